Context: an optimization exercise on an open-source flow, tuned for small area, a short achievable clock period and few clock cycles per item. The choices shown serve that exercise and are no tape-out recipe. RTL that was checked went through simulation tests only; none was proved equivalent to the original. Order is by start time. A run may have started before the one above it ended, and the first run may already hold edits. The series may have gaps, and a smaller design here may also do less where the tests do not look. For runs 3 to 5, 8, 13 to 16, 18 and 19, only the layout was checked, not whether the RTL still works. No activity file was given, so power comes from the tool's default toggle rates.

**config.mk**
```make
export PLATFORM = sky130hd
export DESIGN_NAME = aligned_sum16
export DESIGN_NICKNAME = aligned_sum16
export VERILOG_FILES = /design/flow/design.v
export SDC_FILE = /design/flow/constraint.sdc
export NUM_CORES = 4
export LEC_CHECK = 0
export CAP_MARGIN = 20
export CORE_MARGIN = 2
export CORE_UTILIZATION = 40
export SETUP_SLACK_MARGIN = 0.3
export SLEW_MARGIN = 20
```
**constraint.sdc**
```tcl
create_clock -name core_clock -period 14.0 [get_ports {clk}]
set_input_delay 2.8000 -clock core_clock [delete_from_list [all_inputs] [get_ports {clk}]]
set_output_delay 2.8000 -clock core_clock [all_outputs]
set_load 0.01 [all_outputs]
```
**run.sh**
```bash
#!/bin/bash
# synth_recipe.tcl (not shown) runs the flow's synth.tcl, then flattens the netlist and writes it again
# the make line also repeats each setting of config.mk as NAME=value (left out here)
make -C /OpenROAD-flow-scripts/flow DESIGN_CONFIG=/design/flow/config.mk WORK_HOME=/design/flow/orfs CLKGATE_MAP_FILE= SYNTH_SCRIPT=/design/flow/synth_recipe.tcl finish
```
**design.v**
```verilog
module aligned_sum16 (
    input  wire        clk,
    input  wire        rst,           
    input  wire        in_valid,
    output wire        in_ready,
    input  wire [31:0] in_a,
    input  wire [31:0] in_b,
    output reg         out_valid,
    output reg  [31:0] out_result,
    output reg  [5:0]  out_flush,     
    output reg  [4:0]  out_inf        
);
    localparam [1:0] S_IN  = 2'd0,
                     S_SUM = 2'd1,
                     S_RND = 2'd2;
    localparam [31:0] CANON_NAN = 32'h7fc0_0000;
    reg [1:0] fsm;
    reg [3:0] cnt;
    reg               t_sign [0:15];
    reg        [47:0] t_n    [0:15];
    reg signed [10:0] t_e    [0:15];
    reg               any_nan;      
    reg               inf_pos;      
    reg               inf_neg;
    reg               any_nz;       
    reg               all_negz;     
    reg signed [10:0] emax;         
    reg        [5:0]  flush_cnt;
    reg        [4:0]  inf_cnt;
    reg signed [33:0] acc;          
    wire [7:0]  a_ex   = in_a[30:23];
    wire [7:0]  b_ex   = in_b[30:23];
    wire        a_nan  = (a_ex == 8'hff) && (in_a[22:0] != 23'd0);
    wire        b_nan  = (b_ex == 8'hff) && (in_b[22:0] != 23'd0);
    wire        a_inf  = (a_ex == 8'hff) && (in_a[22:0] == 23'd0);
    wire        b_inf  = (b_ex == 8'hff) && (in_b[22:0] == 23'd0);
    wire        a_zero = (a_ex == 8'h00);                           
    wire        b_zero = (b_ex == 8'h00);
    wire        a_sub  = a_zero && (in_a[22:0] != 23'd0);
    wire        b_sub  = b_zero && (in_b[22:0] != 23'd0);
    wire [23:0] a_n    = {1'b1, in_a[22:0]};
    wire [23:0] b_n    = {1'b1, in_b[22:0]};
    wire signed [10:0] a_e = $signed({3'b000, a_ex}) - 11'sd150;
    wire signed [10:0] b_e = $signed({3'b000, b_ex}) - 11'sd150;
    wire        p_sign = in_a[31] ^ in_b[31];
    wire        p_nan  = a_nan || b_nan || (a_inf && b_zero) || (b_inf && a_zero);
    wire        p_inf  = !p_nan && (a_inf || b_inf);
    wire        p_zero = !p_nan && !p_inf && (a_zero || b_zero);
    wire        p_fin  = !p_nan && !p_inf && !p_zero;
    wire [47:0] p_n    = a_n * b_n;
    wire signed [10:0] p_e   = a_e + b_e;
    wire signed [10:0] p_top = p_e + (p_n[47] ? 11'sd47 : 11'sd46);    
    wire [47:0] p_norm = p_n[47] ? p_n : {p_n[46:0], 1'b0};
    wire        p_ovf  = p_fin && ((p_top > 11'sd127) ||
                                   ((p_top == 11'sd127) && (p_norm[47:24] == 24'hff_ffff) &&
                                    (p_norm[23:0] != 24'd0)));
    wire        p_keep = p_fin && !p_ovf;                              
    wire        first     = (cnt == 4'd0);
    wire        f_any_nz  = first ? 1'b0 : any_nz;
    wire signed [10:0] f_emax = first ? 11'sd0 : emax;
    wire               s_sign = t_sign[cnt];
    wire        [47:0] s_n    = t_n[cnt];
    wire signed [11:0] s_sh   = $signed({emax[10], emax}) - $signed({t_e[cnt][10], t_e[cnt]})
                                - 12'sd26;
    wire        [47:0] s_m    = (s_sh < 12'sd0 || s_sh > 12'sd47) ? 48'd0 : (s_n >> s_sh[5:0]);
    wire signed [33:0] s_term = s_sign ? -$signed({6'd0, s_m[27:0]}) : $signed({6'd0, s_m[27:0]});
    wire               r_neg = acc[33];
    wire        [32:0] r_mag = r_neg ? -acc[32:0] : acc[32:0];
    reg         [5:0]  r_bl;                  
    integer            i;
    always @(*) begin
        r_bl = 6'd0;
        for (i = 0; i < 33; i = i + 1)
            if (r_mag[i]) r_bl = i + 1;
    end
    wire        [5:0]  r_sh   = (r_bl > 6'd24) ? (r_bl - 6'd24) : 6'd0;
    wire        [32:0] r_q    = (r_bl > 6'd24) ? (r_mag >> r_sh) : (r_mag << (6'd24 - r_bl));
    wire        [32:0] r_rem  = r_mag & ((33'd1 << r_sh) - 33'd1);
    wire        [32:0] r_half = (r_sh == 6'd0) ? 33'd0 : (33'd1 << (r_sh - 6'd1));
    wire               r_up   = (r_sh != 6'd0) &&
                                ((r_rem > r_half) || ((r_rem == r_half) && r_q[0]));
    wire        [24:0] r_qr   = r_q[24:0] + {24'd0, r_up};
    wire               r_cy   = r_qr[24];
    wire        [22:0] r_frac = r_cy ? 23'd0 : r_qr[22:0];
    wire signed [11:0] r_top  = $signed({emax[10], emax}) - 12'sd27 + $signed({6'd0, r_bl})
                                + $signed({11'd0, r_cy});
    wire               r_over = r_top > 12'sd127;
    wire               r_tiny = r_top < -12'sd126;
    wire        [7:0]  r_bexp = r_top[7:0] + 8'd127;
    assign in_ready = (fsm == S_IN);
    always @(posedge clk) begin
        if (rst) begin
            fsm       <= S_IN;
            cnt       <= 4'd0;
            out_valid <= 1'b0;
        end else begin
            out_valid <= 1'b0;
            case (fsm)
                S_IN: begin
                    if (in_valid) begin
                        t_sign[cnt] <= p_sign;
                        t_n[cnt]    <= p_keep ? p_n : 48'd0;
                        t_e[cnt]    <= p_e;
                        any_nan   <= (first ? 1'b0 : any_nan) | p_nan;
                        inf_pos   <= (first ? 1'b0 : inf_pos) | ((p_inf || p_ovf) && !p_sign);
                        inf_neg   <= (first ? 1'b0 : inf_neg) | ((p_inf || p_ovf) && p_sign);
                        all_negz  <= (first ? 1'b1 : all_negz) & p_zero & p_sign;
                        flush_cnt <= (first ? 6'd0 : flush_cnt) + {5'd0, a_sub} + {5'd0, b_sub};
                        inf_cnt   <= (first ? 5'd0 : inf_cnt) + {4'd0, p_ovf};
                        any_nz    <= f_any_nz | p_keep;
                        if (p_keep && (!f_any_nz || p_top > f_emax))
                            emax <= p_top;
                        else
                            emax <= f_emax;
                        cnt <= cnt + 4'd1;
                        if (cnt == 4'd15) begin
                            acc <= 34'sd0;
                            fsm <= S_SUM;
                        end
                    end
                end
                S_SUM: begin
                    acc <= acc + s_term;
                    cnt <= cnt + 4'd1;
                    if (cnt == 4'd15)
                        fsm <= S_RND;
                end
                S_RND: begin
                    out_valid <= 1'b1;
                    out_inf   <= inf_cnt;
                    out_flush <= flush_cnt;
                    if (any_nan || (inf_pos && inf_neg))
                        out_result <= CANON_NAN;                        
                    else if (inf_pos || inf_neg)
                        out_result <= {inf_neg, 8'hff, 23'd0};
                    else if (!any_nz)
                        out_result <= {all_negz, 31'd0};                
                    else if (r_mag == 33'd0)
                        out_result <= 32'd0;                            
                    else if (r_over)
                        out_result <= {r_neg, 8'hff, 23'd0};
                    else if (r_tiny) begin
                        out_result <= {r_neg, 31'd0};                   
                        out_flush  <= flush_cnt + 6'd1;
                    end else
                        out_result <= {r_neg, r_bexp, r_frac};
                    fsm <= S_IN;
                end
                default: fsm <= S_IN;
            endcase
        end
    end
endmodule
```
==> results of run 1 <==
==> per-stage QoR <==
stage	std cells	setup WS, ns	setup TNS (ns)	utilization, %
2_1_floorplan	5866	0.3032	0	-
3_3_place_gp	8491	-0.8223	-351.20	43.74
3_5_place_dp	8491	-0.8710	-538.65	43.75
4_1_cts	8687	0.3490	0	45.72
5_1_grt	8701	0.2655	0	45.92
6_report	8701	0.7327	0	45.92
==> what timing repair did <==
item,4_1_cts,5_1_grt
resized for setup,13,63
setup buffers,0,14
hold buffers,0,0
pin swaps,0,21
setup endpoints to repair,702,824
==> metal layers <==
layer | vias up | global-route usage (%) | part of all wire [%]
li1 | 21767 | - | -
met1 | 25365 | 30.34 | 42
met2 | 1700 | 36.10 | 48
met3 | 347 | 2.709 | 6.2
met4 | 0 | 6.632 | 3.2
met5 | - | 0 | 0
==> layout make-up <==
cell class                      instances  area [um2]  share of cell area (%)
Multi-Input combinational cell       3862       38400                   45.82
Sequential cell                      1059       31710                   37.83
Timing Repair Buffer                  553        4742                   5.658
Tap cell                             2385        2984                   3.561
Clock buffer                          122        2733                   3.261
Inverter                              646        2425                   2.893
Clock inverter                         74       815.8                  0.9734
==> synthesized netlist by cell type (34+ instances only) <==
| cell type | count |
|---|---|
| fa_1 | 487 |
| xnor2_1 | 127 |
| buf_1 | 44 |
| nor4_1 | 34 |
| xor2_1 | 110 |
| o21ai_0 | 123 |
| nand4_1 | 41 |
| and2_1 | 238 |
| a21oi_1 | 138 |
| inv_1 | 640 |
| nand2_1 | 542 |
| ha_1 | 320 |
| clkbuf_1 | 213 |
| nor3_1 | 106 |
| edfxtp_1 | 1048 |
| o211ai_1 | 38 |
| mux2_2 | 57 |
| mux4_2 | 333 |
| mux2i_1 | 96 |
| a211oi_1 | 42 |
| a21o_1 | 51 |
| nand3_1 | 78 |
| nor2_1 | 349 |
==> registers in the layout, indices dropped and copies added, names as in the netlist, 6 cells and up, named ones only <==
signal	cells
t_n	768
t_e	160
acc	34
out_result	32
t_sign	16
emax	11
flush_cnt	6
out_flush	6
==> final timing paths <==
kind / cells after the start / endpoint / start
worst max-delay path: 47 / t_n[3][19] / in_a[8]
worst min-delay path: 0 / out_inf[0] / inf_cnt[0]
worst max register to register: 63 / out_result[3] / acc[16]
worst min register to register: 0 / out_inf[0] / inf_cnt[0]
==> kinds of logic (layout without fill, tap and decap cells) <==
logic type | count (synthesis) | after routing | synth area share (%)
AND/OR/NAND/NOR | 1608 | 1608 | 10.68
flip-flops | 1059 | 1059 | 43.25
buffers and inverters | 945 | 1395 | 5.027
adder cells (fa/ha/maj) | 807 | 807 | 18.77
AO/OA/AOI/OAI | 705 | 705 | 6.842
multiplexers | 488 | 488 | 12.47
XOR/XNOR | 242 | 242 | 2.959
other | 1 | 12 | 0.005118
==> worst max-delay path, delay by kind of cell <==
family	cells	cell delay, ns
buffers and inverters	13	2.12
adders and majority gates	10	4.18
xor gates and xnor gates	1	0.24
AOI/OAI and AO/OA	9	1.52
and+or+nand+nor	14	2.81
==> cell usage in the layout, fill, tap and decap left out, types with 121 or more instances in the layout <==
cell	count
edfxtp_1	1048
inv_1	640
nand2_1	542
fa_1	486
buf_4	412
mux4_2	333
nor2_1	322
ha_1	317
and2_1	237
a21oi_1	136
xnor2_1	121
==> impl_metrics.yaml, run 1 <==
outcome:
  outcome: "complete, no violations"
routing:
  drc_errors: 0
  via_per_inst: 5.652
  wl_per_cell_um: 23.53
  dr.pass1.iters: 6
  ant_nets: 0
  vias: 49179
  wl_mm: 204.7
  detail_route.iter0.violations: 4262
cts:
  cts.htree.levels: 3
  cts.sinks: 1059
  cts_tree: "built"
  cts-root-buf: "clkbuf_16"
  cts_buffers: 106
  clock_path_buffers: 3
  clock_latency_ns: 0.74
  cts.clk_slew.worst_paths_ns: 0.06
die:
  design.portCount: 112
  die-area_um2: 186600
  die_h_um: 432.0
  start_util_pct: 40.15
  coreArea_um2: 182500
  fp.dieW_um: 432.0
  num_rows: 157
sta:
  fin_crit_ns: 13.27
  fmax_ghz: 0.07537
  hold_ws_ns: 0.5095
  setup_viol: 0
  max_slew.worst_pin.slew_ns: 1.123
  relSlewSlack_pct: 25.15
  fin_skew_ns: 0.05336
  finalCritPeriodShare_pct: 94.77
  hold_violations: 0
  slew_viol_final: 0
  rsz0062_at_grt: "true"
min_path:
  hold_path.class: "reg -> reg"
synthesis:
  syn_inst: 5855
  synth-async-reset-ratio_pct: 0
  synth_top_area_share_pct: 42.95
  synthTopCellsByArea: "edfxtp_1, fa_1, mux4_2"
  ys_seq_area_share_pct: 43.25
  synth_seq_cells: 1059
  yosys_warnings: 1
  synth_edf_count: 1048
  avgSynthCellArea_um2: 12.51
  netlist_area_um2: 73270
  synth-main-ff-cell: "edfxtp_1"
  yosysUniqueCellTypes: 118
  synth_top_area_cell: "edfxtp_1"
run:
  cap_violations: 0
global_route:
  grt_util_all_layers_pct: 21.91
  grt_pass1_wl_mm: 311.1
  antenna_found_initial: 1
  overflow: 0
  grt_max_degree: 145
  grt_pass1_vias: 49356
worst_setup_path:
  r2r_setup_slack_ns: 0.97
  critical_path.most_common_cell: "fa_1"
  critical_path_class: "in -> reg"
  slowest_delay_ns: 0.73
  cp_data_required_time_ns: 14.39
  critical_path.endpoint_type: "flop"
  start_kind: "primary input"
  cpMaxStageDelayCell: "nor2_1"
  worstPathArrival_ns: 13.66
  crit_path_max_fanout: 16
final_layout:
  diodes: 0
  num-nets-final: 7102
  area_growth_pct: 14.37
  final_area_um2: 83800
  drive_above_1_share_pct: 18.67
  fillers: 16345
placement:
  io_buffers: 111
  dpl_cell_area_um2: 79840
  dp_hpwl_mm: 145.6
  gp_congestion: 0.9517
Testbench counts, summed over its fixed seeds: cycles 10,568, sums 320.
Power of run 1 is not shown: default switching activity piles up to over one toggle a cycle in this logic, so the estimate is an artifact.
## Run 2: large edit since run 1, in outline
design.v: 153 -> 3350 lines; modules unchanged: 0
  aligned_sum16: edited, 153 -> 259 lines
  mul_tree: new, 3091 lines, shown in part
==> module aligned_sum16 as of run 2 <==
module aligned_sum16 (
    input  wire        clk,
    input  wire        rst,           
    input  wire        in_valid,
    output wire        in_ready,
    input  wire [31:0] in_a,
    input  wire [31:0] in_b,
    output reg         out_valid,
    output reg  [31:0] out_result,
    output reg  [5:0]  out_flush,     
    output wire [4:0]  out_inf        
);
    localparam [31:0] CANON_NAN = 32'h7fc0_0000;
    reg  [3:0]  cnt;                  
    reg  [15:0] rsv;                  
    wire        acc_in  = in_valid & in_ready;
    wire        in_last = (cnt == 4'd15);
    assign in_ready = ~rsv[3];
    always @(posedge clk) begin
        if (rst) begin
            cnt <= 4'd0;
            rsv <= 16'd0;
        end else begin
            if (acc_in) cnt <= cnt + 4'd1;
            if (acc_in && in_last)
                rsv <= 16'd0;
            else
                rsv <= {rsv[0], rsv[15:4], rsv[3] | acc_in, rsv[2:1]};
        end
    end
    reg        s0_v, s0_first, s0_last;
    reg [31:0] s0_a, s0_b;
    always @(posedge clk) begin
        s0_a <= in_a;
        s0_b <= in_b;
        s0_first <= (cnt == 4'd0);
        s0_last  <= in_last;
        s0_v     <= acc_in & ~rst;
    end
    wire [7:0] a_ex   = s0_a[30:23];
    wire [7:0] b_ex   = s0_b[30:23];
    wire       a_fz   = (s0_a[22:0] == 23'd0);
    wire       b_fz   = (s0_b[22:0] == 23'd0);
    wire       a_max  = (a_ex == 8'hff);
    wire       b_max  = (b_ex == 8'hff);
    wire       a_zero = (a_ex == 8'h00);              
    wire       b_zero = (b_ex == 8'h00);
    wire       a_nan  = a_max & ~a_fz;
    wire       b_nan  = b_max & ~b_fz;
    wire       a_inf  = a_max & a_fz;
    wire       b_inf  = b_max & b_fz;
    wire       p_nan  = a_nan | b_nan | (a_inf & b_zero) | (b_inf & a_zero);
    wire       p_inf  = ~p_nan & (a_inf | b_inf);
    wire       p_zero = ~p_nan & ~p_inf & (a_zero | b_zero);
    wire       p_fin  = ~p_nan & ~p_inf & ~p_zero;
    wire [1:0] p_sub  = {1'b0, a_zero & ~a_fz} + {1'b0, b_zero & ~b_fz};
    wire [8:0] e_sum  = {1'b0, a_ex} + {1'b0, b_ex};   
    wire [47:0] t_x, t_y;
    mul_tree u_mul (.fa(s0_a[22:0]), .fb(s0_b[22:0]), .x(t_x), .y(t_y));
    reg        s1_v, s1_first, s1_last;
    reg        s1_sign, s1_nan, s1_inf, s1_zero, s1_fin;
    reg [1:0]  s1_sub;
    reg [8:0]  s1_c0;                 
    reg        s1_gt, s1_ge, s1_eq;   
    reg [47:0] s1_x, s1_y;
    always @(posedge clk) begin
        s1_v     <= s0_v & ~rst;
        s1_first <= s0_first;
        s1_last  <= s0_last;
        s1_sign  <= s0_a[31] ^ s0_b[31];
        s1_nan   <= p_nan;
        s1_inf   <= p_inf;
        s1_zero  <= p_zero;
        s1_fin   <= p_fin;
        s1_sub   <= p_sub;
        s1_c0    <= e_sum + 9'd25;
        s1_gt    <= (e_sum > 9'd381);
        s1_ge    <= (e_sum >= 9'd381);
        s1_eq    <= (e_sum == 9'd381);
        s1_x     <= t_x;
        s1_y     <= t_y;
    end
    wire [47:0] p     = s1_x + s1_y;
    wire        p_hi  = p[47];
    wire        p_ovf = s1_fin & (p_hi ? s1_ge
                                       : (s1_gt | (s1_eq & (&p[46:23]) & (|p[22:0]))));
    wire        p_keep = s1_fin & ~p_ovf;
    wire [8:0]  p_code = p_hi ? (s1_c0 + 9'd1) : s1_c0;
    reg        s2_v, s2_first, s2_last;
    reg        s2_sign, s2_nan, s2_infp, s2_infn, s2_negz, s2_ovf, s2_keep;
    reg [1:0]  s2_sub;
    reg [8:0]  s2_code;
    reg [25:0] s2_m;
    always @(posedge clk) begin
        s2_v     <= s1_v & ~rst;
        s2_first <= s1_first;
        s2_last  <= s1_last;
        s2_sign  <= s1_sign;
        s2_nan   <= s1_nan;
        s2_infp  <= (s1_inf | p_ovf) & ~s1_sign;
        s2_infn  <= (s1_inf | p_ovf) & s1_sign;
        s2_negz  <= s1_zero & s1_sign;
        s2_ovf   <= p_ovf;
        s2_keep  <= p_keep;
        s2_sub   <= s1_sub;
        s2_code  <= p_keep ? p_code : 9'd0;
        s2_m     <= p_hi ? p[46:21] : p[45:20];
    end
    reg [35:0] ring [0:15];           
    integer k;
    always @(posedge clk) begin
        for (k = 0; k < 15; k = k + 1)
            ring[k] <= ring[k + 1];
        ring[15] <= s2_v ? {s2_sign, s2_code, s2_m} : ring[0];
    end
    reg        f_nan, f_infp, f_infn, f_nz, f_negz;
    reg [8:0]  f_e;
    reg [5:0]  f_flush;
    reg [4:0]  f_inf;
    wire       n_nan   = (s2_first ? 1'b0 : f_nan)  | s2_nan;
    wire       n_infp  = (s2_first ? 1'b0 : f_infp) | s2_infp;
    wire       n_infn  = (s2_first ? 1'b0 : f_infn) | s2_infn;
    wire       n_nz    = (s2_first ? 1'b0 : f_nz)   | s2_keep;
    wire       n_negz  = (s2_first ? 1'b1 : f_negz) & s2_negz;
    wire [8:0] n_e     = (s2_first || s2_code > f_e) ? s2_code : f_e;
    wire [5:0] n_flush = (s2_first ? 6'd0 : f_flush) + {4'd0, s2_sub};
    wire [4:0] n_inf   = (s2_first ? 5'd0 : f_inf) + {4'd0, s2_ovf};
    always @(posedge clk) begin
        if (s2_v) begin
            f_nan   <= n_nan;
            f_infp  <= n_infp;
            f_infn  <= n_infn;
            f_nz    <= n_nz;
            f_negz  <= n_negz;
            f_e     <= n_e;
            f_flush <= n_flush;
            f_inf   <= n_inf;
        end
    end
    reg        k_nan, k_inf, k_infn, k_nz, k_negz;
    reg [8:0]  k_e;
    reg [5:0]  k_flush;
    reg [4:0]  k_inf_cnt;
    reg        k_act;
    reg [3:0]  k_cnt;
    always @(posedge clk) begin
        if (s2_v && s2_last) begin
            k_nan     <= n_nan | (n_infp & n_infn);
            k_inf     <= n_infp | n_infn;
            k_infn    <= n_infn;
            k_nz      <= n_nz;
            k_negz    <= n_negz;
            k_e       <= n_e;
            k_flush   <= n_flush;
            k_inf_cnt <= n_inf;
        end
        if (rst) begin
            k_act <= 1'b0;
            k_cnt <= 4'd0;
        end else if (s2_v && s2_last) begin
            k_act <= 1'b1;
            k_cnt <= 4'd0;
        end else if (k_act) begin
            k_cnt <= k_cnt + 4'd1;
            if (k_cnt == 4'd15) k_act <= 1'b0;
        end
    end
    wire        h_sign = ring[0][35];
    wire [8:0]  h_code = ring[0][34:26];
    wire [26:0] h_m    = {1'b1, ring[0][25:0]};
    wire [8:0]  h_sh   = k_e - h_code;
    wire [26:0] h_al   = (h_sh > 9'd26) ? 27'd0 : (h_m >> h_sh[4:0]);
    reg         c1_v, c1_first, c1_last, c1_sign;
    reg  [26:0] c1_m;
    always @(posedge clk) begin
        c1_v     <= k_act & ~rst;
        c1_first <= (k_cnt == 4'd0);
        c1_last  <= (k_cnt == 4'd15);
        c1_sign  <= h_sign;
        c1_m     <= h_al;
    end
    reg  [31:0] acc;                  
    reg         acc_done;
    wire [31:0] acc_base = c1_first ? 32'd0 : acc;
    wire [31:0] acc_add  = {5'd0, c1_m} ^ {32{c1_sign}};
    always @(posedge clk) begin
        if (c1_v) acc <= acc_base + acc_add + {31'd0, c1_sign};
        acc_done <= c1_v & c1_last & ~rst;
    end
    reg        r_nan, r_inf, r_infn, r_nz, r_negz;
    reg [8:0]  r_e;
    reg [5:0]  r_flush;
    reg [4:0]  r_inf_cnt;
    always @(posedge clk) begin
        if (k_act && k_cnt == 4'd15) begin
            r_nan     <= k_nan;
            r_inf     <= k_inf;
            r_infn    <= k_infn;
            r_nz      <= k_nz;
            r_negz    <= k_negz;
            r_e       <= k_e;
            r_flush   <= k_flush;
            r_inf_cnt <= k_inf_cnt;
        end
    end
    assign out_inf = r_inf_cnt;
    reg        u1_v, u1_neg;
    reg [30:0] u1_mag;
    always @(posedge clk) begin
        u1_v   <= acc_done & ~rst;
        u1_neg <= acc[31];
        u1_mag <= acc[31] ? (~acc[30:0] + 31'd1) : acc[30:0];
    end
    reg [4:0] lz;
    integer j;
    always @(*) begin
        lz = 5'd31;
        for (j = 0; j < 31; j = j + 1)
            if (u1_mag[j]) lz = 5'd30 - j[4:0];
    end
    wire [30:0] nrm = u1_mag << lz;
    wire        rnd_up = nrm[6] & ((|nrm[5:0]) | nrm[7]);
    reg        u2_v, u2_neg, u2_zero, u2_up;
    reg [23:0] u2_q;
    reg [8:0]  u2_top;                
    always @(posedge clk) begin
        u2_v    <= u1_v & ~rst;
        u2_neg  <= u1_neg;
        u2_zero <= (u1_mag == 31'd0);
        u2_up   <= rnd_up;
        u2_q    <= nrm[30:7];
        u2_top  <= r_e + 9'd4 - {4'd0, lz};
    end
    wire [24:0] qr    = {1'b0, u2_q} + {24'd0, u2_up};
    wire        cy    = qr[24];
    wire [9:0]  top   = {1'b0, u2_top} + {9'd0, cy};
    wire        over  = top > 10'd406;
    wire        tiny  = top < 10'd153;
    wire [7:0]  bexp  = top[7:0] - 8'd152;
    always @(posedge clk) begin
        out_valid <= u2_v & ~rst;
        out_flush <= r_flush;
        if (r_nan)
            out_result <= CANON_NAN;
        else if (r_inf)
            out_result <= {r_infn, 8'hff, 23'd0};
        else if (!r_nz)
            out_result <= {r_negz, 31'd0};
        else if (u2_zero)
            out_result <= 32'd0;
        else if (over)
            out_result <= {u2_neg, 8'hff, 23'd0};
        else if (tiny) begin
            out_result <= {u2_neg, 31'd0};
            out_flush  <= r_flush + 6'd1;
        end else
            out_result <= {u2_neg, bexp, qr[22:0]};
    end
endmodule
==> module mul_tree as of run 2, first 101 of 3091 lines <==
module mul_tree (
    input  wire [22:0] fa,
    input  wire [22:0] fb,
    output wire [47:0] x,
    output wire [47:0] y
);
    wire pp_0_0;
    wire pp_0_1;
    wire pp_0_2;
    wire pp_0_3;
    wire pp_0_4;
    wire pp_0_5;
    wire pp_0_6;
    wire pp_0_7;
    wire pp_0_8;
    wire pp_0_9;
    wire pp_0_10;
    wire pp_0_11;
    wire pp_0_12;
    wire pp_0_13;
    wire pp_0_14;
    wire pp_0_15;
    wire pp_0_16;
    wire pp_0_17;
    wire pp_0_18;
    wire pp_0_19;
    wire pp_0_20;
    wire pp_0_21;
    wire pp_0_22;
    wire pp_1_0;
    wire pp_1_1;
    wire pp_1_2;
    wire pp_1_3;
    wire pp_1_4;
    wire pp_1_5;
    wire pp_1_6;
    wire pp_1_7;
    wire pp_1_8;
    wire pp_1_9;
    wire pp_1_10;
    wire pp_1_11;
    wire pp_1_12;
    wire pp_1_13;
    wire pp_1_14;
    wire pp_1_15;
    wire pp_1_16;
    wire pp_1_17;
    wire pp_1_18;
    wire pp_1_19;
    wire pp_1_20;
    wire pp_1_21;
    wire pp_1_22;
    wire pp_2_0;
    wire pp_2_1;
    wire pp_2_2;
    wire pp_2_3;
    wire pp_2_4;
    wire pp_2_5;
    wire pp_2_6;
    wire pp_2_7;
    wire pp_2_8;
    wire pp_2_9;
    wire pp_2_10;
    wire pp_2_11;
    wire pp_2_12;
    wire pp_2_13;
    wire pp_2_14;
    wire pp_2_15;
    wire pp_2_16;
    wire pp_2_17;
    wire pp_2_18;
    wire pp_2_19;
    wire pp_2_20;
    wire pp_2_21;
    wire pp_2_22;
    wire pp_3_0;
    wire pp_3_1;
    wire pp_3_2;
    wire pp_3_3;
    wire pp_3_4;
    wire pp_3_5;
    wire pp_3_6;
    wire pp_3_7;
    wire pp_3_8;
    wire pp_3_9;
    wire pp_3_10;
    wire pp_3_11;
    wire pp_3_12;
    wire pp_3_13;
    wire pp_3_14;
    wire pp_3_15;
    wire pp_3_16;
    wire pp_3_17;
    wire pp_3_18;
    wire pp_3_19;
    wire pp_3_20;
    wire pp_3_21;
    wire pp_3_22;
    wire pp_4_0;
    wire pp_4_1;
    wire pp_4_2;
==> impl_metrics.yaml, run 2 <==
pwr:
  vdd_drop_max_uv: 128.2
  p_per_area_nw_per_um2: 184.7
  p_sw_mw: 3.817
  p_int_mw: 6.855
  sequentialPowerShare_pct: 35.3
  clkPwrFrac_pct: 27.2
  power.leakage_nw: 25.22
  p_comb_share_pct: 37.5
  switching_share_pct: 35.76
  power_mw: 10.67
routing:
  wl_mm: 117.1
  via_per_inst: 4.911
  detail_route.iter0.violations: 1684
  wl_per_cell_um: 18.06
  vias: 31831
  dr.pass1.iters: 5
  ant_nets: 0
  drc_errors: 0
cts:
  cts_tree: "built"
  clock_path_buffers: 3
  ctsResizeCount: 0
  hold_buffers: 0
  cts.htree.levels: 3
  cts_buffers: 107
  cts-root-buf: "clkbuf_16"
  post_cts_buffers: 0
  clock_latency_ns: 0.74
  cts.clk_slew.worst_paths_ns: 0.06
  cts.sinks: 1077
sta:
  fin_crit_ns: 5.229
  worst_slack_ns: 8.771
  relSlewSlack_pct: 20.55
  hold_ws_ns: 0.2797
  hold_violations: 0
  max_slew.worst_pin.slew_ns: 1.190
  rsz0062_at_grt: "false"
  slew_viol_final: 0
  finalCritPeriodShare_pct: 37.35
  fin_skew_ns: 0.06579
  setup_viol: 0
  tns_ns: 0
  fmax_ghz: 0.1913
final_layout:
  multiInputGateArea_um2: 25690
  num-nets-final: 5438
  layout.area.seq_um2: 22640
  largest_reg_flops: 576
  area_growth_pct: 12.98
  layout_common_cells: "dfxtp_1, inv_1, fa_1"
  final_common_cell: "dfxtp_1"
  diodes: 0
  fillers: 11854
  drive_above_1_share_pct: 7.137
  top_regs: "ring x576, s1_x x46, s1_y x46"
  final_core_util_pct: 45.42
  regMostFlops: "ring"
min_path:
  hold_path.class: "reg -> reg"
  holdCritStartpoint: "ring[1][24]"
  min_path_cells: 0
worst_setup_path:
  path_cells: "and2_1, fa_1, fa_1, inv_1, fa_1, inv_1, fa_1, inv_1, fa_1, inv_1, fa_1, fa_1"
  crit_start: "s0_b[14]"
  worstPathArrival_ns: 5.80
  r2r_setup_slack_ns: 8.77
  reg2reg_depth: 12
  cpMaxStageDelayCell: "dfxtp_1"
  slowest_delay_ns: 1.11
  cp_data_required_time_ns: 14.57
  r2r_start: "s0_b[14]"
  reg2reg_to: "s1_x[24]"
  critical_path.most_common_cell: "fa_1"
  start_kind: "flop"
  crit_end: "s1_x[24]"
  crit_path_max_fanout: 23
  critical_path.endpoint_type: "flop"
  critical_path_class: "reg -> reg"
synthesis:
  synth_most_common_cell: "dfxtp_1"
  synth-main-ff-cell: "dfxtp_1"
  synth-simple-area-share_pct: 13.32
  yosysUniqueCellTypes: 90
  synth_common_cells: "dfxtp_1, inv_1, fa_1"
  netlist_area_um2: 51130
  synth_top_area_cell: "dfxtp_1"
  synth_comb_area_leader: "adder cells"
  synth-async-reset-ratio_pct: 0
  synth-xor-area-share_pct: 3.443
  syn_inst: 4634
  ys_seq_area_share_pct: 44.26
  avgSynthCellArea_um2: 11.03
  synthMuxAreaShare_pct: 3.940
  synth_seq_cells: 1077
  synth_edf_count: 107
  synthAdderAreaFrac_pct: 22.94
  synth_top_area_share_pct: 37.98
  synthTopCellsByArea: "dfxtp_1, fa_1, edfxtp_1"
  synth_compound_area_share_pct: 6.490
  yosys_warnings: 2
die:
  num_rows: 131
  coreArea_um2: 127200
  fp.dieW_um: 361.5
  start_util_pct: 40.20
  design.portCount: 112
  die-area_um2: 130700
  die_h_um: 361.5
global_route:
  overflow: 0
  antenna_found_initial: 6
  grt_util_all_layers_pct: 18.17
  grt_pass1_vias: 33349
  grt_max_degree: 65
  grt_pass1_wl_mm: 186.3
outcome:
  outcome: "complete, no violations"
run:
  cap_violations: 0
placement:
  dp_hpwl_mm: 83.61
  pre_cts_ws_ns: 8.712
  io_buffers: 111
  gp_congestion: 0.8867
[run 2: cell count changes after synthesis, moves of 32 or more]
cell / delta
inv_1: -69
edfxtp_1: -941
and2_1: +238
buf_1: -32
nand2_1: -317
mux4_2: -322
nor3_1: -53
nor2_1: -135
ha_1: -165
dfxtp_1: +959
clkbuf_1: -54
[run 2: routing by layer]
metal,global-route usage [%],routed length (um),part of all wire (%),up-vias
li1,-,-,-,15073
met1,23.56,51040,44,15645
met2,30.29,55220,47,871
met3,3.206,6635,5.7,242
met4,6.838,4187,3.6,0
met5,0,0,0,-
[run 2: per-stage QoR]
stage          instance area, um2  cells
2_1_floorplan               51130   4634
3_3_place_gp                54090   6280
3_5_place_dp                54090   6280
4_1_cts                     57770   6482
5_1_grt                     57770   6482
6_report                    57770   6482
[run 2: area by class of cell]
cell class              count  share of cell area [%]
clock inverters            48                  0.9812
multi-input cells        2800                   44.47
repair buffers            167                   2.651
flip-flops and latches   1077                   39.19
inverters                 574                   3.730
well taps                1662                   3.600
clock buffers             154                   5.384
[run 2: power by group through the flow]
stage,clock [mW],sequential [mW],combinational (mW)
after floorplan,0,3.73,2.79
after global placement,0,3.82,3.92
after detailed placement,0,3.83,4.02
after CTS,3.00,3.77,4.04
after global routing,3.12,3.80,4.56
final,2.90,3.76,4.00
[run 2: cell families (layout without fill, tap and decap cells)]
family | count (synthesis) | in the layout
AO/OA/AOI/OAI | 508 | 508
adder cells (fa/ha/maj) | 644 | 644
XOR/XNOR | 201 | 201
AND/OR/NAND/NOR | 1267 | 1267
multiplexers | 180 | 180
flip-flops | 1077 | 1077
buffers and inverters | 757 | 943
[run 2: worst max-delay path: cells and delay by family, from the launching register on]
kind                       cells  cell delay [ns]
buffers and inverters          4             0.24
and+or+nand+nor                1             0.27
adders and majority gates      7             3.51
DFF                            1             1.11
[run 2: worst min-delay path by stage]
stage	to	slack, ns
floorplan	ring[0][0]	0.31
global placement	ring[10][11]	0.31
detailed placement	ring[12][30]	0.31
CTS	ring[5][24]	0.27
global route	ring[5][24]	0.28
finish	ring[0][24]	0.28
Testbench counts for the RTL of run 2, summed over its fixed seeds: cycles 5,312, sums 320.
## Run 3: large edit since run 2, in outline
design.v: 3350 -> 2150 lines; modules unchanged: 0
  aligned_sum16: edited, 259 -> 261 lines
  mul_tree: edited, 3091 -> 1889 lines, shown in part
==> module aligned_sum16, changes in run 3 <==
@@ -13,19 +13,20 @@
     localparam [31:0] CANON_NAN = 32'h7fc0_0000;
     reg  [3:0]  cnt;                  
     reg  [15:0] rsv;                  
+    reg         rsv_clr;              
     wire        acc_in  = in_valid & in_ready;
     wire        in_last = (cnt == 4'd15);
-    assign in_ready = ~rsv[3];
+    assign in_ready = ~rsv[3] | rsv_clr;
     always @(posedge clk) begin
         if (rst) begin
-            cnt <= 4'd0;
-            rsv <= 16'd0;
+            cnt     <= 4'd0;
+            rsv     <= 16'd0;
+            rsv_clr <= 1'b0;
         end else begin
             if (acc_in) cnt <= cnt + 4'd1;
-            if (acc_in && in_last)
-                rsv <= 16'd0;
-            else
-                rsv <= {rsv[0], rsv[15:4], rsv[3] | acc_in, rsv[2:1]};
+            rsv_clr <= acc_in & in_last;
+            rsv <= {rsv[0] & ~rsv_clr, rsv[15:4] & {12{~rsv_clr}}, (rsv[3] & ~rsv_clr) | acc_in,
+                    rsv[2:1] & {2{~rsv_clr}}};
         end
     end
     reg        s0_v, s0_first, s0_last;
@@ -183,8 +184,9 @@
     reg         acc_done;
     wire [31:0] acc_base = c1_first ? 32'd0 : acc;
     wire [31:0] acc_add  = {5'd0, c1_m} ^ {32{c1_sign}};
-    always @(posedge clk) begin
-        if (c1_v) acc <= acc_base + acc_add + {31'd0, c1_sign};
+    wire [32:0] acc_sum  = {acc_base, 1'b1} + {acc_add, c1_sign};    
+    always @(posedge clk) begin
+        if (c1_v) acc <= acc_sum[32:1];
         acc_done <= c1_v & c1_last & ~rst;
     end
     reg        r_nan, r_inf, r_infn, r_nz, r_negz;
==> module mul_tree, changes in run 3, first 100 of 3588 lines <==
@@ -4,6 +4,9 @@
     output wire [47:0] x,
     output wire [47:0] y
 );
+    wire bo_0;
+    wire bt_0;
+    wire bn_0;
     wire pp_0_0;
     wire pp_0_1;
     wire pp_0_2;
@@ -27,6 +30,12 @@
     wire pp_0_20;
     wire pp_0_21;
     wire pp_0_22;
+    wire pp_0_23;
+    wire pp_0_24;
+    wire bnn_0;
+    wire bo_1;
+    wire bt_1;
+    wire bn_1;
     wire pp_1_0;
     wire pp_1_1;
     wire pp_1_2;
@@ -50,6 +59,12 @@
     wire pp_1_20;
     wire pp_1_21;
     wire pp_1_22;
+    wire pp_1_23;
+    wire pp_1_24;
+    wire bnn_1;
+    wire bo_2;
+    wire bt_2;
+    wire bn_2;
     wire pp_2_0;
     wire pp_2_1;
     wire pp_2_2;
@@ -73,6 +88,12 @@
     wire pp_2_20;
     wire pp_2_21;
     wire pp_2_22;
+    wire pp_2_23;
+    wire pp_2_24;
+    wire bnn_2;
+    wire bo_3;
+    wire bt_3;
+    wire bn_3;
     wire pp_3_0;
     wire pp_3_1;
     wire pp_3_2;
@@ -96,6 +117,12 @@
     wire pp_3_20;
     wire pp_3_21;
     wire pp_3_22;
+    wire pp_3_23;
+    wire pp_3_24;
+    wire bnn_3;
+    wire bo_4;
+    wire bt_4;
+    wire bn_4;
     wire pp_4_0;
     wire pp_4_1;
     wire pp_4_2;
@@ -119,6 +146,12 @@
     wire pp_4_20;
     wire pp_4_21;
     wire pp_4_22;
+    wire pp_4_23;
+    wire pp_4_24;
+    wire bnn_4;
+    wire bo_5;
+    wire bt_5;
+    wire bn_5;
     wire pp_5_0;
     wire pp_5_1;
     wire pp_5_2;
@@ -142,6 +175,12 @@
     wire pp_5_20;
     wire pp_5_21;
     wire pp_5_22;
+    wire pp_5_23;
+    wire pp_5_24;
+    wire bnn_5;
+    wire bo_6;
+    wire bt_6;
+    wire bn_6;
     wire pp_6_0;
     wire pp_6_1;
     wire pp_6_2;
@@ -165,6 +204,12 @@
     wire pp_6_20;
     wire pp_6_21;
     wire pp_6_22;
+    wire pp_6_23;
+    wire pp_6_24;
+    wire bnn_6;
+    wire bo_7;
+    wire bt_7;
+    wire bn_7;
     wire pp_7_0;
     wire pp_7_1;
--- a/config.mk
+++ b/config.mk
@@ -5,8 +5,9 @@
 export SDC_FILE = /design/flow/constraint.sdc
 export NUM_CORES = 4
 export LEC_CHECK = 0
+export ABC_CLOCK_PERIOD_IN_PS = 3500
 export CAP_MARGIN = 20
 export CORE_MARGIN = 2
 export CORE_UTILIZATION = 40
-export SETUP_SLACK_MARGIN = 0.3
+export SETUP_SLACK_MARGIN = 5
 export SLEW_MARGIN = 20
==> impl_metrics.yaml, run 3 <==
pwr:
  p_int_mw: 6.792
  power.leakage_nw: 23.85
  p_sw_mw: 3.719
  switching_share_pct: 35.38
  clkPwrFrac_pct: 28.0
  p_comb_share_pct: 36.2
  p_per_area_nw_per_um2: 178.4
  sequentialPowerShare_pct: 35.7
  vdd_drop_max_uv: 114.3
sta:
  hold_violations: 0
  fin_skew_ns: 0.06406
  setup_viol: 0
  fmax_ghz: 0.1900
  rsz0062_at_grt: "false"
  slew_viol_final: 0
  max_slew.worst_pin.slew_ns: 1.055
  finalCritPeriodShare_pct: 37.59
  tns_ns: 0
  hold_ws_ns: 0.2827
  fin_crit_ns: 5.263
  relSlewSlack_pct: 29.68
cts:
  cts-root-buf: "clkbuf_16"
  cts_buffers: 105
  ctsResizeCount: 0
  cts.clk_slew.worst_paths_ns: 0.06
  cts_tree: "built"
  clock_latency_ns: 0.74
  clock_path_buffers: 3
  hold_buffers: 0
  cts.htree.levels: 3
  cts.sinks: 1081
  post_cts_buffers: 0
run:
  cap_violations: 0
final_layout:
  num-nets-final: 6024
  area_growth_pct: 11.52
  fillers: 12384
  layout_common_cells: "dfxtp_1, nor2_1, nand2_1"
  regMostFlops: "ring"
  final_common_cell: "dfxtp_1"
  final_core_util_pct: 44.88
  final_area_um2: 58930
  largest_reg_flops: 576
  drive_above_1_share_pct: 6.695
  top_regs: "ring x576, s1_x x48, s1_y x47"
synthesis:
  ys_seq_area_share_pct: 42.98
  synth_seq_cells: 1081
  syn_inst: 5665
  synth-main-ff-cell: "dfxtp_1"
  synthTopCellsByArea: "dfxtp_1, fa_1, edfxtp_1"
  synth_most_common_cell: "dfxtp_1"
  synth-async-reset-ratio_pct: 0
  synth_top_area_cell: "dfxtp_1"
  synth_common_cells: "dfxtp_1, nor2_1, nand2_1"
  yosysUniqueCellTypes: 79
  yosys_warnings: 2
  avgSynthCellArea_um2: 9.328
  synth_top_area_share_pct: 36.90
  synth_edf_count: 107
  netlist_area_um2: 52840
global_route:
  gr-usage-met2_pct: 30.75
  overflow: 0
  grt_max_degree: 94
  grt_util_met1_pct: 25.50
  met3_usage_pct: 4.095
  antenna_found_initial: 7
  grt_pass1_wl_mm: 207.0
  grt_util_all_layers_pct: 19.18
  grt.busiest_layer: "met2"
  grt_pass1_vias: 36905
min_path:
  hold_path.class: "reg -> reg"
  min_path_cells: 0
worst_setup_path:
  start_kind: "flop"
  r2r_setup_slack_ns: 8.74
  worstPathArrival_ns: 5.85
  reg2reg_depth: 12
  critical_path.endpoint_type: "flop"
  path_cells: "buf_4, nand2_1, a211oi_1, o21ai_0, fa_1, inv_1, fa_1, inv_1, fa_1, inv_1, fa_1, fa_1"
  critical_path_class: "reg -> reg"
  crit_path_max_fanout: 93
  critical_path.most_common_cell: "fa_1"
  slowest_delay_ns: 0.66
  cp_data_required_time_ns: 14.58
  cpMaxStageDelayCell: "buf_4"
die:
  num_rows: 133
  die_h_um: 367.5
  design.portCount: 112
  start_util_pct: 40.25
  die-area_um2: 135000
  coreArea_um2: 131300
  fp.dieW_um: 367.5
placement:
  gp_congestion: 0.9287
  dp_hpwl_mm: 93.05
  dpl_cell_area_um2: 55190
  io_buffers: 111
routing:
  wl_per_cell_um: 17.84
  drc_errors: 0
  vias: 39038
  via_per_inst: 5.295
  wl_mm: 131.6
  dr.pass1.iters: 6
  ant_nets: 0
  detail_route.iter0.violations: 3023
outcome:
  outcome: "complete, no violations"
==> run 3: per-layer routing <==
layer  vias up  wire length [um]  share of wire [%]
met5         -                48              0.036
met4         8              4686                3.6
met3       261              9839                7.5
met2      1268             59720                 45
met1     18367             57260                 44
li1      19134                 -                  -
==> run 3: cell type report <==
type                            count  area [um2]  area share, %
Tap cell                         1755        2196          3.726
Timing Repair Buffer              182        1644          2.790
Antenna cell                        2       5.005       0.008493
Clock inverter                     50       693.2          1.176
Inverter                          346        1299          2.204
Multi-Input combinational cell   3814       27300          46.32
Sequential cell                  1081       22750          38.61
Clock buffer                      143        3044          5.166
==> run 3: kinds of logic (layout without fill, tap and decap cells) <==
kind of cell             count (synthesis)  count (layout)  synth area share (%)
flip-flops                            1081            1081                 42.98
multiplexers                           154             154                 3.298
AO/OA/AOI/OAI                         1404            1404                 16.47
XOR/XNOR                               248             248                 4.111
other                                    0               2                     0
adder cells (fa/ha/maj)                482             482                 14.73
AND/OR/NAND/NOR                       1526            1526                 12.90
buffers and inverters                  770             721                 5.505
==> run 3: power by group through the flow <==
stage	sequential, mW	clock (mW)	combinational (mW)
2_1_floorplan	3.74	0	2.75
3_3_place_gp	3.82	0	3.71
3_5_place_dp	3.82	0	3.79
4_1_cts	3.76	3.04	3.80
5_1_grt	3.79	3.17	4.30
6_report	3.76	2.94	3.81
==> run 3: worst paths after layout <==
| check | start | end |
|---|---|---|
| max | s0_b[9] | s1_x[32] |
| min | ring[4][5] | ring[3][5] |
| max reg2reg | s0_b[9] | s1_x[32] |
| min reg2reg | ring[4][5] | ring[3][5] |
==> run 3: metrics by stage <==
step	worst slack (ns)	instances	total power, mW
global placement	8.875	7178	7.530
floorplan	9.379	5665	6.490
CTS	8.807	7371	10.60
finish	8.737	7373	10.51
detailed placement	8.821	7178	7.607
global route	8.535	7371	11.25
==> run 3: critical path: cells and delay by family (launching register included) <==
| family | cells | cell delay, ns |
|---|---|---|
| adder cells (fa/ha/maj) | 5 | 2.69 |
| buffers and inverters | 4 | 0.85 |
| AO/OA/AOI/OAI | 2 | 0.65 |
| AND/OR/NAND/NOR | 1 | 0.58 |
| flip-flops | 1 | 0.31 |
==> run 4: changes to the inputs <==
==> flow/run.sh (new file) <==
#!/bin/bash
set -euo pipefail
bash standard.sh SETUP_SLACK_MARGIN=10 finish > flow_standard.log 2>&1
==> standard.sh (new file) <==
#!/bin/bash
# synth_recipe.tcl (not shown) runs the flow's synth.tcl, then flattens the netlist and writes it again
# the make line also repeats each setting of config.mk as NAME=value (left out here)
make -C /OpenROAD-flow-scripts/flow DESIGN_CONFIG=/design/flow/config.mk WORK_HOME=/design/flow/orfs CLKGATE_MAP_FILE= SYNTH_SCRIPT=/design/flow/synth_recipe.tcl "${@:-finish}"
removed: run.sh
==> impl_metrics.yaml, run 4 <==
placement:
  pre_cts_ws_ns: 8.822
  gp_congestion: 0.9162
  io_buffers: 111
  dpl_cell_area_um2: 55300
  dp_hpwl_mm: 91.80
synthesis:
  netlist_area_um2: 52840
  synth-simple-area-share_pct: 12.90
  synth_top_area_cell: "dfxtp_1"
  synth_comb_area_leader: "compound AO/OA/AOI/OAI gates"
  synth_common_cells: "dfxtp_1, nor2_1, nand2_1"
  yosysUniqueCellTypes: 79
  synthTopCellsByArea: "dfxtp_1, fa_1, edfxtp_1"
  synth_seq_cells: 1081
  syn_inst: 5665
  synth_compound_area_share_pct: 16.47
  avgSynthCellArea_um2: 9.328
  synth_most_common_cell: "dfxtp_1"
  synth_top_area_share_pct: 36.90
  synth-async-reset-ratio_pct: 0
  synth_edf_count: 107
  synth-main-ff-cell: "dfxtp_1"
  synth-xor-area-share_pct: 4.111
  synthAdderAreaFrac_pct: 14.73
  yosys_warnings: 2
  ys_seq_area_share_pct: 42.98
  synthMuxAreaShare_pct: 3.298
final_layout:
  top_regs: "ring x576, s1_x x48, s1_y x47"
  layout_common_cells: "dfxtp_1, nor2_1, nand2_1"
  regMostFlops: "ring"
  num-nets-final: 6293
  final_common_cell: "dfxtp_1"
  drive_above_1_share_pct: 18.57
  area_growth_pct: 23.57
  largest_reg_flops: 576
  final_area_um2: 65300
sta:
  slew_viol_final: 0
  fmax_ghz: 0.2433
  hold_violations: 0
  rsz0062_at_grt: "true"
  worst_slack_ns: 9.890
  hold_ws_ns: 0.2896
  fin_crit_ns: 4.110
  tns_ns: 0
  finalCritPeriodShare_pct: 29.36
  setup_viol: 0
  fin_skew_ns: 0.05401
  max_slew.worst_pin.slew_ns: 1.056
  relSlewSlack_pct: 29.48
die:
  coreArea_um2: 131300
  fp.dieW_um: 367.5
  start_util_pct: 40.25
  design.portCount: 112
  die-area_um2: 135000
  die_h_um: 367.5
  num_rows: 133
routing:
  detail_route.iter0.violations: 4583
  vias: 42128
  ant_nets: 0
  dr.pass1.iters: 7
  via_per_inst: 5.510
  wl_mm: 153.3
  drc_errors: 0
  wl_per_cell_um: 20.05
cts:
  clock_latency_ns: 0.74
  cts_tree: "built"
  cts.htree.levels: 3
  cts.sinks: 1081
  cts.clk_slew.worst_paths_ns: 0.06
  cts_buffers: 108
  clock_path_buffers: 3
  cts-root-buf: "clkbuf_16"
pwr:
  vdd_drop_max_uv: 144.4
  power.leakage_nw: 26.51
  power_mw: 11.41
  p_per_area_nw_per_um2: 174.7
global_route:
  antenna_found_initial: 2
  grt_pass1_wl_mm: 225.9
  grt_max_degree: 71
  grt_util_all_layers_pct: 21.10
  grt_pass1_vias: 39358
  overflow: 0
outcome:
  outcome: "complete, no violations"
min_path:
  min_path_cells: 0
  hold_path.class: "reg -> reg"
  holdCritStartpoint: "ring[1][6]"
  whs_endpoint: "ring[0][6]"
worst_setup_path:
  cp.buffers_inverters: 6
  cpMaxStageDelayCell: "fa_1"
  r2r_setup_slack_ns: 9.89
  crit_path_max_fanout: 8
  worstPathArrival_ns: 4.69
  cp_data_required_time_ns: 14.58
  r2r_start: "s0_b[10]"
  slowest_delay_ns: 0.61
  critPathTopFamily: "adder cells"
  reg2reg_to: "s1_x[31]"
  path_cells: "buf_12, buf_4, buf_4, a21oi_1, o21ai_1, o21ai_2, fa_1, inv_2, fa_1, inv_2, fa_1, inv_2, fa_2, fa_2"
  critical_path.endpoint_type: "flop"
  start_kind: "flop"
  critical_path_class: "reg -> reg"
  reg2reg_depth: 14
run:
  cap_violations: 0
## run 4: cell count changes in the layout (fill, tap and decap cells not counted), moves of 34 or more
cell and change:
inv_1 -49, clkdlybuf4s50_1 -45, o21ai_2 +38, o21ai_0 -116, nor2_1 -37, o21ai_1 +76, dfxtp_1 -38, inv_2 +36
ha_1 -34, buf_4 +94, buf_12 +60, buf_2 +44
## run 4: routing by layer
metal  GRT usage [%]  wire, um
met1           26.79     60770
met2           34.17     70060
met3           4.104     13270
met4           10.67      9156
met5               0        13
## run 4: power breakdown
| part | switching, mW | internal, mW |
|---|---|---|
| sequential | 0.192 | 3.59 |
| combinational | 2.64 | 1.99 |
| clock | 1.27 | 1.71 |
## run 4: how the worst max path moves through the flow
stage,to,depth (start not counted),startpoint
finish,s1_x[31],14,s0_b[10]
global route,u2_top[8],12,u1_mag[29]
CTS,in_ready,2,rsv_clr
detailed placement,s1_x[24],10,s0_b[21]
global placement,s1_x[24],10,s0_b[21]
floorplan,s1_x[24],15,s0_b[15]
## run 4: final cells by class
| class | instances | area [um2] |
|---|---|---|
| inverter | 346 | 1411 |
| fill | 11759 | 66000 |
| tap | 1755 | 2196 |
| timing repair buffer | 443 | 5782 |
| antenna | 1 | 2.502 |
| clock buffer | 138 | 2989 |
| sequential | 1081 | 22870 |
| clock inverter | 63 | 802.0 |
| multi-input combinational | 3819 | 29250 |
## run 4: through the flow
step,util (%),instances
global placement,42.11,7175
detailed placement,42.11,7175
CTS,47.88,7539
global route,49.73,7645
floorplan,-,5665
finish,49.73,7646
## run 4: what timing repair did
action,CTS,global route
setup endpoints to repair,186,127
hold buffers,0,0
cloned,45,26
pin swaps,74,156
resized for setup,653,351
setup buffers,118,80
## run 4: worst register-to-register path, stage by stage, from the launching register on
cell and delay, ns:
dfxtp_4 0.40, buf_12 0.16, buf_4 0.14, buf_4 0.13, a21oi_1 0.06, o21ai_1 0.19
o21ai_2 0.13, fa_1 0.62, inv_2 0.06, fa_1 0.53, inv_2 0.05, fa_1 0.54
inv_2 0.04, fa_2 0.54, fa_2 0.41
## run 4: logic make-up after synthesis
family,Yosys count
buffers and inverters,770
AND/OR/NAND/NOR,1526
XOR/XNOR,248
multiplexers,154
flip-flops,1081
AO/OA/AOI/OAI,1404
adder cells (fa/ha/maj),482
## Run 5: large edit since run 4, in outline
design.v: 2150 -> 3385 lines; modules unchanged: 0
  aligned_sum16: edited, 261 -> 279 lines
  mul_tree_a: new, 2751 lines, shown in part
  mul_tree_b: new, 355 lines, not shown
  removed: mul_tree
==> module aligned_sum16 as of run 5 <==
module aligned_sum16 (
    input  wire        clk,
    input  wire        rst,           
    input  wire        in_valid,
    output wire        in_ready,
    input  wire [31:0] in_a,
    input  wire [31:0] in_b,
    output reg         out_valid,
    output reg  [31:0] out_result,
    output reg  [5:0]  out_flush,     
    output wire [4:0]  out_inf        
);
    localparam [31:0] CANON_NAN = 32'h7fc0_0000;
    reg  [3:0]  cnt;                  
    reg  [15:0] rsv;                  
    reg         rsv_clr;              
    wire        acc_in  = in_valid & in_ready;
    wire        in_last = (cnt == 4'd15);
    assign in_ready = ~rsv[3] | rsv_clr;
    always @(posedge clk) begin
        if (rst) begin
            cnt     <= 4'd0;
            rsv     <= 16'd0;
            rsv_clr <= 1'b0;
        end else begin
            if (acc_in) cnt <= cnt + 4'd1;
            rsv_clr <= acc_in & in_last;
            rsv <= {rsv[0] & ~rsv_clr, rsv[15:4] & {12{~rsv_clr}}, (rsv[3] & ~rsv_clr) | acc_in,
                    rsv[2:1] & {2{~rsv_clr}}};
        end
    end
    reg        s0_v, s0_first, s0_last;
    reg [31:0] s0_a, s0_b;
    always @(posedge clk) begin
        s0_a <= in_a;
        s0_b <= in_b;
        s0_first <= (cnt == 4'd0);
        s0_last  <= in_last;
        s0_v     <= acc_in & ~rst;
    end
    wire [7:0] a_ex   = s0_a[30:23];
    wire [7:0] b_ex   = s0_b[30:23];
    wire       a_fz   = (s0_a[22:0] == 23'd0);
    wire       b_fz   = (s0_b[22:0] == 23'd0);
    wire       a_max  = (a_ex == 8'hff);
    wire       b_max  = (b_ex == 8'hff);
    wire       a_zero = (a_ex == 8'h00);              
    wire       b_zero = (b_ex == 8'h00);
    wire       a_nan  = a_max & ~a_fz;
    wire       b_nan  = b_max & ~b_fz;
    wire       a_inf  = a_max & a_fz;
    wire       b_inf  = b_max & b_fz;
    wire       p_nan  = a_nan | b_nan | (a_inf & b_zero) | (b_inf & a_zero);
    wire       p_inf  = ~p_nan & (a_inf | b_inf);
    wire       p_zero = ~p_nan & ~p_inf & (a_zero | b_zero);
    wire       p_fin  = ~p_nan & ~p_inf & ~p_zero;
    wire [1:0] p_sub  = {1'b0, a_zero & ~a_fz} + {1'b0, b_zero & ~b_fz};
    wire [8:0] e_sum  = {1'b0, a_ex} + {1'b0, b_ex};   
    wire [47:0] t_r0, t_r1, t_r2, t_r3;
    mul_tree_a u_mula (.fa(s0_a[22:0]), .fb(s0_b[22:0]),
                       .r0(t_r0), .r1(t_r1), .r2(t_r2), .r3(t_r3));
    reg        s1_v, s1_first, s1_last;
    reg        s1_sign, s1_nan, s1_inf, s1_zero, s1_fin;
    reg [1:0]  s1_sub;
    reg [8:0]  s1_c0;                 
    reg        s1_gt, s1_ge, s1_eq;   
    reg [47:0] s1_r0, s1_r1, s1_r2, s1_r3;    
    always @(posedge clk) begin
        s1_v     <= s0_v & ~rst;
        s1_first <= s0_first;
        s1_last  <= s0_last;
        s1_sign  <= s0_a[31] ^ s0_b[31];
        s1_nan   <= p_nan;
        s1_inf   <= p_inf;
        s1_zero  <= p_zero;
        s1_fin   <= p_fin;
        s1_sub   <= p_sub;
        s1_c0    <= e_sum + 9'd25;
        s1_gt    <= (e_sum > 9'd381);
        s1_ge    <= (e_sum >= 9'd381);
        s1_eq    <= (e_sum == 9'd381);
        s1_r0    <= t_r0;
        s1_r1    <= t_r1;
        s1_r2    <= t_r2;
        s1_r3    <= t_r3;
    end
    wire [47:0] t_x, t_y;
    mul_tree_b u_mulb (.r0(s1_r0), .r1(s1_r1), .r2(s1_r2), .r3(s1_r3), .x(t_x), .y(t_y));
    wire [47:0] p     = t_x + t_y;
    wire        p_hi  = p[47];
    reg        s2_v, s2_first, s2_last;
    reg        s2_sign, s2_nan, s2_inf, s2_negz, s2_fin, s2_gt, s2_ge, s2_eq, s2_lnz;
    reg [1:0]  s2_sub;
    reg [8:0]  s2_c0;
    reg [27:0] s2_p;                  
    always @(posedge clk) begin
        s2_v     <= s1_v & ~rst;
        s2_first <= s1_first;
        s2_last  <= s1_last;
        s2_sign  <= s1_sign;
        s2_nan   <= s1_nan;
        s2_inf   <= s1_inf;
        s2_negz  <= s1_zero & s1_sign;
        s2_fin   <= s1_fin;
        s2_gt    <= s1_gt;
        s2_ge    <= s1_ge;
        s2_eq    <= s1_eq;
        s2_lnz   <= (p[19:0] != 20'd0);
        s2_sub   <= s1_sub;
        s2_c0    <= s1_c0;
        s2_p     <= p[47:20];
    end
    wire        w_hi   = s2_p[27];                  
    wire [25:0] w_m    = w_hi ? s2_p[26:1] : s2_p[25:0];
    wire [8:0]  w_c    = s2_c0 + {8'd0, w_hi};
    wire       w_ovf  = s2_fin & (w_hi ? s2_ge
                                       : (s2_gt | (s2_eq & (&s2_p[26:3]) &
                                                   ((|s2_p[2:0]) | s2_lnz))));
    wire       w_keep = s2_fin & ~w_ovf;
    wire [8:0] w_code = w_keep ? w_c : 9'd0;
    wire       w_infp = (s2_inf | w_ovf) & ~s2_sign;
    wire       w_infn = (s2_inf | w_ovf) & s2_sign;
    reg [35:0] ring [0:15];           
    integer k;
    always @(posedge clk) begin
        for (k = 0; k < 15; k = k + 1)
            ring[k] <= ring[k + 1];
        ring[15] <= s2_v ? {s2_sign, w_code, w_m} : ring[0];
    end
    reg        f_nan, f_infp, f_infn, f_nz, f_negz;
    reg [8:0]  f_e;
    reg [5:0]  f_flush;
    reg [4:0]  f_inf;
    wire       n_nan   = (s2_first ? 1'b0 : f_nan)  | s2_nan;
    wire       n_infp  = (s2_first ? 1'b0 : f_infp) | w_infp;
    wire       n_infn  = (s2_first ? 1'b0 : f_infn) | w_infn;
    wire       n_nz    = (s2_first ? 1'b0 : f_nz)   | w_keep;
    wire       n_negz  = (s2_first ? 1'b1 : f_negz) & s2_negz;
    wire       w_gt    = w_keep & (w_hi ? (s2_c0 >= f_e) : (s2_c0 > f_e));
    wire [8:0] n_e     = (s2_first || w_gt) ? w_code : f_e;
    wire [5:0] n_flush = (s2_first ? 6'd0 : f_flush) + {4'd0, s2_sub};
    wire [4:0] n_inf   = (s2_first ? 5'd0 : f_inf) + {4'd0, w_ovf};
    always @(posedge clk) begin
        if (s2_v) begin
            f_nan   <= n_nan;
            f_infp  <= n_infp;
            f_infn  <= n_infn;
            f_nz    <= n_nz;
            f_negz  <= n_negz;
            f_e     <= n_e;
            f_flush <= n_flush;
            f_inf   <= n_inf;
        end
    end
    reg        k_nan, k_inf, k_infn, k_nz, k_negz;
    reg [8:0]  k_e;
    reg [5:0]  k_flush;
    reg [4:0]  k_inf_cnt;
    reg        k_act;
    reg [3:0]  k_cnt;
    always @(posedge clk) begin
        if (s2_v && s2_last) begin
            k_nan     <= n_nan | (n_infp & n_infn);
            k_inf     <= n_infp | n_infn;
            k_infn    <= n_infn;
            k_nz      <= n_nz;
            k_negz    <= n_negz;
            k_e       <= n_e;
            k_flush   <= n_flush;
            k_inf_cnt <= n_inf;
        end
        if (rst) begin
            k_act <= 1'b0;
            k_cnt <= 4'd0;
        end else if (s2_v && s2_last) begin
            k_act <= 1'b1;
            k_cnt <= 4'd0;
        end else if (k_act) begin
            k_cnt <= k_cnt + 4'd1;
            if (k_cnt == 4'd15) k_act <= 1'b0;
        end
    end
    wire        h_sign = ring[0][35];
    wire [8:0]  h_code = ring[0][34:26];
    wire [26:0] h_m    = {1'b1, ring[0][25:0]};
    wire [8:0]  h_sh   = k_e - h_code;
    wire [26:0] h_al   = (h_sh > 9'd26) ? 27'd0 : (h_m >> h_sh[4:0]);
    reg         c1_v, c1_first, c1_last, c1_sign;
    reg  [26:0] c1_m;                 
    always @(posedge clk) begin
        c1_v     <= k_act & ~rst;
        c1_first <= (k_cnt == 4'd0);
        c1_last  <= (k_cnt == 4'd15);
        c1_sign  <= h_sign;
        c1_m     <= h_al ^ {27{h_sign}};
    end
    reg  [31:0] acc;                  
    reg         acc_done;
    wire [31:0] acc_base = c1_first ? 32'd0 : acc;
    wire [31:0] acc_add  = {{5{c1_sign}}, c1_m};
    wire [32:0] acc_sum  = {acc_base, 1'b1} + {acc_add, c1_sign};    
    always @(posedge clk) begin
        if (c1_v) acc <= acc_sum[32:1];
        acc_done <= c1_v & c1_last & ~rst;
    end
    reg        r_nan, r_inf, r_infn, r_nz, r_negz;
    reg [8:0]  r_e;
    reg [5:0]  r_flush;
    reg [4:0]  r_inf_cnt;
    always @(posedge clk) begin
        if (k_act && k_cnt == 4'd15) begin
            r_nan     <= k_nan;
            r_inf     <= k_inf;
            r_infn    <= k_infn;
            r_nz      <= k_nz;
            r_negz    <= k_negz;
            r_e       <= k_e;
            r_flush   <= k_flush;
            r_inf_cnt <= k_inf_cnt;
        end
    end
    assign out_inf = r_inf_cnt;
    wire [30:0] mag = acc[31] ? (~acc[30:0] + 31'd1) : acc[30:0];
    reg  [4:0]  lz;                   
    integer j;
    always @(*) begin
        lz = 5'd31;
        for (j = 0; j < 31; j = j + 1)
            if (mag[j]) lz = 5'd30 - j[4:0];
    end
    reg        u1_v, u1_neg, u1_zero;
    reg [30:0] u1_mag;
    reg [4:0]  u1_lz;
    always @(posedge clk) begin
        u1_v    <= acc_done & ~rst;
        u1_neg  <= acc[31];
        u1_mag  <= mag;
        u1_lz   <= lz;
        u1_zero <= (acc == 32'd0);
    end
    wire [30:0] nrm = u1_mag << u1_lz;
    wire        rnd_up = nrm[6] & ((|nrm[5:0]) | nrm[7]);
    reg        u2_v, u2_neg, u2_zero, u2_up, u2_cy;
    reg [23:0] u2_q;
    reg [4:0]  u2_lz;
    always @(posedge clk) begin
        u2_v     <= u1_v & ~rst;
        u2_neg   <= u1_neg;
        u2_zero  <= u1_zero;
        u2_up    <= rnd_up;
        u2_cy    <= rnd_up & (&nrm[30:7]);
        u2_q     <= nrm[30:7];
        u2_lz    <= u1_lz;
    end
    wire [24:0] qr    = {1'b0, u2_q} + {24'd0, u2_up};
    wire [9:0]  top   = {1'b0, r_e} + 10'd4 - {5'd0, u2_lz} + {9'd0, u2_cy};
    wire        over  = top > 10'd406;
    wire        tiny  = top < 10'd153;
    wire [7:0]  bexp  = top[7:0] - 8'd152;
    always @(posedge clk) begin
        out_valid <= u2_v & ~rst;
        out_flush <= r_flush;
        if (r_nan)
            out_result <= CANON_NAN;
        else if (r_inf)
            out_result <= {r_infn, 8'hff, 23'd0};
        else if (!r_nz)
            out_result <= {r_negz, 31'd0};
        else if (u2_zero)
            out_result <= 32'd0;
        else if (over)
            out_result <= {u2_neg, 8'hff, 23'd0};
        else if (tiny) begin
            out_result <= {u2_neg, 31'd0};
            out_flush  <= r_flush + 6'd1;
        end else
            out_result <= {u2_neg, bexp, qr[22:0]};
    end
endmodule
==> module mul_tree_a as of run 5, first 99 of 2751 lines <==
module mul_tree_a (
    input  wire [22:0] fa,
    input  wire [22:0] fb,
    output wire [47:0] r0,
    output wire [47:0] r1,
    output wire [47:0] r2,
    output wire [47:0] r3
);
    wire pp_0_0;
    wire pp_0_1;
    wire pp_0_2;
    wire pp_0_3;
    wire pp_0_4;
    wire pp_0_5;
    wire pp_0_6;
    wire pp_0_7;
    wire pp_0_8;
    wire pp_0_9;
    wire pp_0_10;
    wire pp_0_11;
    wire pp_0_12;
    wire pp_0_13;
    wire pp_0_14;
    wire pp_0_15;
    wire pp_0_16;
    wire pp_0_17;
    wire pp_0_18;
    wire pp_0_19;
    wire pp_0_20;
    wire pp_0_21;
    wire pp_0_22;
    wire pp_1_0;
    wire pp_1_1;
    wire pp_1_2;
    wire pp_1_3;
    wire pp_1_4;
    wire pp_1_5;
    wire pp_1_6;
    wire pp_1_7;
    wire pp_1_8;
    wire pp_1_9;
    wire pp_1_10;
    wire pp_1_11;
    wire pp_1_12;
    wire pp_1_13;
    wire pp_1_14;
    wire pp_1_15;
    wire pp_1_16;
    wire pp_1_17;
    wire pp_1_18;
    wire pp_1_19;
    wire pp_1_20;
    wire pp_1_21;
    wire pp_1_22;
    wire pp_2_0;
    wire pp_2_1;
    wire pp_2_2;
    wire pp_2_3;
    wire pp_2_4;
    wire pp_2_5;
    wire pp_2_6;
    wire pp_2_7;
    wire pp_2_8;
    wire pp_2_9;
    wire pp_2_10;
    wire pp_2_11;
    wire pp_2_12;
    wire pp_2_13;
    wire pp_2_14;
    wire pp_2_15;
    wire pp_2_16;
    wire pp_2_17;
    wire pp_2_18;
    wire pp_2_19;
    wire pp_2_20;
    wire pp_2_21;
    wire pp_2_22;
    wire pp_3_0;
    wire pp_3_1;
    wire pp_3_2;
    wire pp_3_3;
    wire pp_3_4;
    wire pp_3_5;
    wire pp_3_6;
    wire pp_3_7;
    wire pp_3_8;
    wire pp_3_9;
    wire pp_3_10;
    wire pp_3_11;
    wire pp_3_12;
    wire pp_3_13;
    wire pp_3_14;
    wire pp_3_15;
    wire pp_3_16;
    wire pp_3_17;
    wire pp_3_18;
    wire pp_3_19;
    wire pp_3_20;
    wire pp_3_21;
--- a/config.mk
+++ b/config.mk
@@ -5,7 +5,6 @@
 export SDC_FILE = /design/flow/constraint.sdc
 export NUM_CORES = 4
 export LEC_CHECK = 0
-export ABC_CLOCK_PERIOD_IN_PS = 3500
 export CAP_MARGIN = 20
 export CORE_MARGIN = 2
 export CORE_UTILIZATION = 40
==> impl_metrics.yaml, run 5 <==
final_layout:
  top_regs: "ring x576, s1_r0 x46, s1_r1 x45"
  fin_cells: 6451
  area_growth_pct: 13.75
  final_core_util_pct: 45.77
  largest_reg_flops: 576
  num-nets-final: 5319
  layout_common_cells: "dfxtp_1, fa_1, and2_1"
  final_common_cell: "dfxtp_1"
  fillers: 11929
  drive_above_1_share_pct: 9.454
  regMostFlops: "ring"
cts:
  cts_tree: "built"
  cts_buffers: 116
  cts.clk_slew.worst_paths_ns: 0.06
  clock_latency_ns: 0.73
  cts.htree.levels: 3
  hold_buffers: 0
  cts.sinks: 1168
  cts-root-buf: "clkbuf_16"
  clock_path_buffers: 3
pwr:
  p_sw_mw: 4.263
  p_int_mw: 7.698
  vdd_drop_max_uv: 158.9
  sequentialPowerShare_pct: 33.9
  power.leakage_nw: 25.00
  p_comb_share_pct: 39.9
  p_per_area_nw_per_um2: 202.3
  clkPwrFrac_pct: 26.2
  switching_share_pct: 35.64
min_path:
  min_path_cells: 0
  whs_endpoint: "ring[9][30]"
  hold_path.class: "reg -> reg"
  holdCritStartpoint: "ring[10][30]"
sta:
  max_slew.worst_pin.slew_ns: 1.011
  relSlewSlack_pct: 32.29
  rsz0062_at_grt: "true"
  setup_viol: 0
  finalCritPeriodShare_pct: 29.30
  tns_ns: 0
  slew_viol_final: 0
  fin_skew_ns: 0.05093
  hold_ws_ns: 0.2830
  worst_slack_ns: 9.898
  fmax_ghz: 0.2438
  fin_crit_ns: 4.102
  hold_violations: 0
synthesis:
  yosysUniqueCellTypes: 77
  synth_most_common_cell: "dfxtp_1"
  synth_top_area_cell: "dfxtp_1"
  yosys_warnings: 2
  synth_edf_count: 107
  syn_inst: 4491
  netlist_area_um2: 51970
  ys_seq_area_share_pct: 47.05
  synth-main-ff-cell: "dfxtp_1"
  synth_seq_cells: 1168
  synthTopCellsByArea: "dfxtp_1, fa_1, edfxtp_1"
  synth-async-reset-ratio_pct: 0
  synth_common_cells: "dfxtp_1, fa_1, and2_1"
  avgSynthCellArea_um2: 11.57
  synth_top_area_share_pct: 40.87
placement:
  dp_hpwl_mm: 79.10
  placed_cells: 6227
  io_buffers: 111
  pre_cts_ws_ns: 9.499
  gp_congestion: 0.8571
routing:
  drc_errors: 0
  wl_mm: 114.4
  ant_nets: 0
  via_per_inst: 4.871
  dr.pass1.iters: 5
  vias: 31423
  detail_route.iter0.violations: 1656
  wl_per_cell_um: 17.73
global_route:
  grt_max_degree: 72
  grt_util_all_layers_pct: 17.45
  grt_pass1_vias: 33047
  antenna_found_initial: 2
  grt_pass1_wl_mm: 181.9
  overflow: 0
die:
  start_util_pct: 40.24
  die_h_um: 364.5
  coreArea_um2: 129200
  fp.dieW_um: 364.5
  die-area_um2: 132800
  num_rows: 132
  design.portCount: 112
outcome:
  outcome: "complete, no violations"
worst_setup_path:
  worstPathArrival_ns: 1.30
  r2r_start: "s1_r0[4]"
  critical_path_class: "reg -> out"
  r2r_setup_slack_ns: 10.08
  start_kind: "flop"
  reg2reg_depth: 13
  reg2reg_to: "s2_lnz"
  crit_path_max_fanout: 2
  cp_data_required_time_ns: 11.20
  critical_path.endpoint_type: "output pin"
run:
  cap_violations: 0
## run 5: cell types whose count changed after synthesis, sizes merged, moves of 237 or more
cell | previous run | this run
nand2 | 503 | 227
fa | 252 | 489
nor2 | 557 | 268
o21ai | 391 | 84
a21oi | 399 | 156
and2 | 53 | 451
## run 5: how the worst max path moves through the flow
| stage | start | endpoint | slack [ns] | depth (start not counted) |
|---|---|---|---|---|
| 4_1_cts | rsv_clr | in_ready | 9.83 | 2 |
| 6_report | rsv_clr | in_ready | 9.90 | 2 |
| 5_1_grt | s1_r0[4] | s2_lnz | 9.82 | 13 |
| 3_3_place_gp | rst | rsv[8] | 9.54 | 3 |
| 2_1_floorplan | s1_r0[9] | s2_lnz | 10.24 | 11 |
| 3_5_place_dp | s1_r0[9] | s2_p[18] | 9.50 | 11 |
## run 5: critical path, stage by stage (launching register included)
cell	delay [ns]
dfxtp_2	0.31
nand2b_4	0.15
buf_6	0.12
## run 5: cell type report
class	instances	area, um2	area share [%]
multi-input cells	2738	25400	42.96
inverters	405	1520	2.571
repair buffers	178	1533	2.593
diodes	2	5.005	0.008466
clock inverters	64	739.5	1.251
flip-flops and latches	1168	24490	41.43
well taps	1742	2180	3.687
clock buffers	154	3253	5.503
## run 5: per-layer routing
metal	global-route usage (%)	part of all wire, %
met2	29.92	48
met5	0	0
met1	21.90	43
met3	3.418	5.7
met4	6.166	3.4
## run 5: cells by family after synthesis
family	Yosys count	synth area share (%)
muxes	148	3.931
xor gates and xnor gates	198	3.337
and+or+nand+nor	1249	12.61
buffers and inverters	585	4.283
AOI/OAI and AO/OA	498	6.201
DFF	1168	47.05
adders and majority gates	645	22.59
## run 5: per-stage QoR
| step | area, um2 | total power [mW] |
|---|---|---|
| CTS | 58940 | 11.99 |
| global route | 59110 | 12.85 |
| floorplan | 51970 | 7.541 |
| finish | 59120 | 11.96 |
| detailed placement | 55050 | 8.768 |
| global placement | 55050 | 8.707 |
## run 5: timing repair
action                                  in CTS  in global routing
endpoints found under the setup margin      63                 80
setup buffers                                2                  2
gates resized for setup                    206                 38
pin swaps                                    1                  2
## run 5: power groups by stage
stage | clock (mW) | sequential (mW) | combinational, mW
after floorplan | 0 | 4.07 | 3.47
after global placement | 0 | 4.11 | 4.59
after detailed placement | 0 | 4.13 | 4.64
after CTS | 3.23 | 4.06 | 4.71
after global routing | 3.37 | 4.10 | 5.39
final | 3.14 | 4.05 | 4.77
==> run 6: changes to the inputs <==
--- a/design.v
+++ b/design.v
@@ -14,17 +14,20 @@
     reg  [3:0]  cnt;                  
     reg  [15:0] rsv;                  
     reg         rsv_clr;              
+    reg         rdy;                  
     wire        acc_in  = in_valid & in_ready;
     wire        in_last = (cnt == 4'd15);
-    assign in_ready = ~rsv[3] | rsv_clr;
+    assign in_ready = rdy;
     always @(posedge clk) begin
         if (rst) begin
             cnt     <= 4'd0;
             rsv     <= 16'd0;
             rsv_clr <= 1'b0;
+            rdy     <= 1'b1;
         end else begin
             if (acc_in) cnt <= cnt + 4'd1;
             rsv_clr <= acc_in & in_last;
+            rdy     <= ~(rsv[4] & ~rsv_clr) | (acc_in & in_last);
             rsv <= {rsv[0] & ~rsv_clr, rsv[15:4] & {12{~rsv_clr}}, (rsv[3] & ~rsv_clr) | acc_in,
                     rsv[2:1] & {2{~rsv_clr}}};
         end
==> flow/run.sh (replaced) <==
#!/bin/bash
# The standard layout (standard.sh: ORFS from synthesis to the final layout) with two
# changes to how the layout is made; the SDC, the clock period and the steps are the standard
# ones:
#  - the clock tree uses larger sink clusters and no dummy loads, which saves clock buffers.
# ORFS writes each step's full log under orfs/logs/; make's own output goes to flow_standard.log.
set -euo pipefail
bash standard.sh \
  SETUP_SLACK_MARGIN=10 \
  "CTS_ARGS=-sink_clustering_enable -repair_clock_nets -dont_use_dummy_load -sink_clustering_size 25 -sink_clustering_max_diameter 80" \
  finish > flow_standard.log 2>&1
==> impl_metrics.yaml, run 6 <==
outcome:
  outcome: "complete, no violations"
pwr:
  power.leakage_nw: 24.11
  p_comb_share_pct: 44.9
  p_per_area_nw_per_um2: 189.7
  switching_share_pct: 37.02
  sequentialPowerShare_pct: 37.5
  p_sw_mw: 3.995
  vdd_drop_max_uv: 172.4
  clkPwrFrac_pct: 17.6
  p_int_mw: 6.797
synthesis:
  synth-async-reset-ratio_pct: 0
  synth_top_area_share_pct: 40.85
  yosys_warnings: 2
  synth_edf_count: 107
  synth-main-ff-cell: "dfxtp_1"
  synth_common_cells: "dfxtp_1, fa_1, and2_1"
  avgSynthCellArea_um2: 11.57
  synthTopCellsByArea: "dfxtp_1, fa_1, edfxtp_1"
  synth_most_common_cell: "dfxtp_1"
  netlist_area_um2: 52050
  yosysUniqueCellTypes: 85
  ys_seq_area_share_pct: 47.02
  synth_seq_cells: 1169
  syn_inst: 4498
  synth_top_area_cell: "dfxtp_1"
die:
  design.portCount: 112
  die_h_um: 364.7
  fp.dieW_um: 364.7
  die-area_um2: 133000
  num_rows: 132
  coreArea_um2: 129300
  start_util_pct: 40.25
placement:
  dp_hpwl_mm: 79.67
  io_buffers: 111
  gp_congestion: 0.8507
  placed_cells: 6241
  pre_cts_ws_ns: 9.343
global_route:
  grt_pass1_vias: 32237
  grt_util_all_layers_pct: 17.29
  grt_pass1_wl_mm: 179.1
  grt_max_degree: 72
  antenna_found_initial: 2
  overflow: 0
worst_setup_path:
  slowest_delay_ns: 0.38
  critical_path.endpoint_type: "output pin"
  cpMaxStageDelayCell: "edfxtp_1"
  worstPathArrival_ns: 1.21
  cp_data_required_time_ns: 11.20
  path_cells: "buf_2"
  start_kind: "flop"
  crit_path_max_fanout: 1
  critical_path_class: "reg -> out"
  cp.buffers_inverters: 1
  critPathTopFamily: "flip-flops"
routing:
  drc_errors: 0
  via_per_inst: 4.943
  ant_nets: 0
  dr.pass1.iters: 5
  wl_mm: 114.3
  vias: 31242
  detail_route.iter0.violations: 1848
  wl_per_cell_um: 18.08
final_layout:
  regMostFlops: "ring"
  num-nets-final: 5293
  layout_common_cells: "dfxtp_1, fa_1, and2_1"
  diodes: 0
  final_common_cell: "dfxtp_1"
  drive_above_1_share_pct: 6.836
  fin_cells: 6321
  area_growth_pct: 9.308
  largest_reg_flops: 576
  top_regs: "ring x576, s1_r0 x46, s1_r1 x45"
cts:
  cts-root-buf: "clkbuf_16"
  cts_tree: "built"
  cts.htree.levels: 3
  clock_latency_ns: 0.68
  clock_path_buffers: 3
  cts.sinks: 1169
  cts.clk_slew.worst_paths_ns: 0.09
  cts_buffers: 69
  hold_buffers: 0
sta:
  relSlewSlack_pct: 31.41
  slew_viol_final: 0
  worst_slack_ns: 9.986
  setup_viol: 0
  hold_violations: 0
  max_slew.worst_pin.slew_ns: 1.025
  rsz0062_at_grt: "true"
  tns_ns: 0
  fin_crit_ns: 4.014
  fin_skew_ns: 0.08939
  finalCritPeriodShare_pct: 28.67
  hold_ws_ns: 0.2741
  fmax_ghz: 0.2491
min_path:
  hold_path.class: "reg -> reg"
run:
  cap_violations: 0
==> run 6: changes by cell type in the layout (fill, tap and decap cells not counted), moves of 16 or more <==
cell	change
buf_2	+20
buf_6	-22
clkbuf_1	-20
clkbuf_16	-50
clkinv_2	-20
dfxtp_1	+18
dfxtp_2	-17
nor2_1	-16
nor3_1	+36
==> run 6: layer usage <==
metal / vias up / GRT usage [%] / routed length, um
met5: - / 0 / 54
met4: 2 / 6.725 / 4329
met3: 256 / 2.998 / 5606
met2: 734 / 29.25 / 54740
met1: 15516 / 22.01 / 49570
li1: 14734 / - / -
==> run 6: kinds of logic after synthesis <==
kind of cell	after synthesis	synth area share (%)
AOI/OAI and AO/OA	489	6.171
xor gates and xnor gates	188	3.164
adders and majority gates	645	22.56
buffers and inverters	580	4.219
DFF	1169	47.02
muxes	149	3.993
and+or+nand+nor	1278	12.88
==> run 6: worst paths after layout <==
path	startpoint	endpoint	slack, ns	depth (start not counted)
worst max-delay path	r_inf_cnt[2]	out_inf[2]	9.99	1
worst min-delay path	ring[1][35]	ring[0][35]	0.27	0
worst max register to register	s0_a[12]	s1_r0[25]	10.13	10
worst min register to register	ring[1][35]	ring[0][35]	0.27	0
==> run 6: power groups by stage <==
stage	sequential [mW]	combinational, mW	clock [mW]
detailed placement	4.13	4.65	0
finish	4.05	4.84	1.90
CTS	4.06	4.81	1.98
global route	4.10	5.40	2.08
global placement	4.12	4.59	0
floorplan	4.07	3.44	0
==> run 6: timing repair <==
item,in CTS,in global routing
gates cloned,1,0
gates resized for setup,190,17
setup buffers,3,7
pin swaps,6,6
setup endpoints to repair,82,69
==> run 6: per-stage QoR <==
stage	utilization (%)	cell area, um2	power [mW]
after global routing	43.99	56890	11.58
after CTS	43.90	56770	10.85
final	43.99	56890	10.79
after floorplan	-	52050	7.511
after global placement	42.66	55170	8.707
after detailed placement	42.66	55170	8.785
==> run 6: layout make-up <==
| class | instances | area [um2] |
|---|---|---|
| Timing Repair Buffer | 180 | 1425 |
| Multi-Input combinational cell | 2750 | 25530 |
| Sequential cell | 1169 | 24490 |
| Fill cell | 11977 | 72430 |
| Inverter | 411 | 1543 |
| Clock buffer | 69 | 1727 |
| Tap cell | 1742 | 2180 |
Testbench counts for the RTL of run 6, summed over its fixed seeds: cycles 5,312, sums 320.
==> run 7: changes to the inputs <==
--- a/config.mk
+++ b/config.mk
@@ -7,6 +7,6 @@
 export LEC_CHECK = 0
 export CAP_MARGIN = 20
 export CORE_MARGIN = 2
-export CORE_UTILIZATION = 40
+export CORE_UTILIZATION = 60
 export SETUP_SLACK_MARGIN = 5
 export SLEW_MARGIN = 20
==> impl_metrics.yaml, run 7 <==
worst_setup_path:
  cp.buffers_inverters: 3
  crit_path_max_fanout: 6
  path_cells: "fa_1, inv_1, fa_1, inv_2, ha_4, a211o_1, a211oi_4, o2111ai_2, a221o_2, a41oi_4, buf_6, o21ai_2, or4_1, nand3_1"
  slowest_delay_ns: 0.52
  critical_path.most_common_cell: "fa_1"
  worstPathArrival_ns: 4.56
  cp_data_required_time_ns: 14.59
  critical_path.endpoint_type: "flop"
  critPathTopFamily: "compound AO/OA/AOI/OAI gates"
  start_kind: "flop"
  cpMaxStageDelayCell: "fa_1"
  critical_path_class: "reg -> reg"
routing:
  wl_met1_mm: 49.25
  wl_mm: 112.8
  ant_nets: 0
  dr_wl_met2_mm: 53.46
  drc_errors: 0
  wl_per_cell_um: 19.70
  dr.pass1.iters: 5
  route.met3.wl_mm: 6.351
  detail_route.iter0.violations: 1832
  vias: 31346
  via_per_inst: 5.472
  dr.max_layer_used: "met5"
final_layout:
  final_core_util_pct: 64.78
  top_regs: "ring x576, s1_r0 x46, s1_r1 x45"
  area_growth_pct: 7.462
  num-nets-final: 5286
  largest_reg_flops: 576
  regMostFlops: "ring"
  drive_above_1_share_pct: 6.977
  layout_common_cells: "dfxtp_1, fa_1, and2_1"
  fin_cells: 5728
  final_common_cell: "dfxtp_1"
cts:
  cts.clk_slew.worst_paths_ns: 0.10
  clock_path_buffers: 3
  hold_buffers: 0
  cts_tree: "built"
  cts.htree.levels: 2
  cts.sinks: 1169
  clock_latency_ns: 0.69
  cts_buffers: 58
  cts-root-buf: "clkbuf_16"
synthesis:
  synthTopCellsByArea: "dfxtp_1, fa_1, edfxtp_1"
  syn_inst: 4498
  avgSynthCellArea_um2: 11.57
  synth_most_common_cell: "dfxtp_1"
  synth-async-reset-ratio_pct: 0
  synth_edf_count: 107
  synth_top_area_cell: "dfxtp_1"
  yosysUniqueCellTypes: 85
  ys_seq_area_share_pct: 47.02
  synth_seq_cells: 1169
  synth_common_cells: "dfxtp_1, fa_1, and2_1"
  synth_top_area_share_pct: 40.85
  yosys_warnings: 2
  netlist_area_um2: 52050
  synth-main-ff-cell: "dfxtp_1"
sta:
  slew_viol_final: 0
  tns_ns: 0
  fmax_ghz: 0.2520
  fin_skew_ns: 0.07132
  hold_violations: 0
  max_slew.worst_pin.slew_ns: 1.010
  fin_crit_ns: 3.968
  setup_viol: 0
  finalCritPeriodShare_pct: 28.35
  rsz0062_at_grt: "true"
  relSlewSlack_pct: 32.62
placement:
  placed_cells: 5652
  dp_hpwl_mm: 78.91
  io_buffers: 111
  gp_congestion: 0.8826
global_route:
  grt_util_all_layers_pct: 25.81
  antenna_found_initial: 1
  overflow: 0
  grt_pass1_wl_mm: 179.2
  grt_pass1_vias: 32210
  grt_max_degree: 77
die:
  coreArea_um2: 86350
  design.portCount: 112
  die_h_um: 298.5
  num_rows: 108
  die-area_um2: 89120
  fp.dieW_um: 298.5
  start_util_pct: 60.28
pwr:
  switching_share_pct: 37.60
  power.leakage_nw: 23.99
  p_per_area_nw_per_um2: 192.1
  p_int_mw: 6.705
  p_sw_mw: 4.040
  vdd_drop_max_uv: 204.4
  sequentialPowerShare_pct: 37.8
  power_mw: 10.74
  p_comb_share_pct: 46.2
  clkPwrFrac_pct: 16.0
run:
  cap_violations: 0
outcome:
  outcome: "complete, no violations"
min_path:
  hold_path.class: "reg -> reg"
run 7: repair_timing:
item                                    CTS  global route
pin swaps                                 9             4
cloned                                    1             0
endpoints found under the setup margin   84            45
setup buffers                             8             8
gates resized for setup                 204            19
run 7: metal layers:
| layer | track usage (%) | vias to the layer above |
|---|---|---|
| li1 | - | 14751 |
| met1 | 34.88 | 15474 |
| met2 | 42.62 | 866 |
| met3 | 4.297 | 253 |
| met4 | 8.555 | 2 |
| met5 | 0 | - |
run 7: cells by family after synthesis:
kind of cell             synth area share [%]
adder cells (fa/ha/maj)                 22.56
XOR/XNOR                                3.164
multiplexers                            3.993
buffers and inverters                   4.219
flip-flops                              47.02
AND/OR/NAND/NOR                         12.88
AO/OA/AOI/OAI                           6.171
run 7: area by class of cell:
type / instances / area, um2
antenna: 1 / 2.502
clock buffer: 58 / 1451
fill: 6865 / 30420
inverter: 411 / 1546
multi-input combinational: 2750 / 25540
sequential: 1169 / 24500
tap: 1155 / 1445
timing repair buffer: 184 / 1445
run 7: stage by stage:
stage | hold WS [ns] | cell area (um2) | setup WS (ns)
finish | 0.2827 | 55930 | 10.03
global route | 0.2776 | 55930 | 9.877
CTS | 0.2657 | 55820 | 9.847
detailed placement | 0.3121 | 54430 | 9.322
global placement | 0.3095 | 54420 | 9.360
floorplan | 0.3096 | 52050 | 10.29
run 7: power by group through the flow:
stage               registers [mW]  logic [mW]  clock network (mW)
finish                        4.06        4.97                1.72
global route                  4.10        5.50                1.89
floorplan                     4.07        3.44                   0
detailed placement            4.14        4.66                   0
CTS                           4.06        4.89                1.78
global placement              4.13        4.61                   0
run 7: final timing paths:
check / startpoint / end / slack, ns / cells past startpoint
max: s1_r0[4] / s2_p[13] / 10.03 / 14
min: ring[8][27] / ring[7][27] / 0.28 / 0
max reg2reg: s1_r0[4] / s2_p[13] / 10.03 / 14
min reg2reg: ring[8][27] / ring[7][27] / 0.28 / 0
==> run 8: changes to the inputs <==
--- a/design.v
+++ b/design.v
@@ -241,27 +241,16 @@
         u1_lz   <= lz;
         u1_zero <= (acc == 32'd0);
     end
-    wire [30:0] nrm = u1_mag << u1_lz;
+    wire [30:0] nrm    = u1_mag << u1_lz;
     wire        rnd_up = nrm[6] & ((|nrm[5:0]) | nrm[7]);
-    reg        u2_v, u2_neg, u2_zero, u2_up, u2_cy;
-    reg [23:0] u2_q;
-    reg [4:0]  u2_lz;
+    wire        cy     = rnd_up & (&nrm[30:7]);           
+    wire [24:0] qr     = {1'b0, nrm[30:7]} + {24'd0, rnd_up};
+    wire [8:0]  top0   = r_e + 9'd4 - {4'd0, u1_lz};
+    wire        over   = cy ? (top0 > 9'd405) : (top0 > 9'd406);
+    wire        tiny   = cy ? (top0 < 9'd152) : (top0 < 9'd153);
+    wire [7:0]  bexp   = cy ? (top0[7:0] - 8'd151) : (top0[7:0] - 8'd152);
     always @(posedge clk) begin
-        u2_v     <= u1_v & ~rst;
-        u2_neg   <= u1_neg;
-        u2_zero  <= u1_zero;
-        u2_up    <= rnd_up;
-        u2_cy    <= rnd_up & (&nrm[30:7]);
-        u2_q     <= nrm[30:7];
-        u2_lz    <= u1_lz;
-    end
-    wire [24:0] qr    = {1'b0, u2_q} + {24'd0, u2_up};
-    wire [9:0]  top   = {1'b0, r_e} + 10'd4 - {5'd0, u2_lz} + {9'd0, u2_cy};
-    wire        over  = top > 10'd406;
-    wire        tiny  = top < 10'd153;
-    wire [7:0]  bexp  = top[7:0] - 8'd152;
-    always @(posedge clk) begin
-        out_valid <= u2_v & ~rst;
+        out_valid <= u1_v & ~rst;
         out_flush <= r_flush;
         if (r_nan)
             out_result <= CANON_NAN;
@@ -269,15 +258,15 @@
             out_result <= {r_infn, 8'hff, 23'd0};
         else if (!r_nz)
             out_result <= {r_negz, 31'd0};
-        else if (u2_zero)
+        else if (u1_zero)
             out_result <= 32'd0;
         else if (over)
-            out_result <= {u2_neg, 8'hff, 23'd0};
+            out_result <= {u1_neg, 8'hff, 23'd0};
         else if (tiny) begin
-            out_result <= {u2_neg, 31'd0};
+            out_result <= {u1_neg, 31'd0};
             out_flush  <= r_flush + 6'd1;
         end else
-            out_result <= {u2_neg, bexp, qr[22:0]};
+            out_result <= {u1_neg, bexp, qr[22:0]};
     end
 endmodule
 module mul_tree_a (
==> impl_metrics.yaml, run 8 <==
outcome:
  outcome: "complete, no violations"
die:
  die-area_um2: 88080
  coreArea_um2: 85010
  design.portCount: 112
  start_util_pct: 60.50
  fp.dieW_um: 296.8
  die_h_um: 296.8
  num_rows: 107
final_layout:
  diodes: 0
  area_growth_pct: 8.470
  num-nets-final: 5249
  final_common_cell: "dfxtp_1"
  drive_above_1_share_pct: 9.175
  largest_reg_flops: 576
  layout_common_cells: "dfxtp_1, fa_1, and2_1"
  final_core_util_pct: 65.63
  top_regs: "ring x576, s1_r0 x46, s1_r1 x45"
  fillers: 6764
  fin_cells: 5678
  regMostFlops: "ring"
synthesis:
  synth_most_common_cell: "dfxtp_1"
  synth_seq_cells: 1136
  synth-main-ff-cell: "dfxtp_1"
  yosys_warnings: 2
  synthTopCellsByArea: "dfxtp_1, fa_1, edfxtp_1"
  synth_edf_count: 107
  avgSynthCellArea_um2: 11.60
  ys_seq_area_share_pct: 46.30
  syn_inst: 4435
  synth_top_area_share_pct: 40.05
  synth_top_area_cell: "dfxtp_1"
  synth-async-reset-ratio_pct: 0
  synth_common_cells: "dfxtp_1, fa_1, and2_1"
  yosysUniqueCellTypes: 87
  netlist_area_um2: 51440
placement:
  io_buffers: 111
  placed_cells: 5584
  dp_hpwl_mm: 78.64
  gp_congestion: 0.8815
  pre_cts_ws_ns: 9.377
pwr:
  clkPwrFrac_pct: 15.9
  switching_share_pct: 36.55
  vdd_drop_max_uv: 172.2
  p_int_mw: 6.612
  p_comb_share_pct: 46.2
  p_per_area_nw_per_um2: 186.8
  power.leakage_nw: 23.89
  p_sw_mw: 3.809
  sequentialPowerShare_pct: 37.9
sta:
  slew_viol_final: 0
  relSlewSlack_pct: 26.68
  hold_violations: 0
  fmax_ghz: 0.2502
  finalCritPeriodShare_pct: 28.55
  fin_crit_ns: 3.997
  max_slew.worst_pin.slew_ns: 1.098
  fin_skew_ns: 0.09485
  worst_slack_ns: 10.00
  setup_viol: 0
  rsz0062_at_grt: "true"
  tns_ns: 0
global_route:
  grt_util_all_layers_pct: 26.14
  grt_max_degree: 75
  overflow: 0
  grt_pass1_wl_mm: 179.9
  grt_pass1_vias: 31918
  antenna_found_initial: 0
worst_setup_path:
  critical_path.endpoint_type: "flop"
  critical_path_class: "reg -> reg"
  worstPathArrival_ns: 4.60
  crit_path_max_fanout: 4
  cp_data_required_time_ns: 14.61
  start_kind: "flop"
routing:
  wl_mm: 113.8
  drc_errors: 0
  dr.pass1.iters: 5
  vias: 31088
  wl_per_cell_um: 20.04
  ant_nets: 0
  via_per_inst: 5.475
  detail_route.iter0.violations: 1873
cts:
  cts.sinks: 1136
  clock_path_buffers: 3
  cts.clk_slew.worst_paths_ns: 0.09
  hold_buffers: 0
  clock_latency_ns: 0.67
  cts-root-buf: "clkbuf_16"
  cts_buffers: 56
  cts_tree: "built"
  cts.htree.levels: 2
min_path:
  hold_path.class: "reg -> reg"
run:
  cap_violations: 0
run 8: changes by cell type after synthesis, sizes merged, moves of 12 or more:
cell    before   now
a21o        42    54
dfxtp     1062  1029
nand2b      14    26
nor3        79    40
xnor2       91   120
xor2        97    74
run 8: worst max-delay path: stages (launching register included):
cell	delay (ns)
dfxtp_2	0.33
fa_1	0.49
fa_1	0.58
ha_4	0.23
a21o_1	0.17
or3_4	0.34
nor4_4	0.25
o41ai_4	0.15
o21a_2	0.26
a41o_4	0.24
a31oi_4	0.18
o31a_1	0.23
o211ai_1	0.14
a41oi_1	0.26
xnor2_1	0.15
run 8: through the flow:
step	hold slack, ns	total power [mW]	instance area, um2
finish	0.2714	10.42	55790
global route	0.2655	11.20	55790
CTS	0.2653	10.31	55360
detailed placement	0.3121	8.388	53760
global placement	0.3095	8.325	53760
floorplan	0.3096	7.186	51460
run 8: final cells by class:
| class | count | area [um2] | area share (%) |
|---|---|---|---|
| Tap cell | 1144 | 1431 | 2.566 |
| Clock buffer | 56 | 1401 | 2.512 |
| Inverter | 402 | 1520 | 2.725 |
| Sequential cell | 1136 | 23860 | 42.77 |
| Multi-Input combinational cell | 2732 | 25820 | 46.28 |
| Timing Repair Buffer | 208 | 1759 | 3.153 |
run 8: what timing repair did:
| item | in CTS | in global routing |
|---|---|---|
| gates cloned | 2 | 4 |
| resized for setup | 224 | 82 |
| setup buffers | 11 | 21 |
| endpoints found under the setup margin | 106 | 101 |
| pin swaps | 25 | 33 |
run 8: worst paths after layout:
path	from	end	slack (ns)	depth (start not counted)
max reg2reg	s1_r0[9]	s2_p[24]	10.00	14
min	ring[14][0]	ring[13][0]	0.27	0
max	s1_r0[9]	s2_p[24]	10.00	14
min reg2reg	ring[14][0]	ring[13][0]	0.27	0
run 8: per-layer routing:
layer,up-vias,GRT usage (%),share of wire (%)
met3,258,3.423,5.7
met2,927,43.06,47
met4,0,9.826,4.0
met1,15388,35.50,43
li1,14515,-,-
met5,-,0,0
run 8: cells by family after synthesis:
logic type	Yosys count	synth area share [%]
AOI/OAI and AO/OA	487	6.052
xor gates and xnor gates	194	3.303
adders and majority gates	646	22.85
buffers and inverters	570	4.364
DFF	1136	46.30
muxes	149	4.281
and+or+nand+nor	1253	12.85
run 8: power by group through the flow:
| stage | combinational [mW] | clock, mW | sequential (mW) |
|---|---|---|---|
| floorplan | 3.23 | 0 | 3.96 |
| global placement | 4.31 | 0 | 4.02 |
| detailed placement | 4.36 | 0 | 4.03 |
| CTS | 4.65 | 1.71 | 3.95 |
| global route | 5.39 | 1.82 | 3.99 |
| finish | 4.82 | 1.65 | 3.95 |
--- run 9: outline of the changes from run 8 ---
design.v: 3377 -> 2118 lines; modules unchanged: 0
  aligned_sum16: edited, 271 -> 287 lines
  mul_tree_a: edited, 2751 -> 1637 lines, shown in part
  mul_tree_b: edited, 355 -> 194 lines
==> module aligned_sum16, changes in run 9 <==
@@ -33,10 +33,27 @@
         end
     end
     reg        s0_v, s0_first, s0_last;
-    reg [31:0] s0_a, s0_b;
+    reg [31:0] s0_a;
+    reg [31:23] s0_b;                 
+    reg        s0_bfz;                
+    reg [11:0] s0_one, s0_two, s0_neg;    
+    wire [24:0] bb = {1'b1, in_b[22:0], 1'b0};
+    reg  [11:0] d_one, d_two, d_neg;
+    integer g;
+    always @(*) begin
+        for (g = 0; g < 12; g = g + 1) begin
+            d_one[g] = bb[2*g+1] ^ bb[2*g];
+            d_two[g] = (bb[2*g+2] & ~bb[2*g+1] & ~bb[2*g]) | (~bb[2*g+2] & bb[2*g+1] & bb[2*g]);
+            d_neg[g] = bb[2*g+2];
+        end
+    end
     always @(posedge clk) begin
         s0_a <= in_a;
-        s0_b <= in_b;
+        s0_b <= in_b[31:23];
+        s0_bfz <= (in_b[22:0] == 23'd0);
+        s0_one <= d_one;
+        s0_two <= d_two;
+        s0_neg <= d_neg;
         s0_first <= (cnt == 4'd0);
         s0_last  <= in_last;
         s0_v     <= acc_in & ~rst;
@@ -44,7 +61,7 @@
     wire [7:0] a_ex   = s0_a[30:23];
     wire [7:0] b_ex   = s0_b[30:23];
     wire       a_fz   = (s0_a[22:0] == 23'd0);
-    wire       b_fz   = (s0_b[22:0] == 23'd0);
+    wire       b_fz   = s0_bfz;
     wire       a_max  = (a_ex == 8'hff);
     wire       b_max  = (b_ex == 8'hff);
     wire       a_zero = (a_ex == 8'h00);              
@@ -59,15 +76,15 @@
     wire       p_fin  = ~p_nan & ~p_inf & ~p_zero;
     wire [1:0] p_sub  = {1'b0, a_zero & ~a_fz} + {1'b0, b_zero & ~b_fz};
     wire [8:0] e_sum  = {1'b0, a_ex} + {1'b0, b_ex};   
-    wire [47:0] t_r0, t_r1, t_r2, t_r3;
-    mul_tree_a u_mula (.fa(s0_a[22:0]), .fb(s0_b[22:0]),
-                       .r0(t_r0), .r1(t_r1), .r2(t_r2), .r3(t_r3));
+    wire [47:0] t_r0, t_r1, t_r2;
+    mul_tree_a u_mula (.fa(s0_a[22:0]), .one(s0_one), .two(s0_two), .neg(s0_neg),
+                       .r0(t_r0), .r1(t_r1), .r2(t_r2));
     reg        s1_v, s1_first, s1_last;
     reg        s1_sign, s1_nan, s1_inf, s1_zero, s1_fin;
     reg [1:0]  s1_sub;
     reg [8:0]  s1_c0;                 
     reg        s1_gt, s1_ge, s1_eq;   
-    reg [47:0] s1_r0, s1_r1, s1_r2, s1_r3;    
+    reg [47:0] s1_r0, s1_r1, s1_r2;   
     always @(posedge clk) begin
         s1_v     <= s0_v & ~rst;
         s1_first <= s0_first;
@@ -85,10 +102,9 @@
         s1_r0    <= t_r0;
         s1_r1    <= t_r1;
         s1_r2    <= t_r2;
-        s1_r3    <= t_r3;
     end
     wire [47:0] t_x, t_y;
-    mul_tree_b u_mulb (.r0(s1_r0), .r1(s1_r1), .r2(s1_r2), .r3(s1_r3), .x(t_x), .y(t_y));
+    mul_tree_b u_mulb (.r0(s1_r0), .r1(s1_r1), .r2(s1_r2), .x(t_x), .y(t_y));
     wire [47:0] p     = t_x + t_y;
     wire        p_hi  = p[47];
     reg        s2_v, s2_first, s2_last;
==> module mul_tree_a, changes in run 9, first 93 of 3168 lines <==
@@ -1,10 +1,11 @@
 module mul_tree_a (
     input  wire [22:0] fa,
-    input  wire [22:0] fb,
+    input  wire [11:0] one,
+    input  wire [11:0] two,
+    input  wire [11:0] neg,
     output wire [47:0] r0,
     output wire [47:0] r1,
-    output wire [47:0] r2,
-    output wire [47:0] r3
+    output wire [47:0] r2
 );
     wire pp_0_0;
     wire pp_0_1;
@@ -29,6 +30,9 @@
     wire pp_0_20;
     wire pp_0_21;
     wire pp_0_22;
+    wire pp_0_23;
+    wire pp_0_24;
+    wire nn_0;
     wire pp_1_0;
     wire pp_1_1;
     wire pp_1_2;
@@ -52,6 +56,9 @@
     wire pp_1_20;
     wire pp_1_21;
     wire pp_1_22;
+    wire pp_1_23;
+    wire pp_1_24;
+    wire nn_1;
     wire pp_2_0;
     wire pp_2_1;
     wire pp_2_2;
@@ -75,6 +82,9 @@
     wire pp_2_20;
     wire pp_2_21;
     wire pp_2_22;
+    wire pp_2_23;
+    wire pp_2_24;
+    wire nn_2;
     wire pp_3_0;
     wire pp_3_1;
     wire pp_3_2;
@@ -98,6 +108,9 @@
     wire pp_3_20;
     wire pp_3_21;
     wire pp_3_22;
+    wire pp_3_23;
+    wire pp_3_24;
+    wire nn_3;
     wire pp_4_0;
     wire pp_4_1;
     wire pp_4_2;
@@ -121,6 +134,9 @@
     wire pp_4_20;
     wire pp_4_21;
     wire pp_4_22;
+    wire pp_4_23;
+    wire pp_4_24;
+    wire nn_4;
     wire pp_5_0;
     wire pp_5_1;
     wire pp_5_2;
@@ -144,6 +160,9 @@
     wire pp_5_20;
     wire pp_5_21;
     wire pp_5_22;
+    wire pp_5_23;
+    wire pp_5_24;
+    wire nn_5;
     wire pp_6_0;
     wire pp_6_1;
     wire pp_6_2;
@@ -167,6 +186,9 @@
     wire pp_6_20;
     wire pp_6_21;
     wire pp_6_22;
+    wire pp_6_23;
+    wire pp_6_24;
+    wire nn_6;
     wire pp_7_0;
     wire pp_7_1;
     wire pp_7_2;
@@ -190,6 +212,9 @@
     wire pp_7_20;
     wire pp_7_21;
     wire pp_7_22;
+    wire pp_7_23;
+    wire pp_7_24;
+    wire nn_7;
     wire pp_8_0;
==> module mul_tree_b as of run 9 <==
module mul_tree_b (
    input  wire [47:0] r0,
    input  wire [47:0] r1,
    input  wire [47:0] r2,
    output wire [47:0] x,
    output wire [47:0] y
);
    wire bhs_0;
    wire bhc_0;
    wire bhs_1;
    wire bhc_1;
    wire bs_2;
    wire bc_2;
    wire bs_3;
    wire bc_3;
    wire bs_4;
    wire bc_4;
    wire bs_5;
    wire bc_5;
    wire bs_6;
    wire bc_6;
    wire bs_7;
    wire bc_7;
    wire bs_8;
    wire bc_8;
    wire bs_9;
    wire bc_9;
    wire bs_10;
    wire bc_10;
    wire bs_11;
    wire bc_11;
    wire bs_12;
    wire bc_12;
    wire bs_13;
    wire bc_13;
    wire bs_14;
    wire bc_14;
    wire bs_15;
    wire bc_15;
    wire bs_16;
    wire bc_16;
    wire bs_17;
    wire bc_17;
    wire bs_18;
    wire bc_18;
    wire bs_19;
    wire bc_19;
    wire bs_20;
    wire bc_20;
    wire bs_21;
    wire bc_21;
    wire bs_22;
    wire bc_22;
    wire bs_23;
    wire bc_23;
    wire bs_24;
    wire bc_24;
    wire bs_25;
    wire bc_25;
    wire bs_26;
    wire bc_26;
    wire bs_27;
    wire bc_27;
    wire bs_28;
    wire bc_28;
    wire bs_29;
    wire bc_29;
    wire bs_30;
    wire bc_30;
    wire bs_31;
    wire bc_31;
    wire bs_32;
    wire bc_32;
    wire bs_33;
    wire bc_33;
    wire bs_34;
    wire bc_34;
    wire bs_35;
    wire bc_35;
    wire bs_36;
    wire bc_36;
    wire bs_37;
    wire bc_37;
    wire bs_38;
    wire bc_38;
    wire bs_39;
    wire bc_39;
    wire bs_40;
    wire bc_40;
    wire bs_41;
    wire bc_41;
    wire bs_42;
    wire bc_42;
    wire bs_43;
    wire bc_43;
    wire bs_44;
    wire bc_44;
    wire bs_45;
    wire bc_45;
    assign bhs_0 = r0[2] ^ r1[2];
    assign bhc_0 = r0[2] & r1[2];
    assign bhs_1 = r0[3] ^ r1[3];
    assign bhc_1 = r0[3] & r1[3];
    assign bs_2 = r0[4] ^ r1[4] ^ r2[4];
    assign bc_2 = (r0[4] & r1[4]) | (r0[4] & r2[4]) | (r1[4] & r2[4]);
    assign bs_3 = r0[5] ^ r1[5] ^ r2[5];
    assign bc_3 = (r0[5] & r1[5]) | (r0[5] & r2[5]) | (r1[5] & r2[5]);
    assign bs_4 = r0[6] ^ r1[6] ^ r2[6];
    assign bc_4 = (r0[6] & r1[6]) | (r0[6] & r2[6]) | (r1[6] & r2[6]);
    assign bs_5 = r0[7] ^ r1[7] ^ r2[7];
    assign bc_5 = (r0[7] & r1[7]) | (r0[7] & r2[7]) | (r1[7] & r2[7]);
    assign bs_6 = r0[8] ^ r1[8] ^ r2[8];
    assign bc_6 = (r0[8] & r1[8]) | (r0[8] & r2[8]) | (r1[8] & r2[8]);
    assign bs_7 = r0[9] ^ r1[9] ^ r2[9];
    assign bc_7 = (r0[9] & r1[9]) | (r0[9] & r2[9]) | (r1[9] & r2[9]);
    assign bs_8 = r0[10] ^ r1[10] ^ r2[10];
    assign bc_8 = (r0[10] & r1[10]) | (r0[10] & r2[10]) | (r1[10] & r2[10]);
    assign bs_9 = r0[11] ^ r1[11] ^ r2[11];
    assign bc_9 = (r0[11] & r1[11]) | (r0[11] & r2[11]) | (r1[11] & r2[11]);
    assign bs_10 = r0[12] ^ r1[12] ^ r2[12];
    assign bc_10 = (r0[12] & r1[12]) | (r0[12] & r2[12]) | (r1[12] & r2[12]);
    assign bs_11 = r0[13] ^ r1[13] ^ r2[13];
    assign bc_11 = (r0[13] & r1[13]) | (r0[13] & r2[13]) | (r1[13] & r2[13]);
    assign bs_12 = r0[14] ^ r1[14] ^ r2[14];
    assign bc_12 = (r0[14] & r1[14]) | (r0[14] & r2[14]) | (r1[14] & r2[14]);
    assign bs_13 = r0[15] ^ r1[15] ^ r2[15];
    assign bc_13 = (r0[15] & r1[15]) | (r0[15] & r2[15]) | (r1[15] & r2[15]);
    assign bs_14 = r0[16] ^ r1[16] ^ r2[16];
    assign bc_14 = (r0[16] & r1[16]) | (r0[16] & r2[16]) | (r1[16] & r2[16]);
    assign bs_15 = r0[17] ^ r1[17] ^ r2[17];
    assign bc_15 = (r0[17] & r1[17]) | (r0[17] & r2[17]) | (r1[17] & r2[17]);
    assign bs_16 = r0[18] ^ r1[18] ^ r2[18];
    assign bc_16 = (r0[18] & r1[18]) | (r0[18] & r2[18]) | (r1[18] & r2[18]);
    assign bs_17 = r0[19] ^ r1[19] ^ r2[19];
    assign bc_17 = (r0[19] & r1[19]) | (r0[19] & r2[19]) | (r1[19] & r2[19]);
    assign bs_18 = r0[20] ^ r1[20] ^ r2[20];
    assign bc_18 = (r0[20] & r1[20]) | (r0[20] & r2[20]) | (r1[20] & r2[20]);
    assign bs_19 = r0[21] ^ r1[21] ^ r2[21];
    assign bc_19 = (r0[21] & r1[21]) | (r0[21] & r2[21]) | (r1[21] & r2[21]);
    assign bs_20 = r0[22] ^ r1[22] ^ r2[22];
    assign bc_20 = (r0[22] & r1[22]) | (r0[22] & r2[22]) | (r1[22] & r2[22]);
    assign bs_21 = r0[23] ^ r1[23] ^ r2[23];
    assign bc_21 = (r0[23] & r1[23]) | (r0[23] & r2[23]) | (r1[23] & r2[23]);
    assign bs_22 = r0[24] ^ r1[24] ^ r2[24];
    assign bc_22 = (r0[24] & r1[24]) | (r0[24] & r2[24]) | (r1[24] & r2[24]);
    assign bs_23 = r0[25] ^ r1[25] ^ r2[25];
    assign bc_23 = (r0[25] & r1[25]) | (r0[25] & r2[25]) | (r1[25] & r2[25]);
    assign bs_24 = r0[26] ^ r1[26] ^ r2[26];
    assign bc_24 = (r0[26] & r1[26]) | (r0[26] & r2[26]) | (r1[26] & r2[26]);
    assign bs_25 = r0[27] ^ r1[27] ^ r2[27];
    assign bc_25 = (r0[27] & r1[27]) | (r0[27] & r2[27]) | (r1[27] & r2[27]);
    assign bs_26 = r0[28] ^ r1[28] ^ r2[28];
    assign bc_26 = (r0[28] & r1[28]) | (r0[28] & r2[28]) | (r1[28] & r2[28]);
    assign bs_27 = r0[29] ^ r1[29] ^ r2[29];
    assign bc_27 = (r0[29] & r1[29]) | (r0[29] & r2[29]) | (r1[29] & r2[29]);
    assign bs_28 = r0[30] ^ r1[30] ^ r2[30];
    assign bc_28 = (r0[30] & r1[30]) | (r0[30] & r2[30]) | (r1[30] & r2[30]);
    assign bs_29 = r0[31] ^ r1[31] ^ r2[31];
    assign bc_29 = (r0[31] & r1[31]) | (r0[31] & r2[31]) | (r1[31] & r2[31]);
    assign bs_30 = r0[32] ^ r1[32] ^ r2[32];
    assign bc_30 = (r0[32] & r1[32]) | (r0[32] & r2[32]) | (r1[32] & r2[32]);
    assign bs_31 = r0[33] ^ r1[33] ^ r2[33];
    assign bc_31 = (r0[33] & r1[33]) | (r0[33] & r2[33]) | (r1[33] & r2[33]);
    assign bs_32 = r0[34] ^ r1[34] ^ r2[34];
    assign bc_32 = (r0[34] & r1[34]) | (r0[34] & r2[34]) | (r1[34] & r2[34]);
    assign bs_33 = r0[35] ^ r1[35] ^ r2[35];
    assign bc_33 = (r0[35] & r1[35]) | (r0[35] & r2[35]) | (r1[35] & r2[35]);
    assign bs_34 = r0[36] ^ r1[36] ^ r2[36];
    assign bc_34 = (r0[36] & r1[36]) | (r0[36] & r2[36]) | (r1[36] & r2[36]);
    assign bs_35 = r0[37] ^ r1[37] ^ r2[37];
    assign bc_35 = (r0[37] & r1[37]) | (r0[37] & r2[37]) | (r1[37] & r2[37]);
    assign bs_36 = r0[38] ^ r1[38] ^ r2[38];
    assign bc_36 = (r0[38] & r1[38]) | (r0[38] & r2[38]) | (r1[38] & r2[38]);
    assign bs_37 = r0[39] ^ r1[39] ^ r2[39];
    assign bc_37 = (r0[39] & r1[39]) | (r0[39] & r2[39]) | (r1[39] & r2[39]);
    assign bs_38 = r0[40] ^ r1[40] ^ r2[40];
    assign bc_38 = (r0[40] & r1[40]) | (r0[40] & r2[40]) | (r1[40] & r2[40]);
    assign bs_39 = r0[41] ^ r1[41] ^ r2[41];
    assign bc_39 = (r0[41] & r1[41]) | (r0[41] & r2[41]) | (r1[41] & r2[41]);
    assign bs_40 = r0[42] ^ r1[42] ^ r2[42];
    assign bc_40 = (r0[42] & r1[42]) | (r0[42] & r2[42]) | (r1[42] & r2[42]);
    assign bs_41 = r0[43] ^ r1[43] ^ r2[43];
    assign bc_41 = (r0[43] & r1[43]) | (r0[43] & r2[43]) | (r1[43] & r2[43]);
    assign bs_42 = r0[44] ^ r1[44] ^ r2[44];
    assign bc_42 = (r0[44] & r1[44]) | (r0[44] & r2[44]) | (r1[44] & r2[44]);
    assign bs_43 = r0[45] ^ r1[45] ^ r2[45];
    assign bc_43 = (r0[45] & r1[45]) | (r0[45] & r2[45]) | (r1[45] & r2[45]);
    assign bs_44 = r0[46] ^ r1[46] ^ r2[46];
    assign bc_44 = (r0[46] & r1[46]) | (r0[46] & r2[46]) | (r1[46] & r2[46]);
    assign bs_45 = r0[47] ^ r1[47] ^ r2[47];
    assign bc_45 = (r0[47] & r1[47]) | (r0[47] & r2[47]) | (r1[47] & r2[47]);
    assign x = {bs_45, bs_44, bs_43, bs_42, bs_41, bs_40, bs_39, bs_38, bs_37, bs_36, bs_35, bs_34, bs_33, bs_32, bs_31, bs_30, bs_29, bs_28, bs_27, bs_26, bs_25, bs_24, bs_23, bs_22, bs_21, bs_20, bs_19, bs_18, bs_17, bs_16, bs_15, bs_14, bs_13, bs_12, bs_11, bs_10, bs_9, bs_8, bs_7, bs_6, bs_5, bs_4, bs_3, bs_2, bhs_1, bhs_0, r0[1], r0[0]};
    assign y = {bc_44, bc_43, bc_42, bc_41, bc_40, bc_39, bc_38, bc_37, bc_36, bc_35, bc_34, bc_33, bc_32, bc_31, bc_30, bc_29, bc_28, bc_27, bc_26, bc_25, bc_24, bc_23, bc_22, bc_21, bc_20, bc_19, bc_18, bc_17, bc_16, bc_15, bc_14, bc_13, bc_12, bc_11, bc_10, bc_9, bc_8, bc_7, bc_6, bc_5, bc_4, bc_3, bc_2, bhc_1, bhc_0, r2[2], 1'b0, r1[0]};
endmodule
--- a/config.mk
+++ b/config.mk
@@ -5,6 +5,7 @@
 export SDC_FILE = /design/flow/constraint.sdc
 export NUM_CORES = 4
 export LEC_CHECK = 0
+export ABC_AREA = 1
 export CAP_MARGIN = 20
 export CORE_MARGIN = 2
 export CORE_UTILIZATION = 60
==> impl_metrics.yaml, run 9 <==
synthesis:
  yosys_warnings: 2
  synth_top_area_share_pct: 42.00
  synth_seq_cells: 1110
  synth_top_area_cell: "dfxtp_1"
  ys_seq_area_share_pct: 48.72
  synth_common_cells: "dfxtp_1, inv_1, nand2_1"
  synth_edf_count: 107
  netlist_area_um2: 47810
  synth-main-ff-cell: "dfxtp_1"
  synthTopCellsByArea: "dfxtp_1, fa_1, xor2_1"
  synth-async-reset-ratio_pct: 0
  yosysUniqueCellTypes: 71
  syn_inst: 4831
  avgSynthCellArea_um2: 9.896
  synth_most_common_cell: "dfxtp_1"
worst_setup_path:
  slowest_delay_ns: 0.41
  path_cells: "buf_2"
  r2r_setup_slack_ns: 10.22
  r2r_start: "s0_one[4]"
  reg2reg_depth: 9
  cp_data_required_time_ns: 11.20
  critical_path.endpoint_type: "output pin"
  cpMaxStageDelayCell: "edfxtp_1"
  crit_path_max_fanout: 1
  critical_path_class: "reg -> out"
  critPathTopFamily: "flip-flops"
  reg2reg_to: "s1_r0[30]"
  worstPathArrival_ns: 1.18
  cp.buffers_inverters: 1
  start_kind: "flop"
placement:
  gp_congestion: 0.9308
  io_buffers: 111
  placed_cells: 5830
  dp_hpwl_mm: 76.91
final_layout:
  regMostFlops: "ring"
  diodes: 0
  fin_cells: 5893
  layout_common_cells: "dfxtp_1, inv_1, nand2_1"
  final_common_cell: "dfxtp_1"
  largest_reg_flops: 576
  final_core_util_pct: 64.76
  num-nets-final: 5344
  top_regs: "ring x576, s1_r0 x47"
  area_growth_pct: 6.834
  drive_above_1_share_pct: 6.504
sta:
  hold_ws_ns: 0.2278
  tns_ns: 0
  relSlewSlack_pct: 32.66
  max_slew.worst_pin.slew_ns: 1.009
  slew_viol_final: 0
  setup_viol: 0
  fin_skew_ns: 0.1105
  rsz0062_at_grt: "true"
  fin_crit_ns: 3.982
  finalCritPeriodShare_pct: 28.44
  hold_violations: 0
  fmax_ghz: 0.2512
cts:
  clock_path_buffers: 3
  cts.htree.levels: 2
  cts_tree: "built"
  clock_latency_ns: 0.68
  hold_buffers: 0
  cts-root-buf: "clkbuf_16"
  cts.clk_slew.worst_paths_ns: 0.09
  cts.sinks: 1110
  cts_buffers: 54
routing:
  via_per_inst: 5.349
  wl_per_cell_um: 17.71
  vias: 31520
  detail_route.iter0.violations: 2236
  drc_errors: 0
  ant_nets: 0
  dr.pass1.iters: 6
  wl_mm: 104.4
global_route:
  overflow: 0
  grt_pass1_vias: 31089
  grt_util_all_layers_pct: 25.60
  grt_max_degree: 94
  grt.busiest_layer: "met2"
  met3_usage_pct: 3.712
  grt_pass1_wl_mm: 166.8
  gr-usage-met2_pct: 41.53
  antenna_found_initial: 0
  grt_util_met1_pct: 35.15
die:
  fp.dieW_um: 286.3
  coreArea_um2: 78870
  start_util_pct: 60.61
  num_rows: 103
  design.portCount: 112
  die_h_um: 286.3
  die-area_um2: 81950
pwr:
  p_per_area_nw_per_um2: 183.7
  power.leakage_nw: 22.73
  vdd_drop_max_uv: 133.4
outcome:
  outcome: "complete, no violations"
run:
  cap_violations: 0
min_path:
  holdCritStartpoint: "ring[9][5]"
  min_path_cells: 0
  hold_path.class: "reg -> reg"
  whs_endpoint: "ring[8][5]"
## run 9: worst max path at each step
stage	start	endpoint	slack, ns	cells after the start
floorplan	s0_neg[4]	s1_r0[32]	10.33	9
global placement	u1_lz[3]	out_result[10]	9.36	19
detailed placement	u1_lz[3]	out_result[10]	9.33	19
CTS	r_inf_cnt[3]	out_inf[3]	9.97	1
global route	r_inf_cnt[3]	out_inf[3]	9.96	1
finish	r_inf_cnt[3]	out_inf[3]	10.02	1
## run 9: timing repair
action	4_1_cts	5_1_grt
setup buffers	1	5
gates cloned	2	0
pin swaps	0	0
endpoints found under the setup margin	95	91
gates resized for setup	183	34
## run 9: per-layer routing
| layer | vias up | routed length, um |
|---|---|---|
| met5 | - | 0 |
| met4 | 0 | 3810 |
| met3 | 251 | 6373 |
| met2 | 946 | 47530 |
| met1 | 14742 | 46650 |
| li1 | 15581 | - |
## run 9: cell families after synthesis
kind of cell             share of synthesized area, %
buffers and inverters                           6.836
adder cells (fa/ha/maj)                         15.31
flip-flops                                      48.72
multiplexers                                   0.5889
XOR/XNOR                                        7.930
AO/OA/AOI/OAI                                   10.02
AND/OR/NAND/NOR                                 10.60
## run 9: area by class of cell
type	count	area, um2
well taps	1050	1314
repair inverters	2	10.01
clock buffers	54	1351
repair buffers	156	1304
multi-input cells	2875	21310
fillers	6542	27800
inverters	646	2460
flip-flops and latches	1110	23330
## run 9: stage by stage
stage               area, um2  worst slack (ns)  total power, mW
floorplan               47810             10.33            6.725
global placement        49690             9.356            7.729
detailed placement      49690             9.333            7.820
CTS                     50980             9.974            9.419
global route            51070             9.961            10.12
finish                  51070             10.02            9.385
## run 9: power breakdown
group,switching [mW],total [mW],internal [mW]
Clock,0.914,1.60,0.684
Sequential,0.208,3.89,3.69
Combinational,2.39,3.89,1.50
Total,3.51,9.38,5.87
Testbench counts for the RTL of run 9, summed over its fixed seeds: cycles 5,304, sums 320.
==> run 10: changes to the inputs <==
--- a/config.mk
+++ b/config.mk
@@ -5,7 +5,6 @@
 export SDC_FILE = /design/flow/constraint.sdc
 export NUM_CORES = 4
 export LEC_CHECK = 0
-export ABC_AREA = 1
 export CAP_MARGIN = 20
 export CORE_MARGIN = 2
 export CORE_UTILIZATION = 60
==> impl_metrics.yaml, run 10 <==
placement:
  io_buffers: 111
  dp_hpwl_mm: 78.24
  gp_congestion: 0.8861
final_layout:
  largest_reg_flops: 576
  num-nets-final: 4809
  top_regs: "ring x576, s1_r0 x47"
  regMostFlops: "ring"
  final_common_cell: "dfxtp_1"
  diodes: 0
  layout_common_cells: "dfxtp_1, inv_1, xnor2_1"
  area_growth_pct: 7.380
  drive_above_1_share_pct: 7.637
  fillers: 6492
sta:
  rsz0062_at_grt: "true"
  hold_ws_ns: 0.2290
  relSlewSlack_pct: 18.72
  fin_skew_ns: 0.1220
  finalCritPeriodShare_pct: 28.29
  tns_ns: 0
  fin_crit_ns: 3.960
  hold_violations: 0
  fmax_ghz: 0.2525
  setup_viol: 0
  slew_viol_final: 0
  max_slew.worst_pin.slew_ns: 1.218
cts:
  hold_buffers: 0
  cts_buffers: 55
  cts.clk_slew.worst_paths_ns: 0.09
  cts.sinks: 1110
  cts_tree: "built"
  clock_latency_ns: 0.68
  cts-root-buf: "clkbuf_16"
  cts.htree.levels: 2
  clock_path_buffers: 3
synthesis:
  yosysUniqueCellTypes: 96
  ys_seq_area_share_pct: 48.22
  netlist_area_um2: 48300
  synth_common_cells: "dfxtp_1, inv_1, xnor2_1"
  synth_edf_count: 107
  synth_seq_cells: 1110
  avgSynthCellArea_um2: 11.26
  synthMuxAreaShare_pct: 4.145
  synthAdderAreaFrac_pct: 15.15
  synthTopCellsByArea: "dfxtp_1, fa_1, edfxtp_1"
  synth_top_area_cell: "dfxtp_1"
  syn_inst: 4288
  synth_top_area_share_pct: 41.57
  synth-main-ff-cell: "dfxtp_1"
  synth-async-reset-ratio_pct: 0
  synth-simple-area-share_pct: 8.155
  synth_comb_area_leader: "adder cells"
  synth_compound_area_share_pct: 10.77
  synth-xor-area-share_pct: 8.686
  yosys_warnings: 2
  synth_most_common_cell: "dfxtp_1"
routing:
  detail_route.iter0.violations: 2514
  vias: 30474
  via_per_inst: 5.677
  wl_mm: 107.7
  ant_nets: 0
  wl_per_cell_um: 20.07
  drc_errors: 0
  dr.pass1.iters: 7
die:
  design.portCount: 112
  start_util_pct: 60.26
  die_h_um: 287.7
  num_rows: 104
  die-area_um2: 82790
  fp.dieW_um: 287.7
  coreArea_um2: 80160
pwr:
  clkPwrFrac_pct: 16.9
  p_comb_share_pct: 41.7
  p_per_area_nw_per_um2: 183.2
  power.leakage_nw: 21.36
  p_sw_mw: 3.422
  sequentialPowerShare_pct: 41.4
  p_int_mw: 6.080
  vdd_drop_max_uv: 135.5
  switching_share_pct: 36.02
worst_setup_path:
  worstPathArrival_ns: 1.16
  crit_path_max_fanout: 1
  r2r_start: "s0_two[3]"
  critical_path.endpoint_type: "output pin"
  start_kind: "flop"
  critical_path_class: "reg -> out"
  path_cells: "dlygate4sd2_1"
  cp_data_required_time_ns: 11.20
  crit_start: "out_result[21]"
  cp.buffers_inverters: 1
  slowest_delay_ns: 0.29
  cpMaxStageDelayCell: "dfxtp_1"
  critPathTopFamily: "flip-flops"
outcome:
  outcome: "complete, no violations"
global_route:
  grt_pass1_vias: 30025
  grt_util_all_layers_pct: 25.93
  overflow: 0
  grt_pass1_wl_mm: 168.6
  grt_max_degree: 76
  antenna_found_initial: 4
run:
  cap_violations: 0
min_path:
  hold_path.class: "reg -> reg"
  holdCritStartpoint: "ring[8][4]"
-- run 10: cell count changes after synthesis, moves of 40 or more --
cell	previous run	this run
xor2_1	394	132
mux2i_1	18	58
nand2_1	589	175
a22oi_1	1	260
nand3_1	122	40
o21ai_1	42	2
inv_1	599	348
nor2_1	290	226
xnor2_1	37	347
o22ai_1	289	8
nor2b_1	0	64
o21ai_0	182	102
-- run 10: repair_timing --
| action | CTS | global route |
|---|---|---|
| setup buffers | 2 | 11 |
| setup endpoints to repair | 113 | 74 |
| endpoints found under the hold margin | 0 | 0 |
| gates resized for setup | 176 | 41 |
| pin swaps | 1 | 5 |
| gates cloned | 2 | 3 |
-- run 10: layer usage --
| layer | share of wire (%) | wire (um) | track usage (%) |
|---|---|---|---|
| met1 | 45 | 48120 | 35.89 |
| met2 | 46 | 49490 | 42.00 |
| met3 | 6.1 | 6539 | 3.875 |
| met4 | 3.3 | 3589 | 8.562 |
| met5 | 0.0065 | 7 | 0 |
-- run 10: path summary, 6_finish.rpt --
path	slack, ns	endpoint	cells past startpoint
max	10.04	out_result[21]	1
max reg2reg	10.08	s1_r0[25]	8
min	0.23	ring[7][4]	0
min reg2reg	0.23	ring[7][4]	0
-- run 10: stage by stage --
| step | std cells | power, mW | util (%) | instance area, um2 | worst slack [ns] |
|---|---|---|---|---|---|
| 2_1_floorplan | 4288 | 6.849 | - | 48300 | 10.37 |
| 3_3_place_gp | 5294 | 7.837 | 62.60 | 50180 | 9.451 |
| 3_5_place_dp | 5295 | 7.931 | 62.62 | 50190 | 9.449 |
| 4_1_cts | 5354 | 9.553 | 64.38 | 51600 | 10.00 |
| 5_1_grt | 5368 | 10.23 | 64.71 | 51870 | 9.982 |
| 6_report | 5368 | 9.502 | 64.71 | 51870 | 10.04 |
-- run 10: cells by family after synthesis --
kind of cell             count (synthesis)
flip-flops                            1110
AND/OR/NAND/NOR                        784
AO/OA/AOI/OAI                          768
buffers and inverters                  577
XOR/XNOR                               479
adder cells (fa/ha/maj)                432
multiplexers                           138
-- run 10: power groups by stage --
stage	sequential, mW	combinational (mW)	clock, mW
2_1_floorplan	3.88	2.97	0
3_3_place_gp	4.00	3.83	0
3_5_place_dp	4.02	3.91	0
4_1_cts	3.94	3.95	1.66
5_1_grt	3.98	4.48	1.77
6_report	3.94	3.96	1.61
-- run 10: layout make-up --
cell class	count	area (um2)	area share (%)
Clock buffer	55	1376	2.654
Inverter	353	1334	2.572
Tap cell	1060	1326	2.557
Sequential cell	1110	23340	45.01
Timing Repair inverter	1	5.005	0.009649
Timing Repair Buffer	186	1633	3.148
Multi-Input combinational cell	2603	22850	44.05
==> run 11: changes to the inputs <==
--- a/design.v
+++ b/design.v
@@ -240,24 +240,33 @@
     end
     assign out_inf = r_inf_cnt;
     wire [30:0] mag = acc[31] ? (~acc[30:0] + 31'd1) : acc[30:0];
-    reg  [4:0]  lz;                   
-    integer j;
-    always @(*) begin
-        lz = 5'd31;
-        for (j = 0; j < 31; j = j + 1)
-            if (mag[j]) lz = 5'd30 - j[4:0];
-    end
-    reg        u1_v, u1_neg, u1_zero;
+    reg        u1_busy, u1_neg, u1_zero;
     reg [30:0] u1_mag;
-    reg [4:0]  u1_lz;
+    reg [4:0]  u1_lz;                 
+    wire       u1_v = u1_busy & (u1_mag[30] | u1_zero);    
     always @(posedge clk) begin
-        u1_v    <= acc_done & ~rst;
-        u1_neg  <= acc[31];
-        u1_mag  <= mag;
-        u1_lz   <= lz;
-        u1_zero <= (acc == 32'd0);
+        if (acc_done) begin
+            u1_neg  <= acc[31];
+            u1_zero <= (acc == 32'd0);
+            u1_mag  <= mag;
+            u1_lz   <= 5'd0;
+        end else if (u1_busy && !u1_v) begin
+            if (u1_mag[30:27] == 4'd0) begin
+                u1_mag <= {u1_mag[26:0], 4'd0};
+                u1_lz  <= u1_lz + 5'd4;
+            end else begin
+                u1_mag <= {u1_mag[29:0], 1'b0};
+                u1_lz  <= u1_lz + 5'd1;
+            end
+        end
+        if (rst)
+            u1_busy <= 1'b0;
+        else if (acc_done)
+            u1_busy <= 1'b1;
+        else if (u1_v)
+            u1_busy <= 1'b0;
     end
-    wire [30:0] nrm    = u1_mag << u1_lz;
+    wire [30:0] nrm    = u1_mag;
     wire        rnd_up = nrm[6] & ((|nrm[5:0]) | nrm[7]);
     wire        cy     = rnd_up & (&nrm[30:7]);           
     wire [24:0] qr     = {1'b0, nrm[30:7]} + {24'd0, rnd_up};
==> flow/run.sh (replaced) <==
#!/bin/bash
# The standard layout (standard.sh: ORFS from synthesis to the final layout) with three
# changes to how the layout is made; the SDC, the clock period and the steps are the standard
# ones:
#  - the clock tree uses larger sink clusters and no dummy loads, which saves clock buffers;
#  - every input and output port still gets its own buffer, but a plain buf_1 instead of the
#    larger delay buffer ORFS picks by default (the repair may still resize it).
# ORFS writes each step's full log under orfs/logs/; make's own output goes to flow_standard.log.
set -euo pipefail
bash standard.sh \
  SETUP_SLACK_MARGIN=10 \
  "CTS_ARGS=-sink_clustering_enable -repair_clock_nets -dont_use_dummy_load -sink_clustering_size 25 -sink_clustering_max_diameter 80" \
  "BUFFER_PORTS_ARGS=-buffer_cell sky130_fd_sc_hd__buf_1" \
  finish > flow_standard.log 2>&1
--- a/config.mk
+++ b/config.mk
@@ -5,6 +5,7 @@
 export SDC_FILE = /design/flow/constraint.sdc
 export NUM_CORES = 4
 export LEC_CHECK = 0
+export ABC_AREA = 1
 export CAP_MARGIN = 20
 export CORE_MARGIN = 2
 export CORE_UTILIZATION = 60
==> impl_metrics.yaml, run 11 <==
cts:
  cts.htree.levels: 2
  clock_latency_ns: 0.69
  cts-root-buf: "clkbuf_16"
  hold_buffers: 0
  cts_tree: "built"
  post_cts_buffers: 0
  cts.sinks: 1110
  cts.clk_slew.worst_paths_ns: 0.09
  cts_buffers: 57
  clock_path_buffers: 3
routing:
  detail_route.iter0.violations: 3018
  wl_mm: 116.1
  via_per_inst: 5.521
  route.met3.wl_mm: 9.690
  ant_nets: 0
  dr.max_layer_used: "met4"
  dr.pass1.iters: 6
  wl_per_cell_um: 19.55
  wl_met1_mm: 53.29
  vias: 32771
  dr_wl_met2_mm: 49.55
  drc_errors: 0
run:
  cap_violations: 0
placement:
  io_buffers: 111
  placed_cells: 5876
  dp_hpwl_mm: 84.45
  gp_congestion: 0.9738
die:
  start_util_pct: 60.71
  fp.dieW_um: 286.7
  design.portCount: 112
  num_rows: 103
  coreArea_um2: 79000
  die-area_um2: 82210
  die_h_um: 286.7
synthesis:
  synth_top_area_share_pct: 40.49
  yosysUniqueCellTypes: 63
  netlist_area_um2: 47960
  synth_edf_count: 140
  ys_seq_area_share_pct: 49.25
  synth_common_cells: "dfxtp_1, inv_1, nand2_1"
  avgSynthCellArea_um2: 9.844
  synth_seq_cells: 1110
  synth-async-reset-ratio_pct: 0
  synth_most_common_cell: "dfxtp_1"
  syn_inst: 4872
  synth-main-ff-cell: "dfxtp_1"
  synth_top_area_cell: "dfxtp_1"
  yosys_warnings: 2
  synthTopCellsByArea: "dfxtp_1, fa_1, edfxtp_1"
final_layout:
  final_common_cell: "dfxtp_1"
  top_regs: "ring x576, s1_r0 x47"
  layout_common_cells: "dfxtp_1, inv_1, nand2_1"
  num-nets-final: 5389
  diodes: 0
  drive_above_1_share_pct: 4.052
  area_growth_pct: 5.721
  regMostFlops: "ring"
  largest_reg_flops: 576
  fin_cells: 5936
sta:
  max_slew.worst_pin.slew_ns: 1.075
  fin_skew_ns: 0.1117
  hold_ws_ns: 0.2498
  hold_violations: 0
  setup_viol: 0
  tns_ns: 0
  slew_viol_final: 0
  fin_crit_ns: 3.951
  finalCritPeriodShare_pct: 28.22
  rsz0062_at_grt: "false"
  fmax_ghz: 0.2531
  relSlewSlack_pct: 28.26
min_path:
  whs_endpoint: "ring[14][16]"
  min_path_cells: 0
  hold_path.class: "reg -> reg"
  holdCritStartpoint: "ring[15][16]"
worst_setup_path:
  reg2reg_depth: 7
  critPathTopFamily: "flip-flops"
  r2r_start: "s0_neg[6]"
  slowest_delay_ns: 0.35
  path_cells: "buf_1"
  critical_path.endpoint_type: "output pin"
  r2r_setup_slack_ns: 10.14
  worstPathArrival_ns: 1.15
  cp_data_required_time_ns: 11.20
  cp.buffers_inverters: 1
  cpMaxStageDelayCell: "dfxtp_1"
  critical_path_class: "reg -> out"
  reg2reg_to: "s1_r0[22]"
  start_kind: "flop"
  crit_cells: 1
  crit_path_max_fanout: 1
global_route:
  grt_pass1_vias: 31877
  grt_max_degree: 55
  grt_pass1_wl_mm: 180.3
  antenna_found_initial: 3
  grt_util_all_layers_pct: 28.17
  overflow: 0
pwr:
  power.leakage_nw: 21.94
  vdd_drop_max_uv: 125.7
  p_per_area_nw_per_um2: 198.6
outcome:
  outcome: "complete, no violations"
run 11: cell types whose count changed after synthesis, sizes merged, moves of 44 or more:
cell   before  now
o21ai     105  277
mux2i      59    6
nor2b      65    0
nand3      40  127
inv       352  634
o22ai       8  293
xor2      132  364
mux4       44    0
xnor2     347   44
nand2     175  563
a22oi     260    1
nor2      226  380
run 11: metal layers:
metal	up-vias	track usage (%)
met5	-	0
met4	0	8.711
met3	221	5.342
met2	1335	42.59
met1	15412	41.13
li1	15803	-
run 11: layout make-up:
cell class / instances / area, um2
Fill cell: 6482 / 28290
Sequential cell: 1110 / 23630
Multi-Input combinational cell: 2923 / 21190
Inverter: 649 / 2466
Clock buffer: 57 / 1426
Tap cell: 1050 / 1314
Timing Repair Buffer: 144 / 666.9
Timing Repair inverter: 3 / 15.01
run 11: where the power goes:
part	total (mW)	switching (mW)	internal (mW)
clock network	1.65	0.931	0.720
registers	3.93	0.210	3.72
logic	4.49	2.84	1.65
run 11: worst max-delay path by stage:
stage                         from        endpoint
floorplan                s0_neg[4]       s1_r0[32]
global placement         s0_neg[9]       s1_r0[29]
detailed placement      s0_neg[10]       s1_r0[28]
CTS                   r_inf_cnt[1]      out_inf[1]
global route          r_inf_cnt[1]      out_inf[1]
finish              out_result[11]  out_result[11]
run 11: cell families after synthesis:
kind of cell,count (synthesis),synth area share (%)
flops,1110,49.25
compound gates,860,10.24
mux,13,0.2896
xor+xnor,408,7.451
buf+inv,839,6.639
fa+ha+maj,434,15.31
simple gates,1208,10.81
run 11: repair_timing:
item	4_1_cts	5_1_grt
resized for setup	9	10
endpoints found under the hold margin	0	0
endpoints found under the setup margin	17	43
cloned	0	3
run 11: worst reg2reg max path, stage by stage, from the launching register on:
cell and delay (ns):
dfxtp_1 0.87, inv_2 0.48, xor2_1 0.29, fa_1 0.58
fa_1 0.45, fa_1 0.54, inv_1 0.06, fa_1 0.48
run 11: metrics by stage:
step | total power [mW] | area (um2) | setup WS [ns] | util [%]
floorplan | 7.044 | 47960 | 10.33 | -
global placement | 8.318 | 49210 | 9.978 | 62.29
detailed placement | 8.413 | 49210 | 9.853 | 62.29
CTS | 10.06 | 50650 | 10.00 | 64.12
global route | 10.81 | 50710 | 10.00 | 64.19
finish | 10.07 | 50710 | 10.05 | 64.19
Testbench counts for the RTL of run 11, summed over its fixed seeds: cycles 5,313, sums 320.
==> run 12: changes to the inputs <==
--- a/flow/run.sh
+++ b/flow/run.sh
@@ -9,6 +9,6 @@
 set -euo pipefail
 bash standard.sh \
   SETUP_SLACK_MARGIN=10 \
-  "CTS_ARGS=-sink_clustering_enable -repair_clock_nets -dont_use_dummy_load -sink_clustering_size 25 -sink_clustering_max_diameter 80" \
+  "CTS_ARGS=-sink_clustering_enable -repair_clock_nets -dont_use_dummy_load -sink_clustering_size 30 -sink_clustering_max_diameter 80" \
   "BUFFER_PORTS_ARGS=-buffer_cell sky130_fd_sc_hd__buf_1" \
   finish > flow_standard.log 2>&1
==> impl_metrics.yaml, run 12 <==
outcome:
  outcome: "complete, no violations"
sta:
  fin_skew_ns: 0.07869
  fmax_ghz: 0.2527
  rsz0062_at_grt: "true"
  tns_ns: 0
  setup_viol: 0
  hold_violations: 0
  finalCritPeriodShare_pct: 28.27
  slew_viol_final: 0
  fin_crit_ns: 3.957
  max_slew.worst_pin.slew_ns: 1.109
  relSlewSlack_pct: 25.96
synthesis:
  avgSynthCellArea_um2: 9.844
  synthTopCellsByArea: "dfxtp_1, fa_1, edfxtp_1"
  synth-main-ff-cell: "dfxtp_1"
  synth_seq_cells: 1110
  yosysUniqueCellTypes: 63
  netlist_area_um2: 47960
  synth_edf_count: 140
  syn_inst: 4872
  synth-async-reset-ratio_pct: 0
  synth_top_area_share_pct: 40.49
  synth_common_cells: "dfxtp_1, inv_1, nand2_1"
  synth_top_area_cell: "dfxtp_1"
  ys_seq_area_share_pct: 49.25
  yosys_warnings: 2
  synth_most_common_cell: "dfxtp_1"
worst_setup_path:
  reg2reg_depth: 7
  worstPathArrival_ns: 1.16
  crit_cells: 1
  start_kind: "flop"
  critical_path.endpoint_type: "output pin"
  critical_path_class: "reg -> out"
  cp.buffers_inverters: 1
  cp_data_required_time_ns: 11.20
  crit_path_max_fanout: 1
  critPathTopFamily: "flip-flops"
  slowest_delay_ns: 0.39
  path_cells: "clkbuf_2"
  cpMaxStageDelayCell: "edfxtp_1"
routing:
  wl_per_cell_um: 19.64
  ant_nets: 0
  dr.pass1.iters: 7
  detail_route.iter0.violations: 2992
  wl_mm: 116.4
  via_per_inst: 5.511
  drc_errors: 0
  vias: 32672
final_layout:
  layout_common_cells: "dfxtp_1, inv_1, nand2_1"
  final_common_cell: "dfxtp_1"
  area_growth_pct: 5.351
  diodes: 0
  top_regs: "ring x576, s1_r0 x47"
  num-nets-final: 5382
  regMostFlops: "ring"
  fin_cells: 5929
  largest_reg_flops: 576
  drive_above_1_share_pct: 3.915
  fillers: 6500
pwr:
  p_sw_mw: 3.979
  power.leakage_nw: 21.85
  p_int_mw: 6.008
  switching_share_pct: 39.84
  p_per_area_nw_per_um2: 197.7
  p_comb_share_pct: 45.0
  sequentialPowerShare_pct: 39.4
  vdd_drop_max_uv: 157.0
  clkPwrFrac_pct: 15.6
die:
  design.portCount: 112
  coreArea_um2: 79000
  num_rows: 103
  die-area_um2: 82210
  fp.dieW_um: 286.7
  start_util_pct: 60.71
  die_h_um: 286.7
cts:
  cts.htree.levels: 2
  cts_tree: "built"
  hold_buffers: 0
  cts-root-buf: "clkbuf_16"
  cts.sinks: 1110
  cts.clk_slew.worst_paths_ns: 0.10
  cts_buffers: 50
  clock_path_buffers: 3
  clock_latency_ns: 0.66
global_route:
  grt_max_degree: 55
  overflow: 0
  antenna_found_initial: 3
  grt_util_all_layers_pct: 28.17
  grt_pass1_vias: 31749
  grt_pass1_wl_mm: 180.2
min_path:
  min_path_cells: 0
  hold_path.class: "reg -> reg"
placement:
  placed_cells: 5876
  gp_congestion: 0.9738
  io_buffers: 111
  dp_hpwl_mm: 84.45
run:
  cap_violations: 0
run 12: changes by cell type in the layout (fill, tap and decap cells not counted):
cell        delta
clkbuf_2       +1
clkbuf_16      -7
buf_2          -1
clkinvlp_4     -1
clkinv_2       +1
run 12: kinds of logic (layout without fill, tap and decap cells):
kind of cell    after synthesis  count (layout)  synth area share [%]
simple gates               1208            1208                 10.81
flops                      1110            1110                 49.25
compound gates              860             860                 10.24
buf+inv                     839             846                 6.639
fa+ha+maj                   434             434                 15.31
xor+xnor                    408             408                 7.451
mux                          13              13                0.2896
run 12: final cells by class:
class	instances	area [um2]	area share, %
Tap cell	1050	1314	2.600
Inverter	649	2464	4.876
Clock buffer	50	1251	2.476
Timing Repair inverter	3	15.01	0.02971
Multi-Input combinational cell	2923	21190	41.93
Sequential cell	1110	23630	46.76
Timing Repair Buffer	144	666.9	1.320
run 12: stage by stage:
step	power, mW	util [%]	worst slack [ns]	hold WS [ns]	instance area [um2]
after floorplan	7.044	-	10.33	0.3096	47960
after global placement	8.318	62.29	9.978	0.3095	49210
after detailed placement	8.413	62.29	9.853	0.3121	49210
after CTS	9.963	63.90	9.994	0.2503	50480
after global routing	10.71	63.96	9.991	0.2421	50530
final	9.987	63.96	10.04	0.2641	50530
run 12: layer usage:
metal	track usage (%)	vias up	part of all wire, %
li1	-	15776	-
met5	0	-	0
met3	5.684	262	8.4
met2	42.56	1334	43
met1	41.00	15300	46
met4	8.529	0	3.2
run 12: power by group through the flow:
stage	registers (mW)	logic [mW]	clock network (mW)
2_1_floorplan	3.93	3.12	0
3_3_place_gp	4.00	4.32	0
3_5_place_dp	4.01	4.41	0
4_1_cts	3.94	4.42	1.60
5_1_grt	3.98	5.03	1.71
6_report	3.93	4.50	1.56
run 12: timing repair:
| item | 4_1_cts | 5_1_grt |
|---|---|---|
| setup endpoints to repair | 24 | 37 |
| setup buffers | 0 | 0 |
| gates cloned | 0 | 3 |
| resized for setup | 10 | 9 |
run 12: worst paths after layout:
check | from | endpoint | slack, ns
setup / recovery | r_inf_cnt[1] | out_inf[1] | 10.04
hold / removal | ring[15][16] | ring[14][16] | 0.26
setup reg to reg | s0_neg[6] | s1_r0[24] | 10.08
hold reg to reg | ring[15][16] | ring[14][16] | 0.26
==> run 13: changes to the inputs <==
--- a/design.v
+++ b/design.v
@@ -150,26 +150,25 @@
     reg [8:0]  f_e;
     reg [5:0]  f_flush;
     reg [4:0]  f_inf;
-    wire       n_nan   = (s2_first ? 1'b0 : f_nan)  | s2_nan;
-    wire       n_infp  = (s2_first ? 1'b0 : f_infp) | w_infp;
-    wire       n_infn  = (s2_first ? 1'b0 : f_infn) | w_infn;
-    wire       n_nz    = (s2_first ? 1'b0 : f_nz)   | w_keep;
-    wire       n_negz  = (s2_first ? 1'b1 : f_negz) & s2_negz;
+    wire       w_first = s2_v & s2_first;
+    wire       n_nan   = (w_first ? 1'b0 : f_nan)  | (s2_v & s2_nan);
+    wire       n_infp  = (w_first ? 1'b0 : f_infp) | (s2_v & w_infp);
+    wire       n_infn  = (w_first ? 1'b0 : f_infn) | (s2_v & w_infn);
+    wire       n_nz    = (w_first ? 1'b0 : f_nz)   | (s2_v & w_keep);
+    wire       n_negz  = (w_first ? 1'b1 : f_negz) & (~s2_v | s2_negz);
     wire       w_gt    = w_keep & (w_hi ? (s2_c0 >= f_e) : (s2_c0 > f_e));
-    wire [8:0] n_e     = (s2_first || w_gt) ? w_code : f_e;
-    wire [5:0] n_flush = (s2_first ? 6'd0 : f_flush) + {4'd0, s2_sub};
-    wire [4:0] n_inf   = (s2_first ? 5'd0 : f_inf) + {4'd0, w_ovf};
-    always @(posedge clk) begin
-        if (s2_v) begin
-            f_nan   <= n_nan;
-            f_infp  <= n_infp;
-            f_infn  <= n_infn;
-            f_nz    <= n_nz;
-            f_negz  <= n_negz;
-            f_e     <= n_e;
-            f_flush <= n_flush;
-            f_inf   <= n_inf;
-        end
+    wire [8:0] n_e     = (w_first || (s2_v && w_gt)) ? w_code : f_e;
+    wire [5:0] n_flush = (w_first ? 6'd0 : f_flush) + {4'd0, s2_sub & {2{s2_v}}};
+    wire [4:0] n_inf   = (w_first ? 5'd0 : f_inf) + {4'd0, s2_v & w_ovf};
+    always @(posedge clk) begin
+        f_nan   <= n_nan;
+        f_infp  <= n_infp;
+        f_infn  <= n_infn;
+        f_nz    <= n_nz;
+        f_negz  <= n_negz;
+        f_e     <= n_e;
+        f_flush <= n_flush;
+        f_inf   <= n_inf;
     end
     reg        k_nan, k_inf, k_infn, k_nz, k_negz;
     reg [8:0]  k_e;
@@ -219,7 +218,7 @@
     wire [31:0] acc_add  = {{5{c1_sign}}, c1_m};
     wire [32:0] acc_sum  = {acc_base, 1'b1} + {acc_add, c1_sign};    
     always @(posedge clk) begin
-        if (c1_v) acc <= acc_sum[32:1];
+        acc <= acc_sum[32:1];       
         acc_done <= c1_v & c1_last & ~rst;
     end
     reg        r_nan, r_inf, r_infn, r_nz, r_negz;
@@ -244,21 +243,14 @@
     reg [30:0] u1_mag;
     reg [4:0]  u1_lz;                 
     wire       u1_v = u1_busy & (u1_mag[30] | u1_zero);    
+    wire       u1_by4 = (u1_mag[30:27] == 4'd0);
     always @(posedge clk) begin
         if (acc_done) begin
             u1_neg  <= acc[31];
             u1_zero <= (acc == 32'd0);
-            u1_mag  <= mag;
-            u1_lz   <= 5'd0;
-        end else if (u1_busy && !u1_v) begin
-            if (u1_mag[30:27] == 4'd0) begin
-                u1_mag <= {u1_mag[26:0], 4'd0};
-                u1_lz  <= u1_lz + 5'd4;
-            end else begin
-                u1_mag <= {u1_mag[29:0], 1'b0};
-                u1_lz  <= u1_lz + 5'd1;
-            end
         end
+        u1_mag <= acc_done ? mag : (u1_by4 ? {u1_mag[26:0], 4'd0} : {u1_mag[29:0], 1'b0});
+        u1_lz  <= acc_done ? 5'd0 : (u1_lz + (u1_by4 ? 5'd4 : 5'd1));
         if (rst)
             u1_busy <= 1'b0;
         else if (acc_done)
--- a/flow/run.sh
+++ b/flow/run.sh
@@ -9,6 +9,6 @@
 set -euo pipefail
 bash standard.sh \
   SETUP_SLACK_MARGIN=10 \
-  "CTS_ARGS=-sink_clustering_enable -repair_clock_nets -dont_use_dummy_load -sink_clustering_size 30 -sink_clustering_max_diameter 80" \
+  "CTS_ARGS=-sink_clustering_enable -repair_clock_nets -dont_use_dummy_load -sink_clustering_size 25 -sink_clustering_max_diameter 80" \
   "BUFFER_PORTS_ARGS=-buffer_cell sky130_fd_sc_hd__buf_1" \
   finish > flow_standard.log 2>&1
==> impl_metrics.yaml, run 13 <==
min_path:
  min_path_cells: 0
  holdCritStartpoint: "ring[13][23]"
  hold_path.class: "reg -> reg"
final_layout:
  largest_reg_flops: 576
  num-nets-final: 5493
  drive_above_1_share_pct: 3.768
  layout_common_cells: "dfxtp_1, nand2_1, inv_1"
  top_regs: "ring x576, s1_r0 x47"
  area_growth_pct: 5.575
  regMostFlops: "ring"
  final_common_cell: "dfxtp_1"
  diodes: 0
global_route:
  grt_max_degree: 55
  antenna_found_initial: 2
  grt_util_all_layers_pct: 28.10
  grt_pass1_wl_mm: 180.3
  grt_pass1_vias: 32490
  overflow: 0
die:
  design.portCount: 112
  die-area_um2: 81460
  fp.dieW_um: 285.4
  die_h_um: 285.4
  num_rows: 103
  start_util_pct: 60.34
  coreArea_um2: 78740
synthesis:
  ys_seq_area_share_pct: 47.86
  avgSynthCellArea_um2: 9.529
  synth-async-reset-ratio_pct: 0
  synth_top_area_share_pct: 44.58
  syn_inst: 4986
  synth_edf_count: 52
  synthTopCellsByArea: "dfxtp_1, fa_1, xor2_1"
  synth_seq_cells: 1110
  yosysUniqueCellTypes: 63
  synth_common_cells: "dfxtp_1, nand2_1, inv_1"
  synth_most_common_cell: "dfxtp_1"
  yosys_warnings: 2
  netlist_area_um2: 47510
  synth_top_area_cell: "dfxtp_1"
  synth-main-ff-cell: "dfxtp_1"
pwr:
  vdd_drop_max_uv: 127.0
  clkPwrFrac_pct: 15.0
  power.leakage_nw: 22.15
  p_sw_mw: 4.441
  p_per_area_nw_per_um2: 214.3
  p_comb_share_pct: 46.9
  switching_share_pct: 41.30
  sequentialPowerShare_pct: 38.1
  p_int_mw: 6.311
sta:
  tns_ns: 0
  fin_crit_ns: 4.011
  max_slew.worst_pin.slew_ns: 1.135
  setup_viol: 0
  fin_skew_ns: 0.08776
  rsz0062_at_grt: "true"
  slew_viol_final: 0
  hold_violations: 0
  relSlewSlack_pct: 24.06
  finalCritPeriodShare_pct: 28.65
  worst_slack_ns: 9.989
  fmax_ghz: 0.2493
worst_setup_path:
  critical_path_class: "reg -> reg"
  critical_path.endpoint_type: "flop"
  crit_path_max_fanout: 15
  worstPathArrival_ns: 4.45
  r2r_start: "s0_neg[6]"
  start_kind: "flop"
  cp_data_required_time_ns: 14.44
  crit_start: "s0_neg[6]"
  reg2reg_depth: 7
run:
  cap_violations: 0
outcome:
  outcome: "complete, no violations"
routing:
  wl_mm: 114.3
  ant_nets: 0
  via_per_inst: 5.492
  vias: 33169
  wl_per_cell_um: 18.92
  dr.pass1.iters: 6
  detail_route.iter0.violations: 2672
  drc_errors: 0
cts:
  hold_buffers: 0
  cts_tree: "built"
  cts.htree.levels: 2
  cts_buffers: 55
  clock_path_buffers: 3
  cts.sinks: 1110
  cts.clk_slew.worst_paths_ns: 0.09
  clock_latency_ns: 0.68
  cts-root-buf: "clkbuf_16"
placement:
  io_buffers: 111
  dp_hpwl_mm: 83.70
  gp_congestion: 0.9708
  pre_cts_ws_ns: 9.750
[run 13: cell types whose count changed after synthesis, moves of 6 or more]
cell      change
buf_2        +17
buf_1         -6
xnor2_1      -11
nand3_1      +39
dfxtp_1      +88
a21o_1        +7
nand4_1      +37
a31oi_1       -8
xor2_1       -15
o21ai_0      -13
nor2_1        +9
edfxtp_1     -88
nand2_1      +77
[run 13: cell families after synthesis]
group / Yosys count / share of synthesized area, %
AOI/OAI and AO/OA: 828 / 9.920
xor gates and xnor gates: 383 / 7.100
adders and majority gates: 435 / 15.48
buffers and inverters: 845 / 6.805
DFF: 1110 / 47.86
muxes: 14 / 0.3160
and+or+nand+nor: 1371 / 12.51
[run 13: metal layers]
metal  vias to the layer above  global-route usage (%)  wire (um)
li1                      16083                       -          -
met1                     15574                   41.02      53100
met2                      1269                   42.25      48120
met3                       243                   5.800       9522
met4                         0                   8.285       3526
met5                         -                       0          0
[run 13: path summary, 6_finish.rpt]
kind                  end  slack (ns)
max             s1_r0[26]        9.99
max reg2reg     s1_r0[26]        9.99
min reg2reg  ring[12][23]        0.25
min          ring[12][23]        0.25
[run 13: timing repair]
| action | CTS | global route |
|---|---|---|
| pin swaps | 3 | 0 |
| setup buffers | 2 | 0 |
| cloned | 3 | 0 |
| endpoints found under the setup margin | 38 | 57 |
| hold endpoints to repair | 0 | 0 |
| gates resized for setup | 8 | 9 |
[run 13: power by group through the flow]
| stage | logic (mW) | registers [mW] | clock network (mW) |
|---|---|---|---|
| CTS | 4.97 | 4.10 | 1.67 |
| global route | 5.69 | 4.16 | 1.77 |
| floorplan | 3.56 | 4.05 | 0 |
| global placement | 4.85 | 4.16 | 0 |
| finish | 5.04 | 4.10 | 1.62 |
| detailed placement | 4.93 | 4.17 | 0 |
[run 13: through the flow]
| step | instance area [um2] | power, mW | hold WS (ns) | std cells | utilization (%) |
|---|---|---|---|---|---|
| 6_report | 50160 | 10.75 | 0.2512 | 6039 | 63.70 |
| 5_1_grt | 50160 | 11.62 | 0.2445 | 6039 | 63.70 |
| 4_1_cts | 50110 | 10.73 | 0.2395 | 6038 | 63.63 |
| 3_5_place_dp | 48670 | 9.103 | 0.3121 | 5978 | 61.81 |
| 3_3_place_gp | 48670 | 9.007 | 0.3097 | 5978 | 61.81 |
| 2_1_floorplan | 47510 | 7.605 | 0.3096 | 4986 | - |
[run 13: critical path, stage by stage (launching register included)]
cell	delay, ns
dfxtp_1	0.94
inv_2	0.51
xor2_1	0.30
fa_1	0.55
fa_1	0.49
inv_1	0.06
fa_1	0.50
fa_1	0.50
[run 13: layout make-up]
type / count / area, um2
clock buffer: 55 / 1376
fill: 6716 / 28580
inverter: 645 / 2447
multi-input combinational: 3034 / 21590
sequential: 1110 / 22750
tap: 1050 / 1314
timing repair buffer: 145 / 693.2
==> run 14: changes to the inputs <==
--- a/flow/run.sh
+++ b/flow/run.sh
@@ -8,7 +8,7 @@
 # ORFS writes each step's full log under orfs/logs/; make's own output goes to flow_standard.log.
 set -euo pipefail
 bash standard.sh \
-  SETUP_SLACK_MARGIN=10 \
+  SETUP_SLACK_MARGIN=9.8 \
   "CTS_ARGS=-sink_clustering_enable -repair_clock_nets -dont_use_dummy_load -sink_clustering_size 25 -sink_clustering_max_diameter 80" \
   "BUFFER_PORTS_ARGS=-buffer_cell sky130_fd_sc_hd__buf_1" \
   finish > flow_standard.log 2>&1
==> impl_metrics.yaml, run 14 <==
outcome:
  outcome: "complete, no violations"
final_layout:
  fillers: 6710
  final_area_um2: 50150
  top_regs: "ring x576, s1_r0 x47"
  num-nets-final: 5493
  regMostFlops: "ring"
  layout_common_cells: "dfxtp_1, nand2_1, inv_1"
  largest_reg_flops: 576
  final_common_cell: "dfxtp_1"
  diodes: 0
  drive_above_1_share_pct: 3.648
  area_growth_pct: 5.556
sta:
  fin_crit_ns: 4.090
  hold_violations: 0
  max_slew.worst_pin.slew_ns: 1.184
  setup_viol: 0
  tns_ns: 0
  finalCritPeriodShare_pct: 29.21
  fmax_ghz: 0.2445
  rsz0062_at_grt: "false"
  slew_viol_final: 0
  relSlewSlack_pct: 20.55
  fin_skew_ns: 0.09009
synthesis:
  synth_most_common_cell: "dfxtp_1"
  synth_common_cells: "dfxtp_1, nand2_1, inv_1"
  yosys_warnings: 2
  synth_top_area_cell: "dfxtp_1"
  synth-async-reset-ratio_pct: 0
  yosysUniqueCellTypes: 63
  synth_seq_cells: 1110
  synthTopCellsByArea: "dfxtp_1, fa_1, xor2_1"
  ys_seq_area_share_pct: 47.86
  synth-main-ff-cell: "dfxtp_1"
  synth_edf_count: 52
  avgSynthCellArea_um2: 9.529
  syn_inst: 4986
  synth_top_area_share_pct: 44.58
  netlist_area_um2: 47510
run:
  cap_violations: 0
global_route:
  antenna_found_initial: 2
  grt_util_all_layers_pct: 28.04
  overflow: 0
  grt_pass1_vias: 32448
  grt_pass1_wl_mm: 179.9
  grt_max_degree: 55
cts:
  clock_latency_ns: 0.68
  clock_path_buffers: 3
  cts.clk_slew.worst_paths_ns: 0.09
  cts_buffers: 55
  cts_tree: "built"
  cts.sinks: 1110
  cts.htree.levels: 2
  cts-root-buf: "clkbuf_16"
worst_setup_path:
  crit_path_max_fanout: 26
  cp.buffers_inverters: 2
  critPathTopFamily: "adder cells"
  cpMaxStageDelayCell: "clkinv_1"
  critical_path.most_common_cell: "fa_1"
  critical_path_class: "reg -> reg"
  critical_path.endpoint_type: "flop"
  start_kind: "flop"
  cp_data_required_time_ns: 14.44
  crit_start: "s0_a[14]"
  r2r_setup_slack_ns: 9.91
  r2r_start: "s0_a[14]"
  worstPathArrival_ns: 4.53
  slowest_delay_ns: 0.90
  path_cells: "clkinv_1, o22ai_1, xor2_1, fa_1, fa_1, inv_1, fa_1, fa_1"
min_path:
  holdCritStartpoint: "ring[13][23]"
  hold_path.class: "reg -> reg"
routing:
  vias: 33180
  dr.max_layer_used: "met4"
  drc_errors: 0
  via_per_inst: 5.494
  ant_nets: 0
  route.met3.wl_mm: 9.595
  dr_wl_met2_mm: 48.18
  wl_mm: 114.3
  wl_per_cell_um: 18.93
  wl_met1_mm: 53.09
  dr.pass1.iters: 6
  detail_route.iter0.violations: 2992
placement:
  io_buffers: 111
  dp_hpwl_mm: 83.70
  gp_congestion: 0.9708
  dpl_cell_area_um2: 48670
pwr:
  p_comb_share_pct: 46.8
  p_sw_mw: 4.433
  clkPwrFrac_pct: 15.0
  switching_share_pct: 41.27
  p_int_mw: 6.309
  p_per_area_nw_per_um2: 214.2
  power.leakage_nw: 22.15
  vdd_drop_max_uv: 127.2
  sequentialPowerShare_pct: 38.2
die:
  design.portCount: 112
  coreArea_um2: 78740
  start_util_pct: 60.34
  die_h_um: 285.4
  num_rows: 103
  fp.dieW_um: 285.4
  die-area_um2: 81460
[run 14: cell counts after synthesis]
No cell type changed its count.
[run 14: final cells by class]
cell class,count,area (um2),share of cell area [%]
repair buffers,145,704.4,1.405
clock buffers,55,1376,2.744
flip-flops and latches,1110,22740,45.35
well taps,1050,1314,2.619
inverters,645,2434,4.852
multi-input cells,3034,21580,43.03
[run 14: through the flow]
stage	utilization, %	power, mW	cells	hold WS [ns]	setup slack, ns
4_1_cts	63.58	10.73	6034	0.2395	9.912
6_report	63.69	10.74	6039	0.2496	9.910
2_1_floorplan	-	7.605	4986	0.3096	10.33
3_5_place_dp	61.81	9.103	5978	0.3121	9.750
5_1_grt	63.69	11.62	6039	0.2447	9.810
3_3_place_gp	61.81	9.007	5978	0.3097	9.791
[run 14: path summary, 6_finish.rpt]
path              cells past startpoint           end
hold / removal                        0  ring[12][23]
hold reg to reg                       0  ring[12][23]
setup / recovery                      8     s1_r0[27]
setup reg to reg                      8     s1_r0[27]
[run 14: cells by family (layout without fill, tap and decap cells)]
family | count (synthesis) | in the layout | share of synthesized area (%)
muxes | 14 | 14 | 0.3160
AOI/OAI and AO/OA | 828 | 828 | 9.920
DFF | 1110 | 1110 | 47.86
and+or+nand+nor | 1371 | 1374 | 12.51
buffers and inverters | 845 | 845 | 6.805
xor gates and xnor gates | 383 | 383 | 7.100
adders and majority gates | 435 | 435 | 15.48
[run 14: worst reg2reg max path: stages, from the launching register on]
cell and delay [ns]:
dfxtp_1 0.32, clkinv_1 0.90, o22ai_1 0.47, xor2_1 0.24, fa_1 0.47, fa_1 0.49, inv_1 0.05, fa_1 0.50
fa_1 0.49
[run 14: power groups by stage]
stage	Clock (mW)	Combinational (mW)	Sequential (mW)
detailed placement	0	4.93	4.17
global placement	0	4.85	4.16
finish	1.62	5.03	4.10
floorplan	0	3.56	4.05
global route	1.77	5.69	4.16
CTS	1.67	4.96	4.10
[run 14: timing repair]
| action | in CTS | in global routing |
|---|---|---|
| setup endpoints to repair | 29 | 32 |
| pin swaps | 1 | 3 |
| gates resized for setup | 4 | 5 |
| hold buffers | 0 | 0 |
| setup buffers | 0 | 2 |
| hold endpoints to repair | 0 | 0 |
| cloned | 1 | 2 |
[run 14: routing by layer]
layer	up-vias	global-route usage, %
met5	-	0
met2	1273	42.22
met1	15585	40.89
met4	0	8.246
met3	239	5.792
li1	16083	-
==> run 15: changes to the inputs <==
--- a/flow/run.sh
+++ b/flow/run.sh
@@ -8,7 +8,7 @@
 # ORFS writes each step's full log under orfs/logs/; make's own output goes to flow_standard.log.
 set -euo pipefail
 bash standard.sh \
-  SETUP_SLACK_MARGIN=9.8 \
+  SETUP_SLACK_MARGIN=10 \
   "CTS_ARGS=-sink_clustering_enable -repair_clock_nets -dont_use_dummy_load -sink_clustering_size 25 -sink_clustering_max_diameter 80" \
   "BUFFER_PORTS_ARGS=-buffer_cell sky130_fd_sc_hd__buf_1" \
   finish > flow_standard.log 2>&1
--- a/config.mk
+++ b/config.mk
@@ -8,6 +8,6 @@
 export ABC_AREA = 1
 export CAP_MARGIN = 20
 export CORE_MARGIN = 2
-export CORE_UTILIZATION = 60
+export CORE_UTILIZATION = 70
 export SETUP_SLACK_MARGIN = 5
 export SLEW_MARGIN = 20
==> impl_metrics.yaml, run 15 <==
final_layout:
  fin_cells: 5851
  largest_reg_flops: 576
  layout_common_cells: "dfxtp_1, nand2_1, inv_1"
  num-nets-final: 5481
  fillers: 4881
  top_regs: "ring x576, s1_r0 x47"
  final_area_um2: 49840
  final_common_cell: "dfxtp_1"
  final_core_util_pct: 74.21
  area_growth_pct: 4.898
  regMostFlops: "ring"
  drive_above_1_share_pct: 3.637
cts:
  cts.clk_slew.worst_paths_ns: 0.09
  cts.htree.levels: 2
  cts_buffers: 54
  clock_latency_ns: 0.65
  cts-root-buf: "clkbuf_16"
  clock_path_buffers: 3
  cts_tree: "built"
  hold_buffers: 0
  cts.sinks: 1110
global_route:
  antenna_found_initial: 2
  grt_util_all_layers_pct: 32.72
  grt_max_degree: 63
  grt_pass1_wl_mm: 180.5
  grt_pass1_vias: 33503
  overflow: 0
placement:
  gp_congestion: 0.9870
  pre_cts_ws_ns: 9.797
  io_buffers: 111
  dpl_cell_area_um2: 48410
  dp_hpwl_mm: 83.01
  placed_cells: 5792
worst_setup_path:
  r2r_setup_slack_ns: 10.03
  critical_path.endpoint_type: "output pin"
  critPathTopFamily: "flip-flops"
  worstPathArrival_ns: 1.18
  cp.buffers_inverters: 1
  path_cells: "buf_1"
  slowest_delay_ns: 0.41
  cp_data_required_time_ns: 11.20
  crit_path_max_fanout: 1
  critical_path_class: "reg -> out"
  start_kind: "flop"
  cpMaxStageDelayCell: "edfxtp_1"
routing:
  dr.pass1.iters: 6
  vias: 33772
  via_per_inst: 5.772
  detail_route.iter0.violations: 3054
  dr_wl_met2_mm: 49.93
  wl_mm: 114.8
  wl_per_cell_um: 19.62
  route.met3.wl_mm: 11.34
  ant_nets: 0
  dr.max_layer_used: "met5"
  drc_errors: 0
  wl_met1_mm: 49.67
synthesis:
  synth_seq_cells: 1110
  avgSynthCellArea_um2: 9.529
  netlist_area_um2: 47510
  synth_edf_count: 52
  synth-main-ff-cell: "dfxtp_1"
  syn_inst: 4986
  synth_top_area_share_pct: 44.58
  yosysUniqueCellTypes: 63
  yosys_warnings: 2
  synthTopCellsByArea: "dfxtp_1, fa_1, xor2_1"
  synth_common_cells: "dfxtp_1, nand2_1, inv_1"
  synthAdderAreaFrac_pct: 15.48
  synth-simple-area-share_pct: 12.51
  synth_top_area_cell: "dfxtp_1"
  synth-xor-area-share_pct: 7.100
  ys_seq_area_share_pct: 47.86
  synthMuxAreaShare_pct: 0.3160
  synth_comb_area_leader: "adder cells"
  synth_compound_area_share_pct: 9.920
  synth_most_common_cell: "dfxtp_1"
  synth-async-reset-ratio_pct: 0
die:
  die_h_um: 264.5
  die-area_um2: 69980
  fp.dieW_um: 264.5
  design.portCount: 112
  coreArea_um2: 67160
  num_rows: 95
  start_util_pct: 70.75
sta:
  fin_crit_ns: 3.977
  worst_slack_ns: 10.02
  hold_ws_ns: 0.3007
  setup_viol: 0
  hold_violations: 0
  rsz0062_at_grt: "true"
  relSlewSlack_pct: 24.63
  fin_skew_ns: 0.07837
  fmax_ghz: 0.2515
  max_slew.worst_pin.slew_ns: 1.129
  finalCritPeriodShare_pct: 28.41
  tns_ns: 0
  slew_viol_final: 0
run:
  cap_violations: 0
pwr:
  power_mw: 10.77
  power.leakage_nw: 22.08
  p_per_area_nw_per_um2: 216.1
  vdd_drop_max_uv: 144.7
min_path:
  hold_path.class: "reg -> reg"
outcome:
  outcome: "complete, no violations"
-- run 15: cell counts after synthesis --
No cell type changed its count.
-- run 15: worst reg2reg max path: cells and delay by family, from the launching register on --
family	cells	cell delay (ns)
adder cells (fa/ha/maj)	4	2.07
buffers and inverters	3	0.95
flip-flops	1	0.38
XOR/XNOR	1	0.22
AO/OA/AOI/OAI	1	0.18
-- run 15: path summary, 6_finish.rpt --
path | start | cells after the start | to
setup / recovery | r_inf_cnt[0] | 1 | out_inf[0]
hold / removal | ring[7][6] | 0 | ring[6][6]
hold reg to reg | ring[7][6] | 0 | ring[6][6]
setup reg to reg | s0_one[5] | 9 | s1_r0[28]
-- run 15: cell type report --
type	instances	area, um2	area share (%)
Antenna cell	1	2.502	0.005021
Clock buffer	54	1351	2.711
Inverter	645	2456	4.928
Multi-Input combinational cell	3032	21560	43.26
Sequential cell	1110	22750	45.64
Tap cell	873	1092	2.192
Timing Repair Buffer	134	616.8	1.238
Timing Repair inverter	2	10.01	0.02008
-- run 15: cells by family (layout without fill, tap and decap cells) --
kind of cell | count (synthesis) | count (layout)
adder cells (fa/ha/maj) | 435 | 435
multiplexers | 14 | 14
other | 0 | 1
AND/OR/NAND/NOR | 1371 | 1372
flip-flops | 1110 | 1110
buffers and inverters | 845 | 835
XOR/XNOR | 383 | 383
AO/OA/AOI/OAI | 828 | 828
-- run 15: metal layers --
metal  GRT usage, %  vias to the layer above
met3          8.360                      261
met2          50.55                     1450
met4          10.27                        2
li1               -                    16062
met1          45.40                    15997
met5         0.9009                        -
-- run 15: timing repair --
action                                 CTS  global route
setup endpoints to repair               34            61
setup buffers                            0             0
endpoints found under the hold margin    0             0
gates resized for setup                  7            12
pin swaps                                1             0
cloned                                   1             2
-- run 15: power by group --
part           internal (mW)  switching, mW  leakage [nW]
combinational           1.84           3.20          12.2
clock                  0.686          0.932         0.665
sequential              3.78          0.336          9.26
total                   6.30           4.47          22.1
==> run 16: changes to the inputs <==
--- a/flow/run.sh
+++ b/flow/run.sh
@@ -8,7 +8,7 @@
 # ORFS writes each step's full log under orfs/logs/; make's own output goes to flow_standard.log.
 set -euo pipefail
 bash standard.sh \
-  SETUP_SLACK_MARGIN=10 \
+  SETUP_SLACK_MARGIN=10.2 \
   "CTS_ARGS=-sink_clustering_enable -repair_clock_nets -dont_use_dummy_load -sink_clustering_size 25 -sink_clustering_max_diameter 80" \
   "BUFFER_PORTS_ARGS=-buffer_cell sky130_fd_sc_hd__buf_1" \
   finish > flow_standard.log 2>&1
--- a/config.mk
+++ b/config.mk
@@ -8,6 +8,6 @@
 export ABC_AREA = 1
 export CAP_MARGIN = 20
 export CORE_MARGIN = 2
-export CORE_UTILIZATION = 70
+export CORE_UTILIZATION = 60
 export SETUP_SLACK_MARGIN = 5
 export SLEW_MARGIN = 20
==> impl_metrics.yaml, run 16 <==
final_layout:
  top_regs: "ring x576, s1_r0 x47"
  multiInputGateArea_um2: 21590
  regMostFlops: "ring"
  layout.area.seq_um2: 22770
  layout_common_cells: "dfxtp_1, nand2_1, inv_1"
  fillers: 6692
  drive_above_1_share_pct: 5.493
  largest_reg_flops: 576
  num-nets-final: 5510
  area_growth_pct: 6.178
  diodes: 0
  final_common_cell: "dfxtp_1"
  final_core_util_pct: 64.07
  fin_cells: 6056
placement:
  gp_congestion: 0.9708
  placed_cells: 5978
  io_buffers: 111
  dp_hpwl_mm: 83.70
sta:
  rsz0062_at_grt: "true"
  fin_skew_ns: 0.08664
  max_slew.worst_pin.slew_ns: 1.117
  relSlewSlack_pct: 25.24
  tns_ns: 0
  fmax_ghz: 0.2536
  hold_ws_ns: 0.2485
  setup_viol: 0
  finalCritPeriodShare_pct: 28.17
  hold_violations: 0
  slew_viol_final: 0
  fin_crit_ns: 3.944
synthesis:
  ys_seq_area_share_pct: 47.86
  avgSynthCellArea_um2: 9.529
  synth_top_area_cell: "dfxtp_1"
  synth_top_area_share_pct: 44.58
  netlist_area_um2: 47510
  synth-main-ff-cell: "dfxtp_1"
  synth_edf_count: 52
  yosys_warnings: 2
  synth_most_common_cell: "dfxtp_1"
  synth_common_cells: "dfxtp_1, nand2_1, inv_1"
  syn_inst: 4986
  yosysUniqueCellTypes: 63
  synthTopCellsByArea: "dfxtp_1, fa_1, xor2_1"
  synth_seq_cells: 1110
  synth-async-reset-ratio_pct: 0
global_route:
  grt_max_degree: 55
  gr-usage-met2_pct: 42.23
  grt.busiest_layer: "met2"
  antenna_found_initial: 2
  met3_usage_pct: 5.808
  grt_pass1_vias: 32501
  grt_pass1_wl_mm: 180.3
  grt_util_all_layers_pct: 28.10
  overflow: 0
  grt_util_met1_pct: 41.02
worst_setup_path:
  critPathTopFamily: "flip-flops"
  crit_start: "r_inf_cnt[2]"
  slowest_delay_ns: 0.39
  cpMaxStageDelayCell: "edfxtp_1"
  critical_path_class: "reg -> out"
  start_kind: "flop"
  worstPathArrival_ns: 1.14
  cp_data_required_time_ns: 11.20
  critical_path.endpoint_type: "output pin"
  crit_path_max_fanout: 1
  path_cells: "clkbuf_2"
  cp.buffers_inverters: 1
  r2r_start: "s0_two[5]"
die:
  design.portCount: 112
  die-area_um2: 81460
  fp.dieW_um: 285.4
  coreArea_um2: 78740
  start_util_pct: 60.34
  num_rows: 103
  die_h_um: 285.4
cts:
  cts.sinks: 1110
  cts.clk_slew.worst_paths_ns: 0.09
  cts_tree: "built"
  cts_buffers: 55
  clock_path_buffers: 3
  cts.htree.levels: 2
  hold_buffers: 0
  clock_latency_ns: 0.68
  cts-root-buf: "clkbuf_16"
pwr:
  vdd_drop_max_uv: 126.7
  power.leakage_nw: 22.34
  power_mw: 10.76
  p_per_area_nw_per_um2: 213.4
routing:
  vias: 33275
  detail_route.iter0.violations: 2775
  drc_errors: 0
  via_per_inst: 5.495
  wl_per_cell_um: 19.02
  wl_mm: 115.2
  dr.pass1.iters: 6
  ant_nets: 0
run:
  cap_violations: 0
min_path:
  holdCritStartpoint: "ring[13][23]"
  hold_path.class: "reg -> reg"
outcome:
  outcome: "complete, no violations"
-- run 16: changes by cell type in the layout (fill, tap and decap cells not counted), moves of 11 or more --
cell / change
dfxtp_2: +11
buf_6: +11
buf_2: +29
dfxtp_1: -12
buf_4: +20
buf_1: -45
-- run 16: cell families after synthesis --
| group | count (synthesis) | synth area share [%] |
|---|---|---|
| adders and majority gates | 435 | 15.48 |
| and+or+nand+nor | 1371 | 12.51 |
| buffers and inverters | 845 | 6.805 |
| muxes | 14 | 0.3160 |
| xor gates and xnor gates | 383 | 7.100 |
| DFF | 1110 | 47.86 |
| AOI/OAI and AO/OA | 828 | 9.920 |
-- run 16: layout make-up --
type / count / area share [%]
Sequential cell: 1110 / 45.13
Multi-Input combinational cell: 3034 / 42.80
Inverter: 645 / 4.911
Clock buffer: 55 / 2.728
Tap cell: 1050 / 2.604
Timing Repair Buffer: 153 / 1.739
Timing Repair inverter: 9 / 0.09425
-- run 16: per-stage QoR --
stage | worst slack [ns] | area [um2]
2_1_floorplan | 10.33 | 47510
3_3_place_gp | 9.791 | 48670
3_5_place_dp | 9.750 | 48670
4_1_cts | 9.998 | 50220
5_1_grt | 9.997 | 50450
6_report | 10.06 | 50450
-- run 16: routing by layer --
metal	vias to the layer above	part of all wire (%)	routed length, um
li1	16104	-	-
met1	15633	46	53260
met2	1281	42	48440
met3	257	8.6	9868
met4	0	3.1	3618
met5	-	0	0
-- run 16: worst paths after layout --
| kind | end | depth (start not counted) | slack (ns) |
|---|---|---|---|
| worst max-delay path | out_inf[2] | 1 | 10.06 |
| worst min-delay path | ring[12][23] | 0 | 0.25 |
| worst max register to register | s1_r0[23] | 9 | 10.16 |
| worst min register to register | ring[12][23] | 0 | 0.25 |
-- run 16: power by group --
| group | leakage [nW] | internal, mW | switching (mW) | total (mW) |
|---|---|---|---|---|
| sequential | 9.26 | 3.78 | 0.326 | 4.10 |
| combinational | 12.4 | 1.84 | 3.20 | 5.05 |
| clock | 0.678 | 0.696 | 0.920 | 1.62 |
-- run 16: repair_timing --
item | in CTS | in global routing
gates cloned | 3 | 9
resized for setup | 68 | 33
setup buffers | 3 | 7
endpoints found under the setup margin | 102 | 85
pin swaps | 3 | 0
==> run 17: changes to the inputs <==
--- a/design.v
+++ b/design.v
@@ -8,7 +8,7 @@
     output reg         out_valid,
     output reg  [31:0] out_result,
     output reg  [5:0]  out_flush,     
-    output wire [4:0]  out_inf        
+    output reg  [4:0]  out_inf        
 );
     localparam [31:0] CANON_NAN = 32'h7fc0_0000;
     reg  [3:0]  cnt;                  
@@ -237,7 +237,6 @@
             r_inf_cnt <= k_inf_cnt;
         end
     end
-    assign out_inf = r_inf_cnt;
     wire [30:0] mag = acc[31] ? (~acc[30:0] + 31'd1) : acc[30:0];
     reg        u1_busy, u1_neg, u1_zero;
     reg [30:0] u1_mag;
@@ -268,6 +267,7 @@
     wire [7:0]  bexp   = cy ? (top0[7:0] - 8'd151) : (top0[7:0] - 8'd152);
     always @(posedge clk) begin
         out_valid <= u1_v & ~rst;
+        out_inf   <= r_inf_cnt;
         out_flush <= r_flush;
         if (r_nan)
             out_result <= CANON_NAN;
==> impl_metrics.yaml, run 17 <==
run:
  cap_violations: 0
placement:
  io_buffers: 111
  dp_hpwl_mm: 83.25
  placed_cells: 5983
  gp_congestion: 0.9641
synthesis:
  synth_top_area_share_pct: 44.69
  netlist_area_um2: 47610
  synth-main-ff-cell: "dfxtp_1"
  synth_most_common_cell: "dfxtp_1"
  yosys_warnings: 2
  synth_edf_count: 52
  avgSynthCellArea_um2: 9.540
  synth_common_cells: "dfxtp_1, nand2_1, inv_1"
  synthTopCellsByArea: "dfxtp_1, fa_1, xor2_1"
  yosysUniqueCellTypes: 63
  synth_seq_cells: 1115
  synth-async-reset-ratio_pct: 0
  syn_inst: 4991
  synth_top_area_cell: "dfxtp_1"
  ys_seq_area_share_pct: 47.97
worst_setup_path:
  r2r_setup_slack_ns: 10.15
  critPathTopFamily: "flip-flops"
  crit_start: "out_flush[0]"
  crit_path_max_fanout: 1
  critical_path_class: "reg -> out"
  critical_path.endpoint_type: "output pin"
  start_kind: "flop"
  cp.buffers_inverters: 1
  path_cells: "buf_6"
  r2r_start: "s0_one[5]"
  cpMaxStageDelayCell: "dfxtp_2"
  slowest_delay_ns: 0.33
  worstPathArrival_ns: 1.07
  cp_data_required_time_ns: 11.20
routing:
  dr.pass1.iters: 8
  ant_nets: 0
  drc_errors: 0
  wl_per_cell_um: 19.23
  via_per_inst: 5.541
  wl_mm: 116.9
  vias: 33673
  detail_route.iter0.violations: 3030
global_route:
  gr-usage-met2_pct: 42.44
  grt_util_all_layers_pct: 28.39
  grt.busiest_layer: "met2"
  met3_usage_pct: 6.595
  grt_max_degree: 63
  grt_pass1_wl_mm: 182.2
  antenna_found_initial: 2
  grt_pass1_vias: 33199
  overflow: 0
  grt_util_met1_pct: 40.89
sta:
  hold_violations: 0
  relSlewSlack_pct: 31.21
  tns_ns: 0
  fin_crit_ns: 3.875
  rsz0062_at_grt: "true"
  slew_viol_final: 0
  setup_viol: 0
  max_slew.worst_pin.slew_ns: 1.031
  fmax_ghz: 0.2581
  finalCritPeriodShare_pct: 27.68
  fin_skew_ns: 0.09959
pwr:
  vdd_drop_max_uv: 132.7
  p_per_area_nw_per_um2: 212.8
  power.leakage_nw: 22.43
min_path:
  hold_path.class: "reg -> reg"
  holdCritStartpoint: "ring[15][21]"
die:
  coreArea_um2: 78740
  design.portCount: 112
  die_h_um: 285.7
  fp.dieW_um: 285.7
  start_util_pct: 60.47
  die-area_um2: 81620
  num_rows: 103
final_layout:
  area_growth_pct: 6.520
  fin_cells: 6077
  layout_common_cells: "dfxtp_1, nand2_1, inv_1"
  final_core_util_pct: 64.41
  largest_reg_flops: 576
  final_common_cell: "dfxtp_1"
  top_regs: "ring x576, s1_r0 x47"
  regMostFlops: "ring"
  num-nets-final: 5529
  drive_above_1_share_pct: 5.871
cts:
  cts.htree.levels: 2
  hold_buffers: 0
  cts_buffers: 58
  cts.clk_slew.worst_paths_ns: 0.09
  cts.sinks: 1115
  cts-root-buf: "clkbuf_16"
  clock_path_buffers: 3
  clock_latency_ns: 0.68
  cts_tree: "built"
outcome:
  outcome: "complete, no violations"
-- run 17: power breakdown --
part	switching (mW)	internal, mW
Sequential	0.333	3.79
Clock	0.929	0.733
Combinational	3.17	1.83
Total	4.44	6.36
-- run 17: cell families (layout without fill, tap and decap cells) --
group,after synthesis,count (layout),synth area share [%]
mux,14,14,0.3154
buf+inv,845,876,6.790
xor+xnor,383,383,7.085
compound gates,828,828,9.899
flops,1115,1115,47.97
fa+ha+maj,435,435,15.45
simple gates,1371,1374,12.48
other cells,0,2,0
-- run 17: final cells by class --
type | instances | area [um2]
fillers | 6539 | 28020
flip-flops and latches | 1115 | 22860
multi-input cells | 3034 | 21590
inverters | 645 | 2494
clock buffers | 58 | 1451
well taps | 1050 | 1314
repair buffers | 160 | 928.4
repair inverters | 13 | 75.07
diodes | 2 | 5.005
-- run 17: final timing paths --
path	end	depth (start not counted)
max	out_flush[0]	1
min	ring[14][21]	0
min reg2reg	ring[14][21]	0
max reg2reg	s1_r0[23]	9
-- run 17: metal layers --
| metal | routed length, um | share of wire (%) |
|---|---|---|
| met2 | 48590 | 42 |
| met3 | 11270 | 9.6 |
| met1 | 52780 | 45 |
| met5 | 9 | 0.0077 |
| met4 | 4214 | 3.6 |
-- run 17: stage by stage --
stage | cell area (um2) | setup WS, ns | power, mW | hold slack [ns]
floorplan | 47610 | 10.33 | 7.619 | 0.3096
global placement | 48770 | 9.927 | 9.015 | 0.3096
detailed placement | 48770 | 9.824 | 9.110 | 0.3121
CTS | 50410 | 10.08 | 10.79 | 0.2493
global route | 50710 | 10.07 | 11.71 | 0.2451
finish | 50720 | 10.13 | 10.79 | 0.2623
-- run 17: what timing repair did --
action | 4_1_cts | 5_1_grt
cloned | 4 | 12
setup buffers | 2 | 16
gates resized for setup | 74 | 35
pin swaps | 3 | 0
setup endpoints to repair | 106 | 74
Testbench counts for the RTL of run 17, summed over its fixed seeds: cycles 5,313, sums 320.
==> run 18: changes to the inputs <==
--- a/design.v
+++ b/design.v
@@ -82,8 +82,7 @@
     reg        s1_v, s1_first, s1_last;
     reg        s1_sign, s1_nan, s1_inf, s1_zero, s1_fin;
     reg [1:0]  s1_sub;
-    reg [8:0]  s1_c0;                 
-    reg        s1_gt, s1_ge, s1_eq;   
+    reg [9:0]  s1_c0;                 
     reg [47:0] s1_r0, s1_r1, s1_r2;   
     always @(posedge clk) begin
         s1_v     <= s0_v & ~rst;
@@ -95,10 +94,7 @@
         s1_zero  <= p_zero;
         s1_fin   <= p_fin;
         s1_sub   <= p_sub;
-        s1_c0    <= e_sum + 9'd25;
-        s1_gt    <= (e_sum > 9'd381);
-        s1_ge    <= (e_sum >= 9'd381);
-        s1_eq    <= (e_sum == 9'd381);
+        s1_c0    <= {1'b0, e_sum} + 10'd25;
         s1_r0    <= t_r0;
         s1_r1    <= t_r1;
         s1_r2    <= t_r2;
@@ -108,9 +104,9 @@
     wire [47:0] p     = t_x + t_y;
     wire        p_hi  = p[47];
     reg        s2_v, s2_first, s2_last;
-    reg        s2_sign, s2_nan, s2_inf, s2_negz, s2_fin, s2_gt, s2_ge, s2_eq, s2_lnz;
+    reg        s2_sign, s2_nan, s2_inf, s2_negz, s2_fin, s2_lnz;
     reg [1:0]  s2_sub;
-    reg [8:0]  s2_c0;
+    reg [9:0]  s2_c0;
     reg [27:0] s2_p;                  
     always @(posedge clk) begin
         s2_v     <= s1_v & ~rst;
@@ -121,9 +117,6 @@
         s2_inf   <= s1_inf;
         s2_negz  <= s1_zero & s1_sign;
         s2_fin   <= s1_fin;
-        s2_gt    <= s1_gt;
-        s2_ge    <= s1_ge;
-        s2_eq    <= s1_eq;
         s2_lnz   <= (p[19:0] != 20'd0);
         s2_sub   <= s1_sub;
         s2_c0    <= s1_c0;
@@ -131,9 +124,12 @@
     end
     wire        w_hi   = s2_p[27];                  
     wire [25:0] w_m    = w_hi ? s2_p[26:1] : s2_p[25:0];
-    wire [8:0]  w_c    = s2_c0 + {8'd0, w_hi};
-    wire       w_ovf  = s2_fin & (w_hi ? s2_ge
-                                       : (s2_gt | (s2_eq & (&s2_p[26:3]) &
+    wire [8:0]  w_c    = s2_c0[8:0] + {8'd0, w_hi};    
+    wire        w_gt   = s2_c0 > 10'd406;
+    wire        w_ge   = s2_c0 >= 10'd406;
+    wire        w_eq   = s2_c0 == 10'd406;
+    wire       w_ovf  = s2_fin & (w_hi ? w_ge
+                                       : (w_gt | (w_eq & (&s2_p[26:3]) &
                                                    ((|s2_p[2:0]) | s2_lnz))));
     wire       w_keep = s2_fin & ~w_ovf;
     wire [8:0] w_code = w_keep ? w_c : 9'd0;
@@ -156,8 +152,8 @@
     wire       n_infn  = (w_first ? 1'b0 : f_infn) | (s2_v & w_infn);
     wire       n_nz    = (w_first ? 1'b0 : f_nz)   | (s2_v & w_keep);
     wire       n_negz  = (w_first ? 1'b1 : f_negz) & (~s2_v | s2_negz);
-    wire       w_gt    = w_keep & (w_hi ? (s2_c0 >= f_e) : (s2_c0 > f_e));
-    wire [8:0] n_e     = (w_first || (s2_v && w_gt)) ? w_code : f_e;
+    wire       w_egt   = w_keep & (w_hi ? (s2_c0[8:0] >= f_e) : (s2_c0[8:0] > f_e));
+    wire [8:0] n_e     = (w_first || (s2_v && w_egt)) ? w_code : f_e;
     wire [5:0] n_flush = (w_first ? 6'd0 : f_flush) + {4'd0, s2_sub & {2{s2_v}}};
     wire [4:0] n_inf   = (w_first ? 5'd0 : f_inf) + {4'd0, s2_v & w_ovf};
     always @(posedge clk) begin
==> impl_metrics.yaml, run 18 <==
outcome:
  outcome: "complete, no violations"
synthesis:
  synth_common_cells: "dfxtp_1, nand2_1, inv_1"
  synthTopCellsByArea: "dfxtp_1, fa_1, xor2_1"
  synthMuxAreaShare_pct: 0.2486
  synth-main-ff-cell: "dfxtp_1"
  synth_seq_cells: 1111
  synthAdderAreaFrac_pct: 15.52
  synth_edf_count: 52
  synth_comb_area_leader: "adder cells"
  synth_top_area_share_pct: 44.34
  yosys_warnings: 2
  synth-async-reset-ratio_pct: 0
  avgSynthCellArea_um2: 9.427
  synth_top_area_cell: "dfxtp_1"
  synth_most_common_cell: "dfxtp_1"
  synth-xor-area-share_pct: 7.144
  synth-simple-area-share_pct: 12.87
  syn_inst: 5072
  ys_seq_area_share_pct: 47.61
  synth_compound_area_share_pct: 9.457
  yosysUniqueCellTypes: 59
  netlist_area_um2: 47810
routing:
  wl_per_cell_um: 19.11
  detail_route.iter0.violations: 2523
  ant_nets: 0
  vias: 33488
  dr.pass1.iters: 6
  via_per_inst: 5.449
  drc_errors: 0
  wl_mm: 117.5
sta:
  fin_skew_ns: 0.06456
  fin_crit_ns: 3.921
  max_slew.worst_pin.slew_ns: 1.043
  relSlewSlack_pct: 29.71
  setup_viol: 0
  rsz0062_at_grt: "true"
  worst_slack_ns: 10.08
  slew_viol_final: 0
  tns_ns: 0
  hold_violations: 0
  fmax_ghz: 0.2550
  hold_ws_ns: 0.2780
  finalCritPeriodShare_pct: 28.01
cts:
  cts.sinks: 1111
  cts.htree.levels: 2
  cts-root-buf: "clkbuf_16"
  clock_path_buffers: 3
  clock_latency_ns: 0.64
  cts_buffers: 57
  cts_tree: "built"
  cts.clk_slew.worst_paths_ns: 0.09
worst_setup_path:
  start_kind: "flop"
  critPathTopFamily: "flip-flops"
  crit_path_max_fanout: 2
  critical_path_class: "reg -> out"
  critical_path.endpoint_type: "output pin"
  cp_data_required_time_ns: 11.20
  slowest_delay_ns: 0.40
  worstPathArrival_ns: 1.12
  cp.buffers_inverters: 1
  cpMaxStageDelayCell: "dfxtp_4"
  path_cells: "buf_6"
die:
  num_rows: 103
  die_h_um: 286.3
  fp.dieW_um: 286.3
  coreArea_um2: 79000
  start_util_pct: 60.52
  design.portCount: 112
  die-area_um2: 81960
pwr:
  p_per_area_nw_per_um2: 210.6
  power.leakage_nw: 22.76
  vdd_drop_max_uv: 140.5
  power_mw: 10.71
final_layout:
  drive_above_1_share_pct: 5.751
  num-nets-final: 5604
  regMostFlops: "ring"
  area_growth_pct: 6.299
  layout_common_cells: "dfxtp_1, nand2_1, inv_1"
  fin_cells: 6146
  final_core_util_pct: 64.34
  largest_reg_flops: 576
  final_common_cell: "dfxtp_1"
  top_regs: "ring x576, s1_r0 x47"
  final_area_um2: 50830
run:
  cap_violations: 0
global_route:
  grt_util_met1_pct: 37.21
  overflow: 0
  met3_usage_pct: 5.056
  grt_util_all_layers_pct: 28.49
  grt_pass1_wl_mm: 182.8
  antenna_found_initial: 3
  gr-usage-met2_pct: 46.60
  grt.busiest_layer: "met2"
  grt_pass1_vias: 32922
  grt_max_degree: 69
placement:
  pre_cts_ws_ns: 9.821
  io_buffers: 111
  gp_congestion: 0.9591
  dpl_cell_area_um2: 48970
  dp_hpwl_mm: 85.82
  placed_cells: 6065
min_path:
  hold_path.class: "reg -> reg"
run 18: cell types whose count changed after synthesis, moves of 18 or more:
| cell | delta |
|---|---|
| a21oi_1 | -26 |
| inv_1 | +51 |
| nand2_1 | +74 |
| nand4_1 | -28 |
| nor2_2 | +18 |
| nor2_1 | -20 |
| nand3_1 | +30 |
run 18: metal layers:
metal	vias up	part of all wire (%)
met2	1232	46
li1	16252	-
met3	351	6.9
met5	-	0
met4	0	5.2
met1	15653	42
run 18: layout make-up:
| type | instances | area [um2] |
|---|---|---|
| inverter | 695 | 2671 |
| timing repair inverter | 12 | 72.57 |
| fill | 6705 | 28170 |
| antenna | 1 | 2.502 |
| clock buffer | 57 | 1426 |
| multi-input combinational | 3068 | 21650 |
| tap | 1050 | 1314 |
| sequential | 1111 | 22800 |
| timing repair buffer | 152 | 893.4 |
run 18: worst paths after layout:
| path | start | endpoint | slack, ns | cells past startpoint |
|---|---|---|---|---|
| min reg2reg | ring[7][8] | ring[6][8] | 0.28 | 0 |
| max reg2reg | s0_two[4] | s1_r0[30] | 10.23 | 9 |
| min | ring[7][8] | ring[6][8] | 0.28 | 0 |
| max | rdy | in_ready | 10.08 | 1 |
run 18: repair_timing:
action | in CTS | in global routing
setup buffers | 1 | 10
gates cloned | 1 | 11
gates resized for setup | 82 | 30
hold buffers | 0 | 0
endpoints found under the setup margin | 84 | 100
run 18: logic make-up after synthesis:
family	after synthesis
compound gates	790
flops	1111
buf+inv	893
mux	11
simple gates	1437
xor+xnor	390
fa+ha+maj	440
run 18: where the power goes:
part / internal [mW] / total (mW) / switching, mW / leakage (nW)
registers: 3.76 / 4.06 / 0.304 / 9.28
logic: 1.82 / 4.99 / 3.17 / 12.8
clock network: 0.721 / 1.66 / 0.934 / 0.702
total: 6.30 / 10.7 / 4.41 / 22.8
==> run 19: changes to the inputs <==
--- a/flow/run.sh
+++ b/flow/run.sh
@@ -9,6 +9,6 @@
 set -euo pipefail
 bash standard.sh \
   SETUP_SLACK_MARGIN=10.2 \
-  "CTS_ARGS=-sink_clustering_enable -repair_clock_nets -dont_use_dummy_load -sink_clustering_size 25 -sink_clustering_max_diameter 80" \
+  "CTS_ARGS=-sink_clustering_enable -repair_clock_nets -dont_use_dummy_load -sink_clustering_size 30 -sink_clustering_max_diameter 80" \
   "BUFFER_PORTS_ARGS=-buffer_cell sky130_fd_sc_hd__buf_1" \
   finish > flow_standard.log 2>&1
--- a/config.mk
+++ b/config.mk
@@ -11,3 +11,4 @@
 export CORE_UTILIZATION = 60
 export SETUP_SLACK_MARGIN = 5
 export SLEW_MARGIN = 20
+export TNS_END_PERCENT = 10
==> impl_metrics.yaml, run 19 <==
worst_setup_path:
  crit_path_max_fanout: 1
  critical_path_class: "reg -> out"
  reg2reg_to: "s1_r0[24]"
  worstPathArrival_ns: 1.14
  critPathTopFamily: "flip-flops"
  critical_path.endpoint_type: "output pin"
  r2r_setup_slack_ns: 10.10
  slowest_delay_ns: 0.39
  reg2reg_depth: 9
  cp.buffers_inverters: 1
  start_kind: "flop"
  path_cells: "clkbuf_2"
  cpMaxStageDelayCell: "dfxtp_4"
  r2r_start: "s0_a[19]"
  cp_data_required_time_ns: 11.20
routing:
  via_per_inst: 5.423
  wl_mm: 116.2
  dr.pass1.iters: 8
  drc_errors: 0
  ant_nets: 0
  detail_route.iter0.violations: 2356
  wl_per_cell_um: 18.99
  vias: 33190
die:
  die-area_um2: 81960
  start_util_pct: 60.52
  die_h_um: 286.3
  fp.dieW_um: 286.3
  design.portCount: 112
  coreArea_um2: 79000
  num_rows: 103
sta:
  slew_viol_final: 0
  rsz0062_at_grt: "true"
  fin_crit_ns: 3.941
  fin_skew_ns: 0.08563
  relSlewSlack_pct: 24.26
  tns_ns: 0
  hold_ws_ns: 0.2693
  fmax_ghz: 0.2538
  finalCritPeriodShare_pct: 28.15
  hold_violations: 0
  setup_viol: 0
  max_slew.worst_pin.slew_ns: 1.135
  worst_slack_ns: 10.06
cts:
  cts.clk_slew.worst_paths_ns: 0.11
  clock_latency_ns: 0.64
  clock_path_buffers: 3
  cts-root-buf: "clkbuf_16"
  cts.htree.levels: 2
  cts.sinks: 1111
  cts_tree: "built"
  hold_buffers: 0
  cts_buffers: 51
min_path:
  hold_path.class: "reg -> reg"
  whs_endpoint: "ring[6][8]"
  min_path_cells: 0
  holdCritStartpoint: "ring[7][8]"
synthesis:
  synthAdderAreaFrac_pct: 15.52
  synth_most_common_cell: "dfxtp_1"
  netlist_area_um2: 47810
  synthMuxAreaShare_pct: 0.2486
  synth-xor-area-share_pct: 7.144
  avgSynthCellArea_um2: 9.427
  syn_inst: 5072
  synth-main-ff-cell: "dfxtp_1"
  yosys_warnings: 2
  synth_top_area_share_pct: 44.34
  synth_common_cells: "dfxtp_1, nand2_1, inv_1"
  synthTopCellsByArea: "dfxtp_1, fa_1, xor2_1"
  synth_comb_area_leader: "adder cells"
  synth_top_area_cell: "dfxtp_1"
  synth-async-reset-ratio_pct: 0
  yosysUniqueCellTypes: 59
  ys_seq_area_share_pct: 47.61
  synth_edf_count: 52
  synth_seq_cells: 1111
  synth-simple-area-share_pct: 12.87
  synth_compound_area_share_pct: 9.457
final_layout:
  final_area_um2: 50330
  top_regs: "ring x576, s1_r0 x47"
  layout_common_cells: "dfxtp_1, nand2_1, inv_1"
  fin_cells: 6120
  largest_reg_flops: 576
  drive_above_1_share_pct: 3.965
  regMostFlops: "ring"
  final_core_util_pct: 63.71
  fillers: 6775
  final_common_cell: "dfxtp_1"
  area_growth_pct: 5.268
  num-nets-final: 5578
placement:
  dp_hpwl_mm: 85.82
  pre_cts_ws_ns: 9.821
  gp_congestion: 0.9591
  io_buffers: 111
  dpl_cell_area_um2: 48970
  placed_cells: 6065
global_route:
  grt_max_degree: 69
  overflow: 0
  grt_util_all_layers_pct: 28.45
  grt_pass1_wl_mm: 182.5
  antenna_found_initial: 5
  grt_pass1_vias: 32854
pwr:
  p_per_area_nw_per_um2: 210.6
  vdd_drop_max_uv: 135.2
  power_mw: 10.60
  power.leakage_nw: 22.51
outcome:
  outcome: "complete, no violations"
run:
  cap_violations: 0
[run 19: cell type report]
class	count	area [um2]	share of cell area, %
antenna	1	2.502	0.004972
clock buffer	51	1276	2.536
inverter	695	2629	5.223
multi-input combinational	3068	21650	43.01
sequential	1111	22780	45.26
tap	1050	1314	2.610
timing repair buffer	142	668.1	1.327
timing repair inverter	2	15.01	0.02983
[run 19: logic make-up (layout without fill, tap and decap cells)]
group	Yosys count	in the layout
other	0	1
DFF	1111	1111
muxes	11	11
AOI/OAI and AO/OA	790	790
adders and majority gates	440	440
buffers and inverters	893	890
xor gates and xnor gates	390	390
and+or+nand+nor	1437	1437
[run 19: worst max path at each step]
stage / from / endpoint / slack (ns) / cells after the start
final: out_inf[4] / out_inf[4] / 10.06 / 1
after global routing: out_inf[4] / out_inf[4] / 10.01 / 1
after CTS: out_inf[0] / out_inf[0] / 9.96 / 1
after detailed placement: s0_neg[2] / s1_r0[27] / 9.82 / 8
after global placement: s0_neg[2] / s1_r0[27] / 9.86 / 8
after floorplan: s0_neg[4] / s1_r0[32] / 10.33 / 9
[run 19: metal layers]
metal  track usage (%)  up-vias  wire (um)
li1                  -    16191          -
met1             37.12    15440      49160
met2             46.25     1225      52590
met3             5.223      334       8578
met4             12.91        0       5906
met5                 0        -          0
[run 19: what timing repair did]
action | in CTS | in global routing
hold endpoints to repair | 0 | 0
setup buffers | 1 | 0
cloned | 1 | 1
gates resized for setup | 18 | 9
endpoints found under the setup margin | 78 | 100
[run 19: where the power goes]
group / internal (mW) / total [mW] / switching [mW]
sequential: 3.76 / 4.06 / 0.299
clock: 0.650 / 1.57 / 0.918
combinational: 1.81 / 4.97 / 3.16
==> run 20: changes to the inputs <==
==> design.v: back to that of run 17 <==
--- a/flow/run.sh
+++ b/flow/run.sh
@@ -9,6 +9,6 @@
 set -euo pipefail
 bash standard.sh \
   SETUP_SLACK_MARGIN=10.2 \
-  "CTS_ARGS=-sink_clustering_enable -repair_clock_nets -dont_use_dummy_load -sink_clustering_size 30 -sink_clustering_max_diameter 80" \
+  "CTS_ARGS=-sink_clustering_enable -repair_clock_nets -dont_use_dummy_load -sink_clustering_size 25 -sink_clustering_max_diameter 80" \
   "BUFFER_PORTS_ARGS=-buffer_cell sky130_fd_sc_hd__buf_1" \
   finish > flow_standard.log 2>&1
==> impl_metrics.yaml, run 20 <==
final_layout:
  area_growth_pct: 6.215
  final_common_cell: "dfxtp_1"
  final_core_util_pct: 64.23
  layout_common_cells: "dfxtp_1, nand2_1, inv_1"
  num-nets-final: 5520
  final_area_um2: 50570
  drive_above_1_share_pct: 5.263
  largest_reg_flops: 576
  top_regs: "ring x576, s1_r0 x47"
  regMostFlops: "ring"
global_route:
  grt_util_all_layers_pct: 28.36
  grt_pass1_vias: 33181
  gr-usage-met2_pct: 42.45
  grt_util_met1_pct: 40.86
  met3_usage_pct: 6.571
  grt_pass1_wl_mm: 182.1
  grt_max_degree: 63
  grt.busiest_layer: "met2"
  antenna_found_initial: 2
  overflow: 0
die:
  fp.dieW_um: 285.7
  start_util_pct: 60.47
  die-area_um2: 81620
  design.portCount: 112
  die_h_um: 285.7
  num_rows: 103
  coreArea_um2: 78740
synthesis:
  avgSynthCellArea_um2: 9.540
  synth_top_area_share_pct: 44.69
  synth_seq_cells: 1115
  syn_inst: 4991
  synth_most_common_cell: "dfxtp_1"
  synth_top_area_cell: "dfxtp_1"
  netlist_area_um2: 47610
  ys_seq_area_share_pct: 47.97
  synth_common_cells: "dfxtp_1, nand2_1, inv_1"
  synth_edf_count: 52
  synth-async-reset-ratio_pct: 0
  yosys_warnings: 2
  synth-main-ff-cell: "dfxtp_1"
  yosysUniqueCellTypes: 63
  synthTopCellsByArea: "dfxtp_1, fa_1, xor2_1"
routing:
  vias: 33581
  wl_per_cell_um: 19.21
  ant_nets: 0
  dr.pass1.iters: 6
  drc_errors: 0
  wl_mm: 116.6
  detail_route.iter0.violations: 3087
  via_per_inst: 5.534
worst_setup_path:
  critical_path_class: "reg -> out"
  cp.buffers_inverters: 1
  start_kind: "flop"
  cp_data_required_time_ns: 11.20
  critical_path.endpoint_type: "output pin"
  critPathTopFamily: "flip-flops"
  crit_path_max_fanout: 1
  path_cells: "buf_6"
  cpMaxStageDelayCell: "dfxtp_2"
  slowest_delay_ns: 0.33
  worstPathArrival_ns: 1.08
cts:
  cts_tree: "built"
  clock_path_buffers: 3
  clock_latency_ns: 0.68
  cts.sinks: 1115
  cts_buffers: 58
  hold_buffers: 0
  cts.clk_slew.worst_paths_ns: 0.09
  cts.htree.levels: 2
  cts-root-buf: "clkbuf_16"
pwr:
  p_per_area_nw_per_um2: 213.4
  vdd_drop_max_uv: 132.8
  power.leakage_nw: 22.35
  power_mw: 10.79
sta:
  setup_viol: 0
  tns_ns: 0
  rsz0062_at_grt: "true"
  worst_slack_ns: 10.12
  finalCritPeriodShare_pct: 27.69
  relSlewSlack_pct: 32.52
  fmax_ghz: 0.2580
  hold_violations: 0
  fin_crit_ns: 3.877
  max_slew.worst_pin.slew_ns: 1.011
  fin_skew_ns: 0.1012
  slew_viol_final: 0
placement:
  gp_congestion: 0.9641
  pre_cts_ws_ns: 9.824
  dpl_cell_area_um2: 48770
  dp_hpwl_mm: 83.25
  io_buffers: 111
min_path:
  hold_path.class: "reg -> reg"
outcome:
  outcome: "complete, no violations"
run:
  cap_violations: 0
==> run 20: cell types whose count changed after synthesis, sizes merged, moves of 15 or more <==
cell,previous run,this run
a21oi,170,195
inv,680,630
nand2,713,638
nand3,196,168
nand4,44,72
o21ai,252,267
==> run 20: timing repair <==
action,in CTS,in global routing
pin swaps,3,0
setup buffers,2,8
endpoints found under the setup margin,106,72
cloned,3,12
gates resized for setup,52,28
==> run 20: worst paths after layout <==
path / depth (start not counted) / from / endpoint / slack [ns]
max: 1 / out_result[30] / out_result[30] / 10.12
min: 0 / ring[15][21] / ring[14][21] / 0.26
max reg2reg: 9 / s0_two[7] / s1_r0[20] / 10.14
min reg2reg: 0 / ring[15][21] / ring[14][21] / 0.26
==> run 20: final cells by class <==
type | instances | area [um2]
inverters | 645 | 2479
well taps | 1050 | 1314
repair inverters | 12 | 65.06
multi-input cells | 3034 | 21590
clock buffers | 58 | 1451
diodes | 2 | 5.005
flip-flops and latches | 1115 | 22860
fillers | 6541 | 28170
repair buffers | 152 | 814.5
==> run 20: power by group <==
group | total, mW | switching [mW] | internal, mW
sequential | 4.12 | 0.334 | 3.79
clock | 1.66 | 0.930 | 0.733
combinational | 5.00 | 3.17 | 1.83
==> run 20: per-layer routing <==
layer | share of wire [%] | wire (um)
met1 | 45 | 52740
met2 | 42 | 48530
met3 | 9.5 | 11130
met4 | 3.6 | 4169
met5 | 0.011 | 13
==> run 20: kinds of logic (layout without fill, tap and decap cells) <==
family	after synthesis	in the layout	share of synthesized area, %
AOI/OAI and AO/OA	828	828	9.899
xor gates and xnor gates	383	383	7.085
adders and majority gates	435	435	15.45
buffers and inverters	845	867	6.790
DFF	1115	1115	47.97
muxes	14	14	0.3154
other	0	2	0
and+or+nand+nor	1371	1374	12.48
==> run 20: metrics by stage <==
step	instances	hold slack [ns]
after floorplan	4991	0.3096
after global placement	5983	0.3096
after detailed placement	5983	0.3121
after CTS	6046	0.2493
after global routing	6066	0.2451
final	6068	0.2623
Testbench counts for the RTL of run 20, summed over its fixed seeds: cycles 5,313, sums 320.

## port drivers added, routing unchanged
The flow's constraints put no driver on any port. The routed layouts listed below were extracted and timed again, unchanged, in two steps. Step 1 assumes that a clkbuf_16 drives the clock port and a buf_2 every other input. Step 2 times the ports against the registers' clock, not the clock port: input delays grow and output delays shrink by t, the midpoint of the rising clock arrivals with the driver on. a / b / c = ideal / step 1 / step 2; a / b = the first two.
run | shift t [ns] | slack for setup (ns) | hold slack, ns | worst setup path at the end
run 1 | 0.796 | 0.733 / 0.787 / -0.010 | 0.509 / 0.509 / 0.509 | input to register
run 2 | 0.791 | 8.771 / 8.771 / 8.771 | 0.280 / 0.280 / 0.280 | register to register
run 3 | 0.778 | 8.737 / 8.737 / 8.737 | 0.283 / 0.283 / 0.283 | register to register
run 4 | 0.784 | 9.890 / 9.828 / 9.535 | 0.290 / 0.290 / 0.290 | input to register
run 5 | 0.772 | 9.898 / 9.833 / 9.548 | 0.283 / 0.283 / 0.283 | input to register
run 6 | 0.705 | 9.986 / 9.917 / 9.578 | 0.274 / 0.274 / 0.274 | input to register
run 7 | 0.717 | 10.032 / 9.966 / 9.530 | 0.283 / 0.283 / 0.283 | input to register
run 8 | 0.696 | 10.003 / 9.979 / 9.581 | 0.271 / 0.271 / 0.271 | input to register
run 9 | 0.695 | 10.018 / 9.948 / 9.686 | 0.228 / 0.228 / 0.228 | input to register
run 10 | 0.682 | 10.040 / 9.972 / 9.654 | 0.229 / 0.229 / 0.229 | input to register
run 11 | 0.697 | 10.049 / 9.983 / 10.065 | 0.250 / 0.250 / 0.250 | input to register
run 12 | 0.691 | 10.043 / 9.976 / 10.066 | 0.264 / 0.264 / 0.264 | input to register
run 13 | 0.694 | 9.989 / 9.988 / 9.989 | 0.251 / 0.251 / 0.251 | register to register
run 14 | 0.693 | 9.910 / 9.910 / 9.910 | 0.250 / 0.250 / 0.250 | register to register
run 15 | 0.680 | 10.023 / 9.957 / 10.011 | 0.301 / 0.301 / 0.301 | input to register
run 16 | 0.695 | 10.056 / 9.988 / 10.043 | 0.249 / 0.249 / 0.249 | input to register
run 17 | 0.692 | 10.125 / 10.059 / 10.029 | 0.262 / 0.262 / 0.262 | input to register
run 18 | 0.683 | 10.079 / 10.006 / 9.991 | 0.278 / 0.278 / 0.278 | input to register
run 19 | 0.674 | 10.060 / 9.987 / 10.001 | 0.269 / 0.269 / 0.269 | input to register
run 20 | 0.694 | 10.123 / 10.057 / 10.031 | 0.262 / 0.262 / 0.262 | input to register
Met with ideal ports but missed after step 2: setup timing in run 1. The setup slack of run 1, which loses most, moves by +0.054 ns with the drivers and by -0.743 ns with both steps.
